Background: an optimization exercise with open tools, aiming at small area, a short achievable clock period and few clock cycles per item. Do not read the settings as production practice. RTL that was checked went through simulation tests only; none was proved equivalent to the original. The runs stand in the order in which they began. Some may have run side by side, so a run need not build on the results above it, and the first need not be the original design. The series may have gaps, and a smaller design here may also do less where the tests do not look. Function not checked in runs 2 to 4, 6, 9, 10 and 13: the RTL went through the layout flow alone.

==> run.sh <==
#!/bin/bash
# synth_recipe.tcl (not shown) runs the flow's synth.tcl, then flattens the netlist and writes it again
# the make line also repeats each setting of config.mk as NAME=value (left out here)
make -C /OpenROAD-flow-scripts/flow DESIGN_CONFIG=/design/flow/config.mk WORK_HOME=/design/flow/orfs CLKGATE_MAP_FILE= SYNTH_SCRIPT=/design/flow/synth_recipe.tcl finish
==> constraint.sdc <==
create_clock -name core_clock -period 28.0 [get_ports {clk}]
set_input_delay 5.6000 -clock core_clock [delete_from_list [all_inputs] [get_ports {clk}]]
set_output_delay 5.6000 -clock core_clock [all_outputs]
set_load 0.01 [all_outputs]
==> config.mk <==
export PLATFORM = sky130hd
export DESIGN_NAME = srgen
export DESIGN_NICKNAME = srgen
export VERILOG_FILES = /design/flow/design.v
export SDC_FILE = /design/flow/constraint.sdc
export NUM_CORES = 4
export LEC_CHECK = 0
export CAP_MARGIN = 20
export CORE_MARGIN = 2
export CORE_UTILIZATION = 40
export SLEW_MARGIN = 20
==> design.v <==
module srgen (
    input  wire        clk,
    input  wire        rst,
    input  wire        cfg_valid,
    output wire        cfg_ready,
    input  wire [63:0] cfg_key,
    input  wire [31:0] cfg_site,
    input  wire [31:0] cfg_step,
    output reg         out_valid,
    input  wire        out_ready,
    output reg  [63:0] out_word
);
    localparam [63:0] PHI = 64'h9E37_79B9_7F4A_7C15;
    localparam [63:0] M1  = 64'hBF58_476D_1CE4_E5B9;
    localparam [63:0] M2  = 64'h94D0_49BB_1331_11EB;
    localparam [2:0] S_IDLE = 3'd0;
    localparam [2:0] S_MIX1 = 3'd1;    
    localparam [2:0] S_MIX2 = 3'd2;    
    localparam [2:0] S_MIX3 = 3'd3;    
    localparam [2:0] S_RUN  = 3'd4;    
    function automatic [63:0] mix(input [63:0] z);
        reg [63:0] a, b;
        begin
            a   = (z ^ (z >> 30)) * M1;
            b   = (a ^ (a >> 27)) * M2;
            mix = b ^ (b >> 31);
        end
    endfunction
    reg [2:0]  state;
    reg [63:0] key_q;
    reg [31:0] site_q;
    reg [31:0] step_q;
    reg [63:0] acc;         
    reg [63:0] step_phi;    
    reg  [63:0] mix_in;
    always @(*) begin
        case (state)
            S_MIX1:  mix_in = {32'd0, site_q} + PHI;
            S_MIX2:  mix_in = key_q ^ acc;
            S_MIX3:  mix_in = acc ^ step_phi;
            default: mix_in = acc;
        endcase
    end
    wire [63:0] mix_out = mix(mix_in);
    assign cfg_ready = (state == S_IDLE) || (state == S_RUN);
    wire cfg_take = cfg_valid && cfg_ready;
    wire out_free = !out_valid || out_ready;
    always @(posedge clk) begin
        if (rst) begin
            state     <= S_IDLE;
            out_valid <= 1'b0;
        end else if (cfg_take) begin
            key_q     <= cfg_key;
            site_q    <= cfg_site;
            step_q    <= cfg_step;
            state     <= S_MIX1;
            out_valid <= 1'b0;
        end else begin
            case (state)
                S_MIX1: begin
                    acc      <= mix_out;
                    step_phi <= {32'd0, step_q} * PHI;
                    state    <= S_MIX2;
                end
                S_MIX2: begin
                    acc   <= mix_out;
                    state <= S_MIX3;
                end
                S_MIX3: begin
                    acc   <= mix_out;
                    state <= S_RUN;
                end
                S_RUN: begin
                    if (out_free) begin
                        out_word  <= mix_out;
                        out_valid <= 1'b1;
                        acc       <= acc + PHI;
                    end
                end
                default: state <= S_IDLE;
            endcase
        end
    end
endmodule
==> results of run 1 <==
==> worst max-delay path: cells and delay by family (launching register included) <==
family / cells / cell delay [ns]
flip-flops: 1 / 0.31
AO/OA/AOI/OAI: 13 / 3.77
multiplexers: 1 / 0.31
XOR/XNOR: 5 / 2.00
adder cells (fa/ha/maj): 22 / 10.65
buffers and inverters: 17 / 3.56
AND/OR/NAND/NOR: 3 / 1.97
==> cells by family after synthesis <==
kind of cell | after synthesis | synth area share, %
muxes | 18 | 0.192
and+or+nand+nor | 726 | 3.44
DFF | 324 | 9.48
xor gates and xnor gates | 536 | 4.85
AOI/OAI and AO/OA | 1012 | 6.38
adders and majority gates | 3746 | 62.8
buffers and inverters | 3475 | 12.8
==> registers in the layout (all words and copies together) (netlist names) <==
signal and flops:
state 3, step_q 32, out_valid 1, step_phi 64, key_q 64, acc 64, out_word 64, site_q 32
==> layout by cell type, fill, tap and decap left out, types with 30 or more instances in the layout <==
cell                n
xor2_1            150
buf_4             161
xnor2_1           344
o21bai_1           39
fa_1             2311
nor2_1            190
nor3_1             30
nand3_1            44
edfxtp_1          320
clkbuf_16          36
nand4_1            50
o21ai_1            37
a21o_1            148
ha_1             1435
inv_1            3336
a31oi_1            37
a32oi_1            49
a21oi_1           288
nand2_1           214
o21ai_0           208
clkdlybuf4s50_1   197
==> final timing paths <==
kind | from | end | cells after the start
hold reg to reg | out_valid | out_valid | 2
hold / removal | out_valid | out_valid | 2
setup / recovery | state[1] | acc[24] | 61
setup reg to reg | state[1] | acc[24] | 61
==> metrics by stage <==
stage / setup WS [ns] / utilization, % / hold WS, ns / cells
6_report: 5.05 / 43.5 / 0.593 / 13500
3_3_place_gp: 5.52 / 43.0 / 0.597 / 13400
5_1_grt: 4.26 / 43.5 / 0.632 / 13500
4_1_cts: 5.50 / 43.5 / 0.602 / 13500
2_1_floorplan: 9.22 / - / 0.524 / 9837
3_5_place_dp: 5.69 / 43.0 / 0.593 / 13400
==> routing by layer <==
metal	track usage, %	up-vias	routed length (um)
met4	19.6	20	32200
met1	42.3	37300	167000
met2	53.2	3039	195000
met5	0	-	130
li1	-	30200	-
met3	6.27	773	31800
==> layout make-up <==
cell class	count	area [sq um]
tap	3366	4210
fill	24400	144000
clock buffer	42	923
inverter	3337	12500
antenna	12	30.0
multi-input combinational	6038	79700
clock inverter	20	235
timing repair buffer	361	3210
sequential	324	9700
==> flow_summary.json, run 1 <==
{
  "status": "finished clean",
  "cp_common_cell": "fa_1",
  "grt_max_degree": 73,
  "cp.arrival_ns": 23.29,
  "ctsResizeCount": 0,
  "synthDistinctLibCells": 92,
  "routed_via_density": 5.28,
  "synth_edf_count": 320,
  "synth_area_leader_cell": "fa_1",
  "hp-class": "flip-flop to flip-flop",
  "final_max_slew_viol_count": 0,
  "synth_top_area_share_pct": 45.3,
  "cts_root_buffer": "clkbuf_16",
  "syn_area_sq_um": 102000,
  "fmax_mhz": 43.6,
  "first_pass_iters": 6,
  "core-area_sq_um": 254000,
  "tns_ns": 0,
  "groute.usage.overall_pct": 33.4,
  "synth_common_cells": "inv_1 (3,336), fa_1 (2,311), ha_1 (1,435)",
  "post_cts_buffers": 0,
  "worstMarginPinSlew_ns": 1.17,
  "hpwl_um": 385000,
  "max-clock-path-buffers": 3,
  "place_area_sq_um": 109000,
  "io_buffers": 197,
  "syn2layout_area_growth_pct": 8.15,
  "htree_levels": 2,
  "grt_pass1_wl_um": 598000,
  "netlist_instances": 9837,
  "synth_nets": 13700,
  "place.gp.congestion": 1.10,
  "start_kind": "flip-flop",
  "ys.flop_type": "edfxtp_1",
  "final_nets": 14000,
  "period_needed_ns": 22.95,
  "vias": 71300,
  "cp_slowest_cell": "nor4b_1",
  "grt_overflow": 0,
  "critPathMaxFanout": 45,
  "synth-seq-area-share_pct": 9.48,
  "cts.sinks": 324,
  "cts_inserted_buffers": 36,
  "routed_wl_um": 426000,
  "rsz0062_at_grt": "no",
  "reg2reg_slack_ns": 5.05,
  "clkTransAtPathRegs_ns": 0.07,
  "cpPeakStageDelay_ns": 0.90,
  "fp-row-count": 185,
  "cap_violations": 0,
  "critPathCaptureType": "flip-flop",
  "dieArea_sq_um": 260000,
  "antenna_found_initial": 25,
  "slew_headroom_pct": 21.7,
  "final_layout_size_suffix_gt1_share_pct": 3.16,
  "avgRoutedWirePerCell_um": 31.6,
  "cts_tree": "built",
  "die_x_um": 509,
  "synth_seq_cells": 324,
  "cts_hold_buf": 0,
  "finalHoldViolCount": 0,
  "synth_area_leaders": "fa_1 (45%), ha_1 (18%), inv_1 (12%), edfxtp_1 (9.4%), xnor2_1 (3.1%)",
  "worst_clock_skew_ns": 0.0498,
  "synth.most_common_cell": "inv_1",
  "setup_viol": 0,
  "initial_utilization_pct": 40.2,
  "fin_crit_sh_pct": 82.0,
  "critPathRequiredTime_ns": 28.35,
  "ant_nets": 0,
  "drt_iter0_markers": 6511,
  "insertion_delay_ns": 0.64,
  "die_y_um": 509,
  "crit_type": "flip-flop to flip-flop",
  "grt_pass1_vias": 78000,
  "syn_area_per_cell_sq_um": 10.4,
  "stdcell_area_sq_um": 111000,
  "drcViolationCount": 0,
  "async_flop_share_pct": 0,
  "ioPinCount": 198,
  "yosys_warnings": 1
}
Testbench counts, summed over its fixed seeds: cycles 11,745, items 10,457.
Power of run 1 is not shown: default switching activity piles up to over one toggle a cycle in this logic, so the estimate is an artifact.
--- run 2: outline of the changes from run 1 ---
design.v: 84 -> 2889 lines; modules unchanged: 0
  srgen: edited, 84 -> 2889 lines, shown in part
==> module srgen, changes in run 2, first 55 of 2942 lines <==
@@ -11,74 +11,2879 @@
     output reg  [63:0] out_word
 );
     localparam [63:0] PHI = 64'h9E37_79B9_7F4A_7C15;
-    localparam [63:0] M1  = 64'hBF58_476D_1CE4_E5B9;
-    localparam [63:0] M2  = 64'h94D0_49BB_1331_11EB;
-    localparam [2:0] S_IDLE = 3'd0;
-    localparam [2:0] S_MIX1 = 3'd1;    
-    localparam [2:0] S_MIX2 = 3'd2;    
-    localparam [2:0] S_MIX3 = 3'd3;    
-    localparam [2:0] S_RUN  = 3'd4;    
-    function automatic [63:0] mix(input [63:0] z);
-        reg [63:0] a, b;
-        begin
-            a   = (z ^ (z >> 30)) * M1;
-            b   = (a ^ (a >> 27)) * M2;
-            mix = b ^ (b >> 31);
-        end
-    endfunction
-    reg [2:0]  state;
-    reg [63:0] key_q;
-    reg [31:0] site_q;
-    reg [31:0] step_q;
-    reg [63:0] acc;         
-    reg [63:0] step_phi;    
-    reg  [63:0] mix_in;
-    always @(*) begin
-        case (state)
-            S_MIX1:  mix_in = {32'd0, site_q} + PHI;
-            S_MIX2:  mix_in = key_q ^ acc;
-            S_MIX3:  mix_in = acc ^ step_phi;
-            default: mix_in = acc;
-        endcase
-    end
-    wire [63:0] mix_out = mix(mix_in);
-    assign cfg_ready = (state == S_IDLE) || (state == S_RUN);
-    wire cfg_take = cfg_valid && cfg_ready;
-    wire out_free = !out_valid || out_ready;
+    reg  [7:0]  ph;
+    reg         run;         
+    reg  [63:0] key_q;
+    reg  [31:0] site_q;
+    reg  [31:0] step_q;
+    reg  [63:0] tphi;
+    reg  [63:0] zin;
+    reg  [63:0] mid;
+    wire ready = ~|ph;
+    assign cfg_ready = ready;
+    wire cfg_take = cfg_valid & ready;
+    wire adv = ~out_valid | out_ready;
+    wire [63:0] a1 = zin ^ (zin >> 30);
+    wire [63:0] na1 = ~a1;
+    wire ta_1 = ~(a1[3] ^ na1[0]);
+    wire ta_2 = a1[3] | na1[0];
+    wire ta_3 = a1[4] ^ na1[1] ^ ta_2;
==> flow_summary.json, run 2 <==
{
  "reg2reg_depth": 23,
  "dr_wl_met3_um": 21000,
  "async_flop_share_pct": 0,
  "final_cell_mix": "inv_1 (1,364), fa_1 (1,210), xnor2_1 (405)",
  "synth_edf_count": 288,
  "final_common_cell": "inv_1",
  "die_y_um": 388,
  "stdcell_area_sq_um": 65400,
  "postLayoutCoreUtil_pct": 44.9,
  "die_x_um": 388,
  "ioPinCount": 198,
  "rsz0062_at_grt": "no",
  "synth_nets": 7198,
  "setup_viol": 0,
  "grt_max_degree": 75,
  "hpwl_um": 185000,
  "core-area_sq_um": 146000,
  "insertion_delay_ns": 0.63,
  "drcViolationCount": 0,
  "cts.sinks": 394,
  "synth-seq-area-share_pct": 18.3,
  "synth_top_area_share_pct": 41.2,
  "netlist_instances": 5567,
  "grt_overflow": 0,
  "cp_num_buf_inv": 2,
  "vias": 42200,
  "synth_area_leaders": "fa_1 (41%), edfxtp_1 (15%), inv_1 (8.7%), xnor2_1 (6.2%), ha_1 (6.1%)",
  "cp_top_family": "simple AND/OR/NAND/NOR gates",
  "drt_iter0_markers": 4626,
  "final_layout_size_suffix_gt1_share_pct": 5.59,
  "routed.top_layer": "met5",
  "start_kind": "flip-flop",
  "synthDistinctLibCells": 108,
  "path_depth": 5,
  "multi_input_area_sq_um": 42600,
  "cts_inserted_buffers": 45,
  "period_needed_ns": 9.57,
  "syn_area_per_cell_sq_um": 10.6,
  "synth_seq_cells": 394,
  "place.gp.congestion": 1.05,
  "slew_headroom_pct": 26.8,
  "synth.most_common_cell": "inv_1",
  "routed_via_density": 5.42,
  "ctsResizeCount": 0,
  "ant_nets": 0,
  "post_cts_buffers": 0,
  "place_area_sq_um": 63900,
  "synth_area_leader_cell": "fa_1",
  "cts_tree": "built",
  "hold_depth": 1,
  "cp_slowest_cell": "or3_2",
  "status": "finished clean",
  "tns_ns": 0,
  "avgRoutedWirePerCell_um": 29.1,
  "cpPeakStageDelay_ns": 0.98,
  "cap_violations": 0,
  "routed_wl_um": 227000,
  "syn_area_sq_um": 58900,
  "fmax_mhz": 104,
  "htree_levels": 2,
  "cp.arrival_ns": 3.97,
  "fillerInstances": 13800,
  "cts_hold_buf": 0,
  "fin_crit_sh_pct": 34.2,
  "seqCellArea_sq_um": 10800,
  "final_nets": 7462,
  "worstMarginPinSlew_ns": 1.10,
  "cts_root_buffer": "clkbuf_16",
  "syn2layout_area_growth_pct": 11.2,
  "ys.flop_type": "edfxtp_1",
  "initial_utilization_pct": 40.3,
  "critPathRequiredTime_ns": 22.40,
  "antenna_found_initial": 5,
  "final_max_slew_viol_count": 0,
  "met2_length_um": 102000,
  "io_buffers": 197,
  "crit_type": "flip-flop to output port",
  "critPathMaxFanout": 61,
  "first_pass_iters": 8,
  "yosys_warnings": 1,
  "finalHoldViolCount": 0,
  "synth_common_cells": "inv_1 (1,364), fa_1 (1,210), xnor2_1 (416)",
  "max-clock-path-buffers": 3,
  "fp-row-count": 140,
  "worst_clock_skew_ns": 0.0511,
  "instances_no_fill": 7785,
  "grt_pass1_vias": 44100,
  "clkTransAtPathRegs_ns": 0.07,
  "placed_cells_incl_taps": 7701,
  "grt_pass1_wl_um": 324000,
  "wl_met1_um": 91000,
  "dieArea_sq_um": 150000,
  "crit_path_cell_trace": "or3_2 > nor2_1 > buf_4 > and2_4 > clkdlybuf4s50_1",
  "hp-class": "flip-flop to flip-flop",
  "groute.usage.overall_pct": 30.3,
  "critPathCaptureType": "output port"
}
run 2: final cells by class:
| cell class | count | share of cell area [%] |
|---|---|---|
| multi-input combinational | 3692 | 65.1 |
| tap | 1917 | 3.66 |
| clock buffer | 60 | 1.91 |
| sequential | 394 | 16.5 |
| clock inverter | 23 | 0.457 |
| inverter | 1369 | 7.85 |
| timing repair buffer | 329 | 4.53 |
| antenna | 1 | 0.00382 |
run 2: routing by layer:
| layer | global-route usage [%] | vias up |
|---|---|---|
| met4 | 13.5 | 6 |
| met5 | 0 | - |
| met2 | 47.2 | 2363 |
| met1 | 40.8 | 21700 |
| met3 | 6.41 | 505 |
| li1 | - | 17700 |
run 2: final timing paths:
path                                 start          to  slack (ns)
worst max-delay path                 ph[2]   cfg_ready       18.43
worst min-delay path            step_q[17]  step_q[25]        0.44
worst min register to register  step_q[17]  step_q[25]        0.44
worst max register to register     mid[16]     zin[26]       19.11
run 2: stage by stage:
step | setup slack [ns] | hold slack (ns)
floorplan | 17.20 | 0.428
global placement | 19.05 | 0.437
detailed placement | 19.01 | 0.443
CTS | 18.40 | 0.450
global route | 18.24 | 0.462
finish | 18.43 | 0.443
run 2: logic make-up (layout without fill, tap and decap cells):
family / Yosys count / in the layout / share of synthesized area, %
AOI/OAI and AO/OA: 747 / 747 / 8.21
buffers and inverters: 1481 / 1781 / 9.57
and+or+nand+nor: 809 / 809 / 6.73
xor gates and xnor gates: 570 / 570 / 8.67
adders and majority gates: 1499 / 1499 / 47.3
other: 0 / 1 / 0
muxes: 67 / 67 / 1.22
DFF: 394 / 394 / 18.3
Power of run 2 is left out for the same reason.
## Run 3: large edit since run 2, in outline
design.v: 2889 -> 2897 lines; modules unchanged: 0
  srgen: edited, 2889 -> 2887 lines, shown in part
  srgen_fa: new, 10 lines
==> module srgen, changes in run 3, first 44 of 5621 lines <==
@@ -13,1346 +13,1346 @@
     localparam [63:0] PHI = 64'h9E37_79B9_7F4A_7C15;
     reg  [7:0]  ph;
     reg         run;         
-    reg  [63:0] key_q;
     reg  [31:0] site_q;
-    reg  [31:0] step_q;
+    reg  [7:0]  sbyte;
     reg  [63:0] tphi;
     reg  [63:0] zin;
     reg  [63:0] mid;
-    wire ready = ~|ph;
-    assign cfg_ready = ready;
-    wire cfg_take = cfg_valid & ready;
+    wire idle = ~|ph;
+    wire start = idle & cfg_valid;
+    assign cfg_ready = ph[2];
     wire adv = ~out_valid | out_ready;
+    wire padv = ~idle | adv;
     wire [63:0] a1 = zin ^ (zin >> 30);
     wire [63:0] na1 = ~a1;
     wire ta_1 = ~(a1[3] ^ na1[0]);
     wire ta_2 = a1[3] | na1[0];
-    wire ta_3 = a1[4] ^ na1[1] ^ ta_2;
-    wire ta_4 = (a1[4] & na1[1]) | (a1[4] & ta_2) | (na1[1] & ta_2);
-    wire ta_5 = a1[5] ^ na1[2] ^ ta_4;
-    wire ta_6 = (a1[5] & na1[2]) | (a1[5] & ta_4) | (na1[2] & ta_4);
+    wire ta_3, ta_4;
+srgen_fa u_ta_3 (.a(a1[4]), .b(na1[1]), .c(ta_2), .s(ta_3), .co(ta_4));
+    wire ta_5, ta_6;
+srgen_fa u_ta_5 (.a(a1[5]), .b(na1[2]), .c(ta_4), .s(ta_5), .co(ta_6));
     wire ta_7 = ~(a1[6] ^ na1[3]);
     wire ta_8 = a1[6] | na1[3];
-    wire ta_9 = na1[0] ^ ta_7 ^ ta_6;
-    wire ta_10 = (na1[0] & ta_7) | (na1[0] & ta_6) | (ta_7 & ta_6);
-    wire ta_11 = a1[7] ^ na1[4] ^ na1[1];
-    wire ta_12 = (a1[7] & na1[4]) | (a1[7] & na1[1]) | (na1[4] & na1[1]);
-    wire ta_13 = ta_8 ^ ta_11 ^ ta_10;
-    wire ta_14 = (ta_8 & ta_11) | (ta_8 & ta_10) | (ta_11 & ta_10);
-    wire ta_15 = a1[8] ^ na1[5] ^ na1[2];
-    wire ta_16 = (a1[8] & na1[5]) | (a1[8] & na1[2]) | (na1[5] & na1[2]);
-    wire ta_17 = ta_12 ^ ta_15 ^ ta_14;
-    wire ta_18 = (ta_12 & ta_15) | (ta_12 & ta_14) | (ta_15 & ta_14);
+    wire ta_9, ta_10;
==> module srgen_fa as of run 3 <==
module srgen_fa (
    input  wire a,
    input  wire b,
    input  wire c,
    output wire s,
    output wire co
);
    assign s  = a ^ b ^ c;
    assign co = (a & b) | (a & c) | (b & c);
endmodule
--- a/config.mk
+++ b/config.mk
@@ -5,7 +5,11 @@
 export SDC_FILE = /design/flow/constraint.sdc
 export NUM_CORES = 4
 export LEC_CHECK = 0
+export ABC_CLOCK_PERIOD_IN_PS = 6000
 export CAP_MARGIN = 20
 export CORE_MARGIN = 2
-export CORE_UTILIZATION = 40
+export CORE_UTILIZATION = 55
+export SETUP_SLACK_MARGIN = 5
 export SLEW_MARGIN = 20
+export SYNTH_HIERARCHICAL = 1
+export SYNTH_MINIMUM_KEEP_SIZE = 0
==> flow_summary.json, run 3 <==
{
  "cp_slowest_cell": "a2111oi_0",
  "postLayoutCoreUtil_pct": 61.3,
  "critPathRequiredTime_ns": 28.29,
  "cts_inserted_buffers": 38,
  "die_y_um": 307,
  "syn2layout_area_growth_pct": 10.7,
  "cp_top_family": "adder cells",
  "period_needed_ns": 8.60,
  "slew_headroom_pct": 18.3,
  "grt_max_degree": 71,
  "setup_viol": 0,
  "cp.arrival_ns": 8.89,
  "final_common_cell": "fa_1",
  "instances_no_fill": 5467,
  "ioPinCount": 198,
  "finalHoldViolCount": 0,
  "synth_seq_cells": 306,
  "final_max_slew_viol_count": 0,
  "cts.sinks": 306,
  "synth_edf_count": 192,
  "ant_nets": 0,
  "core-area_sq_um": 91400,
  "yosys_warnings": 7,
  "cap_violations": 0,
  "fmax_mhz": 116,
  "vias": 35600,
  "synth.most_common_cell": "fa_1",
  "post_cts_buffers": 0,
  "synth-seq-area-share_pct": 15.9,
  "fin_crit_sh_pct": 30.7,
  "drcViolationCount": 0,
  "final_cell_mix": "fa_1 (1,362), inv_1 (271), nand2_1 (209)",
  "routed_via_density": 6.51,
  "synth_compound_area_share_pct": 8.58,
  "cts_root_buffer": "clkbuf_16",
  "synth_nets": 5668,
  "hp-class": "flip-flop to flip-flop",
  "grt_overflow": 0,
  "cpPeakStageDelay_ns": 1.01,
  "dieArea_sq_um": 94500,
  "synth_top_area_share_pct": 53.9,
  "fp-row-count": 111,
  "synth_adder_area_share_pct": 58.2,
  "clkTransAtPathRegs_ns": 0.07,
  "syn_area_per_cell_sq_um": 12.7,
  "grt_pass1_vias": 38300,
  "worstMarginPinSlew_ns": 1.21,
  "insertion_delay_ns": 0.60,
  "cts_hold_buf": 0,
  "initial_utilization_pct": 55.4,
  "io_buffers": 197,
  "synth_area_leaders": "fa_1 (54%), edfxtp_1 (11%), dfxtp_1 (4.5%), ha_1 (4.3%), xnor2_1 (3.4%)",
  "fillerInstances": 7451,
  "avgRoutedWirePerCell_um": 35.2,
  "die_x_um": 307,
  "start_kind": "flip-flop",
  "hpwl_um": 156000,
  "async_flop_share_pct": 0,
  "groute.usage.overall_pct": 42.3,
  "routed_wl_um": 193000,
  "synthMuxAreaShare_pct": 0.986,
  "drt_iter0_markers": 4461,
  "synth_comb_area_leader": "adder cells",
  "htree_levels": 2,
  "cp_num_buf_inv": 2,
  "grt_pass1_wl_um": 277000,
  "antenna_found_initial": 4,
  "critPathCaptureType": "flip-flop",
  "critPathMaxFanout": 10,
  "synthSimpleGateAreaFrac_pct": 6.76,
  "rsz0062_at_grt": "no",
  "tns_ns": 0,
  "netlist_instances": 4000,
  "ctsResizeCount": 0,
  "synth_area_leader_cell": "fa_1",
  "worst_clock_skew_ns": 0.0226,
  "final_nets": 5918,
  "ys.flop_type": "edfxtp_1",
  "status": "finished clean",
  "synth_common_cells": "fa_1 (1,362), inv_1 (272), nand2_1 (209)",
  "cp_common_cell": "fa_1",
  "cts_tree": "built",
  "synth_xor_area_share_pct": 6.85,
  "final_layout_size_suffix_gt1_share_pct": 5.72,
  "crit_path_cell_trace": "xor2_2 > buf_4 > inv_1 > fa_1 > fa_1 > fa_1 > fa_1 > fa_1 > fa_1 > ha_1 > and4_1 > and2_1 > nand2_1 > a2111oi_0 > or3_1 > a21oi_1 > o311ai_1 > a221oi_1 > xnor2_1 > xor2_1",
  "syn_area_sq_um": 50600,
  "synthDistinctLibCells": 91,
  "first_pass_iters": 6,
  "crit_type": "flip-flop to flip-flop",
  "place.gp.congestion": 1.01,
  "max-clock-path-buffers": 3,
  "placed_cells_incl_taps": 5395
}
## run 3: cell count changes in the layout (fill, tap and decap cells not counted), moves of 48 or more
cell	change
edfxtp_1	-96
xnor2_1	-209
nor2_1	-82
fa_1	+152
inv_1	-1093
a21oi_1	-60
ha_1	-115
nand2b_1	-48
## run 3: cell type report
class	instances	area, sq um	area share [%]
Inverter	272	1020	1.82
Clock inverter	22	278	0.496
Antenna cell	1	2.50	0.00447
Timing Repair Buffer	304	2780	4.96
Multi-Input combinational cell	3328	41400	73.8
Tap cell	1186	1480	2.65
Sequential cell	306	8060	14.4
Clock buffer	48	1060	1.89
## run 3: kinds of logic after synthesis
group           count (synthesis)
flops                         306
xor+xnor                      382
fa+ha+maj                    1536
compound gates                659
simple gates                  703
buf+inv                       366
mux                            48
## run 3: worst register-to-register path: cells and delay by family, from the launching register on
family / cells / cell delay (ns)
fa+ha+maj: 7 / 3.11
xor+xnor: 3 / 0.65
compound gates: 4 / 1.90
simple gates: 4 / 0.96
buf+inv: 2 / 1.04
flops: 1 / 0.62
## run 3: metal layers
| metal | vias to the layer above | share of wire (%) | global-route usage, % |
|---|---|---|---|
| li1 | 13900 | - | - |
| met1 | 18600 | 37 | 55.5 |
| met2 | 2547 | 44 | 62.5 |
| met3 | 558 | 12 | 14.3 |
| met4 | 4 | 6.7 | 22.6 |
| met5 | - | 0.012 | 0 |
## run 3: path summary, 6_finish.rpt
path	start	end	slack [ns]	depth (start not counted)
min reg2reg	ph[3]	ph[4]	0.48	1
max	zin[46]	mid[31]	19.40	20
min	ph[3]	ph[4]	0.48	1
max reg2reg	zin[46]	mid[31]	19.40	20
## run 3: Yosys stat by module, one instance, submodules excluded
module / cell area, sq um / cells inside / flops+latches / times used
srgen: 23400 / 2640 / 306 / 1
srgen_fa: 20.0 / 1 / 0 / 1360
## run 3: metrics by stage
stage / setup slack (ns) / hold WS (ns) / area (sq um)
global placement: 19.77 / 0.442 / 54700
floorplan: 17.36 / 0.429 / 50600
detailed placement: 19.75 / 0.453 / 54700
global route: 19.24 / 0.499 / 56000
CTS: 19.68 / 0.476 / 56000
finish: 19.40 / 0.480 / 56000
Power of run 3 is left out for the same reason.
==> run 4: changes to the inputs <==
==> flow/run.sh (new file) <==
#!/bin/bash
# Standard layout, with the resizer's setup repair aiming for slack well above
# zero at the design's clock period (the SDC is the standard flow's, unchanged).
cp standard.sh standard_sh.log
cp config.mk config_mk.log
export SETUP_SLACK_MARGIN=20
bash standard.sh > standard_flow.log 2>&1
==> standard.sh (new file) <==
#!/bin/bash
# synth_recipe.tcl (not shown) runs the flow's synth.tcl, then flattens the netlist and writes it again
# the make line also repeats each setting of config.mk as NAME=value (left out here)
make -C /OpenROAD-flow-scripts/flow DESIGN_CONFIG=/design/flow/config.mk WORK_HOME=/design/flow/orfs CLKGATE_MAP_FILE= SYNTH_SCRIPT=/design/flow/synth_recipe.tcl "${@:-finish}"
--- a/config.mk
+++ b/config.mk
@@ -9,7 +9,6 @@
 export CAP_MARGIN = 20
 export CORE_MARGIN = 2
 export CORE_UTILIZATION = 55
-export SETUP_SLACK_MARGIN = 5
 export SLEW_MARGIN = 20
 export SYNTH_HIERARCHICAL = 1
 export SYNTH_MINIMUM_KEEP_SIZE = 0
removed: run.sh
==> flow_summary.json, run 4 <==
{
  "status": "finished clean",
  "htree_levels": 2,
  "dieArea_sq_um": 94500,
  "final_cell_mix": "fa_1 (1,362), inv_1 (258), nand2_1 (209)",
  "insertion_delay_ns": 0.61,
  "final_layout_size_suffix_gt1_share_pct": 7.40,
  "antenna_found_initial": 7,
  "holdWs_ns": 0.460,
  "avgRoutedWirePerCell_um": 34.5,
  "min-delay-start": "ph[3]",
  "grt_pass1_vias": 38400,
  "cp.arrival_ns": 8.21,
  "final_max_slew_viol_count": 0,
  "hpwl_um": 154000,
  "place_area_sq_um": 54800,
  "finalHoldViolCount": 0,
  "grt_overflow": 0,
  "io_buffers": 197,
  "synth_area_leaders": "fa_1 (54%), edfxtp_1 (11%), dfxtp_1 (4.5%), ha_1 (4.3%), xnor2_1 (3.4%)",
  "top_usage_layer": "met2",
  "fin_crit_sh_pct": 28.3,
  "setup_viol": 0,
  "synth_edf_count": 192,
  "worstMarginPinSlew_ns": 1.17,
  "cts_inserted_buffers": 39,
  "fp-row-count": 111,
  "critPathRequiredTime_ns": 28.29,
  "final_common_cell": "fa_1",
  "fillerInstances": 7476,
  "cts_tree": "built",
  "first_pass_iters": 6,
  "synth.most_common_cell": "fa_1",
  "ys.flop_type": "edfxtp_1",
  "start_kind": "flip-flop",
  "syn_area_sq_um": 50600,
  "met1_usage_pct": 53.9,
  "async_flop_share_pct": 0,
  "slew_headroom_pct": 21.7,
  "period_needed_ns": 7.91,
  "cts_hold_buf": 0,
  "crit_path_start": "zin[48]",
  "rsz0062_at_grt": "yes",
  "die_x_um": 307,
  "use_met3_pct": 13.8,
  "syn2layout_area_growth_pct": 11.7,
  "synth_nets": 5668,
  "syn_area_per_cell_sq_um": 12.7,
  "fmax_mhz": 126,
  "grt_pass1_wl_um": 274000,
  "routed_via_density": 6.44,
  "synth_seq_cells": 306,
  "core-area_sq_um": 91400,
  "synth_top_area_share_pct": 53.9,
  "yosys_warnings": 7,
  "routed_wl_um": 191000,
  "synth_area_leader_cell": "fa_1",
  "cts.sinks": 306,
  "initial_utilization_pct": 55.4,
  "cap_violations": 0,
  "synthDistinctLibCells": 91,
  "vias": 35600,
  "stdcell_area_sq_um": 56500,
  "tns_ns": 0,
  "synth_common_cells": "fa_1 (1,362), inv_1 (272), nand2_1 (209)",
  "drt_iter0_markers": 4163,
  "drcViolationCount": 0,
  "synth-seq-area-share_pct": 15.9,
  "grt_max_degree": 86,
  "max-clock-path-buffers": 3,
  "crit_type": "flip-flop to flip-flop",
  "cts_root_buffer": "clkbuf_16",
  "critPathMaxFanout": 8,
  "r2r-start": "zin[48]",
  "netlist_instances": 4000,
  "critPathCaptureType": "flip-flop",
  "ioPinCount": 198,
  "die_y_um": 307,
  "grt_use_met2_pct": 63.3,
  "ant_nets": 0,
  "final_nets": 5977,
  "hp-class": "flip-flop to flip-flop",
  "place.gp.congestion": 1.04,
  "clkTransAtPathRegs_ns": 0.06,
  "groute.usage.overall_pct": 41.9,
  "worst_clock_skew_ns": 0.0430
}
==> run 4: cell counts after synthesis <==
No cell type changed its count.
==> run 4: timing repair <==
item | CTS | global route
gates cloned | 1 | 0
setup endpoints to repair | 73 | 76
pin swaps | 1 | 0
setup buffers | 2 | 40
resized for setup | 7 | 19
==> run 4: modules after synthesis, one instance, submodules excluded <==
module,flops+latches,cells,copies in the design,cell area (sq um)
srgen,306,2640,1,23400
srgen_fa,0,1,1360,20.0
==> run 4: worst paths after layout <==
check | to | slack (ns) | depth (start not counted)
worst max-delay path | mid[36] | 20.09 | 20
worst min-delay path | ph[4] | 0.46 | 1
worst max register to register | mid[36] | 20.09 | 20
worst min register to register | ph[4] | 0.46 | 1
==> run 4: area by class of cell <==
type	instances	area, sq um	area share [%]
diodes	3	7.51	0.0133
clock buffers	51	1040	1.84
clock inverters	20	236	0.418
inverters	272	1070	1.89
multi-input cells	3329	41400	73.2
flip-flops and latches	306	8060	14.2
well taps	1186	1480	2.62
repair buffers	361	3240	5.73
==> run 4: through the flow <==
step	instances	worst slack, ns	utilization (%)
6_report	5528	20.09	61.9
3_5_place_dp	5410	18.93	59.9
2_1_floorplan	4000	20.19	-
4_1_cts	5484	20.04	61.4
3_3_place_gp	5410	18.98	59.9
5_1_grt	5525	19.90	61.9
==> run 4: critical path, cell delays in order (launching register included) <==
cell and delay, ns:
edfxtp_1 0.51, xor2_2 0.49, buf_4 0.34, inv_1 0.39, fa_1 0.60, fa_1 0.43
fa_1 0.41, fa_1 0.51, fa_1 0.42, ha_1 0.34, nand3_1 0.15, nor2_1 0.22
nand3_1 0.14, a2111o_1 0.45, and2_1 0.27, o31a_1 0.36, o21a_1 0.29, o41ai_2 0.60
a311oi_1 0.20, xnor2_1 0.34, xor2_1 0.13
==> run 4: logic make-up (layout without fill, tap and decap cells) <==
group,after synthesis,after routing,synth area share [%]
mux,48,48,0.986
fa+ha+maj,1536,1536,58.2
buf+inv,366,704,2.76
simple gates,703,704,6.76
xor+xnor,382,382,6.85
flops,306,306,15.9
other cells,0,3,0
compound gates,659,659,8.58
==> run 4: layer usage <==
layer	wire, um	vias to the layer above
li1	-	14000
met1	69900	18600
met2	84900	2446
met3	22900	564
met4	13300	4
met5	28	-
Power of run 4 is left out for the same reason.
==> run 5: changes to the inputs <==
--- a/design.v
+++ b/design.v
@@ -13,6 +13,8 @@
     localparam [63:0] PHI = 64'h9E37_79B9_7F4A_7C15;
     reg  [7:0]  ph;
     reg         run;         
+    reg         rwd;
+    reg         rpl;
     reg  [31:0] site_q;
     reg  [7:0]  sbyte;
     reg  [63:0] tphi;
@@ -22,7 +24,7 @@
     wire start = idle & cfg_valid;
     assign cfg_ready = ph[2];
     wire adv = ~out_valid | out_ready;
-    wire padv = ~idle | adv;
+    wire sync = run & ~rwd & ~rpl;    
     wire [63:0] a1 = zin ^ (zin >> 30);
     wire [63:0] na1 = ~a1;
     wire ta_1 = ~(a1[3] ^ na1[0]);
@@ -2855,7 +2857,7 @@
     wire [63:0] th_r1 = {th_254, 1'b0, 1'b0, th_238, th_237, th_233, th_229, th_222, th_221, th_214, 1'b0, 1'b0, 1'b0, 1'b0, 1'b0, th_193, th_186, th_185, th_181, th_175, th_169, th_163, th_157, th_151, th_145, th_139, th_133, th_129, th_125, th_121, th_114, 1'b0, 1'b0, th_104, 1'b0, 1'b0, th_92, 1'b0, th_80, 1'b0, 1'b0, 1'b0, th_55, th_44, 1'b0, th_37, 1'b0, th_29, th_26, 1'b0, 1'b0, th_20, 1'b0, 1'b0, th_11, th_9, th_7, th_5, th_3, 1'b0, sb[1], sb[0], 1'b0, 1'b0};
     wire [63:0] tnext = th_r0 + th_r1;
     wire [63:0] inc_in = ph[0] ? {32'd0, site_q} : zin;
-    wire [63:0] inc = inc_in + PHI;
+    wire [63:0] inc = inc_in + (rwd ? -(PHI + PHI) : PHI);
     wire        selb = ph[2] | ph[4] | ph[6];
     wire [63:0] xmask = ph[2] ? cfg_key : (ph[4] ? tphi : 64'd0);
     always @(posedge clk) begin
@@ -2867,20 +2869,22 @@
             default: sbyte <= cfg_step[31:24];
         endcase
         tphi <= tnext;
-        if (padv) begin
-            zin <= selb ? (wb ^ xmask) : inc;
-            mid <= q1;
-        end
+        zin <= selb ? (wb ^ xmask) : inc;
+        mid <= q1;
         if (adv) out_word <= wb;
         if (rst) begin
             ph        <= 8'd0;
             run       <= 1'b0;
+            rwd       <= 1'b0;
+            rpl       <= 1'b0;
             out_valid <= 1'b0;
         end else begin
-            ph <= {ph[6:3], ph[2] & cfg_valid, ph[1:0], start};
+            ph  <= {ph[6:3], ph[2] & cfg_valid, ph[1:0], start};
+            rwd <= sync & ~start & ~adv;
+            rpl <= rwd & ~start;
             if (start) run <= 1'b0;
             else if (ph[7]) run <= 1'b1;
-            if (run & ~start) out_valid <= 1'b1;
+            if (sync & ~start) out_valid <= 1'b1;
             else out_valid <= out_valid & ~out_ready & ~ph[2];
         end
     end
==> flow/run.sh (replaced) <==
#!/bin/bash
# The standard layout (standard.sh) with the resizer's setup repair aiming
# for slack well above zero at the design's clock period; the SDC is the standard flow's,
# unchanged. Ports are buffered with buf_2 rather than the smallest buffer.
export SETUP_SLACK_MARGIN=21
export BUFFER_PORTS_ARGS="-buffer_cell sky130_fd_sc_hd__buf_2"
bash standard.sh > standard_flow.log 2>&1
--- a/config.mk
+++ b/config.mk
@@ -5,7 +5,6 @@
 export SDC_FILE = /design/flow/constraint.sdc
 export NUM_CORES = 4
 export LEC_CHECK = 0
-export ABC_CLOCK_PERIOD_IN_PS = 6000
 export CAP_MARGIN = 20
 export CORE_MARGIN = 2
 export CORE_UTILIZATION = 55
==> flow_summary.json, run 5 <==
{
  "status": "finished clean",
  "tns_ns": 0,
  "synth.most_common_cell": "fa_1",
  "final_layout_size_suffix_gt1_share_pct": 19.5,
  "cap_violations": 0,
  "routed_via_density": 6.39,
  "ys.flop_type": "dfxtp_1",
  "cp_common_cell": "fa_1",
  "worstMarginPinSlew_ns": 0.970,
  "max-clock-path-buffers": 3,
  "reg2reg_depth": 18,
  "slew_headroom_pct": 34.8,
  "cts_tree": "built",
  "rsz0062_at_grt": "yes",
  "grt_overflow": 0,
  "final_nets": 6462,
  "r2r-start": "mid[39]",
  "groute.usage.overall_pct": 42.8,
  "synth_top_area_share_pct": 52.5,
  "cp.arrival_ns": 7.36,
  "grt_pass1_wl_um": 291000,
  "worst_clock_skew_ns": 0.0473,
  "rr_endpoint": "out_word[29]",
  "critPathMaxFanout": 6,
  "final_max_slew_viol_count": 0,
  "core-area_sq_um": 93500,
  "syn2layout_area_growth_pct": 15.0,
  "drt_iter0_markers": 4392,
  "first_pass_iters": 5,
  "grt_max_degree": 69,
  "routed_wl_um": 204000,
  "htree_levels": 2,
  "synth_area_leader_cell": "fa_1",
  "start_kind": "flip-flop",
  "dieArea_sq_um": 96900,
  "die_y_um": 311,
  "hold_depth": 1,
  "cts_inserted_buffers": 40,
  "initial_utilization_pct": 55.6,
  "grt_pass1_vias": 40400,
  "setup_viol": 0,
  "seqCellArea_sq_um": 6910,
  "min_to": "ph[4]",
  "hp-class": "flip-flop to flip-flop",
  "min-delay-start": "ph[3]",
  "drcViolationCount": 0,
  "ioPinCount": 198,
  "period_needed_ns": 7.02,
  "hpwl_um": 162000,
  "finalHoldViolCount": 0,
  "die_x_um": 311,
  "syn_area_sq_um": 51900,
  "cts_root_buffer": "clkbuf_16",
  "clkTransAtPathRegs_ns": 0.06,
  "crit_path_cell_trace": "inv_1 > fa_1 > fa_1 > fa_1 > fa_1 > fa_1 > fa_1 > ha_2 > and4_1 > nand3_1 > or3_1 > a211oi_1 > a211oi_4 > o21bai_2 > a31oi_4 > o31ai_4 > xnor2_2 > inv_1",
  "ant_nets": 0,
  "reg2reg_slack_ns": 20.98,
  "final_common_cell": "fa_1",
  "cts.sinks": 308,
  "fmax_mhz": 143,
  "crit_type": "flip-flop to flip-flop",
  "antenna_found_initial": 5,
  "async_flop_share_pct": 0,
  "synth_seq_cells": 308,
  "final_cell_mix": "fa_1 (1,355), buf_4 (261), inv_1 (209)",
  "insertion_delay_ns": 0.62,
  "yosys_warnings": 7,
  "io_buffers": 197,
  "multi_input_area_sq_um": 44600,
  "critPathCaptureType": "flip-flop",
  "cts_hold_buf": 0,
  "vias": 38700,
  "synth_area_leaders": "fa_1 (53%), dfxtp_1 (9.4%), ha_1 (5.0%), edfxtp_1 (3.7%), xnor2_1 (3.1%)",
  "synth_edf_count": 64,
  "cpPeakStageDelay_ns": 0.58,
  "synth-seq-area-share_pct": 13.1,
  "fin_crit_sh_pct": 25.1,
  "synthDistinctLibCells": 101,
  "place.gp.congestion": 1.04,
  "syn_area_per_cell_sq_um": 12.1,
  "avgRoutedWirePerCell_um": 33.7,
  "synth_common_cells": "fa_1 (1,363), inv_1 (275), dfxtp_1 (244)",
  "fp-row-count": 112,
  "cp_slowest_cell": "fa_1",
  "synth_nets": 6011,
  "fillerInstances": 7492,
  "critPathRequiredTime_ns": 28.34,
  "netlist_instances": 4308
}
run 5: cell count changes after synthesis, sizes merged, moves of 26 or more:
cell	before	now
nand2	211	167
a21o	56	99
nor2	151	188
clkbuf	73	99
dfxtp	114	244
ha	174	208
edfxtp	192	64
run 5: layout make-up:
type	count	area share, %
antenna	2	0.00837
clock buffer	50	1.82
clock inverter	23	0.582
inverter	275	2.14
multi-input combinational	3610	74.7
sequential	308	11.6
tap	1254	2.63
timing repair buffer	524	6.60
run 5: stage by stage:
stage / util [%] / std cells / hold WS, ns / cell area (sq um) / worst slack (ns)
2_1_floorplan: - / 4308 / 0.428 / 52100 / 21.01
3_3_place_gp: 58.9 / 5743 / 0.453 / 55000 / 19.85
3_5_place_dp: 58.9 / 5743 / 0.456 / 55000 / 19.80
4_1_cts: 62.3 / 5951 / 0.466 / 58200 / 20.82
5_1_grt: 63.9 / 6044 / 0.485 / 59800 / 20.88
6_report: 63.9 / 6046 / 0.468 / 59800 / 20.98
run 5: timing repair:
| action | in CTS | in global routing |
|---|---|---|
| pin swaps | 6 | 19 |
| setup buffers | 135 | 93 |
| resized for setup | 152 | 197 |
| endpoints found under the setup margin | 149 | 115 |
run 5: worst max-delay path by stage:
stage | startpoint | endpoint | slack (ns) | cells after the start
2_1_floorplan | zin[43] | mid[34] | 21.01 | 20
3_3_place_gp | zin[47] | mid[35] | 19.85 | 20
3_5_place_dp | zin[47] | mid[35] | 19.80 | 20
4_1_cts | mid[17] | zin[32] | 20.82 | 20
5_1_grt | mid[39] | out_word[29] | 20.88 | 18
6_report | mid[39] | out_word[29] | 20.98 | 18
run 5: metal layers:
metal  global-route usage [%]  part of all wire, %  wire (um)  up-vias
li1                         -                    -          -    15400
met4                     23.3                  6.7      13600        4
met3                     13.3                   12      24600      586
met5                    0.247                0.013         27        -
met1                     57.1                   38      76600    20000
met2                     62.7                   44      89000     2668
run 5: per-module statistics from Yosys (local to each module, per instance):
module    cells  times used
srgen      2948           1
srgen_fa      1        1360
run 5: cells by family (layout without fill, tap and decap cells):
group	count (synthesis)	count (layout)	share of synthesized area, %
xor+xnor	378	378	6.96
flops	308	308	13.1
fa+ha+maj	1571	1571	57.5
mux	61	61	1.25
buf+inv	390	872	2.87
simple gates	798	798	7.90
compound gates	802	802	10.4
other cells	0	2	0
run 5: worst max-delay path, delay by kind of cell, from the launching register on:
kind | cells | cell delay, ns
buffers and inverters | 2 | 0.41
DFF | 1 | 0.50
and+or+nand+nor | 3 | 0.87
xor gates and xnor gates | 1 | 0.24
AOI/OAI and AO/OA | 5 | 1.44
adders and majority gates | 7 | 3.29
Testbench counts for the RTL of run 5, summed over its fixed seeds: cycles 13,345, items 10,457.
Power of run 5 is left out for the same reason.
==> run 6: changes to the inputs <==
--- a/design.v
+++ b/design.v
@@ -11,11 +11,10 @@
     output reg  [63:0] out_word
 );
     localparam [63:0] PHI = 64'h9E37_79B9_7F4A_7C15;
-    reg  [7:0]  ph;
+    reg  [6:0]  ph;
     reg         run;         
     reg         rwd;
     reg         rpl;
-    reg  [31:0] site_q;
     reg  [7:0]  sbyte;
     reg  [63:0] tphi;
     reg  [63:0] zin;
@@ -2856,12 +2855,11 @@
     wire [63:0] th_r0 = {th_259, th_253, th_247, th_241, th_234, th_230, th_226, th_225, th_218, th_217, th_213, th_209, th_205, th_201, th_197, th_190, th_189, th_182, th_176, th_170, th_164, th_158, th_152, th_146, th_140, th_134, th_130, th_126, th_122, th_118, th_117, th_113, th_109, th_105, th_103, th_99, th_95, th_91, th_85, th_79, th_71, th_63, th_50, th_49, th_43, th_34, th_33, th_28, th_27, th_25, th_23, th_21, th_19, th_15, th_10, th_8, th_6, th_4, th_2, th_1, sb[3], sb[2], sb[1], sb[0]};
     wire [63:0] th_r1 = {th_254, 1'b0, 1'b0, th_238, th_237, th_233, th_229, th_222, th_221, th_214, 1'b0, 1'b0, 1'b0, 1'b0, 1'b0, th_193, th_186, th_185, th_181, th_175, th_169, th_163, th_157, th_151, th_145, th_139, th_133, th_129, th_125, th_121, th_114, 1'b0, 1'b0, th_104, 1'b0, 1'b0, th_92, 1'b0, th_80, 1'b0, 1'b0, 1'b0, th_55, th_44, 1'b0, th_37, 1'b0, th_29, th_26, 1'b0, 1'b0, th_20, 1'b0, 1'b0, th_11, th_9, th_7, th_5, th_3, 1'b0, sb[1], sb[0], 1'b0, 1'b0};
     wire [63:0] tnext = th_r0 + th_r1;
-    wire [63:0] inc_in = ph[0] ? {32'd0, site_q} : zin;
-    wire [63:0] inc = inc_in + (rwd ? -(PHI + PHI) : PHI);
-    wire        selb = ph[2] | ph[4] | ph[6];
-    wire [63:0] xmask = ph[2] ? cfg_key : (ph[4] ? tphi : 64'd0);
+    wire [63:0] inc = zin + (rwd ? -(PHI + PHI) : PHI);
+    wire [63:0] sphi = {32'd0, cfg_site} + PHI;
+    wire        selb = ph[1] | ph[3] | ph[5];
+    wire [63:0] xmask = ph[1] ? cfg_key : (ph[3] ? tnext : 64'd0);
     always @(posedge clk) begin
-        site_q <= cfg_site;
         case (1'b1)
             ph[0]:   sbyte <= cfg_step[23:16];
             ph[1]:   sbyte <= cfg_step[15:8];
@@ -2869,21 +2867,21 @@
             default: sbyte <= cfg_step[31:24];
         endcase
         tphi <= tnext;
-        zin <= selb ? (wb ^ xmask) : inc;
+        zin <= start ? sphi : (selb ? (wb ^ xmask) : inc);
         mid <= q1;
         if (adv) out_word <= wb;
         if (rst) begin
-            ph        <= 8'd0;
+            ph        <= 7'd0;
             run       <= 1'b0;
             rwd       <= 1'b0;
             rpl       <= 1'b0;
             out_valid <= 1'b0;
         end else begin
-            ph  <= {ph[6:3], ph[2] & cfg_valid, ph[1:0], start};
+            ph  <= {ph[5:3], ph[2] & cfg_valid, ph[1:0], start};
             rwd <= sync & ~start & ~adv;
             rpl <= rwd & ~start;
             if (start) run <= 1'b0;
-            else if (ph[7]) run <= 1'b1;
+            else if (ph[6]) run <= 1'b1;
             if (sync & ~start) out_valid <= 1'b1;
             else out_valid <= out_valid & ~out_ready & ~ph[2];
         end
--- a/config.mk
+++ b/config.mk
@@ -5,9 +5,9 @@
 export SDC_FILE = /design/flow/constraint.sdc
 export NUM_CORES = 4
 export LEC_CHECK = 0
-export CAP_MARGIN = 20
+export CAP_MARGIN = 40
 export CORE_MARGIN = 2
 export CORE_UTILIZATION = 55
-export SLEW_MARGIN = 20
+export SLEW_MARGIN = 50
 export SYNTH_HIERARCHICAL = 1
 export SYNTH_MINIMUM_KEEP_SIZE = 0
==> flow_summary.json, run 6 <==
{
  "cts.sinks": 267,
  "final_max_slew_viol_count": 0,
  "groute.usage.overall_pct": 42.9,
  "routed_via_density": 6.39,
  "crit_type": "input pin to flip-flop",
  "cap_violations": 0,
  "setup_viol": 0,
  "period_needed_ns": 7.24,
  "synth_area_leaders": "fa_1 (54%), dfxtp_1 (8.1%), ha_1 (5.2%), xnor2_1 (3.9%), edfxtp_1 (3.8%)",
  "ys.flop_type": "dfxtp_1",
  "drt_iter0_markers": 4380,
  "critPathCaptureType": "flip-flop",
  "synth_seq_cells": 267,
  "rsz0062_at_grt": "yes",
  "async_flop_share_pct": 0,
  "critPathRequiredTime_ns": 28.44,
  "synth-seq-area-share_pct": 11.9,
  "syn_area_sq_um": 50300,
  "max-clock-path-buffers": 3,
  "critPathMaxFanout": 3,
  "placed_cells_incl_taps": 5578,
  "cts_inserted_buffers": 34,
  "tns_ns": 0,
  "worstMarginPinSlew_ns": 0.811,
  "grt_pass1_vias": 39800,
  "core-area_sq_um": 90300,
  "synth_area_leader_cell": "fa_1",
  "dieArea_sq_um": 93900,
  "place.gp.congestion": 1.02,
  "ioPinCount": 198,
  "grt_pass1_wl_um": 281000,
  "ant_nets": 0,
  "top_regs": "mid: 64 flops, out_word: 64 flops, zin: 64 flops",
  "start_kind": "input pin",
  "synthDistinctLibCells": 105,
  "vias": 37200,
  "cts_hold_buf": 0,
  "avgRoutedWirePerCell_um": 33.7,
  "antenna_found_initial": 14,
  "cp.arrival_ns": 7.68,
  "yosys_warnings": 7,
  "htree_levels": 2,
  "die_x_um": 306,
  "final_cell_mix": "fa_1 (1,355), buf_4 (221), inv_1 (207)",
  "cts_tree": "built",
  "fp-row-count": 110,
  "final_layout_size_suffix_gt1_share_pct": 19.8,
  "fin_crit_sh_pct": 25.9,
  "final_nets": 6317,
  "io_buffers": 197,
  "worst_clock_skew_ns": 0.0735,
  "syn2layout_area_growth_pct": 15.6,
  "fillerInstances": 7142,
  "slew_headroom_pct": 45.9,
  "status": "finished clean",
  "routed_wl_um": 196000,
  "hpwl_um": 158000,
  "syn_area_per_cell_sq_um": 12.0,
  "cts_root_buffer": "clkbuf_16",
  "instances_no_fill": 5816,
  "hp-class": "flip-flop to flip-flop",
  "die_y_um": 306,
  "first_pass_iters": 7,
  "synth_nets": 5889,
  "synth_edf_count": 64,
  "clkTransAtPathRegs_ns": 0.06,
  "synth_common_cells": "fa_1 (1,363), inv_1 (278), xnor2_1 (223)",
  "finalHoldViolCount": 0,
  "drcViolationCount": 0,
  "fmax_mhz": 138,
  "synth.most_common_cell": "fa_1",
  "insertion_delay_ns": 0.59,
  "synth_top_area_share_pct": 54.3,
  "initial_utilization_pct": 55.7,
  "netlist_instances": 4185,
  "grt_max_degree": 67,
  "final_common_cell": "fa_1",
  "grt_overflow": 0
}
-- run 6: cell count changes in the layout (fill, tap and decap cells not counted), sizes merged, moves of 14 or more --
cell,change
dfxtp,-41
nand2,+39
buf,-36
xnor2,+35
mux2,-30
inv,+28
xor2,+28
clkinvlp,-26
nor2,-22
and3,-21
a22oi,-17
nor3,+17
mux2i,-15
o21bai,+14
-- run 6: stage by stage --
step           utilization, %  hold slack (ns)  cell area, sq um  worst slack, ns
4_1_cts                  62.8            0.477             56700            20.80
6_report                 64.4            0.478             58200            20.76
3_5_place_dp             59.6            0.465             53800            19.66
5_1_grt                  64.4            0.497             58100            20.61
2_1_floorplan               -            0.440             50600            20.37
3_3_place_gp             59.3            0.468             53600            19.81
-- run 6: worst paths after layout --
path / startpoint / end / slack [ns] / depth (start not counted)
max: cfg_site[12] / zin[31] / 20.76 / 12
min: ph[4] / ph[5] / 0.48 / 1
max reg2reg: mid[29] / zin[31] / 20.91 / 21
min reg2reg: ph[4] / ph[5] / 0.48 / 1
-- run 6: area by class of cell --
type | instances | area, sq um | area share (%)
Multi-Input combinational cell | 3543 | 44400 | 76.4
Timing Repair Buffer | 489 | 3690 | 6.35
Antenna cell | 2 | 5.00 | 0.00861
Clock buffer | 42 | 921 | 1.58
Clock inverter | 19 | 278 | 0.478
Sequential cell | 267 | 6120 | 10.5
Inverter | 278 | 1250 | 2.15
Tap cell | 1176 | 1470 | 2.53
-- run 6: kinds of logic after synthesis --
group	Yosys count	share of synthesized area, %
compound gates	774	10.3
simple gates	752	7.45
xor+xnor	429	7.71
mux	16	0.326
fa+ha+maj	1572	59.5
flops	267	11.9
buf+inv	375	2.82
-- run 6: routing by layer --
metal / vias to the layer above / global-route usage [%] / part of all wire (%)
met1: 19400 / 58.9 / 38
met4: 10 / 19.4 / 5.4
met3: 510 / 11.8 / 12
met5: - / 0.465 / 0.063
li1: 14800 / - / -
met2: 2417 / 64.3 / 45
-- run 6: worst max-delay path: stages --
cell	delay, ns
buf_6	0.11
or3_4	0.38
nor3_4	0.15
o21ai_2	0.11
a31oi_2	0.19
o21ai_2	0.09
a31o_4	0.25
a21oi_4	0.19
nor3b_4	0.22
xnor2_1	0.08
a211oi_1	0.24
a21oi_1	0.07
-- run 6: per-module statistics from Yosys, one instance, submodules excluded --
module	cells	flip-flops and latches
srgen_fa	1	0
srgen	2825	267
-- run 6: repair_timing --
action,4_1_cts,5_1_grt
pin swaps,44,33
resized for setup,227,156
setup endpoints to repair,137,91
setup buffers,88,86
Power of run 6 is left out for the same reason.
==> run 7: changes to the inputs <==
==> design.v: back to that of run 5 <==
==> flow_summary.json, run 7 <==
{
  "insertion_delay_ns": 0.64,
  "cp_slowest_cell": "edfxtp_1",
  "syn2layout_area_growth_pct": 13.1,
  "dieArea_sq_um": 96900,
  "synth_top_area_share_pct": 52.5,
  "die_x_um": 311,
  "routed_via_density": 6.40,
  "crit_path_cell_trace": "buf_2",
  "cap_violations": 0,
  "cts.sinks": 308,
  "drt_iter0_markers": 4413,
  "setup_viol": 0,
  "final_common_cell": "fa_1",
  "critPathMaxFanout": 1,
  "hpwl_um": 163000,
  "worst_clock_skew_ns": 0.0494,
  "htree_levels": 2,
  "seqCellArea_sq_um": 6910,
  "routed_wl_um": 202000,
  "final_layout_size_suffix_gt1_share_pct": 17.9,
  "netlist_instances": 4308,
  "drcViolationCount": 0,
  "ant_nets": 0,
  "synth_area_leader_cell": "fa_1",
  "die_y_um": 311,
  "fp-row-count": 112,
  "grt_pass1_wl_um": 289000,
  "grt_max_degree": 69,
  "synth_common_cells": "fa_1 (1,363), inv_1 (275), dfxtp_1 (244)",
  "first_pass_iters": 6,
  "ioPinCount": 198,
  "avgRoutedWirePerCell_um": 33.8,
  "cp_num_buf_inv": 1,
  "slew_headroom_pct": 44.7,
  "async_flop_share_pct": 0,
  "synth_nets": 6011,
  "critPathCaptureType": "output port",
  "clkTransAtPathRegs_ns": 0.06,
  "grt_pass1_vias": 40300,
  "syn_area_per_cell_sq_um": 12.1,
  "multi_input_area_sq_um": 44500,
  "status": "finished clean",
  "initial_utilization_pct": 55.6,
  "start_kind": "flip-flop",
  "core-area_sq_um": 93500,
  "antenna_found_initial": 6,
  "synthDistinctLibCells": 101,
  "finalHoldViolCount": 0,
  "cts_root_buffer": "clkbuf_16",
  "period_needed_ns": 6.96,
  "cpPeakStageDelay_ns": 0.54,
  "vias": 38200,
  "synth_edf_count": 64,
  "yosys_warnings": 7,
  "grt_overflow": 0,
  "cp_top_family": "flip-flops",
  "synth-seq-area-share_pct": 13.1,
  "cts_inserted_buffers": 39,
  "synth_seq_cells": 308,
  "final_max_slew_viol_count": 0,
  "syn_area_sq_um": 51900,
  "final_cell_mix": "fa_1 (1,356), inv_1 (204), a21oi_1 (203)",
  "rsz0062_at_grt": "yes",
  "crit_type": "flip-flop to output port",
  "cp.arrival_ns": 1.36,
  "fin_crit_sh_pct": 24.8,
  "synth.most_common_cell": "fa_1",
  "ys.flop_type": "dfxtp_1",
  "tns_ns": 0,
  "fmax_mhz": 144,
  "critPathRequiredTime_ns": 22.40,
  "worstMarginPinSlew_ns": 0.826,
  "cts_hold_buf": 0,
  "hp-class": "flip-flop to flip-flop",
  "fillerInstances": 7665,
  "final_nets": 6380,
  "synth_area_leaders": "fa_1 (53%), dfxtp_1 (9.4%), ha_1 (5.0%), edfxtp_1 (3.7%), xnor2_1 (3.1%)",
  "place.gp.congestion": 1.04,
  "groute.usage.overall_pct": 42.5,
  "max-clock-path-buffers": 3,
  "io_buffers": 197,
  "cts_tree": "built"
}
## run 7: cell types whose count changed after synthesis, moves of 16 or more
cell / change
o21bai_1: -16
and3_1: +21
nor3_1: -16
clkbuf_1: +19
a22oi_1: +17
dfxtp_1: +41
nor2_1: +22
xor2_1: -27
mux2_2: +30
nand2_1: -39
xnor2_1: -37
o21ai_1: -17
## run 7: cells by family (layout without fill, tap and decap cells)
| logic type | after synthesis | count (layout) | synth area share, % |
|---|---|---|---|
| mux | 61 | 61 | 1.25 |
| simple gates | 798 | 798 | 7.90 |
| other cells | 0 | 1 | 0 |
| xor+xnor | 378 | 378 | 6.96 |
| compound gates | 802 | 802 | 10.4 |
| flops | 308 | 308 | 13.1 |
| buf+inv | 390 | 790 | 2.87 |
| fa+ha+maj | 1571 | 1571 | 57.5 |
## run 7: through the flow
step                instances  util (%)  setup WS, ns  hold WS (ns)  cell area [sq um]
finish                   5963      62.9         21.04         0.461              58800
global placement         5743      58.9         19.85         0.453              55000
global route             5962      62.9         20.95         0.485              58800
CTS                      5890      61.7         21.00         0.463              57600
detailed placement       5747      59.2         20.30         0.456              55300
floorplan                4308         -         21.01         0.428              52100
## run 7: per-module statistics from Yosys, one instance, submodules excluded
module / cell area, sq um / times used / cells inside / flops+latches
srgen: 24700 / 1 / 2948 / 308
srgen_fa: 20.0 / 1360 / 1 / 0
## run 7: layer usage
metal	GRT usage (%)	vias up	wire length, um	share of wire (%)
met5	0	-	26	0.013
met4	23.4	4	13100	6.5
met3	12.5	555	23900	12
met2	62.1	2573	88400	44
met1	57.2	19800	76200	38
li1	-	15200	-	-
## run 7: final timing paths
| kind | from | to | slack (ns) | cells past startpoint |
|---|---|---|---|---|
| max | out_word[54] | out_word[54] | 21.04 | 1 |
| min | ph[3] | ph[4] | 0.46 | 1 |
| max reg2reg | mid[2] | zin[43] | 21.05 | 19 |
| min reg2reg | ph[3] | ph[4] | 0.46 | 1 |
## run 7: area by class of cell
cell class / count / area share, %
Inverter: 275 / 2.10
Timing Repair Buffer: 443 / 5.39
Clock buffer: 48 / 1.77
Sequential cell: 308 / 11.8
Tap cell: 1254 / 2.67
Multi-Input combinational cell: 3610 / 75.7
Antenna cell: 1 / 0.00426
Clock inverter: 24 / 0.571
## run 7: timing repair
action / CTS / global route
gates resized for setup: 117 / 150
setup buffers: 71 / 72
pin swaps: 3 / 15
setup endpoints to repair: 93 / 73
## run 7: worst register-to-register path, stage by stage, from the launching register on
cell and delay [ns]:
dfxtp_1 0.31, buf_4 0.42, ha_1 0.26, inv_1 0.05, fa_1 0.37, fa_1 0.40
fa_1 0.39, fa_1 0.39, fa_1 0.39, fa_1 0.37, ha_1 0.36, nand4_1 0.15
or4_4 0.51, a31oi_1 0.27, o2111ai_1 0.24, a41oi_1 0.49, a21oi_1 0.19, xnor2_2 0.55
xor2_1 0.53, o21ai_0 0.18
Testbench counts for the RTL of run 7, summed over its fixed seeds: cycles 13,345, items 10,457.
Power of run 7 is left out for the same reason.
==> run 8: changes to the inputs <==
--- a/design.v
+++ b/design.v
@@ -11,11 +11,10 @@
     output reg  [63:0] out_word
 );
     localparam [63:0] PHI = 64'h9E37_79B9_7F4A_7C15;
-    reg  [7:0]  ph;
+    reg  [6:0]  ph;
     reg         run;         
     reg         rwd;
     reg         rpl;
-    reg  [31:0] site_q;
     reg  [7:0]  sbyte;
     reg  [63:0] tphi;
     reg  [63:0] zin;
@@ -27,6 +26,387 @@
     wire sync = run & ~rwd & ~rpl;    
     wire [63:0] a1 = zin ^ (zin >> 30);
     wire [63:0] na1 = ~a1;
+    wire sa_1;
+srgen_an2 u_sa_1 (.a(cfg_site[1]), .b(cfg_site[0]), .y(sa_1));
+    wire sa_2;
+srgen_an2 u_sa_2 (.a(cfg_site[3]), .b(cfg_site[2]), .y(sa_2));
+    wire sa_3;
+srgen_an2 u_sa_3 (.a(cfg_site[5]), .b(cfg_site[4]), .y(sa_3));
+    wire sa_4;
+srgen_an2 u_sa_4 (.a(cfg_site[6]), .b(cfg_site[5]), .y(sa_4));
+    wire sa_5;
+srgen_an2 u_sa_5 (.a(cfg_site[7]), .b(cfg_site[6]), .y(sa_5));
+    wire sa_6;
+srgen_an2 u_sa_6 (.a(cfg_site[8]), .b(cfg_site[7]), .y(sa_6));
+    wire sa_7;
+srgen_an2 u_sa_7 (.a(cfg_site[9]), .b(cfg_site[8]), .y(sa_7));
+    wire sa_8 = cfg_site[11] | cfg_site[10];
+    wire sa_9 = cfg_site[12] | cfg_site[11];
+    wire sa_10 = cfg_site[13] | cfg_site[12];
+    wire sa_11 = cfg_site[14] | cfg_site[13];
+    wire sa_12;
+srgen_an2 u_sa_12 (.a(cfg_site[15]), .b(cfg_site[14]), .y(sa_12));
+    wire sa_13;
+srgen_an2 u_sa_13 (.a(cfg_site[16]), .b(cfg_site[15]), .y(sa_13));
+    wire sa_14;
+srgen_an2 u_sa_14 (.a(cfg_site[18]), .b(cfg_site[17]), .y(sa_14));
+    wire sa_15;
+srgen_an2 u_sa_15 (.a(cfg_site[20]), .b(cfg_site[19]), .y(sa_15));
+    wire sa_16;
+srgen_an2 u_sa_16 (.a(cfg_site[21]), .b(cfg_site[20]), .y(sa_16));
+    wire sa_17;
+srgen_an2 u_sa_17 (.a(cfg_site[23]), .b(cfg_site[22]), .y(sa_17));
+    wire sa_18 = cfg_site[25] | cfg_site[24];
+    wire sa_19 = cfg_site[26] | cfg_site[25];
+    wire sa_20 = cfg_site[27] | cfg_site[26];
+    wire sa_21 = cfg_site[28] | cfg_site[27];
+    wire sa_22 = cfg_site[29] | cfg_site[28];
+    wire sa_23 = cfg_site[30] | cfg_site[29];
+    wire sa_24;
+srgen_an2 u_sa_24 (.a(cfg_site[31]), .b(cfg_site[30]), .y(sa_24));
+    wire sa_25;
+srgen_ao21 u_sa_25 (.a(cfg_site[2]), .b(cfg_site[1]), .c(cfg_site[0]), .y(sa_25));
+    wire sa_26;
+srgen_ao21 u_sa_26 (.a(sa_2), .b(cfg_site[3]), .c(sa_1), .y(sa_26));
+    wire sa_27;
+srgen_an2 u_sa_27 (.a(cfg_site[3]), .b(cfg_site[1]), .y(sa_27));
+    wire sa_28;
+srgen_ao21 u_sa_28 (.a(cfg_site[4]), .b(cfg_site[3]), .c(cfg_site[2]), .y(sa_28));
+    wire sa_29;
+srgen_an2 u_sa_29 (.a(cfg_site[3]), .b(cfg_site[1]), .y(sa_29));
+    wire sa_30;
+srgen_ao21 u_sa_30 (.a(sa_3), .b(cfg_site[5]), .c(sa_2), .y(sa_30));
+    wire sa_31;
+srgen_an2 u_sa_31 (.a(cfg_site[5]), .b(cfg_site[3]), .y(sa_31));
+    wire sa_32;
+srgen_an2 u_sa_32 (.a(sa_4), .b(cfg_site[4]), .y(sa_32));
+    wire sa_33;
+srgen_an2 u_sa_33 (.a(sa_4), .b(cfg_site[3]), .y(sa_33));
+    wire sa_34;
+srgen_an2 u_sa_34 (.a(sa_5), .b(sa_3), .y(sa_34));
+    wire sa_35;
+srgen_an2 u_sa_35 (.a(sa_5), .b(cfg_site[5]), .y(sa_35));
+    wire sa_36;
+srgen_an2 u_sa_36 (.a(sa_6), .b(sa_4), .y(sa_36));
+    wire sa_37;
+srgen_an2 u_sa_37 (.a(sa_7), .b(sa_5), .y(sa_37));
+    wire sa_38;
+srgen_an2 u_sa_38 (.a(cfg_site[9]), .b(sa_6), .y(sa_38));
+    wire sa_39 = sa_9 | cfg_site[10];
+    wire sa_40 = sa_10 | sa_8;
+    wire sa_41 = sa_11 | sa_9;
+    wire sa_42;
+srgen_ao21 u_sa_42 (.a(sa_12), .b(cfg_site[15]), .c(sa_10), .y(sa_42));
+    wire sa_43;
+srgen_an2 u_sa_43 (.a(sa_13), .b(sa_11), .y(sa_43));
+    wire sa_44;
+srgen_ao21 u_sa_44 (.a(cfg_site[17]), .b(cfg_site[16]), .c(sa_12), .y(sa_44));
+    wire sa_45;
+srgen_an2 u_sa_45 (.a(cfg_site[16]), .b(cfg_site[15]), .y(sa_45));
+    wire sa_46;
+srgen_an2 u_sa_46 (.a(cfg_site[18]), .b(sa_13), .y(sa_46));
+    wire sa_47;
+srgen_ao21 u_sa_47 (.a(cfg_site[19]), .b(cfg_site[18]), .c(cfg_site[17]), .y(sa_47));
+    wire sa_48;
+srgen_an2 u_sa_48 (.a(cfg_site[18]), .b(cfg_site[16]), .y(sa_48));
+    wire sa_49;
+srgen_ao21 u_sa_49 (.a(sa_15), .b(cfg_site[20]), .c(sa_14), .y(sa_49));
+    wire sa_50;
+srgen_an2 u_sa_50 (.a(cfg_site[20]), .b(cfg_site[18]), .y(sa_50));
+    wire sa_51;
+srgen_an2 u_sa_51 (.a(sa_16), .b(cfg_site[19]), .y(sa_51));
+    wire sa_52;
+srgen_an2 u_sa_52 (.a(sa_16), .b(cfg_site[18]), .y(sa_52));
+    wire sa_53;
+srgen_ao21 u_sa_53 (.a(cfg_site[22]), .b(cfg_site[21]), .c(sa_15), .y(sa_53));
+    wire sa_54;
+srgen_an2 u_sa_54 (.a(cfg_site[21]), .b(cfg_site[20]), .y(sa_54));
+    wire sa_55;
+srgen_an2 u_sa_55 (.a(cfg_site[23]), .b(sa_16), .y(sa_55));
+    wire sa_56;
+srgen_ao21 u_sa_56 (.a(cfg_site[24]), .b(cfg_site[23]), .c(cfg_site[22]), .y(sa_56));
+    wire sa_57;
+srgen_an2 u_sa_57 (.a(cfg_site[23]), .b(cfg_site[21]), .y(sa_57));
+    wire sa_58 = sa_18 | sa_17;
+    wire sa_59 = sa_19 | cfg_site[24];
+    wire sa_60 = sa_20 | sa_18;
+    wire sa_61 = sa_21 | sa_19;
+    wire sa_62 = sa_22 | sa_20;
+    wire sa_63 = sa_23 | sa_21;
+    wire sa_64;
+srgen_ao21 u_sa_64 (.a(sa_24), .b(cfg_site[31]), .c(sa_22), .y(sa_64));
+    wire sa_65;
+srgen_ao21 u_sa_65 (.a(sa_28), .b(sa_29), .c(cfg_site[0]), .y(sa_65));
+    wire sa_66;
+srgen_ao21 u_sa_66 (.a(sa_30), .b(sa_31), .c(sa_1), .y(sa_66));
+    wire sa_67;
+srgen_an2 u_sa_67 (.a(sa_31), .b(cfg_site[1]), .y(sa_67));
+    wire sa_68;
+srgen_ao21 u_sa_68 (.a(sa_32), .b(sa_33), .c(sa_25), .y(sa_68));
+    wire sa_69;
+srgen_an2 u_sa_69 (.a(sa_33), .b(cfg_site[1]), .y(sa_69));
+    wire sa_70;
+srgen_ao21 u_sa_70 (.a(sa_34), .b(sa_35), .c(sa_26), .y(sa_70));
+    wire sa_71;
+srgen_an2 u_sa_71 (.a(sa_35), .b(sa_27), .y(sa_71));
+    wire sa_72;
+srgen_an2 u_sa_72 (.a(sa_36), .b(sa_28), .y(sa_72));
+    wire sa_73;
+srgen_an2 u_sa_73 (.a(sa_36), .b(sa_29), .y(sa_73));
+    wire sa_74;
+srgen_an2 u_sa_74 (.a(sa_37), .b(sa_30), .y(sa_74));
+    wire sa_75;
+srgen_an2 u_sa_75 (.a(sa_37), .b(sa_31), .y(sa_75));
+    wire sa_76;
+srgen_ao21 u_sa_76 (.a(cfg_site[10]), .b(sa_38), .c(sa_32), .y(sa_76));
+    wire sa_77;
+srgen_an2 u_sa_77 (.a(sa_38), .b(sa_33), .y(sa_77));
+    wire sa_78;
+srgen_ao21 u_sa_78 (.a(sa_8), .b(sa_7), .c(sa_34), .y(sa_78));
+    wire sa_79;
+srgen_an2 u_sa_79 (.a(sa_7), .b(sa_35), .y(sa_79));
+    wire sa_80;
+srgen_an2 u_sa_80 (.a(cfg_site[9]), .b(sa_36), .y(sa_80));
+    wire sa_81 = sa_41 | cfg_site[10];
+    wire sa_82;
+srgen_ao21 u_sa_82 (.a(sa_42), .b(cfg_site[15]), .c(sa_8), .y(sa_82));
+    wire sa_83;
+srgen_an2 u_sa_83 (.a(cfg_site[15]), .b(sa_7), .y(sa_83));
+    wire sa_84;
+srgen_ao21 u_sa_84 (.a(sa_43), .b(sa_13), .c(sa_39), .y(sa_84));
+    wire sa_85;
+srgen_an2 u_sa_85 (.a(sa_13), .b(cfg_site[9]), .y(sa_85));
+    wire sa_86;
+srgen_ao21 u_sa_86 (.a(sa_44), .b(sa_45), .c(sa_40), .y(sa_86));
+    wire sa_87;
+srgen_ao21 u_sa_87 (.a(sa_14), .b(sa_46), .c(sa_41), .y(sa_87));
+    wire sa_88;
+srgen_ao21 u_sa_88 (.a(sa_47), .b(sa_48), .c(sa_42), .y(sa_88));
+    wire sa_89;
+srgen_an2 u_sa_89 (.a(sa_48), .b(cfg_site[15]), .y(sa_89));
+    wire sa_90;
+srgen_ao21 u_sa_90 (.a(sa_49), .b(sa_50), .c(sa_43), .y(sa_90));
+    wire sa_91;
+srgen_an2 u_sa_91 (.a(sa_50), .b(sa_13), .y(sa_91));
+    wire sa_92;
+srgen_ao21 u_sa_92 (.a(sa_51), .b(sa_52), .c(sa_44), .y(sa_92));
+    wire sa_93;
+srgen_an2 u_sa_93 (.a(sa_52), .b(sa_45), .y(sa_93));
+    wire sa_94;
+srgen_ao21 u_sa_94 (.a(sa_53), .b(sa_54), .c(sa_14), .y(sa_94));
+    wire sa_95;
+srgen_an2 u_sa_95 (.a(sa_54), .b(sa_46), .y(sa_95));
+    wire sa_96;
+srgen_ao21 u_sa_96 (.a(sa_17), .b(sa_55), .c(sa_47), .y(sa_96));
+    wire sa_97;
+srgen_an2 u_sa_97 (.a(sa_55), .b(sa_48), .y(sa_97));
+    wire sa_98;
+srgen_ao21 u_sa_98 (.a(sa_56), .b(sa_57), .c(sa_49), .y(sa_98));
+    wire sa_99;
+srgen_an2 u_sa_99 (.a(sa_57), .b(sa_50), .y(sa_99));
+    wire sa_100;
+srgen_ao21 u_sa_100 (.a(sa_58), .b(cfg_site[23]), .c(sa_51), .y(sa_100));
+    wire sa_101;
+srgen_an2 u_sa_101 (.a(cfg_site[23]), .b(sa_52), .y(sa_101));
+    wire sa_102;
+srgen_ao21 u_sa_102 (.a(sa_59), .b(cfg_site[23]), .c(sa_53), .y(sa_102));
+    wire sa_103;
+srgen_an2 u_sa_103 (.a(cfg_site[23]), .b(sa_54), .y(sa_103));
+    wire sa_104 = sa_60 | sa_17;
+    wire sa_105 = sa_61 | sa_56;
+    wire sa_106 = sa_62 | sa_58;
+    wire sa_107 = sa_63 | sa_59;
+    wire sa_108;
+srgen_ao21 u_sa_108 (.a(sa_64), .b(cfg_site[31]), .c(sa_60), .y(sa_108));
+    wire sa_109;
+srgen_ao21 u_sa_109 (.a(sa_72), .b(sa_73), .c(cfg_site[0]), .y(sa_109));
+    wire sa_110;
+srgen_ao21 u_sa_110 (.a(sa_74), .b(sa_75), .c(sa_1), .y(sa_110));
+    wire sa_111;
+srgen_an2 u_sa_111 (.a(sa_75), .b(cfg_site[1]), .y(sa_111));
+    wire sa_112;
+srgen_ao21 u_sa_112 (.a(sa_76), .b(sa_77), .c(sa_25), .y(sa_112));
+    wire sa_113;
+srgen_an2 u_sa_113 (.a(sa_77), .b(cfg_site[1]), .y(sa_113));
+    wire sa_114;
+srgen_ao21 u_sa_114 (.a(sa_78), .b(sa_79), .c(sa_26), .y(sa_114));
+    wire sa_115;
+srgen_an2 u_sa_115 (.a(sa_79), .b(sa_27), .y(sa_115));
+    wire sa_116;
+srgen_ao21 u_sa_116 (.a(sa_39), .b(sa_80), .c(sa_65), .y(sa_116));
+    wire sa_117;
+srgen_an2 u_sa_117 (.a(sa_80), .b(sa_29), .y(sa_117));
+    wire sa_118;
+srgen_ao21 u_sa_118 (.a(sa_40), .b(sa_37), .c(sa_66), .y(sa_118));
+    wire sa_119;
+srgen_an2 u_sa_119 (.a(sa_37), .b(sa_67), .y(sa_119));
+    wire sa_120;
+srgen_ao21 u_sa_120 (.a(sa_81), .b(sa_38), .c(sa_68), .y(sa_120));
+    wire sa_121;
+srgen_an2 u_sa_121 (.a(sa_38), .b(sa_69), .y(sa_121));
+    wire sa_122;
+srgen_ao21 u_sa_122 (.a(sa_82), .b(sa_83), .c(sa_70), .y(sa_122));
+    wire sa_123;
+srgen_an2 u_sa_123 (.a(sa_83), .b(sa_71), .y(sa_123));
+    wire sa_124;
+srgen_ao21 u_sa_124 (.a(sa_84), .b(sa_85), .c(sa_72), .y(sa_124));
+    wire sa_125;
+srgen_an2 u_sa_125 (.a(sa_85), .b(sa_73), .y(sa_125));
+    wire sa_126;
+srgen_ao21 u_sa_126 (.a(sa_86), .b(sa_45), .c(sa_74), .y(sa_126));
+    wire sa_127;
+srgen_an2 u_sa_127 (.a(sa_45), .b(sa_75), .y(sa_127));
+    wire sa_128;
+srgen_ao21 u_sa_128 (.a(sa_87), .b(sa_46), .c(sa_76), .y(sa_128));
+    wire sa_129;
+srgen_an2 u_sa_129 (.a(sa_46), .b(sa_77), .y(sa_129));
+    wire sa_130;
+srgen_ao21 u_sa_130 (.a(sa_88), .b(sa_89), .c(sa_78), .y(sa_130));
+    wire sa_131;
+srgen_an2 u_sa_131 (.a(sa_89), .b(sa_79), .y(sa_131));
+    wire sa_132;
+srgen_ao21 u_sa_132 (.a(sa_90), .b(sa_91), .c(sa_39), .y(sa_132));
+    wire sa_133;
+srgen_an2 u_sa_133 (.a(sa_91), .b(sa_80), .y(sa_133));
+    wire sa_134;
+srgen_ao21 u_sa_134 (.a(sa_92), .b(sa_93), .c(sa_40), .y(sa_134));
+    wire sa_135;
+srgen_an2 u_sa_135 (.a(sa_93), .b(sa_37), .y(sa_135));
+    wire sa_136;
+srgen_ao21 u_sa_136 (.a(sa_94), .b(sa_95), .c(sa_81), .y(sa_136));
+    wire sa_137;
+srgen_an2 u_sa_137 (.a(sa_95), .b(sa_38), .y(sa_137));
+    wire sa_138;
+srgen_ao21 u_sa_138 (.a(sa_96), .b(sa_97), .c(sa_82), .y(sa_138));
+    wire sa_139;
+srgen_an2 u_sa_139 (.a(sa_97), .b(sa_83), .y(sa_139));
+    wire sa_140;
+srgen_ao21 u_sa_140 (.a(sa_98), .b(sa_99), .c(sa_84), .y(sa_140));
+    wire sa_141;
+srgen_an2 u_sa_141 (.a(sa_99), .b(sa_85), .y(sa_141));
+    wire sa_142;
+srgen_ao21 u_sa_142 (.a(sa_100), .b(sa_101), .c(sa_86), .y(sa_142));
+    wire sa_143;
+srgen_an2 u_sa_143 (.a(sa_101), .b(sa_45), .y(sa_143));
+    wire sa_144;
+srgen_ao21 u_sa_144 (.a(sa_102), .b(sa_103), .c(sa_87), .y(sa_144));
+    wire sa_145;
+srgen_an2 u_sa_145 (.a(sa_103), .b(sa_46), .y(sa_145));
+    wire sa_146;
+srgen_ao21 u_sa_146 (.a(sa_104), .b(sa_55), .c(sa_88), .y(sa_146));
+    wire sa_147;
+srgen_an2 u_sa_147 (.a(sa_55), .b(sa_89), .y(sa_147));
+    wire sa_148;
+srgen_ao21 u_sa_148 (.a(sa_105), .b(sa_57), .c(sa_90), .y(sa_148));
+    wire sa_149;
+srgen_an2 u_sa_149 (.a(sa_57), .b(sa_91), .y(sa_149));
+    wire sa_150;
+srgen_ao21 u_sa_150 (.a(sa_106), .b(cfg_site[23]), .c(sa_92), .y(sa_150));
+    wire sa_151;
+srgen_an2 u_sa_151 (.a(cfg_site[23]), .b(sa_93), .y(sa_151));
+    wire sa_152;
+srgen_ao21 u_sa_152 (.a(sa_107), .b(cfg_site[23]), .c(sa_94), .y(sa_152));
+    wire sa_153;
+srgen_an2 u_sa_153 (.a(cfg_site[23]), .b(sa_95), .y(sa_153));
+    wire sa_154;
+srgen_ao21 u_sa_154 (.a(sa_108), .b(cfg_site[31]), .c(sa_96), .y(sa_154));
+    wire sa_155;
+srgen_an2 u_sa_155 (.a(cfg_site[31]), .b(sa_97), .y(sa_155));
+    wire sa_156;
+srgen_ao21 u_sa_156 (.a(sa_124), .b(sa_125), .c(cfg_site[0]), .y(sa_156));
+    wire sa_157;
+srgen_ao21 u_sa_157 (.a(sa_126), .b(sa_127), .c(sa_1), .y(sa_157));
+    wire sa_158;
+srgen_an2 u_sa_158 (.a(sa_127), .b(cfg_site[1]), .y(sa_158));
+    wire sa_159;
+srgen_ao21 u_sa_159 (.a(sa_128), .b(sa_129), .c(sa_25), .y(sa_159));
+    wire sa_160;
+srgen_an2 u_sa_160 (.a(sa_129), .b(cfg_site[1]), .y(sa_160));
+    wire sa_161;
+srgen_ao21 u_sa_161 (.a(sa_130), .b(sa_131), .c(sa_26), .y(sa_161));
+    wire sa_162;
+srgen_an2 u_sa_162 (.a(sa_131), .b(sa_27), .y(sa_162));
+    wire sa_163;
+srgen_ao21 u_sa_163 (.a(sa_132), .b(sa_133), .c(sa_65), .y(sa_163));
+    wire sa_164;
+srgen_an2 u_sa_164 (.a(sa_133), .b(sa_29), .y(sa_164));
+    wire sa_165;
+srgen_ao21 u_sa_165 (.a(sa_134), .b(sa_135), .c(sa_66), .y(sa_165));
+    wire sa_166;
+srgen_an2 u_sa_166 (.a(sa_135), .b(sa_67), .y(sa_166));
+    wire sa_167;
+srgen_ao21 u_sa_167 (.a(sa_136), .b(sa_137), .c(sa_68), .y(sa_167));
+    wire sa_168;
+srgen_an2 u_sa_168 (.a(sa_137), .b(sa_69), .y(sa_168));
+    wire sa_169;
+srgen_ao21 u_sa_169 (.a(sa_138), .b(sa_139), .c(sa_70), .y(sa_169));
+    wire sa_170;
+srgen_an2 u_sa_170 (.a(sa_139), .b(sa_71), .y(sa_170));
+    wire sa_171;
+srgen_ao21 u_sa_171 (.a(sa_140), .b(sa_141), .c(sa_109), .y(sa_171));
+    wire sa_172;
+srgen_an2 u_sa_172 (.a(sa_141), .b(sa_73), .y(sa_172));
+    wire sa_173;
+srgen_ao21 u_sa_173 (.a(sa_142), .b(sa_143), .c(sa_110), .y(sa_173));
+    wire sa_174;
+srgen_an2 u_sa_174 (.a(sa_143), .b(sa_111), .y(sa_174));
+    wire sa_175;
+srgen_ao21 u_sa_175 (.a(sa_144), .b(sa_145), .c(sa_112), .y(sa_175));
+    wire sa_176;
+srgen_an2 u_sa_176 (.a(sa_145), .b(sa_113), .y(sa_176));
+    wire sa_177;
+srgen_ao21 u_sa_177 (.a(sa_146), .b(sa_147), .c(sa_114), .y(sa_177));
+    wire sa_178;
+srgen_an2 u_sa_178 (.a(sa_147), .b(sa_115), .y(sa_178));
+    wire sa_179;
+srgen_ao21 u_sa_179 (.a(sa_148), .b(sa_149), .c(sa_116), .y(sa_179));
+    wire sa_180;
+srgen_an2 u_sa_180 (.a(sa_149), .b(sa_117), .y(sa_180));
+    wire sa_181;
+srgen_ao21 u_sa_181 (.a(sa_150), .b(sa_151), .c(sa_118), .y(sa_181));
+    wire sa_182;
+srgen_an2 u_sa_182 (.a(sa_151), .b(sa_119), .y(sa_182));
+    wire sa_183;
+srgen_ao21 u_sa_183 (.a(sa_152), .b(sa_153), .c(sa_120), .y(sa_183));
+    wire sa_184;
+srgen_an2 u_sa_184 (.a(sa_153), .b(sa_121), .y(sa_184));
+    wire sa_185;
+srgen_ao21 u_sa_185 (.a(sa_154), .b(sa_155), .c(sa_122), .y(sa_185));
+    wire sa_186;
+srgen_an2 u_sa_186 (.a(sa_155), .b(sa_123), .y(sa_186));
+    wire sa_187 = ~cfg_site[0];
+    wire sa_188 = cfg_site[1] ^ cfg_site[0];
+    wire sa_189 = ~cfg_site[2] ^ sa_1;
+    wire sa_190 = cfg_site[3] ^ sa_25;
+    wire sa_191 = ~cfg_site[4] ^ sa_26;
+    wire sa_192 = cfg_site[5] ^ sa_65;
+    wire sa_193 = cfg_site[6] ^ sa_66;
+    wire sa_194 = cfg_site[7] ^ sa_68;
+    wire sa_195 = cfg_site[8] ^ sa_70;
+    wire sa_196 = cfg_site[9] ^ sa_109;
+    wire sa_197 = ~cfg_site[10] ^ sa_110;
+    wire sa_198 = ~cfg_site[11] ^ sa_112;
+    wire sa_199 = ~cfg_site[12] ^ sa_114;
+    wire sa_200 = ~cfg_site[13] ^ sa_116;
+    wire sa_201 = ~cfg_site[14] ^ sa_118;
+    wire sa_202 = cfg_site[15] ^ sa_120;
+    wire sa_203 = cfg_site[16] ^ sa_122;
+    wire sa_204 = ~cfg_site[17] ^ sa_156;
+    wire sa_205 = cfg_site[18] ^ sa_157;
+    wire sa_206 = ~cfg_site[19] ^ sa_159;
+    wire sa_207 = cfg_site[20] ^ sa_161;
+    wire sa_208 = cfg_site[21] ^ sa_163;
+    wire sa_209 = ~cfg_site[22] ^ sa_165;
+    wire sa_210 = cfg_site[23] ^ sa_167;
+    wire sa_211 = ~cfg_site[24] ^ sa_169;
+    wire sa_212 = ~cfg_site[25] ^ sa_171;
+    wire sa_213 = ~cfg_site[26] ^ sa_173;
+    wire sa_214 = ~cfg_site[27] ^ sa_175;
+    wire sa_215 = ~cfg_site[28] ^ sa_177;
+    wire sa_216 = ~cfg_site[29] ^ sa_179;
+    wire sa_217 = ~cfg_site[30] ^ sa_181;
+    wire sa_218 = cfg_site[31] ^ sa_183;
+    wire [63:0] sphi = {1'b1, 1'b0, 1'b0, 1'b1, 1'b1, 1'b1, 1'b1, 1'b0, 1'b0, 1'b0, 1'b1, 1'b1, 1'b0, 1'b1, 1'b1, 1'b1, 1'b0, 1'b1, 1'b1, 1'b1, 1'b1, 1'b0, 1'b0, 1'b1, 1'b1, 1'b0, 1'b1, 1'b1, 1'b1, 1'b0, sa_185, ~sa_185, sa_218, sa_217, sa_216, sa_215, sa_214, sa_213, sa_212, sa_211, sa_210, sa_209, sa_208, sa_207, sa_206, sa_205, sa_204, sa_203, sa_202, sa_201, sa_200, sa_199, sa_198, sa_197, sa_196, sa_195, sa_194, sa_193, sa_192, sa_191, sa_190, sa_189, sa_188, sa_187};
     wire ta_1 = ~(a1[3] ^ na1[0]);
     wire ta_2 = a1[3] | na1[0];
     wire ta_3, ta_4;
@@ -2590,305 +2970,408 @@
     wire [63:0] tb_r1 = {1'b0, tb_1183, tb_1104, 1'b0, tb_1026, 1'b0, tb_987, 1'b0, tb_915, tb_848, tb_847, 1'b0, tb_783, tb_753, tb_723, tb_664, tb_634, 1'b0, tb_603, tb_548, 1'b0, tb_494, 1'b0, tb_467, tb_443, tb_419, tb_395, tb_373, tb_351, tb_329, tb_307, tb_287, tb_267, tb_249, tb_214, 1'b0, tb_195, 1'b0, tb_163, tb_149, tb_124, 1'b0, tb_111, tb_101, tb_91, tb_83, tb_68, 1'b0, tb_59, tb_53, tb_47, 1'b0, tb_35, tb_31, tb_24, 1'b0, 1'b0, 1'b0, 1'b0, 1'b0, 1'b0, 1'b0, 1'b0, nmid[0]};
     wire [63:0] p2 = tb_r0 + tb_r1;
     wire [63:0] wb = p2 ^ (p2 >> 31);
-    wire [7:0] sb = sbyte;
-    wire [7:0] nsb = ~sb;
-    wire [63:0] tacc = ph[0] ? 64'd0 : tphi;
+    wire        hmode = ph[0] | ph[1] | ph[2] | ph[3];
+    wire [63:0] tacc = hmode ? (ph[0] ? 64'd0 : {tphi[55:0], 8'd0}) : zin;
+    wire [7:0]  sb = sbyte;
+    wire [7:0]  nsb = ~sb;
     wire th_1, th_2;
-srgen_fa u_th_1 (.a(sb[4]), .b(sb[2]), .c(sb[0]), .s(th_1), .co(th_2));
+srgen_fa u_th_1 (.a(tacc[0]), .b(rwd), .c(sb[0]), .s(th_1), .co(th_2));
     wire th_3, th_4;
-srgen_fa u_th_3 (.a(sb[5]), .b(sb[3]), .c(sb[1]), .s(th_3), .co(th_4));
+srgen_fa u_th_3 (.a(tacc[1]), .b(sb[1]), .c(th_2), .s(th_3), .co(th_4));
     wire th_5, th_6;
-srgen_fa u_th_5 (.a(sb[6]), .b(sb[4]), .c(sb[2]), .s(th_5), .co(th_6));
+srgen_fa u_th_5 (.a(tacc[2]), .b(sb[2]), .c(sb[0]), .s(th_5), .co(th_6));
     wire th_7, th_8;
-srgen_fa u_th_7 (.a(sb[7]), .b(sb[5]), .c(sb[3]), .s(th_7), .co(th_8));
+srgen_fa u_th_7 (.a(tacc[3]), .b(sb[3]), .c(sb[1]), .s(th_7), .co(th_8));
     wire th_9, th_10;
-srgen_fa u_th_9 (.a(tacc[0]), .b(sb[6]), .c(sb[4]), .s(th_9), .co(th_10));
+srgen_fa u_th_9 (.a(tacc[4]), .b(sb[4]), .c(sb[2]), .s(th_9), .co(th_10));
     wire th_11, th_12;
-srgen_fa u_th_11 (.a(tacc[1]), .b(sb[7]), .c(sb[5]), .s(th_11), .co(th_12));
-    wire th_13 = ~(tacc[2] ^ sb[6]);
-    wire th_14 = tacc[2] | sb[6];
+srgen_fa u_th_11 (.a(sb[0]), .b(th_8), .c(th_9), .s(th_11), .co(th_12));
+    wire th_13, th_14;
+srgen_fa u_th_13 (.a(tacc[5]), .b(sb[5]), .c(sb[3]), .s(th_13), .co(th_14));
     wire th_15, th_16;
-srgen_fa u_th_15 (.a(nsb[0]), .b(th_13), .c(th_12), .s(th_15), .co(th_16));
+srgen_fa u_th_15 (.a(sb[1]), .b(th_10), .c(th_13), .s(th_15), .co(th_16));
     wire th_17, th_18;
-srgen_fa u_th_17 (.a(tacc[3]), .b(sb[7]), .c(nsb[1]), .s(th_17), .co(th_18));
+srgen_fa u_th_17 (.a(tacc[6]), .b(rwd), .c(sb[6]), .s(th_17), .co(th_18));
     wire th_19, th_20;
-srgen_fa u_th_19 (.a(th_14), .b(th_17), .c(th_16), .s(th_19), .co(th_20));
+srgen_fa u_th_19 (.a(sb[4]), .b(sb[2]), .c(th_14), .s(th_19), .co(th_20));
     wire th_21, th_22;
-srgen_fa u_th_21 (.a(tacc[4]), .b(nsb[2]), .c(th_18), .s(th_21), .co(th_22));
+srgen_fa u_th_21 (.a(th_17), .b(th_16), .c(th_19), .s(th_21), .co(th_22));
     wire th_23, th_24;
-srgen_fa u_th_23 (.a(tacc[5]), .b(nsb[3]), .c(th_22), .s(th_23), .co(th_24));
+srgen_fa u_th_23 (.a(tacc[7]), .b(rwd), .c(sb[7]), .s(th_23), .co(th_24));
     wire th_25, th_26;
-srgen_fa u_th_25 (.a(tacc[6]), .b(nsb[4]), .c(th_24), .s(th_25), .co(th_26));
+srgen_fa u_th_25 (.a(sb[5]), .b(sb[3]), .c(th_18), .s(th_25), .co(th_26));
     wire th_27, th_28;
-srgen_fa u_th_27 (.a(tacc[7]), .b(nsb[5]), .c(sb[0]), .s(th_27), .co(th_28));
+srgen_fa u_th_27 (.a(th_23), .b(th_20), .c(th_25), .s(th_27), .co(th_28));
     wire th_29, th_30;
-srgen_fa u_th_29 (.a(tacc[8]), .b(nsb[6]), .c(sb[1]), .s(th_29), .co(th_30));
+srgen_fa u_th_29 (.a(tacc[8]), .b(rwd), .c(sb[6]), .s(th_29), .co(th_30));
     wire th_31, th_32;
-srgen_fa u_th_31 (.a(tacc[9]), .b(nsb[7]), .c(sb[2]), .s(th_31), .co(th_32));
+srgen_fa u_th_31 (.a(sb[4]), .b(th_24), .c(th_29), .s(th_31), .co(th_32));
     wire th_33, th_34;
-srgen_fa u_th_33 (.a(sb[0]), .b(th_30), .c(th_31), .s(th_33), .co(th_34));
-    wire th_35 = ~(tacc[10] ^ sb[3]);
-    wire th_36 = tacc[10] | sb[3];
+srgen_fa u_th_33 (.a(th_26), .b(th_31), .c(th_28), .s(th_33), .co(th_34));
+    wire th_35, th_36;
+srgen_fa u_th_35 (.a(tacc[9]), .b(rwd), .c(sb[7]), .s(th_35), .co(th_36));
     wire th_37, th_38;
-srgen_fa u_th_37 (.a(sb[1]), .b(th_35), .c(th_32), .s(th_37), .co(th_38));
-    wire th_39 = ~(tacc[11] ^ sb[4]);
-    wire th_40 = tacc[11] | sb[4];
-    wire th_41, th_42;
-srgen_fa u_th_41 (.a(sb[2]), .b(sb[0]), .c(th_36), .s(th_41), .co(th_42));
+srgen_fa u_th_37 (.a(sb[5]), .b(th_30), .c(th_35), .s(th_37), .co(th_38));
+    wire th_39, th_40;
+srgen_fa u_th_39 (.a(th_32), .b(th_37), .c(th_34), .s(th_39), .co(th_40));
+    wire th_41 = ~(tacc[10] ^ sb[6]);
+    wire th_42 = tacc[10] | sb[6];
     wire th_43, th_44;
-srgen_fa u_th_43 (.a(th_39), .b(th_41), .c(th_38), .s(th_43), .co(th_44));
-    wire th_45 = ~(tacc[12] ^ sb[5]);
-    wire th_46 = tacc[12] | sb[5];
+srgen_fa u_th_43 (.a(nsb[0]), .b(th_41), .c(th_36), .s(th_43), .co(th_44));
+    wire th_45, th_46;
+srgen_fa u_th_45 (.a(th_38), .b(th_43), .c(th_40), .s(th_45), .co(th_46));
     wire th_47, th_48;
-srgen_fa u_th_47 (.a(sb[3]), .b(sb[1]), .c(th_40), .s(th_47), .co(th_48));
+srgen_fa u_th_47 (.a(tacc[11]), .b(rwd), .c(sb[7]), .s(th_47), .co(th_48));
     wire th_49, th_50;
-srgen_fa u_th_49 (.a(th_45), .b(th_42), .c(th_47), .s(th_49), .co(th_50));
-    wire th_51 = ~(tacc[13] ^ sb[6]);
-    wire th_52 = tacc[13] | sb[6];
+srgen_fa u_th_49 (.a(nsb[1]), .b(th_42), .c(th_47), .s(th_49), .co(th_50));
+    wire th_51, th_52;
+srgen_fa u_th_51 (.a(th_44), .b(th_49), .c(th_46), .s(th_51), .co(th_52));
     wire th_53, th_54;
-srgen_fa u_th_53 (.a(sb[4]), .b(sb[2]), .c(th_46), .s(th_53), .co(th_54));
+srgen_fa u_th_53 (.a(tacc[12]), .b(nsb[2]), .c(th_48), .s(th_53), .co(th_54));
     wire th_55, th_56;
-srgen_fa u_th_55 (.a(th_51), .b(th_48), .c(th_53), .s(th_55), .co(th_56));
-    wire th_57 = ~(tacc[14] ^ sb[7]);
-    wire th_58 = tacc[14] | sb[7];
+srgen_fa u_th_55 (.a(th_50), .b(th_53), .c(th_52), .s(th_55), .co(th_56));
+    wire th_57, th_58;
+srgen_fa u_th_57 (.a(tacc[13]), .b(nsb[3]), .c(th_54), .s(th_57), .co(th_58));
     wire th_59, th_60;
-srgen_fa u_th_59 (.a(sb[5]), .b(sb[3]), .c(sb[0]), .s(th_59), .co(th_60));
+srgen_fa u_th_59 (.a(tacc[14]), .b(nsb[4]), .c(th_58), .s(th_59), .co(th_60));
     wire th_61, th_62;
-srgen_fa u_th_61 (.a(th_52), .b(th_57), .c(th_59), .s(th_61), .co(th_62));
+srgen_fa u_th_61 (.a(tacc[15]), .b(rwd), .c(nsb[5]), .s(th_61), .co(th_62));
     wire th_63, th_64;
-srgen_fa u_th_63 (.a(th_54), .b(th_61), .c(th_56), .s(th_63), .co(th_64));
-    wire th_65 = ~(tacc[15] ^ sb[6]);
-    wire th_66 = tacc[15] | sb[6];
+srgen_fa u_th_63 (.a(sb[0]), .b(th_61), .c(th_60), .s(th_63), .co(th_64));
+    wire th_65, th_66;
+srgen_fa u_th_65 (.a(tacc[16]), .b(nsb[6]), .c(sb[1]), .s(th_65), .co(th_66));
     wire th_67, th_68;
-srgen_fa u_th_67 (.a(sb[4]), .b(sb[1]), .c(th_58), .s(th_67), .co(th_68));
+srgen_fa u_th_67 (.a(th_62), .b(th_65), .c(th_64), .s(th_67), .co(th_68));
     wire th_69, th_70;
-srgen_fa u_th_69 (.a(th_65), .b(th_60), .c(th_67), .s(th_69), .co(th_70));
+srgen_fa u_th_69 (.a(tacc[17]), .b(nsb[7]), .c(sb[2]), .s(th_69), .co(th_70));
     wire th_71, th_72;
-srgen_fa u_th_71 (.a(th_62), .b(th_69), .c(th_64), .s(th_71), .co(th_72));
-    wire th_73, th_74;
-srgen_fa u_th_73 (.a(tacc[16]), .b(sb[7]), .c(sb[5]), .s(th_73), .co(th_74));
+srgen_fa u_th_71 (.a(sb[0]), .b(th_66), .c(th_69), .s(th_71), .co(th_72));
+    wire th_73 = ~(tacc[18] ^ sb[3]);
+    wire th_74 = tacc[18] | sb[3];
     wire th_75, th_76;
-srgen_fa u_th_75 (.a(sb[2]), .b(nsb[0]), .c(th_66), .s(th_75), .co(th_76));
-    wire th_77, th_78;
-srgen_fa u_th_77 (.a(th_73), .b(th_68), .c(th_75), .s(th_77), .co(th_78));
+srgen_fa u_th_75 (.a(sb[1]), .b(th_73), .c(th_70), .s(th_75), .co(th_76));
+    wire th_77 = ~(tacc[19] ^ sb[4]);
+    wire th_78 = tacc[19] | sb[4];
     wire th_79, th_80;
-srgen_fa u_th_79 (.a(th_70), .b(th_77), .c(th_72), .s(th_79), .co(th_80));
+srgen_fa u_th_79 (.a(sb[2]), .b(sb[0]), .c(th_74), .s(th_79), .co(th_80));
     wire th_81, th_82;
-srgen_fa u_th_81 (.a(tacc[17]), .b(sb[6]), .c(sb[3]), .s(th_81), .co(th_82));
-    wire th_83, th_84;
-srgen_fa u_th_83 (.a(nsb[1]), .b(th_74), .c(th_81), .s(th_83), .co(th_84));
+srgen_fa u_th_81 (.a(th_77), .b(th_79), .c(th_76), .s(th_81), .co(th_82));
+    wire th_83 = ~(tacc[20] ^ sb[5]);
+    wire th_84 = tacc[20] | sb[5];
     wire th_85, th_86;
-srgen_fa u_th_85 (.a(th_76), .b(th_83), .c(th_78), .s(th_85), .co(th_86));
+srgen_fa u_th_85 (.a(sb[3]), .b(sb[1]), .c(th_78), .s(th_85), .co(th_86));
     wire th_87, th_88;
-srgen_fa u_th_87 (.a(tacc[18]), .b(sb[7]), .c(sb[4]), .s(th_87), .co(th_88));
-    wire th_89, th_90;
-srgen_fa u_th_89 (.a(nsb[2]), .b(th_82), .c(th_87), .s(th_89), .co(th_90));
+srgen_fa u_th_87 (.a(th_83), .b(th_80), .c(th_85), .s(th_87), .co(th_88));
+    wire th_89 = ~(tacc[21] ^ rwd);
+    wire th_90 = tacc[21] | rwd;
     wire th_91, th_92;
-srgen_fa u_th_91 (.a(th_84), .b(th_89), .c(th_86), .s(th_91), .co(th_92));
+srgen_fa u_th_91 (.a(sb[6]), .b(sb[4]), .c(sb[2]), .s(th_91), .co(th_92));
     wire th_93, th_94;
-srgen_fa u_th_93 (.a(tacc[19]), .b(sb[5]), .c(nsb[3]), .s(th_93), .co(th_94));
+srgen_fa u_th_93 (.a(th_84), .b(th_89), .c(th_91), .s(th_93), .co(th_94));
     wire th_95, th_96;
-srgen_fa u_th_95 (.a(th_88), .b(th_93), .c(th_90), .s(th_95), .co(th_96));
-    wire th_97, th_98;
-srgen_fa u_th_97 (.a(tacc[20]), .b(sb[6]), .c(nsb[4]), .s(th_97), .co(th_98));
+srgen_fa u_th_95 (.a(th_86), .b(th_93), .c(th_88), .s(th_95), .co(th_96));
+    wire th_97 = ~(tacc[22] ^ sb[7]);
+    wire th_98 = tacc[22] | sb[7];
     wire th_99, th_100;
-srgen_fa u_th_99 (.a(th_94), .b(th_97), .c(th_96), .s(th_99), .co(th_100));
+srgen_fa u_th_99 (.a(sb[5]), .b(sb[3]), .c(sb[0]), .s(th_99), .co(th_100));
     wire th_101, th_102;
-srgen_fa u_th_101 (.a(tacc[21]), .b(sb[7]), .c(nsb[5]), .s(th_101), .co(th_102));
+srgen_fa u_th_101 (.a(th_90), .b(th_97), .c(th_92), .s(th_101), .co(th_102));
     wire th_103, th_104;
-srgen_fa u_th_103 (.a(th_98), .b(th_101), .c(th_100), .s(th_103), .co(th_104));
-    wire th_105, th_106;
-srgen_fa u_th_105 (.a(tacc[22]), .b(nsb[6]), .c(th_102), .s(th_105), .co(th_106));
-    wire th_107 = ~(tacc[23] ^ nsb[7]);
-    wire th_108 = tacc[23] | nsb[7];
+srgen_fa u_th_103 (.a(th_99), .b(th_94), .c(th_101), .s(th_103), .co(th_104));
+    wire th_105 = ~(tacc[23] ^ sb[6]);
+    wire th_106 = tacc[23] | sb[6];
+    wire th_107, th_108;
+srgen_fa u_th_107 (.a(sb[4]), .b(sb[1]), .c(th_98), .s(th_107), .co(th_108));
     wire th_109, th_110;
-srgen_fa u_th_109 (.a(nsb[0]), .b(th_107), .c(th_106), .s(th_109), .co(th_110));
-    wire th_111 = ~(tacc[24] ^ nsb[1]);
-    wire th_112 = tacc[24] | nsb[1];
+srgen_fa u_th_109 (.a(th_105), .b(th_100), .c(th_107), .s(th_109), .co(th_110));
+    wire th_111, th_112;
+srgen_fa u_th_111 (.a(th_102), .b(th_109), .c(th_104), .s(th_111), .co(th_112));
     wire th_113, th_114;
-srgen_fa u_th_113 (.a(th_108), .b(th_111), .c(th_110), .s(th_113), .co(th_114));
-    wire th_115 = ~(tacc[25] ^ nsb[2]);
-    wire th_116 = tacc[25] | nsb[2];
+srgen_fa u_th_113 (.a(tacc[24]), .b(sb[7]), .c(sb[5]), .s(th_113), .co(th_114));
+    wire th_115, th_116;
+srgen_fa u_th_115 (.a(sb[2]), .b(nsb[0]), .c(th_106), .s(th_115), .co(th_116));
     wire th_117, th_118;
-srgen_fa u_th_117 (.a(sb[0]), .b(th_112), .c(th_115), .s(th_117), .co(th_118));
-    wire th_119 = ~(tacc[26] ^ nsb[3]);
-    wire th_120 = tacc[26] | nsb[3];
+srgen_fa u_th_117 (.a(th_113), .b(th_108), .c(th_115), .s(th_117), .co(th_118));
+    wire th_119, th_120;
+srgen_fa u_th_119 (.a(th_110), .b(th_117), .c(th_112), .s(th_119), .co(th_120));
     wire th_121, th_122;
-srgen_fa u_th_121 (.a(sb[1]), .b(th_116), .c(th_119), .s(th_121), .co(th_122));
+srgen_fa u_th_121 (.a(tacc[25]), .b(rwd), .c(sb[6]), .s(th_121), .co(th_122));
     wire th_123, th_124;
-srgen_fa u_th_123 (.a(tacc[27]), .b(nsb[4]), .c(sb[2]), .s(th_123), .co(th_124));
+srgen_fa u_th_123 (.a(sb[3]), .b(nsb[1]), .c(th_114), .s(th_123), .co(th_124));
     wire th_125, th_126;
-srgen_fa u_th_125 (.a(nsb[0]), .b(th_120), .c(th_123), .s(th_125), .co(th_126));
+srgen_fa u_th_125 (.a(th_121), .b(th_116), .c(th_123), .s(th_125), .co(th_126));
     wire th_127, th_128;
-srgen_fa u_th_127 (.a(tacc[28]), .b(nsb[5]), .c(sb[3]), .s(th_127), .co(th_128));
+srgen_fa u_th_127 (.a(th_118), .b(th_125), .c(th_120), .s(th_127), .co(th_128));
     wire th_129, th_130;
-srgen_fa u_th_129 (.a(nsb[1]), .b(th_124), .c(th_127), .s(th_129), .co(th_130));
+srgen_fa u_th_129 (.a(tacc[26]), .b(sb[7]), .c(sb[4]), .s(th_129), .co(th_130));
     wire th_131, th_132;
-srgen_fa u_th_131 (.a(tacc[29]), .b(nsb[6]), .c(sb[4]), .s(th_131), .co(th_132));
+srgen_fa u_th_131 (.a(nsb[2]), .b(th_122), .c(th_129), .s(th_131), .co(th_132));
     wire th_133, th_134;
-srgen_fa u_th_133 (.a(nsb[2]), .b(th_128), .c(th_131), .s(th_133), .co(th_134));
-    wire th_135 = ~(tacc[30] ^ nsb[7]);
-    wire th_136 = tacc[30] | nsb[7];
+srgen_fa u_th_133 (.a(th_124), .b(th_131), .c(th_126), .s(th_133), .co(th_134));
+    wire th_135, th_136;
+srgen_fa u_th_135 (.a(tacc[27]), .b(sb[5]), .c(nsb[3]), .s(th_135), .co(th_136));
     wire th_137, th_138;
-srgen_fa u_th_137 (.a(sb[5]), .b(nsb[3]), .c(nsb[0]), .s(th_137), .co(th_138));
+srgen_fa u_th_137 (.a(th_130), .b(th_135), .c(th_132), .s(th_137), .co(th_138));
     wire th_139, th_140;
-srgen_fa u_th_139 (.a(th_135), .b(th_132), .c(th_137), .s(th_139), .co(th_140));
-    wire th_141 = ~(tacc[31] ^ sb[6]);
-    wire th_142 = tacc[31] | sb[6];
+srgen_fa u_th_139 (.a(tacc[28]), .b(sb[6]), .c(nsb[4]), .s(th_139), .co(th_140));
+    wire th_141, th_142;
+srgen_fa u_th_141 (.a(th_136), .b(th_139), .c(th_138), .s(th_141), .co(th_142));
     wire th_143, th_144;
-srgen_fa u_th_143 (.a(nsb[4]), .b(nsb[1]), .c(th_136), .s(th_143), .co(th_144));
+srgen_fa u_th_143 (.a(tacc[29]), .b(sb[7]), .c(nsb[5]), .s(th_143), .co(th_144));
     wire th_145, th_146;
-srgen_fa u_th_145 (.a(th_141), .b(th_138), .c(th_143), .s(th_145), .co(th_146));
-    wire th_147 = ~(tacc[32] ^ sb[7]);
-    wire th_148 = tacc[32] | sb[7];
-    wire th_149, th_150;
-srgen_fa u_th_149 (.a(nsb[5]), .b(nsb[2]), .c(th_142), .s(th_149), .co(th_150));
+srgen_fa u_th_145 (.a(th_140), .b(th_143), .c(th_142), .s(th_145), .co(th_146));
+    wire th_147, th_148;
+srgen_fa u_th_147 (.a(tacc[30]), .b(nsb[6]), .c(th_144), .s(th_147), .co(th_148));
+    wire th_149 = ~(tacc[31] ^ rwd);
+    wire th_150 = tacc[31] | rwd;
     wire th_151, th_152;
-srgen_fa u_th_151 (.a(th_147), .b(th_144), .c(th_149), .s(th_151), .co(th_152));
-    wire th_153 = ~(tacc[33] ^ nsb[6]);
-    wire th_154 = tacc[33] | nsb[6];
+srgen_fa u_th_151 (.a(nsb[7]), .b(nsb[0]), .c(th_149), .s(th_151), .co(th_152));
+    wire th_153 = ~(tacc[32] ^ rwd);
+    wire th_154 = tacc[32] | rwd;
     wire th_155, th_156;
-srgen_fa u_th_155 (.a(nsb[3]), .b(sb[0]), .c(th_148), .s(th_155), .co(th_156));
-    wire th_157, th_158;
-srgen_fa u_th_157 (.a(th_153), .b(th_150), .c(th_155), .s(th_157), .co(th_158));
-    wire th_159 = ~(tacc[34] ^ nsb[7]);
-    wire th_160 = tacc[34] | nsb[7];
+srgen_fa u_th_155 (.a(nsb[1]), .b(th_150), .c(th_153), .s(th_155), .co(th_156));
+    wire th_157 = ~(tacc[33] ^ rwd);
+    wire th_158 = tacc[33] | rwd;
+    wire th_159, th_160;
+srgen_fa u_th_159 (.a(nsb[2]), .b(sb[0]), .c(th_154), .s(th_159), .co(th_160));
     wire th_161, th_162;
-srgen_fa u_th_161 (.a(nsb[4]), .b(sb[1]), .c(th_154), .s(th_161), .co(th_162));
-    wire th_163, th_164;
-srgen_fa u_th_163 (.a(th_159), .b(th_156), .c(th_161), .s(th_163), .co(th_164));
-    wire th_165 = ~(tacc[35] ^ nsb[5]);
-    wire th_166 = tacc[35] | nsb[5];
+srgen_fa u_th_161 (.a(th_157), .b(th_156), .c(th_159), .s(th_161), .co(th_162));
+    wire th_163 = ~(tacc[34] ^ nsb[3]);
+    wire th_164 = tacc[34] | nsb[3];
+    wire th_165, th_166;
+srgen_fa u_th_165 (.a(sb[1]), .b(th_158), .c(th_163), .s(th_165), .co(th_166));
     wire th_167, th_168;
-srgen_fa u_th_167 (.a(sb[2]), .b(nsb[0]), .c(th_160), .s(th_167), .co(th_168));
+srgen_fa u_th_167 (.a(th_160), .b(th_165), .c(th_162), .s(th_167), .co(th_168));
     wire th_169, th_170;
-srgen_fa u_th_169 (.a(th_165), .b(th_162), .c(th_167), .s(th_169), .co(th_170));
-    wire th_171 = ~(tacc[36] ^ nsb[6]);
-    wire th_172 = tacc[36] | nsb[6];
+srgen_fa u_th_169 (.a(tacc[35]), .b(nsb[4]), .c(sb[2]), .s(th_169), .co(th_170));
+    wire th_171, th_172;
+srgen_fa u_th_171 (.a(nsb[0]), .b(th_164), .c(th_169), .s(th_171), .co(th_172));
     wire th_173, th_174;
-srgen_fa u_th_173 (.a(sb[3]), .b(nsb[1]), .c(th_166), .s(th_173), .co(th_174));
+srgen_fa u_th_173 (.a(th_166), .b(th_171), .c(th_168), .s(th_173), .co(th_174));
     wire th_175, th_176;
-srgen_fa u_th_175 (.a(th_171), .b(th_168), .c(th_173), .s(th_175), .co(th_176));
-    wire th_177 = ~(tacc[37] ^ nsb[7]);
-    wire th_178 = tacc[37] | nsb[7];
+srgen_fa u_th_175 (.a(tacc[36]), .b(rwd), .c(nsb[5]), .s(th_175), .co(th_176));
+    wire th_177, th_178;
+srgen_fa u_th_177 (.a(sb[3]), .b(nsb[1]), .c(th_170), .s(th_177), .co(th_178));
     wire th_179, th_180;
-srgen_fa u_th_179 (.a(sb[4]), .b(nsb[2]), .c(th_172), .s(th_179), .co(th_180));
+srgen_fa u_th_179 (.a(th_175), .b(th_172), .c(th_177), .s(th_179), .co(th_180));
     wire th_181, th_182;
-srgen_fa u_th_181 (.a(th_177), .b(th_174), .c(th_179), .s(th_181), .co(th_182));
+srgen_fa u_th_181 (.a(tacc[37]), .b(nsb[6]), .c(sb[4]), .s(th_181), .co(th_182));
     wire th_183, th_184;
-srgen_fa u_th_183 (.a(tacc[38]), .b(sb[5]), .c(nsb[3]), .s(th_183), .co(th_184));
+srgen_fa u_th_183 (.a(nsb[2]), .b(th_176), .c(th_181), .s(th_183), .co(th_184));
     wire th_185, th_186;
 srgen_fa u_th_185 (.a(th_178), .b(th_183), .c(th_180), .s(th_185), .co(th_186));
-    wire th_187, th_188;
-srgen_fa u_th_187 (.a(tacc[39]), .b(sb[6]), .c(nsb[4]), .s(th_187), .co(th_188));
+    wire th_187 = ~(tacc[38] ^ rwd);
+    wire th_188 = tacc[38] | rwd;
     wire th_189, th_190;
-srgen_fa u_th_189 (.a(nsb[0]), .b(th_184), .c(th_187), .s(th_189), .co(th_190));
+srgen_fa u_th_189 (.a(nsb[7]), .b(sb[5]), .c(nsb[3]), .s(th_189), .co(th_190));
     wire th_191, th_192;
-srgen_fa u_th_191 (.a(tacc[40]), .b(sb[7]), .c(nsb[5]), .s(th_191), .co(th_192));
+srgen_fa u_th_191 (.a(nsb[0]), .b(th_187), .c(th_182), .s(th_191), .co(th_192));
     wire th_193, th_194;
-srgen_fa u_th_193 (.a(nsb[1]), .b(th_188), .c(th_191), .s(th_193), .co(th_194));
-    wire th_195, th_196;
-srgen_fa u_th_195 (.a(tacc[41]), .b(nsb[6]), .c(nsb[2]), .s(th_195), .co(th_196));
+srgen_fa u_th_193 (.a(th_189), .b(th_184), .c(th_191), .s(th_193), .co(th_194));
+    wire th_195 = ~(tacc[39] ^ rwd);
+    wire th_196 = tacc[39] | rwd;
     wire th_197, th_198;
-srgen_fa u_th_197 (.a(th_192), .b(th_195), .c(th_194), .s(th_197), .co(th_198));
+srgen_fa u_th_197 (.a(sb[6]), .b(nsb[4]), .c(nsb[1]), .s(th_197), .co(th_198));
     wire th_199, th_200;
-srgen_fa u_th_199 (.a(tacc[42]), .b(nsb[7]), .c(nsb[3]), .s(th_199), .co(th_200));
+srgen_fa u_th_199 (.a(th_188), .b(th_195), .c(th_190), .s(th_199), .co(th_200));
     wire th_201, th_202;
-srgen_fa u_th_201 (.a(th_196), .b(th_199), .c(th_198), .s(th_201), .co(th_202));
-    wire th_203, th_204;
-srgen_fa u_th_203 (.a(tacc[43]), .b(nsb[4]), .c(nsb[0]), .s(th_203), .co(th_204));
+srgen_fa u_th_201 (.a(th_197), .b(th_192), .c(th_199), .s(th_201), .co(th_202));
+    wire th_203 = ~(tacc[40] ^ sb[7]);
+    wire th_204 = tacc[40] | sb[7];
     wire th_205, th_206;
-srgen_fa u_th_205 (.a(th_200), .b(th_203), .c(th_202), .s(th_205), .co(th_206));
+srgen_fa u_th_205 (.a(nsb[5]), .b(nsb[2]), .c(th_196), .s(th_205), .co(th_206));
     wire th_207, th_208;
-srgen_fa u_th_207 (.a(tacc[44]), .b(nsb[5]), .c(nsb[1]), .s(th_207), .co(th_208));
+srgen_fa u_th_207 (.a(th_203), .b(th_198), .c(th_205), .s(th_207), .co(th_208));
     wire th_209, th_210;
-srgen_fa u_th_209 (.a(th_204), .b(th_207), .c(th_206), .s(th_209), .co(th_210));
-    wire th_211, th_212;
-srgen_fa u_th_211 (.a(tacc[45]), .b(nsb[6]), .c(nsb[2]), .s(th_211), .co(th_212));
+srgen_fa u_th_209 (.a(th_200), .b(th_207), .c(th_202), .s(th_209), .co(th_210));
+    wire th_211 = ~(tacc[41] ^ rwd);
+    wire th_212 = tacc[41] | rwd;
     wire th_213, th_214;
-srgen_fa u_th_213 (.a(th_208), .b(th_211), .c(th_210), .s(th_213), .co(th_214));
+srgen_fa u_th_213 (.a(nsb[6]), .b(nsb[3]), .c(sb[0]), .s(th_213), .co(th_214));
     wire th_215, th_216;
-srgen_fa u_th_215 (.a(tacc[46]), .b(nsb[7]), .c(nsb[3]), .s(th_215), .co(th_216));
+srgen_fa u_th_215 (.a(th_204), .b(th_211), .c(th_213), .s(th_215), .co(th_216));
     wire th_217, th_218;
-srgen_fa u_th_217 (.a(sb[0]), .b(th_212), .c(th_215), .s(th_217), .co(th_218));
-    wire th_219 = ~(tacc[47] ^ nsb[4]);
-    wire th_220 = tacc[47] | nsb[4];
+srgen_fa u_th_217 (.a(th_206), .b(th_215), .c(th_208), .s(th_217), .co(th_218));
+    wire th_219 = ~(tacc[42] ^ nsb[7]);
+    wire th_220 = tacc[42] | nsb[7];
     wire th_221, th_222;
-srgen_fa u_th_221 (.a(sb[1]), .b(th_219), .c(th_216), .s(th_221), .co(th_222));
-    wire th_223 = ~(tacc[48] ^ nsb[5]);
-    wire th_224 = tacc[48] | nsb[5];
+srgen_fa u_th_221 (.a(nsb[4]), .b(sb[1]), .c(th_212), .s(th_221), .co(th_222));
+    wire th_223, th_224;
+srgen_fa u_th_223 (.a(th_219), .b(th_214), .c(th_221), .s(th_223), .co(th_224));
     wire th_225, th_226;
-srgen_fa u_th_225 (.a(sb[2]), .b(th_220), .c(th_223), .s(th_225), .co(th_226));
-    wire th_227, th_228;
-srgen_fa u_th_227 (.a(tacc[49]), .b(nsb[6]), .c(sb[3]), .s(th_227), .co(th_228));
+srgen_fa u_th_225 (.a(th_216), .b(th_223), .c(th_218), .s(th_225), .co(th_226));
+    wire th_227 = ~(tacc[43] ^ nsb[5]);
+    wire th_228 = tacc[43] | nsb[5];
     wire th_229, th_230;
-srgen_fa u_th_229 (.a(nsb[0]), .b(th_224), .c(th_227), .s(th_229), .co(th_230));
+srgen_fa u_th_229 (.a(sb[2]), .b(nsb[0]), .c(th_220), .s(th_229), .co(th_230));
     wire th_231, th_232;
-srgen_fa u_th_231 (.a(tacc[50]), .b(nsb[7]), .c(sb[4]), .s(th_231), .co(th_232));
+srgen_fa u_th_231 (.a(th_227), .b(th_222), .c(th_229), .s(th_231), .co(th_232));
     wire th_233, th_234;
-srgen_fa u_th_233 (.a(nsb[1]), .b(th_228), .c(th_231), .s(th_233), .co(th_234));
-    wire th_235 = ~(tacc[51] ^ sb[5]);
-    wire th_236 = tacc[51] | sb[5];
+srgen_fa u_th_233 (.a(th_224), .b(th_231), .c(th_226), .s(th_233), .co(th_234));
+    wire th_235 = ~(tacc[44] ^ rwd);
+    wire th_236 = tacc[44] | rwd;
     wire th_237, th_238;
-srgen_fa u_th_237 (.a(nsb[2]), .b(th_235), .c(th_232), .s(th_237), .co(th_238));
-    wire th_239 = ~(tacc[52] ^ sb[6]);
-    wire th_240 = tacc[52] | sb[6];
+srgen_fa u_th_237 (.a(nsb[6]), .b(sb[3]), .c(nsb[1]), .s(th_237), .co(th_238));
+    wire th_239, th_240;
+srgen_fa u_th_239 (.a(th_228), .b(th_235), .c(th_237), .s(th_239), .co(th_240));
     wire th_241, th_242;
-srgen_fa u_th_241 (.a(nsb[3]), .b(th_236), .c(th_239), .s(th_241), .co(th_242));
-    wire th_243 = ~(tacc[53] ^ sb[7]);
-    wire th_244 = tacc[53] | sb[7];
+srgen_fa u_th_241 (.a(th_230), .b(th_239), .c(th_232), .s(th_241), .co(th_242));
+    wire th_243 = ~(tacc[45] ^ nsb[7]);
+    wire th_244 = tacc[45] | nsb[7];
     wire th_245, th_246;
-srgen_fa u_th_245 (.a(nsb[4]), .b(sb[0]), .c(th_240), .s(th_245), .co(th_246));
+srgen_fa u_th_245 (.a(sb[4]), .b(nsb[2]), .c(th_236), .s(th_245), .co(th_246));
     wire th_247, th_248;
-srgen_fa u_th_247 (.a(th_243), .b(th_242), .c(th_245), .s(th_247), .co(th_248));
-    wire th_249 = ~(tacc[54] ^ nsb[5]);
-    wire th_250 = tacc[54] | nsb[5];
+srgen_fa u_th_247 (.a(th_243), .b(th_238), .c(th_245), .s(th_247), .co(th_248));
+    wire th_249, th_250;
+srgen_fa u_th_249 (.a(th_240), .b(th_247), .c(th_242), .s(th_249), .co(th_250));
     wire th_251, th_252;
-srgen_fa u_th_251 (.a(sb[1]), .b(th_244), .c(th_249), .s(th_251), .co(th_252));
+srgen_fa u_th_251 (.a(tacc[46]), .b(sb[5]), .c(nsb[3]), .s(th_251), .co(th_252));
     wire th_253, th_254;
-srgen_fa u_th_253 (.a(th_246), .b(th_251), .c(th_248), .s(th_253), .co(th_254));
-    wire th_255 = ~(tacc[55] ^ nsb[6]);
-    wire th_256 = tacc[55] | nsb[6];
+srgen_fa u_th_253 (.a(th_244), .b(th_251), .c(th_246), .s(th_253), .co(th_254));
+    wire th_255, th_256;
+srgen_fa u_th_255 (.a(th_248), .b(th_253), .c(th_250), .s(th_255), .co(th_256));
     wire th_257, th_258;
-srgen_fa u_th_257 (.a(sb[2]), .b(sb[0]), .c(th_250), .s(th_257), .co(th_258));
+srgen_fa u_th_257 (.a(tacc[47]), .b(rwd), .c(sb[6]), .s(th_257), .co(th_258));
     wire th_259, th_260;
-srgen_fa u_th_259 (.a(th_255), .b(th_252), .c(th_257), .s(th_259), .co(th_260));
-    wire [63:0] th_r0 = {th_259, th_253, th_247, th_241, th_234, th_230, th_226, th_225, th_218, th_217, th_213, th_209, th_205, th_201, th_197, th_190, th_189, th_182, th_176, th_170, th_164, th_158, th_152, th_146, th_140, th_134, th_130, th_126, th_122, th_118, th_117, th_113, th_109, th_105, th_103, th_99, th_95, th_91, th_85, th_79, th_71, th_63, th_50, th_49, th_43, th_34, th_33, th_28, th_27, th_25, th_23, th_21, th_19, th_15, th_10, th_8, th_6, th_4, th_2, th_1, sb[3], sb[2], sb[1], sb[0]};
-    wire [63:0] th_r1 = {th_254, 1'b0, 1'b0, th_238, th_237, th_233, th_229, th_222, th_221, th_214, 1'b0, 1'b0, 1'b0, 1'b0, 1'b0, th_193, th_186, th_185, th_181, th_175, th_169, th_163, th_157, th_151, th_145, th_139, th_133, th_129, th_125, th_121, th_114, 1'b0, 1'b0, th_104, 1'b0, 1'b0, th_92, 1'b0, th_80, 1'b0, 1'b0, 1'b0, th_55, th_44, 1'b0, th_37, 1'b0, th_29, th_26, 1'b0, 1'b0, th_20, 1'b0, 1'b0, th_11, th_9, th_7, th_5, th_3, 1'b0, sb[1], sb[0], 1'b0, 1'b0};
+srgen_fa u_th_259 (.a(nsb[4]), .b(nsb[0]), .c(th_252), .s(th_259), .co(th_260));
+    wire th_261, th_262;
+srgen_fa u_th_261 (.a(th_257), .b(th_259), .c(th_254), .s(th_261), .co(th_262));
+    wire th_263, th_264;
+srgen_fa u_th_263 (.a(tacc[48]), .b(rwd), .c(sb[7]), .s(th_263), .co(th_264));
+    wire th_265, th_266;
+srgen_fa u_th_265 (.a(nsb[5]), .b(nsb[1]), .c(th_258), .s(th_265), .co(th_266));
+    wire th_267, th_268;
+srgen_fa u_th_267 (.a(th_263), .b(th_260), .c(th_265), .s(th_267), .co(th_268));
+    wire th_269, th_270;
+srgen_fa u_th_269 (.a(tacc[49]), .b(nsb[6]), .c(nsb[2]), .s(th_269), .co(th_270));
+    wire th_271, th_272;
+srgen_fa u_th_271 (.a(th_264), .b(th_269), .c(th_266), .s(th_271), .co(th_272));
+    wire th_273, th_274;
+srgen_fa u_th_273 (.a(tacc[50]), .b(nsb[7]), .c(nsb[3]), .s(th_273), .co(th_274));
+    wire th_275, th_276;
+srgen_fa u_th_275 (.a(th_270), .b(th_273), .c(th_272), .s(th_275), .co(th_276));
+    wire th_277, th_278;
+srgen_fa u_th_277 (.a(tacc[51]), .b(rwd), .c(nsb[4]), .s(th_277), .co(th_278));
+    wire th_279, th_280;
+srgen_fa u_th_279 (.a(nsb[0]), .b(th_274), .c(th_277), .s(th_279), .co(th_280));
+    wire th_281, th_282;
+srgen_fa u_th_281 (.a(tacc[52]), .b(rwd), .c(nsb[5]), .s(th_281), .co(th_282));
+    wire th_283, th_284;
+srgen_fa u_th_283 (.a(nsb[1]), .b(th_278), .c(th_281), .s(th_283), .co(th_284));
+    wire th_285, th_286;
+srgen_fa u_th_285 (.a(tacc[53]), .b(nsb[6]), .c(nsb[2]), .s(th_285), .co(th_286));
+    wire th_287, th_288;
+srgen_fa u_th_287 (.a(th_282), .b(th_285), .c(th_284), .s(th_287), .co(th_288));
+    wire th_289, th_290;
+srgen_fa u_th_289 (.a(tacc[54]), .b(rwd), .c(nsb[7]), .s(th_289), .co(th_290));
+    wire th_291, th_292;
+srgen_fa u_th_291 (.a(nsb[3]), .b(sb[0]), .c(th_286), .s(th_291), .co(th_292));
+    wire th_293, th_294;
+srgen_fa u_th_293 (.a(th_289), .b(th_291), .c(th_288), .s(th_293), .co(th_294));
+    wire th_295 = ~(tacc[55] ^ nsb[4]);
+    wire th_296 = tacc[55] | nsb[4];
+    wire th_297, th_298;
+srgen_fa u_th_297 (.a(sb[1]), .b(th_295), .c(th_290), .s(th_297), .co(th_298));
+    wire th_299, th_300;
+srgen_fa u_th_299 (.a(th_292), .b(th_297), .c(th_294), .s(th_299), .co(th_300));
+    wire th_301 = ~(tacc[56] ^ rwd);
+    wire th_302 = tacc[56] | rwd;
+    wire th_303, th_304;
+srgen_fa u_th_303 (.a(nsb[5]), .b(sb[2]), .c(th_296), .s(th_303), .co(th_304));
+    wire th_305, th_306;
+srgen_fa u_th_305 (.a(th_301), .b(th_303), .c(th_298), .s(th_305), .co(th_306));
+    wire th_307, th_308;
+srgen_fa u_th_307 (.a(tacc[57]), .b(nsb[6]), .c(sb[3]), .s(th_307), .co(th_308));
+    wire th_309, th_310;
+srgen_fa u_th_309 (.a(nsb[0]), .b(th_302), .c(th_307), .s(th_309), .co(th_310));
+    wire th_311, th_312;
+srgen_fa u_th_311 (.a(th_304), .b(th_309), .c(th_306), .s(th_311), .co(th_312));
+    wire th_313, th_314;
+srgen_fa u_th_313 (.a(tacc[58]), .b(rwd), .c(nsb[7]), .s(th_313), .co(th_314));
+    wire th_315, th_316;
+srgen_fa u_th_315 (.a(sb[4]), .b(nsb[1]), .c(th_308), .s(th_315), .co(th_316));
+    wire th_317, th_318;
+srgen_fa u_th_317 (.a(th_313), .b(th_310), .c(th_315), .s(th_317), .co(th_318));
+    wire th_319 = ~(tacc[59] ^ sb[5]);
+    wire th_320 = tacc[59] | sb[5];
+    wire th_321, th_322;
+srgen_fa u_th_321 (.a(nsb[2]), .b(th_319), .c(th_314), .s(th_321), .co(th_322));
+    wire th_323, th_324;
+srgen_fa u_th_323 (.a(th_316), .b(th_321), .c(th_318), .s(th_323), .co(th_324));
+    wire th_325 = ~(tacc[60] ^ sb[6]);
+    wire th_326 = tacc[60] | sb[6];
+    wire th_327, th_328;
+srgen_fa u_th_327 (.a(nsb[3]), .b(th_320), .c(th_325), .s(th_327), .co(th_328));
+    wire th_329, th_330;
+srgen_fa u_th_329 (.a(th_327), .b(th_322), .c(th_324), .s(th_329), .co(th_330));
+    wire th_331 = ~(tacc[61] ^ rwd);
+    wire th_332 = tacc[61] | rwd;
+    wire th_333, th_334;
+srgen_fa u_th_333 (.a(sb[7]), .b(nsb[4]), .c(sb[0]), .s(th_333), .co(th_334));
+    wire th_335, th_336;
+srgen_fa u_th_335 (.a(th_326), .b(th_331), .c(th_333), .s(th_335), .co(th_336));
+    wire th_337, th_338;
+srgen_fa u_th_337 (.a(th_328), .b(th_335), .c(th_330), .s(th_337), .co(th_338));
+    wire th_339 = ~(tacc[62] ^ nsb[5]);
+    wire th_340 = tacc[62] | nsb[5];
+    wire th_341, th_342;
+srgen_fa u_th_341 (.a(sb[1]), .b(th_332), .c(th_339), .s(th_341), .co(th_342));
+    wire th_343, th_344;
+srgen_fa u_th_343 (.a(th_334), .b(th_341), .c(th_336), .s(th_343), .co(th_344));
+    wire th_345 = ~(tacc[63] ^ nsb[6]);
+    wire th_346 = tacc[63] | nsb[6];
+    wire th_347, th_348;
+srgen_fa u_th_347 (.a(sb[2]), .b(sb[0]), .c(th_340), .s(th_347), .co(th_348));
+    wire th_349, th_350;
+srgen_fa u_th_349 (.a(th_345), .b(th_342), .c(th_347), .s(th_349), .co(th_350));
+    wire [63:0] th_r0 = {th_349, th_343, th_337, th_329, th_323, th_317, th_311, th_305, th_299, th_293, th_287, th_280, th_279, th_275, th_268, th_267, th_261, th_255, th_249, th_241, th_233, th_225, th_217, th_209, th_194, th_193, th_185, th_179, th_173, th_167, th_161, th_152, th_151, th_147, th_145, th_141, th_137, th_133, th_127, th_119, th_111, th_103, th_95, th_87, th_81, th_72, th_71, th_67, th_63, th_59, th_57, th_55, th_51, th_45, th_39, th_33, th_22, th_21, th_12, th_11, th_6, th_5, th_3, th_1};
+    wire [63:0] th_r1 = {th_344, th_338, 1'b0, 1'b0, 1'b0, th_312, 1'b0, th_300, 1'b0, 1'b0, 1'b0, th_283, th_276, 1'b0, th_271, th_262, th_256, 1'b0, 1'b0, th_234, 1'b0, 1'b0, th_210, 1'b0, th_201, th_186, 1'b0, th_174, 1'b0, 1'b0, 1'b0, th_155, th_148, th_146, 1'b0, 1'b0, th_134, th_128, 1'b0, 1'b0, 1'b0, th_96, 1'b0, th_82, 1'b0, th_75, th_68, 1'b0, 1'b0, 1'b0, th_56, 1'b0, 1'b0, 1'b0, 1'b0, 1'b0, th_27, 1'b0, th_15, 1'b0, th_7, th_4, 1'b0, 1'b0};
     wire [63:0] tnext = th_r0 + th_r1;
-    wire [63:0] inc_in = ph[0] ? {32'd0, site_q} : zin;
-    wire [63:0] inc = inc_in + (rwd ? -(PHI + PHI) : PHI);
-    wire        selb = ph[2] | ph[4] | ph[6];
-    wire [63:0] xmask = ph[2] ? cfg_key : (ph[4] ? tphi : 64'd0);
+    wire        selb = ph[1] | ph[3] | ph[5];
+    wire [63:0] xmask = ph[1] ? cfg_key : (ph[3] ? tnext : 64'd0);
     always @(posedge clk) begin
-        site_q <= cfg_site;
         case (1'b1)
             ph[0]:   sbyte <= cfg_step[23:16];
             ph[1]:   sbyte <= cfg_step[15:8];
             ph[2]:   sbyte <= cfg_step[7:0];
-            default: sbyte <= cfg_step[31:24];
+            default: sbyte <= start ? cfg_step[31:24] : 8'd1;
         endcase
         tphi <= tnext;
-        zin <= selb ? (wb ^ xmask) : inc;
+        zin <= start ? sphi : (selb ? (wb ^ xmask) : tnext);
         mid <= q1;
         if (adv) out_word <= wb;
         if (rst) begin
-            ph        <= 8'd0;
+            ph        <= 7'd0;
             run       <= 1'b0;
             rwd       <= 1'b0;
             rpl       <= 1'b0;
             out_valid <= 1'b0;
         end else begin
-            ph  <= {ph[6:3], ph[2] & cfg_valid, ph[1:0], start};
+            ph  <= {ph[5:3], ph[2] & cfg_valid, ph[1:0], start};
             rwd <= sync & ~start & ~adv;
             rpl <= rwd & ~start;
             if (start) run <= 1'b0;
-            else if (ph[7]) run <= 1'b1;
+            else if (ph[6]) run <= 1'b1;
             if (sync & ~start) out_valid <= 1'b1;
             else out_valid <= out_valid & ~out_ready & ~ph[2];
         end
     end
 endmodule
+module srgen_ao21 (
+    input  wire a,
+    input  wire b,
+    input  wire c,
+    output wire y
+);
+    assign y = a | (b & c);
+endmodule
+module srgen_an2 (
+    input  wire a,
+    input  wire b,
+    output wire y
+);
+    assign y = a & b;
+endmodule
 module srgen_fa (
     input  wire a,
     input  wire b,
==> flow_summary.json, run 8 <==
{
  "core-area_sq_um": 91200,
  "grt_pass1_vias": 39800,
  "io_buffers": 197,
  "worstMarginPinSlew_ns": 0.793,
  "final_layout_size_suffix_gt1_share_pct": 22.8,
  "rr_endpoint": "zin[11]",
  "fmax_mhz": 143,
  "avgRoutedWirePerCell_um": 36.1,
  "htree_levels": 2,
  "fin_crit_sh_pct": 25.0,
  "final_max_slew_viol_count": 0,
  "critPathCaptureType": "flip-flop",
  "cts_inserted_buffers": 34,
  "async_flop_share_pct": 0,
  "drt_iter0_markers": 4738,
  "final_cell_mix": "fa_1 (1,376), buf_4 (312), nand2_1 (252)",
  "first_pass_iters": 6,
  "drcViolationCount": 0,
  "min_to": "run",
  "fillerInstances": 7200,
  "reg2reg_depth": 20,
  "finalHoldViolCount": 0,
  "period_needed_ns": 6.99,
  "critPathRequiredTime_ns": 28.44,
  "groute.usage.overall_pct": 45.6,
  "top_regs": "mid: 64 flops, out_word: 64 flops, zin: 64 flops",
  "synth_area_leader_cell": "fa_1",
  "grt_pass1_wl_um": 296000,
  "seqCellArea_sq_um": 6150,
  "cts.sinks": 267,
  "cts_root_buffer": "clkbuf_16",
  "crit_path_start": "cfg_valid",
  "status": "finished clean",
  "start_kind": "input pin",
  "worst_clock_skew_ns": 0.0215,
  "antenna_found_initial": 4,
  "synth_seq_cells": 267,
  "syn2layout_area_growth_pct": 16.9,
  "rsz0062_at_grt": "yes",
  "ant_nets": 0,
  "ioPinCount": 198,
  "grt_overflow": 0,
  "syn_area_sq_um": 50400,
  "final_nets": 6312,
  "min-delay-start": "run",
  "dieArea_sq_um": 94100,
  "ys.flop_type": "dfxtp_1",
  "cp.arrival_ns": 7.43,
  "fp-row-count": 111,
  "die_y_um": 307,
  "multi_input_area_sq_um": 44600,
  "slew_headroom_pct": 46.7,
  "r2r-start": "mid[25]",
  "synth_top_area_share_pct": 55.9,
  "initial_utilization_pct": 55.2,
  "setup_viol": 0,
  "reg2reg_slack_ns": 21.07,
  "clkTransAtPathRegs_ns": 0.05,
  "hold_depth": 2,
  "yosys_warnings": 7,
  "synth_area_leaders": "fa_1 (56%), dfxtp_1 (8.1%), ha_1 (4.0%), edfxtp_1 (3.8%), xor2_1 (3.0%)",
  "netlist_instances": 4102,
  "tns_ns": 0,
  "routed_via_density": 6.52,
  "place.gp.congestion": 1.05,
  "synthDistinctLibCells": 98,
  "synth_nets": 5802,
  "synth.most_common_cell": "fa_1",
  "syn_area_per_cell_sq_um": 12.3,
  "max-clock-path-buffers": 3,
  "insertion_delay_ns": 0.57,
  "die_x_um": 307,
  "critPathMaxFanout": 14,
  "crit_type": "input pin to flip-flop",
  "routed_wl_um": 210000,
  "final_common_cell": "fa_1",
  "synth_common_cells": "fa_1 (1,407), inv_1 (275), nand2_1 (255)",
  "vias": 38000,
  "synth_edf_count": 64,
  "hp-class": "flip-flop to flip-flop",
  "hpwl_um": 166000,
  "cts_tree": "built",
  "cap_violations": 0,
  "grt_max_degree": 54,
  "synth-seq-area-share_pct": 11.9
}
## run 8: cell type report
type	instances	area share, %
multi-input cells	3459	75.6
diodes	3	0.0127
well taps	1186	2.52
clock inverters	15	0.270
inverters	275	2.11
repair buffers	575	7.47
clock buffers	45	1.58
flip-flops and latches	267	10.4
## run 8: kinds of logic (layout without fill, tap and decap cells)
kind of cell / after synthesis / count (layout) / share of synthesized area (%)
compound gates: 767 / 767 / 10.4
xor+xnor: 369 / 369 / 7.17
fa+ha+maj: 1568 / 1568 / 59.9
buf+inv: 377 / 910 / 2.81
flops: 267 / 267 / 11.9
mux: 35 / 35 / 0.712
other cells: 0 / 3 / 0
simple gates: 719 / 720 / 7.16
## run 8: what timing repair did
action / in CTS / in global routing
hold buffers: 0 / 0
pin swaps: 26 / 47
gates resized for setup: 277 / 188
setup endpoints to repair: 176 / 91
setup buffers: 136 / 120
cloned: 2 / 2
## run 8: critical path, cell delays in order
cell	delay [ns]
buf_2	0.10
nor4b_4	0.12
buf_4	0.18
and2_2	0.23
nor2_4	0.48
o221ai_1	0.22
a221o_1	0.35
o221ai_1	0.13
## run 8: through the flow
step                utilization, %  std cells  cell area (sq um)  hold slack [ns]  setup WS, ns
CTS                           62.6       5700              57100            0.494         20.93
global route                  64.6       5822              58900            0.505         20.96
floorplan                        -       4102              50600            0.439         20.81
finish                        64.6       5825              58900            0.493         21.01
detailed placement            59.1       5502              53900            0.483         19.42
global placement              58.7       5499              53600            0.464         19.12
## run 8: worst max path at each step
stage          cells after the start      end  slack [ns]
3_5_place_dp                      24  zin[33]       19.42
6_report                           8   zin[3]       21.01
2_1_floorplan                      7  zin[27]       20.81
3_3_place_gp                      22  zin[26]       19.12
5_1_grt                           23   zin[6]       20.96
4_1_cts                           24  zin[33]       20.93
## run 8: layer usage
metal / vias to the layer above / wire, um / GRT usage, %
met4: 6 / 14600 / 23.0
met5: - / 36 / 0
met3: 671 / 29200 / 18.2
met2: 2850 / 89100 / 65.3
met1: 19800 / 77200 / 60.6
li1: 14600 / - / -
## run 8: per-module statistics from Yosys (local to each module, per instance)
module,flip-flops and latches,area [sq um]
srgen,267,21300
srgen_an2,0,6.26
srgen_ao21,0,7.51
srgen_fa,0,20.0
Testbench counts for the RTL of run 8, summed over its fixed seeds: cycles 13,025, items 10,457.
Power of run 8 is left out for the same reason.
==> run 9: changes to the inputs <==
--- a/design.v
+++ b/design.v
@@ -3329,6 +3329,8 @@
     wire [63:0] tnext = th_r0 + th_r1;
     wire        selb = ph[1] | ph[3] | ph[5];
     wire [63:0] xmask = ph[1] ? cfg_key : (ph[3] ? tnext : 64'd0);
+    wire [63:0] ow_d;
+    srgen_hold64 u_hold (.q(out_word), .d(wb), .en(adv), .y(ow_d));
     always @(posedge clk) begin
         case (1'b1)
             ph[0]:   sbyte <= cfg_step[23:16];
@@ -3339,7 +3341,7 @@
         tphi <= tnext;
         zin <= start ? sphi : (selb ? (wb ^ xmask) : tnext);
         mid <= q1;
-        if (adv) out_word <= wb;
+        out_word <= ow_d;
         if (rst) begin
             ph        <= 7'd0;
             run       <= 1'b0;
@@ -3357,6 +3359,14 @@
         end
     end
 endmodule
+module srgen_hold64 (
+    input  wire [63:0] q,
+    input  wire [63:0] d,
+    input  wire        en,
+    output wire [63:0] y
+);
+    assign y = en ? d : q;
+endmodule
 module srgen_ao21 (
     input  wire a,
     input  wire b,
==> flow/run.sh (replaced) <==
#!/bin/bash
# The standard layout (standard.sh) with the resizer's setup repair aiming
# for slack well above zero at the design's clock period; the SDC is the standard flow's,
# unchanged. Ports are buffered with buf_2 rather than the smallest buffer.
export SETUP_SLACK_MARGIN=21.2
export BUFFER_PORTS_ARGS="-buffer_cell sky130_fd_sc_hd__buf_2"
bash standard.sh > standard_flow.log 2>&1
==> flow_summary.json, run 9 <==
{
  "dieArea_sq_um": 94300,
  "period_needed_ns": 7.03,
  "hold_depth": 2,
  "r2r-start": "zin[58]",
  "synth_top_area_share_pct": 55.7,
  "cts_inserted_buffers": 34,
  "drcViolationCount": 0,
  "max-clock-path-buffers": 3,
  "place.gp.congestion": 1.02,
  "status": "finished clean",
  "grt_use_met2_pct": 64.7,
  "io_buffers": 197,
  "min-delay-start": "run",
  "top_usage_layer": "met2",
  "start_kind": "input pin",
  "worst_clock_skew_ns": 0.0281,
  "critPathCaptureType": "flip-flop",
  "ant_nets": 0,
  "post-place-ws_ns": 19.77,
  "ioPinCount": 198,
  "finalHoldViolCount": 0,
  "rr_endpoint": "mid[36]",
  "tns_ns": 0,
  "fp-row-count": 111,
  "min_to": "rwd",
  "syn_area_sq_um": 50500,
  "die_x_um": 307,
  "fin_crit_sh_pct": 25.1,
  "reg2reg_slack_ns": 21.13,
  "fmax_mhz": 142,
  "die_y_um": 307,
  "netlist_instances": 4156,
  "cts_root_buffer": "clkbuf_16",
  "async_flop_share_pct": 0,
  "antenna_found_initial": 5,
  "synthDistinctLibCells": 108,
  "avgRoutedWirePerCell_um": 35.3,
  "final_layout_size_suffix_gt1_share_pct": 28.0,
  "final_max_slew_viol_count": 0,
  "initial_utilization_pct": 55.3,
  "final_nets": 6529,
  "worstMarginPinSlew_ns": 0.787,
  "fillerInstances": 7060,
  "syn2layout_area_growth_pct": 21.2,
  "htree_levels": 2,
  "critPathRequiredTime_ns": 28.49,
  "first_pass_iters": 6,
  "critPathMaxFanout": 3,
  "synth_nets": 5856,
  "routed_wl_um": 213000,
  "rsz0062_at_grt": "yes",
  "cap_violations": 0,
  "synth_area_leader_cell": "fa_1",
  "grt_pass1_vias": 40500,
  "synth_seq_cells": 267,
  "crit_type": "input pin to flip-flop",
  "cts_tree": "built",
  "met1_usage_pct": 61.4,
  "clkTransAtPathRegs_ns": 0.06,
  "groute.usage.overall_pct": 46.0,
  "top_regs": "mid: 64 flops, out_word: 64 flops, zin: 64 flops",
  "slew_headroom_pct": 47.1,
  "core-area_sq_um": 91400,
  "hpwl_um": 166000,
  "setup_viol": 0,
  "fin_ws_ns": 20.97,
  "synth.most_common_cell": "fa_1",
  "synth_edf_count": 0,
  "routed_via_density": 6.48,
  "holdWs_ns": 0.481,
  "reg2reg_depth": 22,
  "synth_common_cells": "fa_1 (1,407), dfxtp_1 (267), inv_1 (264), nand2_1 (264), xnor2_1 (179)",
  "insertion_delay_ns": 0.59,
  "drt_iter0_markers": 4618,
  "final_cell_mix": "fa_1 (1,351), buf_4 (428), nand2_1 (260)",
  "placed_cells_incl_taps": 5576,
  "syn_area_per_cell_sq_um": 12.2,
  "hp-class": "flip-flop to flip-flop",
  "cts_hold_buf": 0,
  "grt_max_degree": 61,
  "instances_no_fill": 6042,
  "synth_area_leaders": "fa_1 (56%), dfxtp_1 (11%), ha_1 (4.0%), xnor2_1 (3.1%), xor2_1 (2.8%)",
  "synth-seq-area-share_pct": 10.6,
  "cp.arrival_ns": 7.52,
  "cts.sinks": 267,
  "use_met3_pct": 17.2,
  "yosys_warnings": 7,
  "grt_overflow": 0,
  "final_common_cell": "fa_1",
  "ys.flop_type": "dfxtp_1",
  "grt_pass1_wl_um": 299000,
  "vias": 39200
}
run 9: cell types whose count changed after synthesis, sizes merged, moves of 9 or more:
cell / before / now
nand2: 255 / 265
a21oi: 181 / 170
buf: 8 / 30
inv: 275 / 264
nor2: 96 / 129
mux2: 7 / 69
mux2i: 28 / 17
edfxtp: 64 / 0
clkbuf: 94 / 67
xor2: 179 / 166
o31ai: 15 / 6
dfxtp: 203 / 267
o21bai: 27 / 14
run 9: worst max-delay path by stage:
stage                       startpoint       to  slack, ns  depth (start not counted)
after global routing      cfg_site[24]  zin[31]      20.93                          8
final                     cfg_site[24]  zin[30]      20.97                          9
after floorplan           cfg_site[26]  zin[30]      20.66                          8
after CTS                 cfg_site[24]  zin[30]      20.92                          9
after detailed placement         ph[1]  zin[52]      19.77                         25
after global placement         mid[26]  zin[20]      19.66                         20
run 9: final cells by class:
cell class	count	area (sq um)	share of cell area (%)
clock buffer	46	987	1.61
tap	1186	1480	2.42
multi-input combinational	3527	45700	74.7
inverter	265	1260	2.05
clock inverter	15	201	0.329
timing repair buffer	734	6070	9.92
antenna	2	5.00	0.00817
sequential	267	5500	8.98
run 9: timing repair:
action                                 CTS  global route
setup buffers                          162           238
pin swaps                               47            67
gates resized for setup                398           273
endpoints found under the hold margin    0             0
cloned                                   2             1
setup endpoints to repair              217           109
run 9: kinds of logic (layout without fill, tap and decap cells):
group                    count (synthesis)  after routing  share of synthesized area, %
adder cells (fa/ha/maj)               1568           1568                          59.7
AO/OA/AOI/OAI                          758            758                          10.4
other                                    0              2                             0
XOR/XNOR                               361            361                          6.73
AND/OR/NAND/NOR                        754            754                          7.32
multiplexers                            86             86                          2.33
flip-flops                             267            267                          10.6
buffers and inverters                  362           1060                          2.97
run 9: metrics by stage:
step / instance area, sq um / utilization (%)
6_report: 61200 / 67.0
4_1_cts: 58200 / 63.7
5_1_grt: 61200 / 67.0
3_5_place_dp: 54100 / 59.2
2_1_floorplan: 50900 / -
3_3_place_gp: 53900 / 58.9
run 9: Yosys stat by module (local to each module, per instance):
module        cell area [sq um]  cells  times used  flops+latches
srgen_hold64               1080     71           1              0
srgen_fa                   20.0      1        1405              0
srgen_an2                  6.26      1          66              0
srgen_ao21                 7.51      1          70              0
srgen                     20400   2544           1            267
run 9: critical path, cell delays in order:
cell     delay (ns)
buf_8          0.09
or3_4          0.38
or2_4          0.24
or3_4          0.34
a21o_1         0.17
a21o_4         0.21
xnor2_4        0.28
a22oi_2        0.13
o41ai_2        0.07
run 9: routing by layer:
metal,vias up,wire (um)
li1,15200,-
met1,20300,78200
met2,2999,89500
met3,675,29500
met4,6,16200
met5,-,34
Power of run 9 is left out for the same reason.
==> run 10: changes to the inputs <==
==> flow/run.sh (replaced) <==
#!/bin/bash
# The standard layout (standard.sh) with the resizer's setup repair aiming
# for slack well above zero at the design's clock period; the SDC is the standard flow's,
# unchanged. Ports are buffered with buf_2 rather than the smallest buffer.
export SETUP_SLACK_MARGIN=21.4
export BUFFER_PORTS_ARGS="-buffer_cell sky130_fd_sc_hd__buf_2"
bash standard.sh > standard_flow.log 2>&1
==> flow_summary.json, run 10 <==
{
  "synth_area_leaders": "fa_1 (56%), dfxtp_1 (11%), ha_1 (4.0%), xnor2_1 (3.1%), xor2_1 (2.8%)",
  "fillerInstances": 6621,
  "synth_nets": 5856,
  "grt_max_degree": 56,
  "fp-row-count": 111,
  "cpPeakStageDelay_ns": 0.39,
  "slew_headroom_pct": 48.8,
  "synth_top_area_share_pct": 55.7,
  "tns_ns": 0,
  "grt_pass1_wl_um": 312000,
  "io_buffers": 197,
  "holdWs_ns": 0.481,
  "place.gp.congestion": 1.05,
  "syn_area_sq_um": 50500,
  "synth-seq-area-share_pct": 10.6,
  "cap_violations": 0,
  "finalHoldViolCount": 0,
  "ioPinCount": 198,
  "multi_input_area_sq_um": 46700,
  "crit_path_start": "cfg_site[26]",
  "critPathMaxFanout": 3,
  "ys.flop_type": "dfxtp_1",
  "crit_path_end": "zin[30]",
  "postLayoutCoreUtil_pct": 69.7,
  "avgRoutedWirePerCell_um": 36.6,
  "hp-class": "flip-flop to flip-flop",
  "synth.most_common_cell": "fa_1",
  "synth_area_leader_cell": "fa_1",
  "start_kind": "input pin",
  "dieArea_sq_um": 94300,
  "synthDistinctLibCells": 108,
  "routed_via_density": 6.59,
  "cp_num_buf_inv": 1,
  "path_depth": 9,
  "insertion_delay_ns": 0.65,
  "critPathRequiredTime_ns": 28.54,
  "ant_nets": 0,
  "syn2layout_area_growth_pct": 26.1,
  "cts.sinks": 267,
  "antenna_found_initial": 5,
  "initial_utilization_pct": 55.3,
  "core-area_sq_um": 91400,
  "worstMarginPinSlew_ns": 0.765,
  "synth_edf_count": 0,
  "synth_seq_cells": 267,
  "final_cell_mix": "fa_1 (1,289), buf_4 (502), nand2_1 (255)",
  "hpwl_um": 167000,
  "critPathCaptureType": "flip-flop",
  "fin_crit_sh_pct": 25.1,
  "cp_common_cell": "or3_4",
  "rsz0062_at_grt": "yes",
  "worst_clock_skew_ns": 0.0253,
  "period_needed_ns": 7.02,
  "netlist_instances": 4156,
  "max-clock-path-buffers": 3,
  "drcViolationCount": 0,
  "cts_hold_buf": 0,
  "reg2reg_depth": 22,
  "die_x_um": 307,
  "final_nets": 6608,
  "first_pass_iters": 7,
  "grt_overflow": 0,
  "r2r-start": "mid[8]",
  "cp.arrival_ns": 7.55,
  "async_flop_share_pct": 0,
  "cts_root_buffer": "clkbuf_16",
  "rr_endpoint": "zin[28]",
  "htree_levels": 1,
  "reg2reg_slack_ns": 21.31,
  "die_y_um": 307,
  "crit_type": "input pin to flip-flop",
  "seqCellArea_sq_um": 5680,
  "crit_path_cell_trace": "buf_8 > or3_4 > or2_4 > or3_4 > a21o_1 > a21o_4 > xnor2_4 > a22oi_2 > o41ai_2",
  "grt_pass1_vias": 42300,
  "routed_wl_um": 224000,
  "setup_viol": 0,
  "cp_top_family": "simple AND/OR/NAND/NOR gates",
  "cts_tree": "built",
  "syn_area_per_cell_sq_um": 12.2,
  "yosys_warnings": 7,
  "vias": 40300,
  "top_regs": "mid: 64 flops, out_word: 64 flops, zin: 64 flops",
  "final_max_slew_viol_count": 0,
  "fmax_mhz": 143,
  "final_layout_size_suffix_gt1_share_pct": 33.9,
  "synth_common_cells": "fa_1 (1,407), dfxtp_1 (267), inv_1 (264), nand2_1 (264), xnor2_1 (179)",
  "clkTransAtPathRegs_ns": 0.07,
  "groute.usage.overall_pct": 48.1,
  "final_common_cell": "fa_1",
  "status": "finished clean",
  "drt_iter0_markers": 5014,
  "cp_slowest_cell": "or3_4",
  "cts_inserted_buffers": 31
}
run 10: cell counts after synthesis:
Identical to the previous run, type by type.
run 10: cell families after synthesis:
family                     synth area share (%)
muxes                                      2.33
DFF                                        10.6
adders and majority gates                  59.7
AOI/OAI and AO/OA                          10.4
xor gates and xnor gates                   6.73
buffers and inverters                      2.97
and+or+nand+nor                            7.32
run 10: layout make-up:
cell class                      count  area share [%]
Clock buffer                       36            1.29
Inverter                          265            2.10
Tap cell                         1186            2.33
Timing Repair Buffer              816            11.6
Multi-Input combinational cell   3527            73.3
Clock inverter                     22           0.507
Antenna cell                        4          0.0157
Sequential cell                   267            8.91
run 10: how the worst min path moves through the flow:
stage	startpoint	endpoint	slack, ns	depth (start not counted)
CTS	run	rwd	0.48	2
global placement	run	rwd	0.47	2
floorplan	run	rwd	0.44	2
global route	out_word[62]	out_word[62]	0.50	1
detailed placement	out_word[63]	out_word[63]	0.46	1
finish	run	rwd	0.48	2
run 10: stage by stage:
step                area, sq um  std cells  worst slack (ns)
global route              63700       6119             20.96
detailed placement        54300       5554             19.82
finish                    63700       6123             20.98
CTS                       60600       5917             21.03
global placement          54000       5554             19.67
floorplan                 51200       4156             20.67
run 10: worst min-delay path, stage by stage (launching register included):
cell	delay [ns]
dfxtp_1	0.32
nand2_1	0.08
nor4_1	0.05
run 10: repair_timing:
item	in CTS	in global routing
endpoints found under the setup margin	293	175
setup buffers	303	201
cloned	2	1
pin swaps	62	188
gates resized for setup	695	360
run 10: layer usage:
metal | wire length (um) | share of wire, % | track usage, %
met5 | 60 | 0.027 | 0
met4 | 19000 | 8.5 | 30.4
met3 | 33200 | 15 | 19.4
met2 | 92400 | 41 | 67.6
met1 | 79100 | 35 | 62.0
run 10: Yosys stat by module (local to each module, per instance):
module,area (sq um),copies in the design,flip-flops and latches,cells
srgen,20400,1,267,2544
srgen_hold64,1080,1,0,71
srgen_fa,20.0,1405,0,1
srgen_ao21,7.51,70,0,1
srgen_an2,6.26,66,0,1
Power of run 10 is left out for the same reason.
==> run 11: changes to the inputs <==
--- a/design.v
+++ b/design.v
@@ -3329,8 +3329,6 @@
     wire [63:0] tnext = th_r0 + th_r1;
     wire        selb = ph[1] | ph[3] | ph[5];
     wire [63:0] xmask = ph[1] ? cfg_key : (ph[3] ? tnext : 64'd0);
-    wire [63:0] ow_d;
-    srgen_hold64 u_hold (.q(out_word), .d(wb), .en(adv), .y(ow_d));
     always @(posedge clk) begin
         case (1'b1)
             ph[0]:   sbyte <= cfg_step[23:16];
@@ -3341,7 +3339,7 @@
         tphi <= tnext;
         zin <= start ? sphi : (selb ? (wb ^ xmask) : tnext);
         mid <= q1;
-        out_word <= ow_d;
+        if (adv) out_word <= wb;
         if (rst) begin
             ph        <= 7'd0;
             run       <= 1'b0;
@@ -3359,14 +3357,6 @@
         end
     end
 endmodule
-module srgen_hold64 (
-    input  wire [63:0] q,
-    input  wire [63:0] d,
-    input  wire        en,
-    output wire [63:0] y
-);
-    assign y = en ? d : q;
-endmodule
 module srgen_ao21 (
     input  wire a,
     input  wire b,
==> flow/run.sh (replaced) <==
#!/bin/bash
# The standard layout (standard.sh) with the resizer's setup repair aiming
# for slack well above zero at the design's clock period; the SDC is the standard flow's,
# unchanged. Ports are buffered with buf_2 rather than the smallest buffer.
export SETUP_SLACK_MARGIN=21
export BUFFER_PORTS_ARGS="-buffer_cell sky130_fd_sc_hd__buf_2"
bash standard.sh > standard_flow.log 2>&1
--- a/config.mk
+++ b/config.mk
@@ -8,6 +8,7 @@
 export CAP_MARGIN = 40
 export CORE_MARGIN = 2
 export CORE_UTILIZATION = 55
+export PLACE_DENSITY = 0.72
 export SLEW_MARGIN = 50
 export SYNTH_HIERARCHICAL = 1
 export SYNTH_MINIMUM_KEEP_SIZE = 0
==> flow_summary.json, run 11 <==
{
  "period_needed_ns": 7.07,
  "grt_overflow": 0,
  "fmax_mhz": 141,
  "crit_type": "input pin to flip-flop",
  "critPathRequiredTime_ns": 28.46,
  "fin_ws_ns": 20.93,
  "ioPinCount": 198,
  "syn2layout_area_growth_pct": 16.4,
  "grt_pass1_vias": 39800,
  "synth_area_leaders": "fa_1 (56%), dfxtp_1 (8.1%), ha_1 (4.0%), edfxtp_1 (3.8%), xor2_1 (3.0%)",
  "rsz0062_at_grt": "yes",
  "synth.most_common_cell": "fa_1",
  "slew_headroom_pct": 39.4,
  "io_buffers": 197,
  "htree_levels": 2,
  "cp_common_cell": "a21o_1",
  "post-place-ws_ns": 19.52,
  "critPathMaxFanout": 13,
  "ant_nets": 0,
  "top_regs": "mid: 64 flops, out_word: 64 flops, zin: 64 flops",
  "tns_ns": 0,
  "cp_slowest_cell": "or3_1",
  "cp_num_buf_inv": 1,
  "drcViolationCount": 0,
  "cpPeakStageDelay_ns": 0.32,
  "final_cell_mix": "fa_1 (1,392), buf_4 (265), nand2_1 (250)",
  "cts.sinks": 267,
  "drt_iter0_markers": 4749,
  "final_max_slew_viol_count": 0,
  "start_kind": "input pin",
  "cts_root_buffer": "clkbuf_16",
  "crit_path_cell_trace": "buf_2 > and2_1 > or3_1 > a21o_1 > a21o_1 > a21o_1 > xor2_2 > o21ai_1 > a31oi_1 > o21ai_1",
  "yosys_warnings": 7,
  "synth-seq-area-share_pct": 11.9,
  "cap_violations": 0,
  "max-clock-path-buffers": 3,
  "die_y_um": 307,
  "dieArea_sq_um": 94100,
  "cts_inserted_buffers": 34,
  "first_pass_iters": 8,
  "hpwl_um": 160000,
  "cts_tree": "built",
  "final_nets": 6261,
  "async_flop_share_pct": 0,
  "core-area_sq_um": 91200,
  "synth_top_area_share_pct": 55.9,
  "status": "finished clean",
  "final_common_cell": "fa_1",
  "finalHoldViolCount": 0,
  "synth_common_cells": "fa_1 (1,407), inv_1 (275), nand2_1 (255)",
  "routed_wl_um": 203000,
  "die_x_um": 307,
  "routed_via_density": 6.61,
  "final_layout_size_suffix_gt1_share_pct": 22.0,
  "fillerInstances": 6956,
  "place.gp.congestion": 1.03,
  "clkTransAtPathRegs_ns": 0.06,
  "ys.flop_type": "dfxtp_1",
  "worst_clock_skew_ns": 0.0421,
  "cp_top_family": "compound AO/OA/AOI/OAI gates",
  "setup_viol": 0,
  "synth_edf_count": 64,
  "fin_crit_sh_pct": 25.3,
  "avgRoutedWirePerCell_um": 35.1,
  "grt_pass1_wl_um": 286000,
  "syn_area_sq_um": 50400,
  "syn_area_per_cell_sq_um": 12.3,
  "insertion_delay_ns": 0.57,
  "antenna_found_initial": 5,
  "synth_area_leader_cell": "fa_1",
  "vias": 38200,
  "synthDistinctLibCells": 98,
  "initial_utilization_pct": 55.2,
  "synth_nets": 5802,
  "groute.usage.overall_pct": 43.7,
  "critPathCaptureType": "flip-flop",
  "hp-class": "flip-flop to flip-flop",
  "netlist_instances": 4102,
  "cp.arrival_ns": 7.53,
  "synth_seq_cells": 267,
  "fp-row-count": 111,
  "worstMarginPinSlew_ns": 0.902,
  "grt_max_degree": 61
}
==> run 11: cell count changes after synthesis, sizes merged, moves of 22 or more <==
cell,change
nor2,-33
buf,-22
mux2,-62
dfxtp,-64
edfxtp,+64
clkbuf,+27
==> run 11: logic make-up after synthesis <==
logic type | synth area share, %
mux | 0.712
compound gates | 10.4
simple gates | 7.16
flops | 11.9
buf+inv | 2.81
fa+ha+maj | 59.9
xor+xnor | 7.17
==> run 11: routing by layer <==
metal	up-vias	global-route usage, %	share of wire [%]
met2	3125	63.6	43
met4	10	23.0	6.8
met3	710	16.1	14
met1	19800	57.5	36
met5	-	0	0.045
li1	14500	-	-
==> run 11: path summary, 6_finish.rpt <==
| check | endpoint | cells past startpoint | slack, ns | startpoint |
|---|---|---|---|---|
| worst min register to register | rwd | 2 | 0.48 | run |
| worst max register to register | zin[26] | 22 | 20.98 | mid[34] |
| worst min-delay path | rwd | 2 | 0.48 | run |
| worst max-delay path | zin[26] | 10 | 20.93 | cfg_site[23] |
==> run 11: layout make-up <==
type                    count  area, sq um  share of cell area, %
diodes                      3         7.51                 0.0128
clock buffers              39          901                   1.53
clock inverters            23          275                  0.469
inverters                 275         1240                   2.11
multi-input cells        3459        44600                   76.0
flip-flops and latches    267         6150                   10.5
well taps                1186         1480                   2.53
repair buffers            524         4000                   6.82
==> run 11: worst reg2reg max path: stages, from the launching register on <==
cell and delay [ns]:
dfxtp_1 0.34, buf_8 0.19, clkinvlp_4 0.20, fa_1 0.50, fa_1 0.48, fa_1 0.41
fa_1 0.47, fa_1 0.47, fa_1 0.41, fa_2 0.71, and2_1 0.22, nand3_1 0.11
or4_4 0.59, inv_1 0.07, o211ai_1 0.16, o31ai_2 0.18, o21ai_2 0.14, xor2_2 0.25
inv_2 0.12, xnor2_4 0.29, mux2_2 0.37, a31oi_1 0.16, o21ai_1 0.08
==> run 11: what timing repair did <==
| item | 4_1_cts | 5_1_grt |
|---|---|---|
| pin swaps | 15 | 48 |
| endpoints found under the setup margin | 185 | 107 |
| setup buffers | 112 | 100 |
| cloned | 2 | 2 |
| gates resized for setup | 239 | 229 |
| hold buffers | 0 | 0 |
==> run 11: Yosys stat by module (local to each module, per instance) <==
module	cells inside	flip-flops and latches	times used
srgen_fa	1	0	1405
srgen	2561	267	1
srgen_an2	1	0	66
srgen_ao21	1	0	70
==> run 11: through the flow <==
stage          hold WS [ns]  util [%]  instance area [sq um]  std cells
2_1_floorplan         0.439         -                  50600       4102
3_3_place_gp          0.460      58.7                  53500       5492
3_5_place_dp          0.466      58.9                  53800       5494
4_1_cts               0.476      62.2                  56800       5670
5_1_grt               0.531      64.3                  58700       5773
6_report              0.477      64.3                  58700       5776
Testbench counts for the RTL of run 11, summed over its fixed seeds: cycles 13,025, items 10,457.
Power of run 11 is left out for the same reason.
==> run 12: changes to the inputs <==
==> flow/run.sh (replaced) <==
#!/bin/bash
# The standard layout (standard.sh) with the resizer's setup repair aiming
# for slack well above zero at the design's clock period; the SDC is the standard flow's,
# unchanged. Ports are buffered with buf_2 rather than the smallest buffer.
export SETUP_SLACK_MARGIN=20.9
export BUFFER_PORTS_ARGS="-buffer_cell sky130_fd_sc_hd__buf_2"
bash standard.sh > standard_flow.log 2>&1
==> flow_summary.json, run 12 <==
{
  "cts_tree": "built",
  "htree_levels": 2,
  "worst_clock_skew_ns": 0.0288,
  "cts_root_buffer": "clkbuf_16",
  "ys.flop_type": "dfxtp_1",
  "async_flop_share_pct": 0,
  "status": "finished clean",
  "cp_common_cell": "a21o_1",
  "groute.usage.overall_pct": 43.1,
  "grt_pass1_wl_um": 285000,
  "start_kind": "input pin",
  "crit_type": "input pin to flip-flop",
  "initial_utilization_pct": 55.2,
  "post-place-ws_ns": 19.44,
  "critPathRequiredTime_ns": 28.44,
  "final_max_slew_viol_count": 0,
  "yosys_warnings": 7,
  "die_y_um": 307,
  "worstMarginPinSlew_ns": 0.771,
  "grt_overflow": 0,
  "cts_hold_buf": 0,
  "first_pass_iters": 9,
  "io_buffers": 197,
  "drcViolationCount": 0,
  "syn2layout_area_growth_pct": 15.3,
  "tns_ns": 0,
  "final_common_cell": "fa_1",
  "synth_nets": 5802,
  "slew_headroom_pct": 48.5,
  "cts_inserted_buffers": 35,
  "placed_cells_incl_taps": 5498,
  "fp-row-count": 111,
  "cp.arrival_ns": 7.51,
  "final_layout_size_suffix_gt1_share_pct": 20.5,
  "synth_top_area_share_pct": 55.9,
  "routed_via_density": 6.62,
  "dieArea_sq_um": 94100,
  "max-clock-path-buffers": 3,
  "routed_wl_um": 200000,
  "syn_area_sq_um": 50400,
  "grt_max_degree": 54,
  "ioPinCount": 198,
  "synth_area_leaders": "fa_1 (56%), dfxtp_1 (8.1%), ha_1 (4.0%), edfxtp_1 (3.8%), xor2_1 (3.0%)",
  "synth-seq-area-share_pct": 11.9,
  "instances_no_fill": 5782,
  "fin_crit_sh_pct": 25.2,
  "synth_common_cells": "fa_1 (1,407), inv_1 (275), nand2_1 (255)",
  "clkTransAtPathRegs_ns": 0.06,
  "cpPeakStageDelay_ns": 0.33,
  "rsz0062_at_grt": "yes",
  "avgRoutedWirePerCell_um": 34.6,
  "top_regs": "mid: 64 flops, out_word: 64 flops, zin: 64 flops",
  "die_x_um": 307,
  "fmax_mhz": 142,
  "critPathCaptureType": "flip-flop",
  "antenna_found_initial": 3,
  "finalHoldViolCount": 0,
  "syn_area_per_cell_sq_um": 12.3,
  "hp-class": "flip-flop to flip-flop",
  "cts.sinks": 267,
  "crit_path_cell_trace": "buf_2 > and2_1 > or3_1 > a21o_1 > a21o_1 > a21o_1 > xor2_4 > o21ai_0 > a31oi_1 > o21ai_0",
  "final_nets": 6269,
  "synth_edf_count": 64,
  "place.gp.congestion": 1.05,
  "grt_pass1_vias": 40300,
  "critPathMaxFanout": 13,
  "synth_area_leader_cell": "fa_1",
  "setup_viol": 0,
  "cp_slowest_cell": "or3_1",
  "insertion_delay_ns": 0.57,
  "vias": 38300,
  "core-area_sq_um": 91200,
  "ant_nets": 0,
  "period_needed_ns": 7.06,
  "netlist_instances": 4102,
  "synthDistinctLibCells": 98,
  "synth.most_common_cell": "fa_1",
  "hpwl_um": 158000,
  "synth_seq_cells": 267,
  "fin_ws_ns": 20.94,
  "cap_violations": 0,
  "final_cell_mix": "fa_1 (1,397), buf_4 (281), nand2_1 (252)",
  "drt_iter0_markers": 4905
}
## run 12: cell types whose count changed in the layout (fill, tap and decap cells not counted), sizes merged
cell	delta
clkinv	+1
inv	-8
clkinvlp	+3
clkbuf	+5
diode	-2
bufbuf	+2
and2	-1
nand2	+1
buf	+5
## run 12: stage by stage
stage,hold WS (ns),cell area [sq um],utilization [%]
finish,0.475,58100,63.7
global route,0.503,58100,63.7
CTS,0.482,56400,61.8
detailed placement,0.469,53700,58.9
global placement,0.465,53500,58.7
floorplan,0.439,50500,-
## run 12: routing by layer
metal  routed length [um]  track usage [%]  up-vias  share of wire [%]
li1                     -                -    14500                  -
met1                70200             56.6    19700                 35
met2                85700             62.4     3265                 43
met3                29400             15.7      769                 15
met4                14600             24.0        8                7.3
met5                   79                0        -              0.040
## run 12: logic make-up (layout without fill, tap and decap cells)
kind of cell             count (synthesis)  in the layout  share of synthesized area [%]
other                                    0              1                              0
buffers and inverters                  377            869                           2.81
XOR/XNOR                               369            369                           7.17
AND/OR/NAND/NOR                        719            720                           7.16
flip-flops                             267            267                           11.9
AO/OA/AOI/OAI                          767            767                           10.4
multiplexers                            35             35                          0.712
adder cells (fa/ha/maj)               1568           1568                           59.9
## run 12: final cells by class
| type | count | area [sq um] |
|---|---|---|
| multi-input combinational | 3459 | 44100 |
| fill | 7017 | 33100 |
| sequential | 267 | 6130 |
| timing repair buffer | 531 | 3960 |
| tap | 1186 | 1480 |
| inverter | 275 | 1250 |
| clock buffer | 44 | 930 |
| clock inverter | 19 | 234 |
| antenna | 1 | 2.50 |
## run 12: critical path: cells and delay by family
kind / cells / cell delay, ns
compound gates: 6 / 0.92
simple gates: 2 / 0.55
xor+xnor: 1 / 0.26
buf+inv: 1 / 0.18
## run 12: modules after synthesis (local to each module, per instance)
module      cell area (sq um)  flip-flops and latches  cells inside
srgen_an2                6.26                       0             1
srgen                   21300                     267          2561
srgen_ao21               7.51                       0             1
srgen_fa                 20.0                       0             1
## run 12: path summary, 6_finish.rpt
path                     start  endpoint  slack [ns]  cells after the start
setup reg to reg       zin[41]   mid[30]       21.01                     23
hold / removal             run       rwd        0.47                      2
setup / recovery  cfg_site[23]   zin[26]       20.94                     10
hold reg to reg            run       rwd        0.47                      2
## run 12: timing repair
item	in CTS	in global routing
pin swaps	10	33
resized for setup	181	182
setup endpoints to repair	140	104
cloned	4	2
setup buffers	92	122
Power of run 12 is left out for the same reason.
==> run 13: changes to the inputs <==
--- a/design.v
+++ b/design.v
@@ -24,8 +24,9 @@
     assign cfg_ready = ph[2];
     wire adv = ~out_valid | out_ready;
     wire sync = run & ~rwd & ~rpl;    
-    wire [63:0] a1 = zin ^ (zin >> 30);
-    wire [63:0] na1 = ~a1;
+    wire [63:0] a1, na1;
+    srgen_xs30 u_xs30 (.z(zin), .y(a1));
+    srgen_xs30n u_xs30n (.z(zin), .y(na1));
     wire sa_1;
 srgen_an2 u_sa_1 (.a(cfg_site[1]), .b(cfg_site[0]), .y(sa_1));
     wire sa_2;
@@ -3357,6 +3358,18 @@
         end
     end
 endmodule
+module srgen_xs30 (
+    input  wire [63:0] z,
+    output wire [63:0] y
+);
+    assign y = z ^ (z >> 30);
+endmodule
+module srgen_xs30n (
+    input  wire [63:0] z,
+    output wire [63:0] y
+);
+    assign y = ~(z ^ (z >> 30));
+endmodule
 module srgen_ao21 (
     input  wire a,
     input  wire b,
==> flow_summary.json, run 13 <==
{
  "grt_overflow": 0,
  "final_cell_mix": "fa_1 (1,393), nand2_1 (279), buf_4 (244)",
  "groute.usage.overall_pct": 43.4,
  "worst_clock_skew_ns": 0.0247,
  "diodes": 0,
  "antenna_found_initial": 5,
  "ioPinCount": 198,
  "syn_area_sq_um": 50600,
  "postLayoutCoreUtil_pct": 63.6,
  "cpPeakStageDelay_ns": 0.60,
  "htree_levels": 1,
  "syn2layout_area_growth_pct": 14.8,
  "avgRoutedWirePerCell_um": 34.4,
  "final_layout_size_suffix_gt1_share_pct": 19.2,
  "cap_violations": 0,
  "min-delay-start": "run",
  "worstMarginPinSlew_ns": 0.789,
  "hpwl_um": 158000,
  "clkTransAtPathRegs_ns": 0.07,
  "critPathRequiredTime_ns": 28.56,
  "dieArea_sq_um": 94400,
  "stdcell_area_sq_um": 58100,
  "fin_ws_ns": 20.88,
  "crit_path_cell_trace": "buf_8 > inv_4 > fa_1 > fa_1 > fa_1 > fa_1 > fa_1 > fa_1 > ha_1 > nand4_1 > or4_1 > a2111o_1 > nand2_2 > a31oi_4 > xnor2_2 > xnor2_4 > and3_1 > nor4_1 > a211oi_1 > a21oi_1",
  "r2r-start": "mid[3]",
  "syn_area_per_cell_sq_um": 12.1,
  "grt_max_degree": 67,
  "final_common_cell": "fa_1",
  "cp_num_buf_inv": 2,
  "grt_pass1_wl_um": 286000,
  "die_x_um": 307,
  "vias": 38100,
  "ant_nets": 0,
  "critPathMaxFanout": 14,
  "final_nets": 6290,
  "crit_path_start": "mid[3]",
  "first_pass_iters": 6,
  "status": "finished clean",
  "setup_viol": 0,
  "crit_type": "flip-flop to flip-flop",
  "top_regs": "mid: 64 flops, out_word: 64 flops, zin: 64 flops",
  "cp.arrival_ns": 7.68,
  "initial_utilization_pct": 55.3,
  "cts_hold_buf": 0,
  "fin_crit_sh_pct": 25.4,
  "cts_tree": "built",
  "slew_headroom_pct": 47.0,
  "tns_ns": 0,
  "cp_common_cell": "fa_1",
  "drcViolationCount": 0,
  "max-clock-path-buffers": 3,
  "routed_via_density": 6.58,
  "fmax_mhz": 140,
  "cp_top_family": "adder cells",
  "insertion_delay_ns": 0.64,
  "final_max_slew_viol_count": 0,
  "yosys_warnings": 7,
  "netlist_instances": 4196,
  "io_buffers": 197,
  "rsz0062_at_grt": "yes",
  "die_y_um": 307,
  "synth_nets": 5896,
  "cts_root_buffer": "clkbuf_16",
  "fp-row-count": 111,
  "drt_iter0_markers": 4587,
  "hp-class": "flip-flop to flip-flop",
  "routed_wl_um": 199000,
  "cts_inserted_buffers": 31,
  "place.gp.congestion": 1.08,
  "critPathCaptureType": "flip-flop",
  "period_needed_ns": 7.12,
  "core-area_sq_um": 91400,
  "cp_slowest_cell": "xnor2_2",
  "post-place-ws_ns": 19.30,
  "place_area_sq_um": 54300,
  "cts.sinks": 267,
  "finalHoldViolCount": 0,
  "start_kind": "flip-flop",
  "grt_pass1_vias": 40600
}
## run 13: worst min-delay path, cell delays in order (launching register included)
cell and delay, ns:
dfxtp_1 0.32, nor2_1 0.11, nor3_1 0.07
## run 13: path summary, 6_finish.rpt
check,end,slack [ns],cells past startpoint
worst max register to register,zin[0],20.88,20
worst max-delay path,zin[0],20.88,20
worst min-delay path,run,0.55,2
worst min register to register,run,0.55,2
## run 13: per-stage QoR
stage	hold slack, ns	instances
2_1_floorplan	0.439	4196
3_3_place_gp	0.481	5595
3_5_place_dp	0.515	5598
4_1_cts	0.534	5730
5_1_grt	0.572	5801
6_report	0.549	5801
## run 13: area by class of cell
class,instances,area [sq um]
clock buffers,35,832
multi-input cells,3542,44700
clock inverters,23,314
inverters,253,1080
well taps,1186,1480
repair buffers,495,3630
fillers,7073,33300
flip-flops and latches,267,6080
## run 13: what timing repair did
item / 4_1_cts / 5_1_grt
resized for setup: 146 / 186
pin swaps: 22 / 36
gates cloned: 1 / 1
endpoints found under the setup margin: 151 / 78
setup buffers: 73 / 70
## run 13: metal layers
layer | GRT usage, % | wire length, um | share of wire [%] | vias to the layer above
met2 | 62.6 | 84600 | 42 | 3147
met4 | 26.8 | 16900 | 8.5 | 10
met5 | 0 | 62 | 0.031 | -
li1 | - | - | - | 14700
met3 | 15.5 | 28400 | 14 | 780
met1 | 56.2 | 69500 | 35 | 19500
Power of run 13 is left out for the same reason.
==> run 14: changes to the inputs <==
--- a/design.v
+++ b/design.v
@@ -24,9 +24,8 @@
     assign cfg_ready = ph[2];
     wire adv = ~out_valid | out_ready;
     wire sync = run & ~rwd & ~rpl;    
-    wire [63:0] a1, na1;
-    srgen_xs30 u_xs30 (.z(zin), .y(a1));
-    srgen_xs30n u_xs30n (.z(zin), .y(na1));
+    wire [63:0] a1 = zin ^ (zin >> 30);
+    wire [63:0] na1 = ~a1;
     wire sa_1;
 srgen_an2 u_sa_1 (.a(cfg_site[1]), .b(cfg_site[0]), .y(sa_1));
     wire sa_2;
@@ -3358,18 +3357,6 @@
         end
     end
 endmodule
-module srgen_xs30 (
-    input  wire [63:0] z,
-    output wire [63:0] y
-);
-    assign y = z ^ (z >> 30);
-endmodule
-module srgen_xs30n (
-    input  wire [63:0] z,
-    output wire [63:0] y
-);
-    assign y = ~(z ^ (z >> 30));
-endmodule
 module srgen_ao21 (
     input  wire a,
     input  wire b,
==> flow/run.sh (replaced) <==
#!/bin/bash
# The standard layout (standard.sh) with the resizer's setup repair aiming
# for slack well above zero at the design's clock period; the SDC is the standard flow's,
# unchanged. Ports are buffered with buf_2 rather than the smallest buffer.
export SETUP_SLACK_MARGIN=20.8
export BUFFER_PORTS_ARGS="-buffer_cell sky130_fd_sc_hd__buf_2"
bash standard.sh > standard_flow.log 2>&1
==> flow_summary.json, run 14 <==
{
  "finalHoldViolCount": 0,
  "ioPinCount": 198,
  "final_cell_mix": "fa_1 (1,402), nand2_1 (253), buf_4 (224)",
  "slew_headroom_pct": 47.9,
  "grt_pass1_vias": 40200,
  "antenna_found_initial": 2,
  "netlist_instances": 4102,
  "hpwl_um": 158000,
  "crit_type": "input pin to flip-flop",
  "cts_root_buffer": "clkbuf_16",
  "synthSimpleGateAreaFrac_pct": 7.16,
  "final_nets": 6198,
  "synth-seq-area-share_pct": 11.9,
  "groute.usage.overall_pct": 42.6,
  "critPathMaxFanout": 13,
  "min_to": "ph[5]",
  "cts.sinks": 267,
  "core-area_sq_um": 91200,
  "start_kind": "input pin",
  "synth_nets": 5802,
  "synth_area_leaders": "fa_1 (56%), dfxtp_1 (8.1%), ha_1 (4.0%), edfxtp_1 (3.8%), xor2_1 (3.0%)",
  "routed_wl_um": 197000,
  "die_y_um": 307,
  "grt_overflow": 0,
  "fillerInstances": 7065,
  "reg2reg_slack_ns": 20.85,
  "cts_hold_buf": 0,
  "insertion_delay_ns": 0.58,
  "cap_violations": 0,
  "critPathCaptureType": "flip-flop",
  "place.gp.congestion": 1.06,
  "drcViolationCount": 0,
  "syn_area_per_cell_sq_um": 12.3,
  "stdcell_area_sq_um": 57200,
  "worst_clock_skew_ns": 0.0348,
  "routed_via_density": 6.60,
  "io_buffers": 197,
  "htree_levels": 2,
  "place_area_sq_um": 53700,
  "final_max_slew_viol_count": 0,
  "ys.flop_type": "dfxtp_1",
  "grt_pass1_wl_um": 281000,
  "syn_area_sq_um": 50400,
  "clkTransAtPathRegs_ns": 0.06,
  "hp-class": "flip-flop to flip-flop",
  "ant_nets": 0,
  "hold_depth": 1,
  "first_pass_iters": 6,
  "drt_iter0_markers": 4524,
  "synth_edf_count": 64,
  "setup_viol": 0,
  "r2r-start": "mid[30]",
  "async_flop_share_pct": 0,
  "fmax_mhz": 139,
  "synth_compound_area_share_pct": 10.4,
  "status": "finished clean",
  "avgRoutedWirePerCell_um": 34.5,
  "cp.arrival_ns": 7.65,
  "initial_utilization_pct": 55.2,
  "final_layout_size_suffix_gt1_share_pct": 19.1,
  "cts_inserted_buffers": 35,
  "synth.most_common_cell": "fa_1",
  "synth_common_cells": "fa_1 (1,407), inv_1 (275), nand2_1 (255)",
  "synthMuxAreaShare_pct": 0.712,
  "top_regs": "mid: 64 flops, out_word: 64 flops, zin: 64 flops",
  "synth_xor_area_share_pct": 7.17,
  "syn2layout_area_growth_pct": 13.5,
  "cts_tree": "built",
  "yosys_warnings": 7,
  "dieArea_sq_um": 94100,
  "tns_ns": 0,
  "die_x_um": 307,
  "worstMarginPinSlew_ns": 0.776,
  "rr_endpoint": "zin[63]",
  "min-delay-start": "ph[4]",
  "fin_crit_sh_pct": 25.7,
  "critPathRequiredTime_ns": 28.46,
  "synth_comb_area_leader": "adder cells",
  "synth_area_leader_cell": "fa_1",
  "synth_seq_cells": 267,
  "grt_max_degree": 54,
  "synthDistinctLibCells": 98,
  "final_common_cell": "fa_1",
  "rsz0062_at_grt": "yes",
  "fp-row-count": 111,
  "reg2reg_depth": 19,
  "synth_adder_area_share_pct": 59.9,
  "vias": 37700,
  "period_needed_ns": 7.19,
  "max-clock-path-buffers": 3,
  "synth_top_area_share_pct": 55.9
}
## run 14: layer usage
layer  routed length (um)  track usage, %  part of all wire, %
met5                   55           0.465                0.028
met4                14400            24.1                  7.3
met3                28100            16.5                   14
met2                84500            62.0                   43
met1                69800            54.8                   35
## run 14: area by class of cell
cell class / count / area, sq um / area share, %
antenna: 2 / 5.00 / 0.00875
clock buffer: 41 / 940 / 1.64
clock inverter: 23 / 233 / 0.407
inverter: 275 / 1260 / 2.20
multi-input combinational: 3459 / 43900 / 76.8
sequential: 267 / 6120 / 10.7
tap: 1186 / 1480 / 2.59
timing repair buffer: 460 / 3240 / 5.66
## run 14: worst max path at each step
| stage | start | to | slack, ns | cells past startpoint |
|---|---|---|---|---|
| final | cfg_site[23] | zin[26] | 20.81 | 10 |
| after global routing | zin[42] | mid[36] | 20.68 | 22 |
| after CTS | mid[10] | zin[26] | 20.74 | 23 |
| after detailed placement | mid[21] | zin[26] | 19.76 | 22 |
| after global placement | mid[9] | zin[26] | 19.49 | 22 |
| after floorplan | cfg_site[14] | zin[27] | 20.81 | 7 |
## run 14: metrics by stage
stage | utilization [%] | worst slack [ns] | std cells | hold WS [ns]
floorplan | - | 20.81 | 4102 | 0.439
detailed placement | 58.8 | 19.76 | 5494 | 0.452
CTS | 61.4 | 20.74 | 5646 | 0.463
global placement | 58.6 | 19.49 | 5492 | 0.448
global route | 62.7 | 20.68 | 5712 | 0.471
finish | 62.7 | 20.81 | 5713 | 0.459
## run 14: per-module statistics from Yosys, one instance, submodules excluded
module	flops+latches	cells inside	copies in the design
srgen	267	2561	1
srgen_fa	0	1	1405
srgen_ao21	0	1	70
srgen_an2	0	1	66
## run 14: cells by family after synthesis
group / after synthesis
mux: 35
flops: 267
fa+ha+maj: 1568
buf+inv: 377
xor+xnor: 369
simple gates: 719
compound gates: 767
## run 14: what timing repair did
action                                  in CTS  in global routing
setup buffers                               88                 63
endpoints found under the setup margin     106                 94
cloned                                       0                  2
gates resized for setup                    142                162
pin swaps                                    4                 13
## run 14: worst max-delay path, stage by stage
cell and delay, ns:
buf_2 0.19, and2_1 0.22, or3_1 0.30, a21o_1 0.16
a21o_1 0.15, a21o_1 0.16, xor2_1 0.46, o21ai_0 0.16
a31oi_1 0.15, o21ai_0 0.10
Testbench counts for the RTL of run 14, summed over its fixed seeds: cycles 13,025, items 10,457.
Power of run 14 is left out for the same reason.

## separate check: timing with driven ports
In the flow no input, the clock included, has a driving cell. The finished layouts below were timed again as built, in two steps.
Step 1, drivers: a clkbuf_16 drives clk and a buf_2 each remaining input, both assumed.
Step 2, shift: input delay + t, output delay - t, t = (earliest + latest rising clock arrival at the registers) / 2. This alone moves slack from input paths to output paths.
Slacks: ideal / step 1 / step 2; pairs: ideal / step 1.
| run | t, ns | slack for setup (ns) | worst register clock-pin slew, ns |
|---|---|---|---|
| run 1 | 0.667 | 5.051 / 5.051 / 5.051 | 0.07 / 0.07 |
| run 2 | 0.681 | 18.427 / 18.351 / 18.967 | 0.07 / 0.07 |
| run 3 | 0.663 | 19.402 / 19.402 / 19.402 | 0.07 / 0.07 |
| run 4 | 0.655 | 20.086 / 20.086 / 19.675 | 0.08 / 0.08 |
| run 5 | 0.669 | 20.983 / 20.983 / 20.913 | 0.08 / 0.08 |
| run 6 | 0.625 | 20.757 / 20.790 / 20.165 | 0.07 / 0.07 |
| run 7 | 0.690 | 21.042 / 20.967 / 20.896 | 0.08 / 0.08 |
| run 8 | 0.623 | 21.006 / 21.007 / 20.384 | 0.07 / 0.07 |
| run 9 | 0.648 | 20.971 / 21.002 / 20.354 | 0.07 / 0.07 |
| run 10 | 0.711 | 20.983 / 21.016 / 20.305 | 0.07 / 0.07 |
| run 11 | 0.617 | 20.929 / 20.973 / 20.356 | 0.07 / 0.07 |
| run 12 | 0.623 | 20.939 / 20.899 / 20.276 | 0.07 / 0.07 |
| run 13 | 0.691 | 20.876 / 20.876 / 20.293 | 0.07 / 0.07 |
| run 14 | 0.629 | 20.809 / 20.847 / 20.225 | 0.06 / 0.06 |
After both steps setup and hold are still met in every run listed. The setup slack of run 10, which loses most, moves by +0.033 ns with the drivers and by -0.678 ns with both steps.
